Context: an optimization exercise on an open-source flow, tuned for small area, a short achievable clock period and few clock cycles per item. The choices shown serve that exercise and are no tape-out recipe. At most, simulation tests tie the RTL to the original design; equivalence was not proved. Runs are listed by start time; runs that overlapped did not see each other's results, and the first one shown may already differ from the original design. Not every run is shown, and edits may drop behaviour that the tests do not exercise. For run 1, only the layout was checked, not whether the RTL still works. No activity file was given, so power comes from the tool's default toggle rates.

### config.mk
export PLATFORM = sky130hd
export DESIGN_NAME = ro_window
export DESIGN_NICKNAME = ro_window
export VERILOG_FILES = /design/flow/design.v
export SDC_FILE = /design/flow/constraint.sdc
export NUM_CORES = 4
export LEC_CHECK = 0
export CAP_MARGIN = 20
export CORE_MARGIN = 2
export CORE_UTILIZATION = 40
export SLEW_MARGIN = 20
### constraint.sdc
create_clock -name core_clock -period 17.5 [get_ports {clk}]
set_input_delay 3.5000 -clock core_clock [delete_from_list [all_inputs] [get_ports {clk}]]
set_output_delay 3.5000 -clock core_clock [all_outputs]
set_load 0.01 [all_outputs]
### design.v
module ro_window (
    input  wire        clk,
    input  wire        rst,
    input  wire        rs_we,
    input  wire [3:0]  rs_idx,
    input  wire [23:0] rs_ci,
    input  wire [23:0] rs_cq,
    input  wire [23:0] rs_rad,
    input  wire        ns_we,
    input  wire [3:0]  ns_val,
    input  wire        win_valid,
    output wire        win_ready,
    input  wire [9:0]  win_int_len,
    input  wire [8:0]  win_len,
    input  wire [1:0]  win_spf,
    input  wire [5:0]  win_rshift,
    input  wire        win_strict,
    input  wire        win_verd,
    input  wire        frm_valid,
    output wire        frm_ready,
    input  wire [17:0] frm_di,
    input  wire [17:0] frm_dq,
    input  wire        frm_inv,
    output wire [7:0]  w_addr,
    input  wire [31:0] w_data,
    output reg         res_valid,
    output reg  [23:0] res_ri,
    output reg  [23:0] res_rq,
    output reg  [10:0] res_inv_n,
    output reg  [3:0]  res_verdict
);
    localparam S_IDLE  = 3'd0;
    localparam S_ACC   = 3'd1;
    localparam S_LAST  = 3'd2;
    localparam S_ROUND = 3'd3;
    localparam S_DISC  = 3'd4;
    localparam S_JUDGE = 3'd5;
    reg signed [23:0] ci  [0:11];
    reg signed [23:0] cq  [0:11];
    reg        [23:0] rad [0:11];
    reg        [3:0]  nstates;
    always @(posedge clk) begin
        if (rs_we && rs_idx < 4'd12) begin
            ci[rs_idx]  <= rs_ci;
            cq[rs_idx]  <= rs_cq;
            rad[rs_idx] <= rs_rad;
        end
        if (ns_we)
            nstates <= ns_val;
    end
    wire [3:0] ns_eff = (nstates > 4'd12) ? 4'd12 : nstates;
    reg [2:0]  state;
    reg [10:0] n_frames;      
    reg [10:0] t;             
    reg [8:0]  len;           
    reg [1:0]  spf;           
    reg [5:0]  rshift;        
    reg        strict;
    reg        verd;
    reg [10:0] inv_n;
    assign win_ready = (state == S_IDLE);
    assign frm_ready = (state == S_ACC) && (t != n_frames);
    wire frm_take = frm_valid && frm_ready;
    wire [10:0] q      = t >> spf;
    wire        q_used = (q < {2'b00, len});
    assign w_addr = q[7:0];
    reg               p_valid;
    reg signed [17:0] p_di;
    reg signed [17:0] p_dq;
    wire signed [15:0] wi = w_data[15:0];
    wire signed [15:0] wq = w_data[31:16];
    wire signed [33:0] m_ii = p_di * wi;
    wire signed [33:0] m_qq = p_dq * wq;
    wire signed [33:0] m_qi = p_dq * wi;
    wire signed [33:0] m_iq = p_di * wq;
    reg signed [47:0] acc_i;
    reg signed [47:0] acc_q;
    wire signed [48:0] half  = (rshift == 6'd0) ? 49'sd0 : (49'sd1 <<< (rshift - 6'd1));
    wire signed [48:0] sum_i = acc_i + half;
    wire signed [48:0] sum_q = acc_q + half;
    wire signed [48:0] shr_i = sum_i >>> rshift;
    wire signed [48:0] shr_q = sum_q >>> rshift;
    function [23:0] sat24(input signed [48:0] v);
        if (v > 49'sd8388607)
            sat24 = 24'h7FFFFF;
        else if (v < -49'sd8388608)
            sat24 = 24'h800000;
        else
            sat24 = v[23:0];
    endfunction
    reg signed [23:0] r_i;
    reg signed [23:0] r_q;
    reg [3:0]  j;
    reg [3:0]  best;
    reg [49:0] best_dist;
    wire signed [24:0] dx = r_i - ci[j];
    wire signed [24:0] dy = r_q - cq[j];
    wire        [49:0] sq_dist = dx * dx + dy * dy;
    wire [23:0] best_rad = rad[best];
    wire [47:0] rad_sq   = best_rad * best_rad;
    always @(posedge clk) begin
        if (rst) begin
            state     <= S_IDLE;
            p_valid   <= 1'b0;
            t         <= 11'd0;
            n_frames  <= 11'd0;
            spf       <= 2'd0;
            res_valid <= 1'b0;
        end else begin
            res_valid <= 1'b0;
            case (state)
                S_IDLE: begin
                    if (win_valid) begin
                        n_frames <= {1'b0, win_int_len} + 11'd1;
                        len      <= (win_len > 9'd256) ? 9'd256 : win_len;
                        spf      <= (win_spf == 2'd3) ? 2'd2 : win_spf;
                        rshift   <= (win_rshift > 6'd47) ? 6'd47 : win_rshift;
                        strict   <= win_strict;
                        verd     <= win_verd;
                        t        <= 11'd0;
                        inv_n    <= 11'd0;
                        acc_i    <= 48'sd0;
                        acc_q    <= 48'sd0;
                        p_valid  <= 1'b0;
                        state    <= S_ACC;
                    end
                end
                S_ACC, S_LAST: begin
                    p_valid <= 1'b0;
                    if (frm_take) begin
                        t <= t + 11'd1;
                        if (frm_inv)
                            inv_n <= inv_n + 11'd1;
                        p_valid <= !frm_inv && q_used;
                        p_di    <= frm_di;
                        p_dq    <= frm_dq;
                    end
                    if (p_valid) begin
                        acc_i <= acc_i + m_ii + m_qq;
                        acc_q <= acc_q + m_qi - m_iq;
                    end
                    if (state == S_LAST)
                        state <= S_ROUND;
                    else if (t == n_frames)
                        state <= S_LAST;
                end
                S_ROUND: begin
                    r_i       <= sat24(shr_i);
                    r_q       <= sat24(shr_q);
                    j         <= 4'd0;
                    best      <= 4'd0;
                    best_dist <= 50'd0;
                    state     <= (ns_eff == 4'd0) ? S_JUDGE : S_DISC;
                end
                S_DISC: begin
                    if (j == 4'd0 || sq_dist < best_dist) begin
                        best      <= j;
                        best_dist <= sq_dist;
                    end
                    j <= j + 4'd1;
                    if (j + 4'd1 == ns_eff)
                        state <= S_JUDGE;
                end
                S_JUDGE: begin
                    res_valid <= 1'b1;
                    res_ri    <= r_i;
                    res_rq    <= r_q;
                    res_inv_n <= inv_n;
                    if (!verd)
                        res_verdict <= 4'hF;
                    else if (strict && inv_n != 11'd0)
                        res_verdict <= 4'hF;
                    else if (ns_eff == 4'd0 || best_dist > {2'b00, rad_sq})
                        res_verdict <= 4'hC;
                    else
                        res_verdict <= best;
                    state <= S_IDLE;
                end
                default: state <= S_IDLE;
            endcase
        end
    end
endmodule
### run.sh
#!/bin/bash
# synth_recipe.tcl (not shown) runs the flow's synth.tcl, then flattens the netlist and writes it again
# the make line also repeats each setting of config.mk as NAME=value (left out here)
make -C /OpenROAD-flow-scripts/flow DESIGN_CONFIG=/design/flow/config.mk WORK_HOME=/design/flow/orfs CLKGATE_MAP_FILE= SYNTH_SCRIPT=/design/flow/synth_recipe.tcl finish
==> metrics.md, run 1 <==
| Metric | Value |
|---|---|
| Final HPWL from detailed placement | 407000 um |
| Antenna Violating Nets Remaining | 0 |
| Nature of the critical path endpoint | register |
| Cell taking the most area after synthesis | sky130_fd_sc_hd__fa_1 |
| Type of element launching the critical path | register |
| Post-synthesis async set-or-reset flop share | 0% |
| Cell count after synthesis | 16500 |
| Hold violation count in the final report | 0 |
| Rows | between 200 and 250 |
| Transition at the pin with the smallest max-transition slack | around 1200 ps |
| Crit-path slowest cell | sky130_fd_sc_hd__nor2_1 |
| Setup Crit Path Kind | reg2reg |
| Share of cells above drive strength 1 | between 6 and 7% |
| Net count, final | ~21000 |
| Critical Path RT | approximately 18000 ps |
| Max Cap Violations | 0 |
| Commonest register cell after synthesis | sky130_fd_sc_hd__edfxtp_1 |
| All-layer global routing usage | about a quarter |
| Maximum single-stage delay on the critical path | 710 ps |
| Initial core utilization | 40.1% |
| YS warnings | 1 |
| 1st-pass router iterations | 8 |
| Worst Path Buf+Inv | 7 |
| Count of input and output buffers | about 260 |
| Most area-consuming cells after synthesis | sky130_fd_sc_hd__fa_1 (39%), sky130_fd_sc_hd__edfxtp_1 (21%), sky130_fd_sc_hd__inv_1 (8.2%), sky130_fd_sc_hd__ha_1 (7.5%), sky130_fd_sc_hd__mux4_2 (3.3%) |
| Detail-routed net length per standard cell | roughly 23 um |
| Count of fill cells added during filler insertion | just over 40000 |
| Vias in the first global route | ~130k |
| Area of the multi-input gates | approximately 0.12 mm2 |
| Buffer type at the clock tree root | sky130_fd_sc_hd__clkbuf_16 |
| Number of setup violations in the final report | 0 |
| Result of the run | timing/DRC/antenna clean |
| Y dimension of the die | about 660 um |
| Worst slew margin | a little under a fifth |
| Clk sinks | between 1000 and 1500 |
| GP Congestion | just under 1 |
| Number of antenna violations at the first check in global routing | 57 |
| Worst endpoint data arrival time | roughly 17000 ps |
| Cell Area, Synth | roughly 0.17 mm2 |
| Vias after detailed routing | between 100k and 150k |
| CP most frequent cell | sky130_fd_sc_hd__fa_1 |
| Post-synthesis average cell area | roughly 11 um2 |
| WP depth | 60 |
| Crit-path max FO | 25 |
| Wire length of the first global-routing pass | 787000 um |
| Period utilisation layout | a little over nine tenths |
| I/O pin total | ~260 |
| Unrepaired setup endpoints after global routing | no |
| Clock Tree Buf Depth | 4 |
| Cell class contributing the biggest share of worst-path delay | compound AO/OA/AOI/OAI gates |
| TritonCTS Buffers | 145 |
| Top-area cell type share of the netlist area | between 30% and 40% |
| Number of flops mapped to enable cells by yosys | approximately 1200 |
| Worst min-delay path class | reg2reg |
| H-tree depth | 4 |
| Initial DRC Count | 8802 |
| CTS tree | built |
| Die Span X | between 600 and 700 um |
| Number of flip-flops and latches in the synthesized netlist | 1234 |
| Total Wirelength | around 500000 um |
| Count of final max-slew check failures | 0 |
| Count of cells along the worst register-to-register path | 60 |
| Synth-to-layout area growth | 8.38% |
| Hold-fix buffers, CTS | 0 |
| Setup tns final | 0 ps |
| Core Footprint | ~0.43 mm2 |
| DRC violation count after routing | 0 |
| Die Outline Area | between 0.4 and 0.5 mm2 |
| Combined flip-flop and latch cell area | 0.0367 mm2 |
| Reg-to-reg setup timing slack | roughly 1000 ps |
| Mean number of vias per cell | 5.26 |
| CTS clk-pin slew, worst paths | approximately 60 ps |
| Clock skew | approximately 90 ps |
| Count of different cell masters after synthesis | between 100 and 150 |
| Worst-Skew Late Latency | ~900 ps |
| Final Critical Period | around 16000 ps |
| Timing-limited maximum frequency | around 0.061 GHz |
| Pin count of the biggest net entering global routing | just under 80 |
| Part of the Yosys area used for sequential elements | 21.1% |
| Synthesized net count | around 21000 |
| Grt ovf | 0 |
-- what timing repair did --
action                     CTS  global route
setup endpoints to repair    0            58
gates resized for setup      0             3
setup buffers                0             4
-- state kept, by name, indices dropped and copies added, names as in the netlist, 11 cells and up, named ones only --
register / flops
r_q: 24
p_di: 18
rad: 288
n_frames: 11
r_i: 24
res_rq: 24
t: 11
acc_i: 48
res_ri: 24
acc_q: 48
ci: 288
res_inv_n: 11
inv_n: 11
p_dq: 18
cq: 288
best_dist: 50
-- how the worst min path moves through the flow --
stage / start / end / slack (ps) / cells past startpoint
2_1_floorplan: r_i[0]$_SDFFCE_PN1P_ / res_ri[0]$_DFFE_PP_ / 430 / 0
3_3_place_gp: p_valid$_SDFFE_PP0P_ / p_valid$_SDFFE_PP0P_ / 440 / 2
3_5_place_dp: p_valid$_SDFFE_PP0P_ / p_valid$_SDFFE_PP0P_ / 450 / 2
4_1_cts: p_valid$_SDFFE_PP0P_ / p_valid$_SDFFE_PP0P_ / 460 / 2
5_1_grt: n_frames[1]$_SDFFE_PP0P_ / n_frames[1]$_SDFFE_PP0P_ / 500 / 2
6_report: p_valid$_SDFFE_PP0P_ / p_valid$_SDFFE_PP0P_ / 460 / 2
-- worst register-to-register path, delay by kind of cell, from the launching register on --
family | cells | cell delay, ps
compound gates | 26 | 5830
xor+xnor | 1 | 180
fa+ha+maj | 12 | 5140
buf+inv | 7 | 890
flops | 1 | 670
mux | 3 | 1070
simple gates | 11 | 2540
-- per-layer routing --
layer | global-route usage [%] | share of wire, %
met5 | 0 | 0.021
met4 | 9.25 | 4.7
met3 | 2.99 | 6.0
met2 | 40.1 | 49
met1 | 30.9 | 40
-- layout by cell type (no fill, tap or decap), types with 168 or more instances in the layout --
master / instances
sky130_fd_sc_hd__and2_1: 540
sky130_fd_sc_hd__buf_4: 291
sky130_fd_sc_hd__nand2_1: 1401
sky130_fd_sc_hd__xnor2_1: 233
sky130_fd_sc_hd__mux2i_1: 168
sky130_fd_sc_hd__o21ai_0: 291
sky130_fd_sc_hd__clkdlybuf4s50_1: 239
sky130_fd_sc_hd__a21oi_1: 456
sky130_fd_sc_hd__inv_1: 3799
sky130_fd_sc_hd__nor2_1: 1053
sky130_fd_sc_hd__fa_1: 3352
sky130_fd_sc_hd__edfxtp_1: 1197
sky130_fd_sc_hd__a21o_1: 200
sky130_fd_sc_hd__ha_1: 1037
sky130_fd_sc_hd__mux4_2: 256
-- stage by stage --
step / setup WS [ps] / util (%) / cells / hold slack [ps] / area, um2
global route: 3.32 / 43.4 / 22400 / 501 / 188000
CTS: 657 / 43.4 / 22300 / 459 / 188000
detailed placement: 808 / 42.3 / 22100 / 452 / 183000
global placement: 981 / 42.3 / 22100 / 443 / 183000
finish: 1040 / 43.5 / 22400 / 459 / 188000
floorplan: 647 / - / 16500 / 426 / 174000
-- cell usage after synthesis, drive strengths merged (84+ instances only) --
| cell | number |
|---|---|
| o21ai | 308 |
| nand2 | 1402 |
| buf | 104 |
| nand2b | 133 |
| a21o | 200 |
| xor2 | 133 |
| a21oi | 480 |
| xnor2 | 237 |
| clkbuf | 567 |
| mux2i | 169 |
| and2 | 542 |
| ha | 1037 |
| mux4 | 256 |
| nor3 | 135 |
| fa | 3353 |
| nor2 | 1066 |
| edfxtp | 1197 |
| nand3 | 123 |
| inv | 3808 |
| or2 | 93 |
| a211oi | 84 |
-- kinds of logic after synthesis --
| group | Yosys count | synth area share, % |
|---|---|---|
| muxes | 462 | 4.54 |
| AOI/OAI and AO/OA | 1684 | 6.43 |
| DFF | 1234 | 21.1 |
| buffers and inverters | 4493 | 9.75 |
| and+or+nand+nor | 3837 | 10.2 |
| adders and majority gates | 4390 | 46.1 |
| other | 1 | 0.00216 |
| xor gates and xnor gates | 370 | 1.87 |
-- cell type report --
class	count	area share, %
clock buffers	177	2.06
well taps	5734	3.81
diodes	21	0.0279
clock inverters	77	0.490
repair buffers	552	2.52
flip-flops and latches	1234	19.5
multi-input cells	10700	64.0
inverters	3822	7.62
Power of run 1 is left out: the tool's default activity adds up to more than one toggle a clock period on the data nets, which glitch-free logic cannot reach.
--- run 2: outline of the changes from run 1 ---
design.v: 183 -> 2640 lines; modules unchanged: 0
  ro_window: edited, 183 -> 369 lines
  ro_mac_tree: new, 1564 lines, shown in part
  ro_sq_tree: new, 707 lines, not shown
==> module ro_window as of run 2 <==
module ro_window (
    input  wire        clk,
    input  wire        rst,
    input  wire        rs_we,
    input  wire [3:0]  rs_idx,
    input  wire [23:0] rs_ci,
    input  wire [23:0] rs_cq,
    input  wire [23:0] rs_rad,
    input  wire        ns_we,
    input  wire [3:0]  ns_val,
    input  wire        win_valid,
    output wire        win_ready,
    input  wire [9:0]  win_int_len,
    input  wire [8:0]  win_len,
    input  wire [1:0]  win_spf,
    input  wire [5:0]  win_rshift,
    input  wire        win_strict,
    input  wire        win_verd,
    input  wire        frm_valid,
    output wire        frm_ready,
    input  wire [17:0] frm_di,
    input  wire [17:0] frm_dq,
    input  wire        frm_inv,
    output wire [7:0]  w_addr,
    input  wire [31:0] w_data,
    output reg         res_valid,
    output wire [23:0] res_ri,
    output wire [23:0] res_rq,
    output wire [10:0] res_inv_n,
    output reg  [3:0]  res_verdict
);
    reg [23:0] rci  [0:11];
    reg [23:0] rcq  [0:11];
    reg [23:0] rrad [0:11];
    reg [3:0]  ph;
    reg [3:0]  nstates;
    wire [3:0] ph_n = (ph >= 4'd11) ? 4'd0 : ph + 4'd1;
    reg [3:0] tag0, tag1, tag2, tag3, tag4, tag5, tag6, tag7, tag8, tag9, tag10, tag11;
    always @* begin
        case (ph)
            4'd0: begin tag0 = 4'd6; tag1 = 4'd0; tag2 = 4'd11; tag3 = 4'd5; tag4 = 4'd10; tag5 = 4'd4; tag6 = 4'd9; tag7 = 4'd3; tag8 = 4'd8; tag9 = 4'd2; tag10 = 4'd7; tag11 = 4'd1; end
            4'd1: begin tag0 = 4'd1; tag1 = 4'd6; tag2 = 4'd0; tag3 = 4'd11; tag4 = 4'd5; tag5 = 4'd10; tag6 = 4'd4; tag7 = 4'd9; tag8 = 4'd3; tag9 = 4'd8; tag10 = 4'd2; tag11 = 4'd7; end
            4'd2: begin tag0 = 4'd7; tag1 = 4'd1; tag2 = 4'd6; tag3 = 4'd0; tag4 = 4'd11; tag5 = 4'd5; tag6 = 4'd10; tag7 = 4'd4; tag8 = 4'd9; tag9 = 4'd3; tag10 = 4'd8; tag11 = 4'd2; end
            4'd3: begin tag0 = 4'd2; tag1 = 4'd7; tag2 = 4'd1; tag3 = 4'd6; tag4 = 4'd0; tag5 = 4'd11; tag6 = 4'd5; tag7 = 4'd10; tag8 = 4'd4; tag9 = 4'd9; tag10 = 4'd3; tag11 = 4'd8; end
            4'd4: begin tag0 = 4'd8; tag1 = 4'd2; tag2 = 4'd7; tag3 = 4'd1; tag4 = 4'd6; tag5 = 4'd0; tag6 = 4'd11; tag7 = 4'd5; tag8 = 4'd10; tag9 = 4'd4; tag10 = 4'd9; tag11 = 4'd3; end
            4'd5: begin tag0 = 4'd3; tag1 = 4'd8; tag2 = 4'd2; tag3 = 4'd7; tag4 = 4'd1; tag5 = 4'd6; tag6 = 4'd0; tag7 = 4'd11; tag8 = 4'd5; tag9 = 4'd10; tag10 = 4'd4; tag11 = 4'd9; end
            4'd6: begin tag0 = 4'd9; tag1 = 4'd3; tag2 = 4'd8; tag3 = 4'd2; tag4 = 4'd7; tag5 = 4'd1; tag6 = 4'd6; tag7 = 4'd0; tag8 = 4'd11; tag9 = 4'd5; tag10 = 4'd10; tag11 = 4'd4; end
            4'd7: begin tag0 = 4'd4; tag1 = 4'd9; tag2 = 4'd3; tag3 = 4'd8; tag4 = 4'd2; tag5 = 4'd7; tag6 = 4'd1; tag7 = 4'd6; tag8 = 4'd0; tag9 = 4'd11; tag10 = 4'd5; tag11 = 4'd10; end
            4'd8: begin tag0 = 4'd10; tag1 = 4'd4; tag2 = 4'd9; tag3 = 4'd3; tag4 = 4'd8; tag5 = 4'd2; tag6 = 4'd7; tag7 = 4'd1; tag8 = 4'd6; tag9 = 4'd0; tag10 = 4'd11; tag11 = 4'd5; end
            4'd9: begin tag0 = 4'd5; tag1 = 4'd10; tag2 = 4'd4; tag3 = 4'd9; tag4 = 4'd3; tag5 = 4'd8; tag6 = 4'd2; tag7 = 4'd7; tag8 = 4'd1; tag9 = 4'd6; tag10 = 4'd0; tag11 = 4'd11; end
            4'd10: begin tag0 = 4'd11; tag1 = 4'd5; tag2 = 4'd10; tag3 = 4'd4; tag4 = 4'd9; tag5 = 4'd3; tag6 = 4'd8; tag7 = 4'd2; tag8 = 4'd7; tag9 = 4'd1; tag10 = 4'd6; tag11 = 4'd0; end
            4'd11: begin tag0 = 4'd0; tag1 = 4'd11; tag2 = 4'd5; tag3 = 4'd10; tag4 = 4'd4; tag5 = 4'd9; tag6 = 4'd3; tag7 = 4'd8; tag8 = 4'd2; tag9 = 4'd7; tag10 = 4'd1; tag11 = 4'd6; end
            default: begin tag0 = 4'd0; tag1 = 4'd11; tag2 = 4'd5; tag3 = 4'd10; tag4 = 4'd4; tag5 = 4'd9; tag6 = 4'd3; tag7 = 4'd8; tag8 = 4'd2; tag9 = 4'd7; tag10 = 4'd1; tag11 = 4'd6; end
        endcase
    end
    wire [11:0] wsel;
    assign wsel[0] = rs_we & (rs_idx == tag0);
    assign wsel[1] = rs_we & (rs_idx == tag1);
    assign wsel[2] = rs_we & (rs_idx == tag2);
    assign wsel[3] = rs_we & (rs_idx == tag3);
    assign wsel[4] = rs_we & (rs_idx == tag4);
    assign wsel[5] = rs_we & (rs_idx == tag5);
    assign wsel[6] = rs_we & (rs_idx == tag6);
    assign wsel[7] = rs_we & (rs_idx == tag7);
    assign wsel[8] = rs_we & (rs_idx == tag8);
    assign wsel[9] = rs_we & (rs_idx == tag9);
    assign wsel[10] = rs_we & (rs_idx == tag10);
    assign wsel[11] = rs_we & (rs_idx == tag11);
    always @(posedge clk) begin
        ph <= ph_n;
        rci[0] <= wsel[0] ? rs_ci : rci[11];
        rcq[0] <= wsel[0] ? rs_cq : rcq[11];
        rrad[0] <= wsel[0] ? rs_rad : rrad[11];
        rci[1] <= wsel[1] ? rs_ci : rci[0];
        rcq[1] <= wsel[1] ? rs_cq : rcq[0];
        rrad[1] <= wsel[1] ? rs_rad : rrad[0];
        rci[2] <= wsel[2] ? rs_ci : rci[1];
        rcq[2] <= wsel[2] ? rs_cq : rcq[1];
        rrad[2] <= wsel[2] ? rs_rad : rrad[1];
        rci[3] <= wsel[3] ? rs_ci : rci[2];
        rcq[3] <= wsel[3] ? rs_cq : rcq[2];
        rrad[3] <= wsel[3] ? rs_rad : rrad[2];
        rci[4] <= wsel[4] ? rs_ci : rci[3];
        rcq[4] <= wsel[4] ? rs_cq : rcq[3];
        rrad[4] <= wsel[4] ? rs_rad : rrad[3];
        rci[5] <= wsel[5] ? rs_ci : rci[4];
        rcq[5] <= wsel[5] ? rs_cq : rcq[4];
        rrad[5] <= wsel[5] ? rs_rad : rrad[4];
        rci[6] <= wsel[6] ? rs_ci : rci[5];
        rcq[6] <= wsel[6] ? rs_cq : rcq[5];
        rrad[6] <= wsel[6] ? rs_rad : rrad[5];
        rci[7] <= wsel[7] ? rs_ci : rci[6];
        rcq[7] <= wsel[7] ? rs_cq : rcq[6];
        rrad[7] <= wsel[7] ? rs_rad : rrad[6];
        rci[8] <= wsel[8] ? rs_ci : rci[7];
        rcq[8] <= wsel[8] ? rs_cq : rcq[7];
        rrad[8] <= wsel[8] ? rs_rad : rrad[7];
        rci[9] <= wsel[9] ? rs_ci : rci[8];
        rcq[9] <= wsel[9] ? rs_cq : rcq[8];
        rrad[9] <= wsel[9] ? rs_rad : rrad[8];
        rci[10] <= wsel[10] ? rs_ci : rci[9];
        rcq[10] <= wsel[10] ? rs_cq : rcq[9];
        rrad[10] <= wsel[10] ? rs_rad : rrad[9];
        rci[11] <= wsel[11] ? rs_ci : rci[10];
        rcq[11] <= wsel[11] ? rs_cq : rcq[10];
        rrad[11] <= wsel[11] ? rs_rad : rrad[10];
        if (ns_we)
            nstates <= ns_val;
    end
    wire [3:0] ns_eff = (nstates > 4'd12) ? 4'd12 : nstates;
    reg        v2, wr;
    reg [9:0]  il2;
    reg [8:0]  len2;
    reg [1:0]  spf2;
    reg [5:0]  rsh2;
    reg        str2, ver2;
    reg        v1, fr;
    reg [9:0]  il1;
    reg [8:0]  len1;
    reg [1:0]  spf1;
    reg [5:0]  rsh1;        
    reg        str1, ver1;
    reg [9:0]  t1;
    reg [10:0] inv1;
    reg [9:0]  wa;
    assign win_ready = wr;
    assign frm_ready = fr;
    assign w_addr    = wa[7:0];
    wire take_w = win_valid & wr;
    wire take_f = frm_valid & fr;
    wire last1  = (t1 == il1);
    wire [9:0] q  = t1 >> spf1;
    wire       qu = (q < {1'b0, len1});
    wire [9:0] t1p = t1 + 10'd1;
    wire [9:0] qn  = last1 ? 10'd0 : (t1p >> spf1);
    wire ld1 = v2 & (!v1 | (take_f & last1));
    reg        pb, pl;
    reg [5:0]  rem;
    reg [5:0]  prsh;
    reg        pstr, pver;
    reg [10:0] pinv;
    reg [45:0] bI, bQ;
    reg        db;
    wire       hand = pl & (rem == 6'd0) & !db;
    wire fr_A = v2 & (il2 != 10'd0);
    wire fr_B = !((t1p == il1) & pb & !hand);
    wire v1_C = v1 | v2;
    wire last_C = v1 ? last1 : (il2 == 10'd0);
    wire fr_C = v1_C & !(last_C & pb & !hand);
    wire fr_n = take_f ? (last1 ? fr_A : fr_B) : fr_C;
    always @(posedge clk) begin
        if (wr) begin
            il2  <= win_int_len;
            len2 <= win_len;
            spf2 <= win_spf;
            rsh2 <= win_rshift;
            str2 <= win_strict;
            ver2 <= win_verd;
        end
        if (ld1) begin
            il1  <= il2;
            len1 <= (len2 > 9'd256) ? 9'd256 : len2;
            spf1 <= (spf2 == 2'd3) ? 2'd2 : spf2;
            rsh1 <= (rsh2 > 6'd45) ? 6'd45 : rsh2;
            str1 <= str2;
            ver1 <= ver2;
        end
        if (rst) begin
            v2   <= 1'b0;
            wr   <= 1'b1;
            v1   <= 1'b0;
            fr   <= 1'b0;
            t1   <= 10'd0;
            inv1 <= 11'd0;
            wa   <= 10'd0;
        end else begin
            if (take_w)
                v2 <= 1'b1;
            else if (ld1)
                v2 <= 1'b0;
            wr <= !(take_w | (v2 & !ld1));
            if (ld1)
                v1 <= 1'b1;
            else if (take_f & last1)
                v1 <= 1'b0;
            fr <= fr_n;
            if (take_f) begin
                t1   <= last1 ? 10'd0 : t1p;
                inv1 <= last1 ? 11'd0 : inv1 + {10'd0, frm_inv};
                wa   <= qn;
            end
        end
    end
    reg [17:0] f1di, f1dq, f2di, f2dq;
    reg        f1v, f1first, f1last, f2first, f2last, snap;
    reg [5:0]  f1rsh, f2rsh;
    reg [31:0] wreg;
    reg [45:0] sI, cI, sQ, cQ;
    wire [45:0] rvec = (f2first && f2rsh != 6'd0) ? (46'd1 << (f2rsh - 6'd1)) : 46'd0;
    wire [45:0] sIg = f2first ? rvec : sI;
    wire [45:0] cIg = f2first ? 46'd0 : cI;
    wire [45:0] sQg = f2first ? rvec : sQ;
    wire [45:0] cQg = f2first ? 46'd0 : cQ;
    wire [45:0] nsI, ncI, nsQ, ncQ;
    ro_mac_tree u_mac (
        .di(f2di), .dq(f2dq), .wi(wreg[15:0]), .wq(wreg[31:16]),
        .sa(sIg), .ca(cIg), .sb(sQg), .cb(cQg),
        .oi_s(nsI), .oi_c(ncI), .oq_s(nsQ), .oq_c(ncQ)
    );
    always @(posedge clk) begin
        f1di  <= frm_di;
        f1dq  <= frm_dq;
        f1rsh <= rsh1;
        f2di  <= f1di;
        f2dq  <= f1dq;
        f2rsh <= f1rsh;
        wreg  <= f1v ? w_data : 32'd0;
        sI <= nsI;
        cI <= ncI;
        sQ <= nsQ;
        cQ <= ncQ;
        if (rst) begin
            f1v <= 1'b0; f1first <= 1'b0; f1last <= 1'b0;
            f2first <= 1'b0; f2last <= 1'b0; snap <= 1'b0;
        end else begin
            f1v     <= take_f & ~frm_inv & qu;
            f1first <= take_f & (t1 == 10'd0);
            f1last  <= take_f & last1;
            f2first <= f1first;
            f2last  <= f1last;
            snap    <= f2last;
        end
    end
    function [23:0] sat24(input [45:0] v);
        if ((&v[45:23]) | ~(|v[45:23]))
            sat24 = v[23:0];
        else
            sat24 = v[45] ? 24'h800000 : 24'h7FFFFF;
    endfunction
    reg [23:0] rI, rQ;
    reg        dstr, dver;
    reg [10:0] dinv;
    always @(posedge clk) begin
        if (take_f & last1) begin
            prsh <= rsh1;
            pstr <= str1;
            pver <= ver1;
            pinv <= inv1 + {10'd0, frm_inv};
        end
        if (snap) begin
            bI  <= sI + cI;
            bQ  <= sQ + cQ;
            rem <= prsh;
        end else if (rem >= 6'd8) begin
            bI  <= {{8{bI[45]}}, bI[45:8]};
            bQ  <= {{8{bQ[45]}}, bQ[45:8]};
            rem <= rem - 6'd8;
        end else if (rem != 6'd0) begin
            bI  <= {bI[45], bI[45:1]};
            bQ  <= {bQ[45], bQ[45:1]};
            rem <= rem - 6'd1;
        end
        if (hand) begin
            rI   <= sat24(bI);
            rQ   <= sat24(bQ);
            dstr <= pstr;
            dver <= pver;
            dinv <= pinv;
        end
        if (rst) begin
            pb <= 1'b0;
            pl <= 1'b0;
        end else begin
            if (take_f & last1)
                pb <= 1'b1;
            else if (hand)
                pb <= 1'b0;
            if (snap)
                pl <= 1'b1;
            else if (hand)
                pl <= 1'b0;
        end
    end
    assign res_ri    = rI;
    assign res_rq    = rQ;
    assign res_inv_n = dinv;
    reg        dsw, nsw, fc, rz;
    reg [4:0]  sc;
    reg [3:0]  k1, k2, k3, bk;
    reg        i1, i2, i3, e1, e2, e3, r0, r1, r2;
    reg [24:0] X;
    reg [49:0] qS, qC, bd;
    reg [23:0] brad;
    wire [3:0]  headk = ph[0] ? (4'd6 + {1'b0, ph[3:1]}) : {1'b0, ph[3:1]};
    wire        winA  = (sc < 5'd12);
    wire        winB  = (sc >= 5'd13);
    wire        iss   = dsw & (winA ? (headk < 4'd6) : (winB & (headk >= 4'd6))) & (headk < ns_eff);
    wire        swend = dsw & (nsw ? (sc == 5'd24) : (sc == 5'd11));
    wire [23:0] opA   = i1 ? rQ : rI;
    wire [23:0] opB   = i1 ? rcq[1] : rci[0];
    wire [24:0] diff  = {opA[23], opA} - {opB[23], opB};
    wire [49:0] nqS, nqC;
    wire [49:0] dsum  = qS + qC;
    wire        lt    = {dsum, (i3 ? k3 : 4'hF)} < {bd, bk};
    ro_sq_tree u_sq (
        .x(X), .sa(i2 ? qS : 50'd0), .ca(i2 ? qC : 50'd0),
        .o_s(nqS), .o_c(nqC)
    );
    always @(posedge clk) begin
        X  <= r0 ? {1'b0, brad} : diff;
        qS <= nqS;
        qC <= nqC;
        k1 <= headk;
        k2 <= k1;
        k3 <= k2;
        if (i3 && (fc || lt)) begin
            bd   <= dsum;
            bk   <= k3;
            brad <= rrad[3];
        end
        if (hand) begin
            sc  <= 5'd0;
            nsw <= (ns_eff > 4'd6);
        end else begin
            sc  <= sc + 5'd1;
        end
        if (rst) begin
            db <= 1'b0; dsw <= 1'b0; fc <= 1'b0; rz <= 1'b0;
            i1 <= 1'b0; i2 <= 1'b0; i3 <= 1'b0;
            e1 <= 1'b0; e2 <= 1'b0; e3 <= 1'b0;
            r0 <= 1'b0; r1 <= 1'b0; r2 <= 1'b0;
            res_valid <= 1'b0;
        end else begin
            i1 <= iss;
            i2 <= i1;
            i3 <= i2;
            e1 <= swend;
            e2 <= e1;
            e3 <= e2;
            r0 <= e3;
            r1 <= r0;
            r2 <= r1;
            rz <= hand & (ns_eff == 4'd0);
            if (hand) begin
                db  <= 1'b1;
                fc  <= 1'b1;
                dsw <= (ns_eff != 4'd0);
            end else begin
                if (swend)
                    dsw <= 1'b0;
                if (i3)
                    fc <= 1'b0;
                if (r2 | rz)
                    db <= 1'b0;
            end
            res_valid <= r2 | rz;
        end
        if (r2 | rz) begin
            if (!dver)
                res_verdict <= 4'hF;
            else if (dstr && dinv != 11'd0)
                res_verdict <= 4'hF;
            else if (rz || lt)
                res_verdict <= 4'hC;
            else
                res_verdict <= bk;
        end
    end
endmodule
==> module ro_mac_tree as of run 2, first 39 of 1564 lines <==
module ro_mac_tree(input wire [17:0] di, input wire [17:0] dq, input wire [15:0] wi, input wire [15:0] wq,
  input wire [45:0] sa, input wire [45:0] ca, input wire [45:0] sb, input wire [45:0] cb,
  output wire [45:0] oi_s, output wire [45:0] oi_c, output wire [45:0] oq_s, output wire [45:0] oq_c);
wire bi_one0 = wi[0] ^ 1'b0;
wire bi_two0 = (wi[1] & ~wi[0] & ~1'b0) | (~wi[1] & wi[0] & 1'b0);
wire bi_neg0 = wi[1];
wire bi_one1 = wi[2] ^ wi[1];
wire bi_two1 = (wi[3] & ~wi[2] & ~wi[1]) | (~wi[3] & wi[2] & wi[1]);
wire bi_neg1 = wi[3];
wire bi_one2 = wi[4] ^ wi[3];
wire bi_two2 = (wi[5] & ~wi[4] & ~wi[3]) | (~wi[5] & wi[4] & wi[3]);
wire bi_neg2 = wi[5];
wire bi_one3 = wi[6] ^ wi[5];
wire bi_two3 = (wi[7] & ~wi[6] & ~wi[5]) | (~wi[7] & wi[6] & wi[5]);
wire bi_neg3 = wi[7];
wire bi_one4 = wi[8] ^ wi[7];
wire bi_two4 = (wi[9] & ~wi[8] & ~wi[7]) | (~wi[9] & wi[8] & wi[7]);
wire bi_neg4 = wi[9];
wire bi_one5 = wi[10] ^ wi[9];
wire bi_two5 = (wi[11] & ~wi[10] & ~wi[9]) | (~wi[11] & wi[10] & wi[9]);
wire bi_neg5 = wi[11];
wire bi_one6 = wi[12] ^ wi[11];
wire bi_two6 = (wi[13] & ~wi[12] & ~wi[11]) | (~wi[13] & wi[12] & wi[11]);
wire bi_neg6 = wi[13];
wire bi_one7 = wi[14] ^ wi[13];
wire bi_two7 = (wi[15] & ~wi[14] & ~wi[13]) | (~wi[15] & wi[14] & wi[13]);
wire bi_neg7 = wi[15];
wire bq_one0 = wq[0] ^ 1'b0;
wire bq_two0 = (wq[1] & ~wq[0] & ~1'b0) | (~wq[1] & wq[0] & 1'b0);
wire bq_neg0 = wq[1];
wire bq_one1 = wq[2] ^ wq[1];
wire bq_two1 = (wq[3] & ~wq[2] & ~wq[1]) | (~wq[3] & wq[2] & wq[1]);
wire bq_neg1 = wq[3];
wire bq_one2 = wq[4] ^ wq[3];
wire bq_two2 = (wq[5] & ~wq[4] & ~wq[3]) | (~wq[5] & wq[4] & wq[3]);
wire bq_neg2 = wq[5];
wire bq_one3 = wq[6] ^ wq[5];
wire bq_two3 = (wq[7] & ~wq[6] & ~wq[5]) | (~wq[7] & wq[6] & wq[5]);
wire bq_neg3 = wq[7];
==> run 2 against run 1 <==
Synthesized area down 33%. Maximum frequency up 140%. Final cell count down 28%. Critical path type unchanged. Hold slack worse by 140 ps. Design area down 32%. Still clean. Setup slack better by 9600 ps. Sequential cell count up 491.
==> metrics.md, run 2 <==
| Metric | Value |
|---|---|
| CTS clk-pin slew, worst paths | 60 ps (about the same) |
| Setup tns final | 0 ps (unchanged) |
| Vias after detailed routing | 89200 (-24%) |
| Clk sinks | 1725 (+40%) |
| Max Cap Violations | 0 (unchanged) |
| Clock Tree Buf Depth | 4 (unchanged) |
| Final standard cell area without fillers | 0.127 mm2 (-32%) |
| Result of the run | timing/DRC/antenna clean |
| YS warnings | 4 (+3) |
| Cell Area, Synth | 0.116 mm2 (-33%) |
| Most numerous cell types in the synthesized netlist | sky130_fd_sc_hd__dfxtp_1 (1402), sky130_fd_sc_hd__inv_1 (1283), sky130_fd_sc_hd__fa_1 (946), sky130_fd_sc_hd__clkbuf_1 (903), sky130_fd_sc_hd__mux2_2 (900) |
| Worst min-delay path class | reg2reg |
| Final HPWL from detailed placement | 261000 um (-36%) |
| Number of antenna violations at the first check in global routing | 17 (-70%) |
| CTS tree | built |
| Initial DRC Count | 9503 (+8.0%) |
| Number of setup buffers added after CTS | 0 (unchanged) |
| Number of setup violations in the final report | 0 (unchanged) |
| Worst-Skew Late Latency | 910 ps (about the same) |
| Die Outline Area | 0.294 mm2 (-33%) |
| Cell with the most instances after synthesis | sky130_fd_sc_hd__dfxtp_1 |
| Buffer type at the clock tree root | sky130_fd_sc_hd__clkbuf_16 |
| Transition at the pin with the smallest max-transition slack | 1240 ps (+20.5 ps) |
| Clock skew | 120 ps (+31.8 ps) |
| Count of final max-slew check failures | 0 (unchanged) |
| H-tree depth | 4 (unchanged) |
| Number of flip-flops and latches in the synthesized netlist | 1725 (+40%) |
| Y dimension of the die | 542 um (-18%) |
| Part of the Yosys area used for sequential elements | 32.6% (+11 points) |
| 1st-pass router iterations | 6 (-2) |
| Reg-to-reg setup timing slack | 10670 ps (+9630 ps) |
| Die Span X | 542 um (-18%) |
| Vias in the first global route | 84600 (-33%) |
| Number of flops mapped to enable cells by yosys | 323 (-73%) |
| Largest registers | rci x288, rcq x288, rrad x288 |
| Initial core utilization | 40.2% (+0.11 points) |
| Cell count after synthesis | 12500 (-24%) |
| Synth-to-layout area growth | 9.87% |
| Rows | 197 (-19%) |
| Worst endpoint data arrival time | 7230 ps (-9970 ps) |
| Worst slew margin | 17.2% (-1.0 points) |
| Count of input and output buffers | 257 (unchanged) |
| Wire length of the first global-routing pass | 554000 um (-30%) |
| Type of element launching the critical path | register |
| All-layer global routing usage | 24.7% (+1.0 points) |
| Cell area after placement | 0.121 mm2 (-34%) |
| Leading cell type in the layout, fill and taps excluded | sky130_fd_sc_hd__dfxtp_1 |
| Post-synthesis async set-or-reset flop share | 0% (unchanged) |
| Nature of the critical path endpoint | register |
| Commonest register cell after synthesis | sky130_fd_sc_hd__dfxtp_1 |
| Crit-path max FO | 62 (+150%) |
| Total Wirelength | 370000 um (-27%) |
| Share of cells above drive strength 1 | 12.6% (+6.3 points) |
| Unrepaired setup endpoints after global routing | no |
| Cell taking the most area after synthesis | sky130_fd_sc_hd__dfxtp_1 |
| Post-synthesis average cell area | 9.26 um2 (-12%) |
| Net count, final | 13600 (-36%) |
| Top-area cell type share of the netlist area | 24.2% (-14 points) |
| Final cell utilization of the core | 44.2% (+0.72 points) |
| Mean number of vias per cell | 5.57 (+5.9%) |
| Leak pwr | 50.8 nW |
| Grt ovf | 0 (unchanged) |
| GP Congestion | 0.961 (-0.72%) |
| Antenna Violating Nets Remaining | 0 (unchanged) |
| I/O pin total | 258 (unchanged) |
| PostCTS Resize Cnt | 0 (unchanged) |
| TritonCTS Buffers | 192 (+32%) |
| Pin count of the biggest net entering global routing | 109 (+40%) |
| Max IR drop VDD | ~0.15 mV |
| Critical Path RT | 17900 ps (-340 ps) |
| Synthesized net count | 14000 (-33%) |
| Detail-routed net length per standard cell | 23.1 um (+1.3%) |
| Areal power density over the cells | 160 mW/mm2 |
| Period utilisation layout | 39.0% (-55 points) |
| Total power consumption of the routed design | 20.4 mW |
| Final Critical Period | 6830 ps (-9630 ps) |
| Timing-limited maximum frequency | 0.146 GHz (+140%) |
| DRC violation count after routing | 0 (unchanged) |
| Count of different cell masters after synthesis | 85 (-24%) |
| Leading cell types in the layout, fill and taps excluded | sky130_fd_sc_hd__dfxtp_1 (1333), sky130_fd_sc_hd__inv_1 (1281), sky130_fd_sc_hd__fa_1 (946), sky130_fd_sc_hd__mux2_2 (900), sky130_fd_sc_hd__a21oi_1 (898) |
| Core Footprint | 0.288 mm2 (-33%) |
| Hold violation count in the final report | 0 (unchanged) |
| Setup Crit Path Kind | reg2reg |
| Hold-fix buffers, CTS | 0 (unchanged) |
| Most area-consuming cells after synthesis | sky130_fd_sc_hd__dfxtp_1 (24%), sky130_fd_sc_hd__fa_1 (16%), sky130_fd_sc_hd__mux2_2 (8.7%), sky130_fd_sc_hd__edfxtp_1 (8.4%), sky130_fd_sc_hd__inv_1 (4.2%) |
==> run 2: cell count changes in the layout (fill, tap and decap cells not counted), moves of 505 or more <==
cell and change:
sky130_fd_sc_hd__mux2_2 +863, sky130_fd_sc_hd__ha_1 -656, sky130_fd_sc_hd__edfxtp_1 -874, sky130_fd_sc_hd__nand2_1 -505
sky130_fd_sc_hd__inv_1 -2518, sky130_fd_sc_hd__dfxtp_1 +1304, sky130_fd_sc_hd__o21ai_0 +565, sky130_fd_sc_hd__fa_1 -2406
==> run 2: power breakdown <==
part	switching (mW)	internal, mW
Clock	1.73	2.38
Combinational	6.06	4.37
Sequential	0.536	5.32
Total	8.33	12.1
==> run 2: routing by layer <==
layer	wire length (um)	vias up	track usage, %	part of all wire, %
met5	112	-	0	0.030
met4	11400	12	6.93	3.1
met3	38100	615	6.61	10
met2	155000	3907	36.3	42
met1	165000	43500	35.3	45
li1	-	41200	-	-
==> run 2: cells by family (layout without fill, tap and decap cells) <==
| logic type | after synthesis | after routing | share of synthesized area [%] |
|---|---|---|---|
| AOI/OAI and AO/OA | 2863 | 2863 | 14.8 |
| xor gates and xnor gates | 347 | 347 | 2.62 |
| adders and majority gates | 1469 | 1469 | 21.7 |
| buffers and inverters | 2381 | 2093 | 7.72 |
| DFF | 1725 | 1725 | 32.6 |
| muxes | 1020 | 1020 | 9.85 |
| other | 0 | 8 | 0 |
| and+or+nand+nor | 2708 | 2708 | 10.7 |
==> run 2: worst paths after layout <==
kind,startpoint,end,depth (start not counted)
worst max-delay path,qS[12]$_DFF_P_,bd[3]$_DFFE_PP_,23
worst min register to register,f1di[7]$_DFF_P_,f2di[7]$_DFF_P_,0
worst max register to register,qS[12]$_DFF_P_,bd[3]$_DFFE_PP_,23
worst min-delay path,f1di[7]$_DFF_P_,f2di[7]$_DFF_P_,0
==> run 2: final cells by class <==
type / count / area [um2]
multi-input cells: 8407 / 69300
fillers: 27600 / 161000
diodes: 8 / 20.0
clock buffers: 271 / 5700
well taps: 3781 / 4730
flip-flops and latches: 1725 / 37900
repair buffers: 448 / 4000
inverters: 1296 / 4870
clock inverters: 78 / 738
==> run 2: stage by stage <==
stage          instances  worst slack (ps)  hold WS (ps)
5_1_grt            16000             10150           325
3_5_place_dp       15700             10690           312
3_3_place_gp       15700             10750           310
2_1_floorplan      12500              9480           310
6_report           16000             10670           314
4_1_cts            16000             10700           309
==> run 2: critical path, cell delays in order, from the launching register on <==
cell	delay [ps]
sky130_fd_sc_hd__dfxtp_1	320
sky130_fd_sc_hd__ha_1	400
sky130_fd_sc_hd__and3_1	220
sky130_fd_sc_hd__nand2_1	80
sky130_fd_sc_hd__a2111oi_0	620
sky130_fd_sc_hd__a211oi_1	180
sky130_fd_sc_hd__o21ai_1	300
sky130_fd_sc_hd__and2_1	220
sky130_fd_sc_hd__nand4_1	120
sky130_fd_sc_hd__o21ai_0	380
sky130_fd_sc_hd__a31oi_1	210
sky130_fd_sc_hd__xnor2_1	170
sky130_fd_sc_hd__ha_1	200
sky130_fd_sc_hd__a21o_1	150
sky130_fd_sc_hd__a21oi_1	140
sky130_fd_sc_hd__nor2b_1	60
sky130_fd_sc_hd__o21ai_0	140
sky130_fd_sc_hd__nand2b_1	80
sky130_fd_sc_hd__a221oi_1	310
sky130_fd_sc_hd__o21ai_0	200
sky130_fd_sc_hd__o211ai_1	340
sky130_fd_sc_hd__a31oi_1	180
sky130_fd_sc_hd__nor2b_4	440
sky130_fd_sc_hd__buf_4	820
Testbench counts for the RTL of run 2, summed over its fixed seeds: cycles 156,045, windows 2,875.
--- run 3: outline of the changes from run 2 ---
design.v: 2640 -> 2683 lines; modules unchanged: 0
  ro_window: edited, 369 -> 372 lines
  ro_mac_tree: edited, 1564 -> 1534 lines, shown in part
  ro_booth16: new, 58 lines
  ro_sq_tree: edited, 707 -> 707 lines, not shown
  ro_fa: new, 4 lines
  ro_ha: new, 4 lines
  ro_hai: new, 4 lines
==> module ro_window as of run 3 <==
module ro_window (
    input  wire        clk,
    input  wire        rst,
    input  wire        rs_we,
    input  wire [3:0]  rs_idx,
    input  wire [23:0] rs_ci,
    input  wire [23:0] rs_cq,
    input  wire [23:0] rs_rad,
    input  wire        ns_we,
    input  wire [3:0]  ns_val,
    input  wire        win_valid,
    output wire        win_ready,
    input  wire [9:0]  win_int_len,
    input  wire [8:0]  win_len,
    input  wire [1:0]  win_spf,
    input  wire [5:0]  win_rshift,
    input  wire        win_strict,
    input  wire        win_verd,
    input  wire        frm_valid,
    output wire        frm_ready,
    input  wire [17:0] frm_di,
    input  wire [17:0] frm_dq,
    input  wire        frm_inv,
    output wire [7:0]  w_addr,
    input  wire [31:0] w_data,
    output reg         res_valid,
    output wire [23:0] res_ri,
    output wire [23:0] res_rq,
    output wire [10:0] res_inv_n,
    output reg  [3:0]  res_verdict
);
    reg [23:0] rci  [0:11];
    reg [23:0] rcq  [0:11];
    reg [23:0] rrad [0:11];
    reg [3:0]  ph;
    reg [3:0]  nstates;
    wire [3:0] ph_n = (ph >= 4'd11) ? 4'd0 : ph + 4'd1;
    function [3:0] ring_tag(input [3:0] p, input [3:0] phn);
        reg [3:0] v;
        begin
            v = (p >= phn) ? p - phn : p + 4'd12 - phn;
            if (v[0])
                ring_tag = 4'd6 + ((4'd11 - v) >> 1);
            else if (v == 4'd0)
                ring_tag = 4'd0;
            else
                ring_tag = (4'd12 - v) >> 1;
        end
    endfunction
    wire [11:0] wsel;
    assign wsel[0] = rs_we & (rs_idx == ring_tag(4'd0, ph_n));
    assign wsel[1] = rs_we & (rs_idx == ring_tag(4'd1, ph_n));
    assign wsel[2] = rs_we & (rs_idx == ring_tag(4'd2, ph_n));
    assign wsel[3] = rs_we & (rs_idx == ring_tag(4'd3, ph_n));
    assign wsel[4] = rs_we & (rs_idx == ring_tag(4'd4, ph_n));
    assign wsel[5] = rs_we & (rs_idx == ring_tag(4'd5, ph_n));
    assign wsel[6] = rs_we & (rs_idx == ring_tag(4'd6, ph_n));
    assign wsel[7] = rs_we & (rs_idx == ring_tag(4'd7, ph_n));
    assign wsel[8] = rs_we & (rs_idx == ring_tag(4'd8, ph_n));
    assign wsel[9] = rs_we & (rs_idx == ring_tag(4'd9, ph_n));
    assign wsel[10] = rs_we & (rs_idx == ring_tag(4'd10, ph_n));
    assign wsel[11] = rs_we & (rs_idx == ring_tag(4'd11, ph_n));
    always @(posedge clk) begin
        ph <= ph_n;
        rci[0] <= wsel[0] ? rs_ci : ~rci[11];
        rcq[0] <= wsel[0] ? rs_cq : ~rcq[11];
        rrad[0] <= wsel[0] ? rs_rad : ~rrad[11];
        rci[1] <= wsel[1] ? ~rs_ci : ~rci[0];
        rcq[1] <= wsel[1] ? ~rs_cq : ~rcq[0];
        rrad[1] <= wsel[1] ? ~rs_rad : ~rrad[0];
        rci[2] <= wsel[2] ? rs_ci : ~rci[1];
        rcq[2] <= wsel[2] ? rs_cq : ~rcq[1];
        rrad[2] <= wsel[2] ? rs_rad : ~rrad[1];
        rci[3] <= wsel[3] ? ~rs_ci : ~rci[2];
        rcq[3] <= wsel[3] ? ~rs_cq : ~rcq[2];
        rrad[3] <= wsel[3] ? ~rs_rad : ~rrad[2];
        rci[4] <= wsel[4] ? rs_ci : ~rci[3];
        rcq[4] <= wsel[4] ? rs_cq : ~rcq[3];
        rrad[4] <= wsel[4] ? rs_rad : ~rrad[3];
        rci[5] <= wsel[5] ? ~rs_ci : ~rci[4];
        rcq[5] <= wsel[5] ? ~rs_cq : ~rcq[4];
        rrad[5] <= wsel[5] ? ~rs_rad : ~rrad[4];
        rci[6] <= wsel[6] ? rs_ci : ~rci[5];
        rcq[6] <= wsel[6] ? rs_cq : ~rcq[5];
        rrad[6] <= wsel[6] ? rs_rad : ~rrad[5];
        rci[7] <= wsel[7] ? ~rs_ci : ~rci[6];
        rcq[7] <= wsel[7] ? ~rs_cq : ~rcq[6];
        rrad[7] <= wsel[7] ? ~rs_rad : ~rrad[6];
        rci[8] <= wsel[8] ? rs_ci : ~rci[7];
        rcq[8] <= wsel[8] ? rs_cq : ~rcq[7];
        rrad[8] <= wsel[8] ? rs_rad : ~rrad[7];
        rci[9] <= wsel[9] ? ~rs_ci : ~rci[8];
        rcq[9] <= wsel[9] ? ~rs_cq : ~rcq[8];
        rrad[9] <= wsel[9] ? ~rs_rad : ~rrad[8];
        rci[10] <= wsel[10] ? rs_ci : ~rci[9];
        rcq[10] <= wsel[10] ? rs_cq : ~rcq[9];
        rrad[10] <= wsel[10] ? rs_rad : ~rrad[9];
        rci[11] <= wsel[11] ? ~rs_ci : ~rci[10];
        rcq[11] <= wsel[11] ? ~rs_cq : ~rcq[10];
        rrad[11] <= wsel[11] ? ~rs_rad : ~rrad[10];
        if (ns_we)
            nstates <= ns_val;
    end
    wire [3:0] ns_eff = (nstates > 4'd12) ? 4'd12 : nstates;
    reg        vA, vB, act, ins, wr, fr;
    reg [9:0]  ilA, ilB;
    reg [8:0]  lenA, lenB;
    reg [1:0]  spfA, spfB;
    reg [5:0]  rshA, rshB;
    reg        strA, strB, verA, verB;
    reg [9:0]  t1;
    reg [10:0] inv1;
    reg [9:0]  wa;
    wire       v_act  = act ? vB : vA;
    wire       v_oth  = act ? vA : vB;
    wire [9:0] il1    = act ? ilB : ilA;
    wire [9:0] il_oth = act ? ilA : ilB;
    wire [8:0] len_r  = act ? lenB : lenA;
    wire [1:0] spf_r  = act ? spfB : spfA;
    wire [5:0] rsh_r  = act ? rshB : rshA;
    wire       str1   = act ? strB : strA;
    wire       ver1   = act ? verB : verA;
    wire [8:0] len1   = (len_r > 9'd256) ? 9'd256 : len_r;
    wire [1:0] spf1   = (spf_r == 2'd3) ? 2'd2 : spf_r;
    wire [5:0] rsh1   = (rsh_r > 6'd45) ? 6'd45 : rsh_r;   
    assign win_ready = wr;
    assign frm_ready = fr;
    assign w_addr    = wa[7:0];
    wire take_w = win_valid & wr;
    wire take_f = frm_valid & fr;
    wire last1  = (t1 == il1);
    wire [9:0] q  = t1 >> spf1;
    wire       qu = (q < {1'b0, len1});
    wire [9:0] t1p = t1 + 10'd1;
    wire [9:0] qn  = last1 ? 10'd0 : (t1p >> spf1);
    wire       fin = take_f & last1;
    wire       vA_n = ((take_w & !ins) | (fin & !act)) ? (take_w & !ins) : vA;
    wire       vB_n = ((take_w & ins) | (fin & act)) ? (take_w & ins) : vB;
    reg        pb, pl;
    reg [5:0]  rem;
    reg [5:0]  prsh;
    reg        pstr, pver;
    reg [10:0] pinv;
    reg [45:0] bI, bQ;
    reg        db;
    wire       hand = pl & (rem == 6'd0) & !db;
    wire       pbh  = pb & !hand;
    wire fr_A = v_oth & (il_oth != 10'd0);
    wire fr_B = !((t1p == il1) & pbh);
    wire fr_C = v_act & !(last1 & pbh);
    wire fr_n = take_f ? (last1 ? fr_A : fr_B) : fr_C;
    always @(posedge clk) begin
        if (wr & !ins) begin
            ilA <= win_int_len; lenA <= win_len; spfA <= win_spf;
            rshA <= win_rshift; strA <= win_strict; verA <= win_verd;
        end
        if (wr & ins) begin
            ilB <= win_int_len; lenB <= win_len; spfB <= win_spf;
            rshB <= win_rshift; strB <= win_strict; verB <= win_verd;
        end
        if (rst) begin
            vA   <= 1'b0;
            vB   <= 1'b0;
            act  <= 1'b0;
            ins  <= 1'b0;
            wr   <= 1'b1;
            fr   <= 1'b0;
            t1   <= 10'd0;
            inv1 <= 11'd0;
            wa   <= 10'd0;
        end else begin
            vA <= vA_n;
            vB <= vB_n;
            if (take_w)
                ins <= !ins;
            if (fin)
                act <= !act;
            wr <= !(vA_n & vB_n);
            fr <= fr_n;
            if (take_f) begin
                t1   <= last1 ? 10'd0 : t1p;
                inv1 <= last1 ? 11'd0 : inv1 + {10'd0, frm_inv};
                wa   <= qn;
            end
        end
    end
    reg [17:0] f1di, f1dq, f2di, f2dq;
    reg        f1v, f1first, f1last, f2first, f2last, snap;
    reg [5:0]  f1rsh, f2rsh;
    reg [7:0]  wi_one, wi_two, wi_neg, wq_one, wq_two, wq_neg;
    reg [45:0] sI, cI, sQ, cQ;
    wire [7:0] ei_one, ei_two, ei_neg, eq_one, eq_two, eq_neg;
    ro_booth16 u_ei (.y(w_data[15:0]),  .v(f1v), .one(ei_one), .two(ei_two), .neg(ei_neg));
    ro_booth16 u_eq (.y(w_data[31:16]), .v(f1v), .one(eq_one), .two(eq_two), .neg(eq_neg));
    wire [45:0] rvec = (f2first && f2rsh != 6'd0) ? (46'd1 << (f2rsh - 6'd1)) : 46'd0;
    wire [45:0] sIg = f2first ? ~rvec : sI;
    wire [45:0] cIg = f2first ? {46{1'b1}} : cI;
    wire [45:0] sQg = f2first ? ~rvec : sQ;
    wire [45:0] cQg = f2first ? {46{1'b1}} : cQ;
    wire [45:0] nsI, ncI, nsQ, ncQ;
    ro_mac_tree u_mac (
        .di(f2di), .dq(f2dq),
        .wi_one(wi_one), .wi_two(wi_two), .wi_neg(wi_neg),
        .wq_one(wq_one), .wq_two(wq_two), .wq_neg(wq_neg),
        .sa(sIg), .ca(cIg), .sb(sQg), .cb(cQg),
        .oi_s(nsI), .oi_c(ncI), .oq_s(nsQ), .oq_c(ncQ)
    );
    always @(posedge clk) begin
        f1di   <= frm_di;
        f1dq   <= frm_dq;
        f1rsh  <= rsh1;
        f2di   <= f1di;
        f2dq   <= f1dq;
        f2rsh  <= f1rsh;
        wi_one <= ei_one; wi_two <= ei_two; wi_neg <= ei_neg;
        wq_one <= eq_one; wq_two <= eq_two; wq_neg <= eq_neg;
        sI <= nsI;
        cI <= ncI;
        sQ <= nsQ;
        cQ <= ncQ;
        if (rst) begin
            f1v <= 1'b0; f1first <= 1'b0; f1last <= 1'b0;
            f2first <= 1'b0; f2last <= 1'b0; snap <= 1'b0;
        end else begin
            f1v     <= take_f & ~frm_inv & qu;
            f1first <= take_f & (t1 == 10'd0);
            f1last  <= fin;
            f2first <= f1first;
            f2last  <= f1last;
            snap    <= f2last;
        end
    end
    function [23:0] sat24(input [45:0] v);
        if ((&v[45:23]) | ~(|v[45:23]))
            sat24 = v[23:0];
        else
            sat24 = v[45] ? 24'h800000 : 24'h7FFFFF;
    endfunction
    reg [23:0] rI, rQ;
    reg        dstr, dver;
    reg [10:0] dinv;
    always @(posedge clk) begin
        if (!pbh) begin
            prsh <= rsh1;
            pstr <= str1;
            pver <= ver1;
            pinv <= inv1 + {10'd0, frm_inv};
        end
        if (snap) begin
            bI  <= ~(sI + cI + 46'd1);    
            bQ  <= ~(sQ + cQ + 46'd1);
            rem <= prsh;
        end else if (rem >= 6'd8) begin
            bI  <= {{8{bI[45]}}, bI[45:8]};
            bQ  <= {{8{bQ[45]}}, bQ[45:8]};
            rem <= rem - 6'd8;
        end else if (rem != 6'd0) begin
            bI  <= {bI[45], bI[45:1]};
            bQ  <= {bQ[45], bQ[45:1]};
            rem <= rem - 6'd1;
        end
        if (hand) begin
            rI   <= sat24(bI);
            rQ   <= sat24(bQ);
            dstr <= pstr;
            dver <= pver;
            dinv <= pinv;
        end
        if (rst) begin
            pb <= 1'b0;
            pl <= 1'b0;
        end else begin
            if (fin)
                pb <= 1'b1;
            else if (hand)
                pb <= 1'b0;
            if (snap)
                pl <= 1'b1;
            else if (hand)
                pl <= 1'b0;
        end
    end
    assign res_ri    = rI;
    assign res_rq    = rQ;
    assign res_inv_n = dinv;
    reg        dsw, nsw, fc, rz;
    reg [4:0]  sc;
    reg [3:0]  k1, k2, k3, k4, bk;
    reg        i1, i2, i3, i4, e1, e2, e3, e4, r0, r1, r2, r3;
    reg [24:0] X;
    reg [49:0] qS, qC, D, bd;
    reg [23:0] brad;
    wire [3:0]  headk = ring_tag(4'd0, ph);
    wire        winA  = (sc < 5'd12);
    wire        winB  = (sc >= 5'd13);
    wire        iss   = dsw & (winA ? (headk < 4'd6) : (winB & (headk >= 4'd6))) & (headk < ns_eff);
    wire        swend = dsw & (nsw ? (sc == 5'd24) : (sc == 5'd11));
    wire [23:0] opA   = i1 ? rQ : rI;
    wire [23:0] opB   = i1 ? ~rcq[1] : rci[0];
    wire [24:0] diff  = {opA[23], opA} - {opB[23], opB};
    wire [49:0] nqS, nqC;
    wire        lt    = {D, (i4 ? k4 : 4'hF)} < {bd, bk};
    ro_sq_tree u_sq (
        .x(X), .sa(i2 ? qS : {50{1'b1}}), .ca(i2 ? qC : {50{1'b1}}),
        .o_s(nqS), .o_c(nqC)
    );
    always @(posedge clk) begin
        X  <= r0 ? {1'b0, brad} : diff;
        qS <= nqS;
        qC <= nqC;
        D  <= ~(qS + qC + 50'd1);    
        k1 <= headk;
        k2 <= k1;
        k3 <= k2;
        k4 <= k3;
        if (i4 && (fc || lt)) begin
            bd   <= D;
            bk   <= k4;
            brad <= rrad[4];
        end
        if (hand) begin
            sc  <= 5'd0;
            nsw <= (ns_eff > 4'd6);
        end else begin
            sc  <= sc + 5'd1;
        end
        if (rst) begin
            db <= 1'b0; dsw <= 1'b0; fc <= 1'b0; rz <= 1'b0;
            i1 <= 1'b0; i2 <= 1'b0; i3 <= 1'b0; i4 <= 1'b0;
            e1 <= 1'b0; e2 <= 1'b0; e3 <= 1'b0; e4 <= 1'b0;
            r0 <= 1'b0; r1 <= 1'b0; r2 <= 1'b0; r3 <= 1'b0;
            res_valid <= 1'b0;
        end else begin
            i1 <= iss;
            i2 <= i1;
            i3 <= i2;
            i4 <= i3;
            e1 <= swend;
            e2 <= e1;
            e3 <= e2;
            e4 <= e3;
            r0 <= e4;
            r1 <= r0;
            r2 <= r1;
            r3 <= r2;
            rz <= hand & (ns_eff == 4'd0);
            if (hand) begin
                db  <= 1'b1;
                fc  <= 1'b1;
                dsw <= (ns_eff != 4'd0);
            end else begin
                if (swend)
                    dsw <= 1'b0;
                if (i4)
                    fc <= 1'b0;
                if (r3 | rz)
                    db <= 1'b0;
            end
            res_valid <= r3 | rz;
        end
        if (r3 | rz) begin
            if (!dver)
                res_verdict <= 4'hF;
            else if (dstr && dinv != 11'd0)
                res_verdict <= 4'hF;
            else if (rz || lt)
                res_verdict <= 4'hC;
            else
                res_verdict <= bk;
        end
    end
endmodule
==> module ro_mac_tree as of run 3, first 26 of 1534 lines <==
module ro_mac_tree(input wire [17:0] di, input wire [17:0] dq,
  input wire [7:0] wi_one, input wire [7:0] wi_two, input wire [7:0] wi_neg,
  input wire [7:0] wq_one, input wire [7:0] wq_two, input wire [7:0] wq_neg,
  input wire [45:0] sa, input wire [45:0] ca, input wire [45:0] sb, input wire [45:0] cb,
  output wire [45:0] oi_s, output wire [45:0] oi_c, output wire [45:0] oq_s, output wire [45:0] oq_c);
wire wi_negi0 = (wi_one[0] | wi_two[0]) & ~wi_neg[0];
wire wi_negi1 = (wi_one[1] | wi_two[1]) & ~wi_neg[1];
wire wi_negi2 = (wi_one[2] | wi_two[2]) & ~wi_neg[2];
wire wi_negi3 = (wi_one[3] | wi_two[3]) & ~wi_neg[3];
wire wi_negi4 = (wi_one[4] | wi_two[4]) & ~wi_neg[4];
wire wi_negi5 = (wi_one[5] | wi_two[5]) & ~wi_neg[5];
wire wi_negi6 = (wi_one[6] | wi_two[6]) & ~wi_neg[6];
wire wi_negi7 = (wi_one[7] | wi_two[7]) & ~wi_neg[7];
wire wq_negi0 = (wq_one[0] | wq_two[0]) & ~wq_neg[0];
wire wq_negi1 = (wq_one[1] | wq_two[1]) & ~wq_neg[1];
wire wq_negi2 = (wq_one[2] | wq_two[2]) & ~wq_neg[2];
wire wq_negi3 = (wq_one[3] | wq_two[3]) & ~wq_neg[3];
wire wq_negi4 = (wq_one[4] | wq_two[4]) & ~wq_neg[4];
wire wq_negi5 = (wq_one[5] | wq_two[5]) & ~wq_neg[5];
wire wq_negi6 = (wq_one[6] | wq_two[6]) & ~wq_neg[6];
wire wq_negi7 = (wq_one[7] | wq_two[7]) & ~wq_neg[7];
wire ti_w1, ti_w2;
ro_hai ti_ha0 (.a(~(((wi_one[0] & (di[14] ^ wi_neg[0])) | (wi_two[0] & (di[13] ^ wi_neg[0]))))), .b(~(((wi_one[1] & (di[12] ^ wi_neg[1])) | (wi_two[1] & (di[11] ^ wi_neg[1]))))), .s(ti_w1), .co(ti_w2));
wire ti_w3, ti_w4;
ro_hai ti_ha1 (.a(~(((wi_one[0] & (di[8] ^ wi_neg[0])) | (wi_two[0] & (di[7] ^ wi_neg[0]))))), .b(~(((wi_one[1] & (di[6] ^ wi_neg[1])) | (wi_two[1] & (di[5] ^ wi_neg[1]))))), .s(ti_w3), .co(ti_w4));
wire ti_w5, ti_w6;
==> module ro_booth16 as of run 3 <==
module ro_booth16(input wire [15:0] y, input wire v, output wire [7:0] one, output wire [7:0] two, output wire [7:0] neg);
wire e_one0 = y[0] ^ 1'b0;
wire e_two0 = (y[1] & ~y[0] & ~1'b0) | (~y[1] & y[0] & 1'b0);
wire e_neg0 = y[1] & ~(y[0] & 1'b0);
wire e_negi0 = ~y[1] & (y[0] | 1'b0);
wire e_one1 = y[2] ^ y[1];
wire e_two1 = (y[3] & ~y[2] & ~y[1]) | (~y[3] & y[2] & y[1]);
wire e_neg1 = y[3] & ~(y[2] & y[1]);
wire e_negi1 = ~y[3] & (y[2] | y[1]);
wire e_one2 = y[4] ^ y[3];
wire e_two2 = (y[5] & ~y[4] & ~y[3]) | (~y[5] & y[4] & y[3]);
wire e_neg2 = y[5] & ~(y[4] & y[3]);
wire e_negi2 = ~y[5] & (y[4] | y[3]);
wire e_one3 = y[6] ^ y[5];
wire e_two3 = (y[7] & ~y[6] & ~y[5]) | (~y[7] & y[6] & y[5]);
wire e_neg3 = y[7] & ~(y[6] & y[5]);
wire e_negi3 = ~y[7] & (y[6] | y[5]);
wire e_one4 = y[8] ^ y[7];
wire e_two4 = (y[9] & ~y[8] & ~y[7]) | (~y[9] & y[8] & y[7]);
wire e_neg4 = y[9] & ~(y[8] & y[7]);
wire e_negi4 = ~y[9] & (y[8] | y[7]);
wire e_one5 = y[10] ^ y[9];
wire e_two5 = (y[11] & ~y[10] & ~y[9]) | (~y[11] & y[10] & y[9]);
wire e_neg5 = y[11] & ~(y[10] & y[9]);
wire e_negi5 = ~y[11] & (y[10] | y[9]);
wire e_one6 = y[12] ^ y[11];
wire e_two6 = (y[13] & ~y[12] & ~y[11]) | (~y[13] & y[12] & y[11]);
wire e_neg6 = y[13] & ~(y[12] & y[11]);
wire e_negi6 = ~y[13] & (y[12] | y[11]);
wire e_one7 = y[14] ^ y[13];
wire e_two7 = (y[15] & ~y[14] & ~y[13]) | (~y[15] & y[14] & y[13]);
wire e_neg7 = y[15] & ~(y[14] & y[13]);
wire e_negi7 = ~y[15] & (y[14] | y[13]);
assign one[0] = v & e_one0;
assign two[0] = v & e_two0;
assign neg[0] = v & e_neg0;
assign one[1] = v & e_one1;
assign two[1] = v & e_two1;
assign neg[1] = v & e_neg1;
assign one[2] = v & e_one2;
assign two[2] = v & e_two2;
assign neg[2] = v & e_neg2;
assign one[3] = v & e_one3;
assign two[3] = v & e_two3;
assign neg[3] = v & e_neg3;
assign one[4] = v & e_one4;
assign two[4] = v & e_two4;
assign neg[4] = v & e_neg4;
assign one[5] = v & e_one5;
assign two[5] = v & e_two5;
assign neg[5] = v & e_neg5;
assign one[6] = v & e_one6;
assign two[6] = v & e_two6;
assign neg[6] = v & e_neg6;
assign one[7] = v & e_one7;
assign two[7] = v & e_two7;
assign neg[7] = v & e_neg7;
endmodule
==> module ro_fa as of run 3 <==
module ro_fa(input wire a, input wire b, input wire c, output wire s, output wire co);
assign s = a ^ b ^ c;
assign co = (a & b) | (c & (a ^ b));
endmodule
==> module ro_ha as of run 3 <==
module ro_ha(input wire a, input wire b, output wire s, output wire co);
assign s = a ^ b;
assign co = a & b;
endmodule
==> module ro_hai as of run 3 <==
module ro_hai(input wire a, input wire b, output wire s, output wire co);
assign s = ~(a ^ b);
assign co = a | b;
endmodule
==> run 3 against run 2 <==
First-iteration DRC count is 0.97% higher. Wire length is 4.7% lower. Core utilization is 0.39 points higher.
==> metrics.md, run 3 <==
| Metric | Value |
|---|---|
| Synthesized net count | 12500 (-11%) |
| Clk sinks | 1760 (+2.0%) |
| I/O pin total | 258 (unchanged) |
| Initial DRC Count | 9595 (+0.97%) |
| GP Congestion | 0.933 (-2.9%) |
| Setup Crit Path Kind | in2reg |
| Count of cells along the worst register-to-register path | 18 (-22%) |
| Number of setup buffers added after CTS | 0 (unchanged) |
| Hold violation count in the final report | 0 (unchanged) |
| Timing-limited maximum frequency | 0.153 GHz (+4.6%) |
| Antenna Violating Nets Remaining | 0 (unchanged) |
| Die Outline Area | 0.280 mm2 (-4.8%) |
| Cell internal pwr | 12.1 mW (about the same) |
| Sequential fraction of design power | 30.6% (+1.9 points) |
| TritonCTS Buffers | 197 (+2.6%) |
| Worst slew margin | 19.1% (+1.8 points) |
| Area of the multi-input gates | 0.0636 mm2 (-8.2%) |
| Net count, final | 12200 (-10%) |
| CTS tree | built |
| Leak pwr | 53.4 nW (+5.1%) |
| Wire length of the first global-routing pass | 536000 um (-3.2%) |
| Top-area cell type share of the netlist area | 26.1% (+1.9 points) |
| Core Footprint | 0.274 mm2 (-5.0%) |
| Unrepaired setup endpoints after global routing | no |
| Count of input and output buffers | 257 (unchanged) |
| Clock skew | 81.8 ps (-37.8 ps) |
| Largest registers | rci x288, rcq x288, rrad x288 |
| Number of flip-flops and latches in the synthesized netlist | 1760 (+2.0%) |
| Clock power frac | 22.0% (+1.8 points) |
| Max IR drop VDD | 0.139 mV (-6.1%) |
| Count of final max-slew check failures | 0 (unchanged) |
| Most numerous cell types in the synthesized netlist | sky130_fd_sc_hd__dfxtp_1 (1437), sky130_fd_sc_hd__inv_1 (1130), sky130_fd_sc_hd__fa_1 (964), sky130_fd_sc_hd__mux2i_1 (899), sky130_fd_sc_hd__clkbuf_1 (784) |
| 1st-pass router iterations | 8 (+2) |
| Setup tns final | 0 ps (unchanged) |
| Worst Path Buf+Inv | 3 (+2) |
| Worst-Skew Late Latency | 920 ps (about the same) |
| Cell class contributing the biggest share of worst-path delay | buffers and inverters |
| Mean number of vias per cell | 5.89 (+5.7%) |
| CTS clk-pin slew, worst paths | 50 ps (about the same) |
| Hold-fix buffers, CTS | 0 (unchanged) |
| Initial core utilization | 40.2% (about the same) |
| Areal power density over the cells | 164 mW/mm2 (+2.1%) |
| Worst hold stages | 0 (unchanged) |
| Series of cell instances along the critical path | clkdlybuf4s50_1 > xor2_1 > nand2_1 > o21ai_0 > a22oi_1 > o21ai_0 > nand3_1 > nor2_4 > buf_4 > buf_4 > mux2i_1 |
| YS warnings | 4 (unchanged) |
| Logic pwr share | 47.3% (-3.8 points) |
| Worst endpoint data arrival time | 7290 ps (+60 ps) |
| Buffer type at the clock tree root | sky130_fd_sc_hd__clkbuf_16 |
| Count of fill cells added during filler insertion | 25700 (-6.8%) |
| Transition at the pin with the smallest max-transition slack | 1210 ps (-26.8 ps) |
| Total Wirelength | 353000 um (-4.7%) |
| Cell Area, Synth | 0.110 mm2 (-4.9%) |
| DRC violation count after routing | 0 (unchanged) |
| Y dimension of the die | 529 um (-2.5%) |
| PostCTS Resize Cnt | 0 (unchanged) |
| Worst hold margin | 323 ps (+9.58 ps) |
| Period utilisation layout | 37.3% (-1.7 points) |
| Vias after detailed routing | 84800 (-4.9%) |
| Leading cell types in the layout, fill and taps excluded | sky130_fd_sc_hd__dfxtp_1 (1385), sky130_fd_sc_hd__inv_1 (1127), sky130_fd_sc_hd__fa_1 (964), sky130_fd_sc_hd__mux2i_1 (897), sky130_fd_sc_hd__nor2_1 (734) |
| Count of placed standard cells including taps | 14000 (-10%) |
| Number of setup violations in the final report | 0 (unchanged) |
| Power spent charging and discharging nets | 7.91 mW (-5.0%) |
| Grt ovf | 0 (unchanged) |
| Result of the run | timing/DRC/antenna clean |
| Leading cell type in the layout, fill and taps excluded | sky130_fd_sc_hd__dfxtp_1 |
| Post-synthesis average cell area | 10.1 um2 (+8.9%) |
| Cell taking the most area after synthesis | sky130_fd_sc_hd__dfxtp_1 |
| Die Span X | 529 um (-2.5%) |
| Detail-routed net length per standard cell | 24.5 um (+5.9%) |
| Count of different cell masters after synthesis | 86 (+1.2%) |
| Total power consumption of the routed design | 20.0 mW (-2.1%) |
| Share of cells above drive strength 1 | 7.65% (-4.9 points) |
| Final non-filler cell total | 14400 (-10%) |
| Cell count after synthesis | 10900 (-13%) |
| Pin count of the biggest net entering global routing | 100 (-8.3%) |
| Vias in the first global route | 86900 (+2.7%) |
| All-layer global routing usage | 24.9% (+0.21 points) |
| Cell with the most instances after synthesis | sky130_fd_sc_hd__dfxtp_1 |
| Crit-path slowest cell | sky130_fd_sc_hd__buf_4 |
| Max Cap Violations | 0 (unchanged) |
| WP depth | 11 (-52%) |
| Final HPWL from detailed placement | 239000 um (-8.5%) |
| Synth-to-layout area growth | 10.8% |
| Crit-path max FO | 40 (-35%) |
| Number of flops mapped to enable cells by yosys | 323 (unchanged) |
| Post-synthesis async set-or-reset flop share | 0% (unchanged) |
| Number of antenna violations at the first check in global routing | 27 (+10) |
| Commonest register cell after synthesis | sky130_fd_sc_hd__dfxtp_1 |
| Rows | 192 (-2.5%) |
| Critical Path RT | 18260 ps (+360 ps) |
| Fraction of power spent switching nets | 39.6% (-1.2 points) |
| Part of the Yosys area used for sequential elements | 34.9% (+2.3 points) |
| Nature of the critical path endpoint | register |
| Clock Tree Buf Depth | 4 (unchanged) |
| Worst min-delay path class | reg2reg |
| Final Critical Period | 6530 ps (-297 ps) |
| Combined flip-flop and latch cell area | 0.0385 mm2 (+1.7%) |
| Most area-consuming cells after synthesis | sky130_fd_sc_hd__dfxtp_1 (26%), sky130_fd_sc_hd__fa_1 (18%), sky130_fd_sc_hd__edfxtp_1 (8.8%), sky130_fd_sc_hd__mux2i_1 (8.2%), sky130_fd_sc_hd__ha_1 (4.8%) |
| Maximum single-stage delay on the critical path | 800 ps (-20 ps) |
| Type of element launching the critical path | input port |
| H-tree depth | 4 (unchanged) |
[run 3: cell count changes after synthesis, sizes merged, moves of 354 or more]
| cell | before | now |
|---|---|---|
| a21oi | 899 | 479 |
| nand2 | 896 | 439 |
| mux2i | 114 | 899 |
| mux2 | 900 | 37 |
| o21ai | 858 | 438 |
| a221oi | 88 | 442 |
[run 3: layout make-up]
class / count / share of cell area [%]
sequential: 1760 / 31.6
multi-input combinational: 7068 / 52.1
clock inverter: 102 / 1.12
clock buffer: 254 / 4.53
inverter: 1158 / 3.56
tap: 3589 / 3.68
timing repair buffer: 466 / 3.40
antenna: 15 / 0.0308
[run 3: path summary, 6_finish.rpt]
| check | startpoint | endpoint | slack [ps] |
|---|---|---|---|
| setup / recovery | rs_idx[0] | rci[4][18]$_DFF_P_ | 10970 |
| hold / removal | f1dq[14]$_DFF_P_ | f2dq[14]$_DFF_P_ | 320 |
| setup reg to reg | ph[0]$_DFF_P_ | rci[4][18]$_DFF_P_ | 11050 |
| hold reg to reg | f1dq[14]$_DFF_P_ | f2dq[14]$_DFF_P_ | 320 |
[run 3: logic make-up after synthesis]
group | after synthesis | synth area share (%)
AOI/OAI and AO/OA | 2456 | 15.7
xor gates and xnor gates | 323 | 2.61
adders and majority gates | 1384 | 22.3
buffers and inverters | 2097 | 7.47
DFF | 1760 | 34.9
muxes | 936 | 8.55
and+or+nand+nor | 1969 | 8.48
[run 3: power groups by stage]
stage | sequential, mW | clock [mW] | combinational (mW)
3_5_place_dp | 6.17 | 0 | 9.51
3_3_place_gp | 6.16 | 0 | 9.18
6_report | 6.12 | 4.40 | 9.46
4_1_cts | 6.10 | 4.48 | 9.56
5_1_grt | 6.20 | 4.64 | 11.0
2_1_floorplan | 5.83 | 0 | 7.07
[run 3: worst reg2reg max path: stages (launching register included)]
cell	delay [ps]
sky130_fd_sc_hd__dfxtp_1	720
sky130_fd_sc_hd__ha_1	470
sky130_fd_sc_hd__xor2_1	110
sky130_fd_sc_hd__nand2_1	370
sky130_fd_sc_hd__inv_2	260
sky130_fd_sc_hd__ha_1	370
sky130_fd_sc_hd__a21oi_1	340
sky130_fd_sc_hd__mux2i_1	230
sky130_fd_sc_hd__o22ai_1	110
sky130_fd_sc_hd__xnor2_1	290
sky130_fd_sc_hd__ha_1	220
sky130_fd_sc_hd__o21ai_0	70
sky130_fd_sc_hd__o21ai_0	280
sky130_fd_sc_hd__xor2_1	190
sky130_fd_sc_hd__nand3_1	150
sky130_fd_sc_hd__nor2_4	540
sky130_fd_sc_hd__buf_4	510
sky130_fd_sc_hd__buf_4	810
sky130_fd_sc_hd__mux2i_1	320
[run 3: stage by stage]
step / utilization, % / setup slack, ps / instance area, um2
after CTS: 44.5 / 10990 / 122000
after detailed placement: 42.0 / 10110 / 115000
final: 44.6 / 10970 / 122000
after global placement: 42.0 / 10020 / 115000
after global routing: 44.5 / 10540 / 122000
after floorplan: - / 12080 / 110000
[run 3: routing by layer]
layer	vias up	part of all wire [%]	GRT usage [%]
li1	37300	-	-
met1	41800	40	31.2
met2	4495	45	38.9
met3	1298	9.0	6.17
met4	18	6.8	14.4
met5	-	0.085	0.485
Testbench counts for the RTL of run 3, summed over its fixed seeds: cycles 156,935, windows 2,875.
==> run 4: too many edits to list; what changed since run 3 <==
design.v: 2683 -> 2710 lines; modules unchanged: 4
  ro_window: edited, 372 -> 385 lines
  ro_mac_tree: edited, 1534 -> 1548 lines, shown in part
  ro_sq_tree: edited, 707 -> 707 lines, not shown
==> module ro_window, changes in run 4 <==
@@ -48,55 +48,62 @@
         end
     endfunction
-    wire [11:0] wsel;
-    assign wsel[0] = rs_we & (rs_idx == ring_tag(4'd0, ph_n));
-    assign wsel[1] = rs_we & (rs_idx == ring_tag(4'd1, ph_n));
-    assign wsel[2] = rs_we & (rs_idx == ring_tag(4'd2, ph_n));
-    assign wsel[3] = rs_we & (rs_idx == ring_tag(4'd3, ph_n));
-    assign wsel[4] = rs_we & (rs_idx == ring_tag(4'd4, ph_n));
-    assign wsel[5] = rs_we & (rs_idx == ring_tag(4'd5, ph_n));
-    assign wsel[6] = rs_we & (rs_idx == ring_tag(4'd6, ph_n));
-    assign wsel[7] = rs_we & (rs_idx == ring_tag(4'd7, ph_n));
-    assign wsel[8] = rs_we & (rs_idx == ring_tag(4'd8, ph_n));
-    assign wsel[9] = rs_we & (rs_idx == ring_tag(4'd9, ph_n));
-    assign wsel[10] = rs_we & (rs_idx == ring_tag(4'd10, ph_n));
-    assign wsel[11] = rs_we & (rs_idx == ring_tag(4'd11, ph_n));
+    reg [11:0] wsel;
+    reg [23:0] wci, wcq, wrad;
+    wire [3:0] ph_nn = (ph_n >= 4'd11) ? 4'd0 : ph_n + 4'd1;
+    wire [11:0] wsel_n;
+    assign wsel_n[0] = rs_we & (rs_idx == ring_tag(4'd0, ph_nn));
+    assign wsel_n[1] = rs_we & (rs_idx == ring_tag(4'd1, ph_nn));
+    assign wsel_n[2] = rs_we & (rs_idx == ring_tag(4'd2, ph_nn));
+    assign wsel_n[3] = rs_we & (rs_idx == ring_tag(4'd3, ph_nn));
+    assign wsel_n[4] = rs_we & (rs_idx == ring_tag(4'd4, ph_nn));
+    assign wsel_n[5] = rs_we & (rs_idx == ring_tag(4'd5, ph_nn));
+    assign wsel_n[6] = rs_we & (rs_idx == ring_tag(4'd6, ph_nn));
+    assign wsel_n[7] = rs_we & (rs_idx == ring_tag(4'd7, ph_nn));
+    assign wsel_n[8] = rs_we & (rs_idx == ring_tag(4'd8, ph_nn));
+    assign wsel_n[9] = rs_we & (rs_idx == ring_tag(4'd9, ph_nn));
+    assign wsel_n[10] = rs_we & (rs_idx == ring_tag(4'd10, ph_nn));
+    assign wsel_n[11] = rs_we & (rs_idx == ring_tag(4'd11, ph_nn));
     always @(posedge clk) begin
+        wsel  <= wsel_n;
+        wci   <= rs_ci;
+        wcq   <= rs_cq;
+        wrad  <= rs_rad;
         ph <= ph_n;
-        rci[0] <= wsel[0] ? rs_ci : ~rci[11];
-        rcq[0] <= wsel[0] ? rs_cq : ~rcq[11];
-        rrad[0] <= wsel[0] ? rs_rad : ~rrad[11];
-        rci[1] <= wsel[1] ? ~rs_ci : ~rci[0];
-        rcq[1] <= wsel[1] ? ~rs_cq : ~rcq[0];
-        rrad[1] <= wsel[1] ? ~rs_rad : ~rrad[0];
-        rci[2] <= wsel[2] ? rs_ci : ~rci[1];
-        rcq[2] <= wsel[2] ? rs_cq : ~rcq[1];
-        rrad[2] <= wsel[2] ? rs_rad : ~rrad[1];
-        rci[3] <= wsel[3] ? ~rs_ci : ~rci[2];
-        rcq[3] <= wsel[3] ? ~rs_cq : ~rcq[2];
-        rrad[3] <= wsel[3] ? ~rs_rad : ~rrad[2];
-        rci[4] <= wsel[4] ? rs_ci : ~rci[3];
-        rcq[4] <= wsel[4] ? rs_cq : ~rcq[3];
-        rrad[4] <= wsel[4] ? rs_rad : ~rrad[3];
-        rci[5] <= wsel[5] ? ~rs_ci : ~rci[4];
-        rcq[5] <= wsel[5] ? ~rs_cq : ~rcq[4];
-        rrad[5] <= wsel[5] ? ~rs_rad : ~rrad[4];
-        rci[6] <= wsel[6] ? rs_ci : ~rci[5];
-        rcq[6] <= wsel[6] ? rs_cq : ~rcq[5];
-        rrad[6] <= wsel[6] ? rs_rad : ~rrad[5];
-        rci[7] <= wsel[7] ? ~rs_ci : ~rci[6];
-        rcq[7] <= wsel[7] ? ~rs_cq : ~rcq[6];
-        rrad[7] <= wsel[7] ? ~rs_rad : ~rrad[6];
-        rci[8] <= wsel[8] ? rs_ci : ~rci[7];
-        rcq[8] <= wsel[8] ? rs_cq : ~rcq[7];
-        rrad[8] <= wsel[8] ? rs_rad : ~rrad[7];
-        rci[9] <= wsel[9] ? ~rs_ci : ~rci[8];
-        rcq[9] <= wsel[9] ? ~rs_cq : ~rcq[8];
-        rrad[9] <= wsel[9] ? ~rs_rad : ~rrad[8];
-        rci[10] <= wsel[10] ? rs_ci : ~rci[9];
-        rcq[10] <= wsel[10] ? rs_cq : ~rcq[9];
-        rrad[10] <= wsel[10] ? rs_rad : ~rrad[9];
-        rci[11] <= wsel[11] ? ~rs_ci : ~rci[10];
-        rcq[11] <= wsel[11] ? ~rs_cq : ~rcq[10];
-        rrad[11] <= wsel[11] ? ~rs_rad : ~rrad[10];
+        rci[0] <= wsel[0] ? wci : ~rci[11];
+        rcq[0] <= wsel[0] ? wcq : ~rcq[11];
+        rrad[0] <= wsel[0] ? wrad : ~rrad[11];
+        rci[1] <= wsel[1] ? ~wci : ~rci[0];
+        rcq[1] <= wsel[1] ? ~wcq : ~rcq[0];
+        rrad[1] <= wsel[1] ? ~wrad : ~rrad[0];
+        rci[2] <= wsel[2] ? wci : ~rci[1];
+        rcq[2] <= wsel[2] ? wcq : ~rcq[1];
+        rrad[2] <= wsel[2] ? wrad : ~rrad[1];
+        rci[3] <= wsel[3] ? ~wci : ~rci[2];
+        rcq[3] <= wsel[3] ? ~wcq : ~rcq[2];
+        rrad[3] <= wsel[3] ? ~wrad : ~rrad[2];
+        rci[4] <= wsel[4] ? wci : ~rci[3];
+        rcq[4] <= wsel[4] ? wcq : ~rcq[3];
+        rrad[4] <= wsel[4] ? wrad : ~rrad[3];
+        rci[5] <= wsel[5] ? ~wci : ~rci[4];
+        rcq[5] <= wsel[5] ? ~wcq : ~rcq[4];
+        rrad[5] <= wsel[5] ? ~wrad : ~rrad[4];
+        rci[6] <= wsel[6] ? wci : ~rci[5];
+        rcq[6] <= wsel[6] ? wcq : ~rcq[5];
+        rrad[6] <= wsel[6] ? wrad : ~rrad[5];
+        rci[7] <= wsel[7] ? ~wci : ~rci[6];
+        rcq[7] <= wsel[7] ? ~wcq : ~rcq[6];
+        rrad[7] <= wsel[7] ? ~wrad : ~rrad[6];
+        rci[8] <= wsel[8] ? wci : ~rci[7];
+        rcq[8] <= wsel[8] ? wcq : ~rcq[7];
+        rrad[8] <= wsel[8] ? wrad : ~rrad[7];
+        rci[9] <= wsel[9] ? ~wci : ~rci[8];
+        rcq[9] <= wsel[9] ? ~wcq : ~rcq[8];
+        rrad[9] <= wsel[9] ? ~wrad : ~rrad[8];
+        rci[10] <= wsel[10] ? wci : ~rci[9];
+        rcq[10] <= wsel[10] ? wcq : ~rcq[9];
+        rrad[10] <= wsel[10] ? wrad : ~rrad[9];
+        rci[11] <= wsel[11] ? ~wci : ~rci[10];
+        rcq[11] <= wsel[11] ? ~wcq : ~rcq[10];
+        rrad[11] <= wsel[11] ? ~wrad : ~rrad[10];
         if (ns_we)
             nstates <= ns_val;
@@ -133,4 +140,5 @@
     wire       qu = (q < {1'b0, len1});
     wire [9:0] t1p = t1 + 10'd1;
+    wire [10:0] inv1p = inv1 + 11'd1;
     wire [9:0] qn  = last1 ? 10'd0 : (t1p >> spf1);
     wire       fin = take_f & last1;
@@ -180,5 +188,5 @@
             if (take_f) begin
                 t1   <= last1 ? 10'd0 : t1p;
-                inv1 <= last1 ? 11'd0 : inv1 + {10'd0, frm_inv};
+                inv1 <= last1 ? 11'd0 : (frm_inv ? inv1p : inv1);
                 wa   <= qn;
             end
@@ -188,5 +196,6 @@
     reg        f1v, f1first, f1last, f2first, f2last, snap;
     reg [5:0]  f1rsh, f2rsh;
-    reg [7:0]  wi_one, wi_two, wi_neg, wq_one, wq_two, wq_neg;
+    reg [7:0]  wi_one, wi_two, wi_neg, wq_one, wq_two, wq_neg;     
+    reg [7:0]  ui_one, ui_two, ui_neg, uq_one, uq_two, uq_neg;     
     reg [45:0] sI, cI, sQ, cQ;
     wire [7:0] ei_one, ei_two, ei_neg, eq_one, eq_two, eq_neg;
@@ -203,4 +212,6 @@
         .wi_one(wi_one), .wi_two(wi_two), .wi_neg(wi_neg),
         .wq_one(wq_one), .wq_two(wq_two), .wq_neg(wq_neg),
+        .ui_one(ui_one), .ui_two(ui_two), .ui_neg(ui_neg),
+        .uq_one(uq_one), .uq_two(uq_two), .uq_neg(uq_neg),
         .sa(sIg), .ca(cIg), .sb(sQg), .cb(cQg),
         .oi_s(nsI), .oi_c(ncI), .oq_s(nsQ), .oq_c(ncQ)
@@ -215,4 +226,6 @@
         wi_one <= ei_one; wi_two <= ei_two; wi_neg <= ei_neg;
         wq_one <= eq_one; wq_two <= eq_two; wq_neg <= eq_neg;
+        ui_one <= ~ei_one; ui_two <= ~ei_two; ui_neg <= ~ei_neg;
+        uq_one <= ~eq_one; uq_two <= ~eq_two; uq_neg <= ~eq_neg;
         sI <= nsI;
         cI <= ncI;
@@ -245,5 +258,5 @@
             pstr <= str1;
             pver <= ver1;
-            pinv <= inv1 + {10'd0, frm_inv};
+            pinv <= frm_inv ? inv1p : inv1;
         end
         if (snap) begin
==> module ro_mac_tree, changes in run 4, first 27 of 2295 lines <==
@@ -2,4 +2,6 @@
   input wire [7:0] wi_one, input wire [7:0] wi_two, input wire [7:0] wi_neg,
   input wire [7:0] wq_one, input wire [7:0] wq_two, input wire [7:0] wq_neg,
+  input wire [7:0] ui_one, input wire [7:0] ui_two, input wire [7:0] ui_neg,
+  input wire [7:0] uq_one, input wire [7:0] uq_two, input wire [7:0] uq_neg,
   input wire [45:0] sa, input wire [45:0] ca, input wire [45:0] sb, input wire [45:0] cb,
   output wire [45:0] oi_s, output wire [45:0] oi_c, output wire [45:0] oq_s, output wire [45:0] oq_c);
@@ -20,1515 +22,1527 @@
 wire wq_negi6 = (wq_one[6] | wq_two[6]) & ~wq_neg[6];
 wire wq_negi7 = (wq_one[7] | wq_two[7]) & ~wq_neg[7];
+wire ui_negi0 = (~ui_one[0] | ~ui_two[0]) & ~~ui_neg[0];
+wire ui_negi1 = (~ui_one[1] | ~ui_two[1]) & ~~ui_neg[1];
+wire ui_negi2 = (~ui_one[2] | ~ui_two[2]) & ~~ui_neg[2];
+wire ui_negi3 = (~ui_one[3] | ~ui_two[3]) & ~~ui_neg[3];
+wire ui_negi4 = (~ui_one[4] | ~ui_two[4]) & ~~ui_neg[4];
+wire ui_negi5 = (~ui_one[5] | ~ui_two[5]) & ~~ui_neg[5];
+wire ui_negi6 = (~ui_one[6] | ~ui_two[6]) & ~~ui_neg[6];
+wire ui_negi7 = (~ui_one[7] | ~ui_two[7]) & ~~ui_neg[7];
+wire uq_negi0 = (~uq_one[0] | ~uq_two[0]) & ~~uq_neg[0];
+wire uq_negi1 = (~uq_one[1] | ~uq_two[1]) & ~~uq_neg[1];
+wire uq_negi2 = (~uq_one[2] | ~uq_two[2]) & ~~uq_neg[2];
+wire uq_negi3 = (~uq_one[3] | ~uq_two[3]) & ~~uq_neg[3];
+wire uq_negi4 = (~uq_one[4] | ~uq_two[4]) & ~~uq_neg[4];
+wire uq_negi5 = (~uq_one[5] | ~uq_two[5]) & ~~uq_neg[5];
+wire uq_negi6 = (~uq_one[6] | ~uq_two[6]) & ~~uq_neg[6];
+wire uq_negi7 = (~uq_one[7] | ~uq_two[7]) & ~~uq_neg[7];
 wire ti_w1, ti_w2;
removed: run.sh
==> flow/run.sh (new file) <==
#!/bin/bash
# Layout flow: the standard ORFS layout (standard.sh) at the design's clock period and
# SDC, with the standard synthesis unchanged. The only difference from the standard flow is a
# larger SETUP_SLACK_MARGIN, so that ORFS's repair_timing keeps sizing and buffering the
# critical paths past the point where they just meet the 17.5 ns clock.
set -euo pipefail
cd "$(dirname "$0")/.."
bash standard.sh synth > synth.log 2>&1
bash standard.sh SETUP_SLACK_MARGIN=12.5 finish > layout.log 2>&1
test -s out/final.def
==> standard.sh (new file) <==
#!/bin/bash
# synth_recipe.tcl (not shown) runs the flow's synth.tcl, then flattens the netlist and writes it again
# the make line also repeats each setting of config.mk as NAME=value (left out here)
make -C /OpenROAD-flow-scripts/flow DESIGN_CONFIG=/design/flow/config.mk WORK_HOME=/design/flow/orfs CLKGATE_MAP_FILE= SYNTH_SCRIPT=/design/flow/synth_recipe.tcl "${@:-finish}"
==> run 4 against run 3 <==
Still clean on timing, DRC and antenna. Sequential share of layout area rose by 1.8 points. Hold slack got worse by 23 ps. Clock skew rose by 36 ps. First-iteration DRC count fell by 26%. Synthesized cell count fell by 3.7%. Sequential power rose by 7.2%. Power rose by 2.7%. Non-clock buffer count rose by 4. Critical endpoint is now res_rq[4].
==> metrics.md, run 4 <==
| Metric | Value |
|---|---|
| Result of the run | timing/DRC/antenna clean |
| Cell area after placement | 0.116 mm2 (+0.78%) |
| Number of flops mapped to enable cells by yosys | 323 (unchanged) |
| Count of input and output buffers | 257 (unchanged) |
| Cell with the most instances after synthesis | sky130_fd_sc_hd__dfxtp_1 |
| Core Footprint | 0.274 mm2 (about the same) |
| Vias in the first global route | 79900 (-8.1%) |
| Setup Crit Path Kind | reg2out |
| Total Wirelength | 341000 um (-3.3%) |
| Final non-filler cell total | 14300 (-0.58%) |
| Met2 routed WL | 154000 um (-2.2%) |
| Final HPWL from detailed placement | 247000 um (+3.1%) |
| Worst min-delay path class | reg2reg |
| Vias after detailed routing | 78300 (-7.8%) |
| WP depth | 1 (-10) |
| Count of different cell masters after synthesis | 85 (-1.2%) |
| Initial core utilization | 40.3% (+0.065 points) |
| Worst hold stages | 0 (unchanged) |
| Total power consumption of the routed design | 20.5 mW (+2.7%) |
| Worst Path Buf+Inv | 1 (-2) |
| Top Layer Used | met5 |
| Detail-routed net length per standard cell | 23.8 um (-2.7%) |
| Leak pwr | 50.9 nW (-4.7%) |
| Transition at the pin with the smallest max-transition slack | 1200 ps (-6.11 ps) |
| Mean number of vias per cell | 5.46 (-7.2%) |
| Most numerous cell types in the synthesized netlist | sky130_fd_sc_hd__dfxtp_1 (1571), sky130_fd_sc_hd__inv_1 (1247), sky130_fd_sc_hd__fa_1 (988), sky130_fd_sc_hd__mux2i_1 (974), sky130_fd_sc_hd__clkbuf_1 (613) |
| Cell taking the most area after synthesis | sky130_fd_sc_hd__dfxtp_1 |
| Crit-path max FO | 2 (-95%) |
| Setup tns final | 0 ps (unchanged) |
| Initial DRC Count | 7108 (-26%) |
| CTS clk-pin slew, worst paths | 60 ps (about the same) |
| Type of element launching the critical path | register |
| Net count, final | 12000 (-1.7%) |
| Commonest register cell after synthesis | sky130_fd_sc_hd__dfxtp_1 |
| Wire length of the first global-routing pass | 509000 um (-5.0%) |
| Post-synthesis average cell area | 10.5 um2 (+4.1%) |
| Period utilisation layout | 29.3% (-8.0 points) |
| Max Cap Violations | 0 (unchanged) |
| Nature of the critical path endpoint | output pin |
| Part of the Yosys area used for sequential elements | 37.3% (+2.3 points) |
| Die Span X | 529 um (+0.12%) |
| Top-area cell type share of the netlist area | 28.5% (+2.4 points) |
| Crit-path slowest cell | sky130_fd_sc_hd__edfxtp_1 |
| Unrepaired setup endpoints after global routing | yes |
| Die Outline Area | 0.280 mm2 (+0.25%) |
| Cell Area, Synth | 0.110 mm2 (+0.25%) |
| Worst endpoint data arrival time | 1630 ps (-5660 ps) |
| Worst slew margin | 19.6% (+0.52 points) |
| H-tree depth | 4 (unchanged) |
| Hold-fix buffers, CTS | 0 (unchanged) |
| Leading cell type in the layout, fill and taps excluded | sky130_fd_sc_hd__dfxtp_1 |
| Cell count after synthesis | 10500 (-3.7%) |
| Grt ovf | 0 (unchanged) |
| Maximum single-stage delay on the critical path | 550 ps (-250 ps) |
| Share of cells above drive strength 1 | 8.70% (+1.0 points) |
| Worst-Skew Late Latency | 910 ps (about the same) |
| Synth-to-layout area growth | 12.1% |
| Largest registers | rci x288, rcq x288, rrad x288 |
| Pin count of the biggest net entering global routing | 127 (+27%) |
| Count of placed standard cells including taps | 13900 (-1.3%) |
| Final standard cell area without fillers | 0.124 mm2 (+1.4%) |
| Number of flip-flops and latches in the synthesized netlist | 1894 (+7.6%) |
| Series of cell instances along the critical path | buf_2 |
| All-layer global routing usage | 23.9% (-1.0 points) |
| Worst slack, placed | 11860 ps (+1750 ps) |
| Clock Tree Buf Depth | 4 (unchanged) |
| Met3 Routed Length | 23400 um (-26%) |
| Critical Path RT | 14000 ps (-4260 ps) |
| Areal power density over the cells | 166 mW/mm2 (+1.3%) |
| GP Congestion | 0.946 (+1.4%) |
| Count of fill cells added during filler insertion | 25400 (-0.96%) |
| Leading cell types in the layout, fill and taps excluded | sky130_fd_sc_hd__dfxtp_1 (1517), sky130_fd_sc_hd__inv_1 (1229), sky130_fd_sc_hd__fa_1 (988), sky130_fd_sc_hd__mux2i_1 (970), sky130_fd_sc_hd__nand2_1 (465) |
| 1st-pass router iterations | 7 (-1) |
| Max IR drop VDD | 0.190 mV (+37%) |
| Synthesized net count | 12100 (-3.5%) |
| Routed length on met1 | 143000 um (+2.1%) |
| Hold violation count in the final report | 0 (unchanged) |
| Clk sinks | 1894 (+7.6%) |
| TritonCTS Buffers | 206 (+4.6%) |
| Count of final max-slew check failures | 0 (unchanged) |
| Final Critical Period | 5130 ps (-1400 ps) |
| Count of cells along the worst register-to-register path | 16 (-2) |
| Buffer type at the clock tree root | sky130_fd_sc_hd__clkbuf_16 |
| Post-synthesis async set-or-reset flop share | 0% (unchanged) |
| Timing-limited maximum frequency | 0.195 GHz (+27%) |
| Cell class contributing the biggest share of worst-path delay | flip-flops |
| YS warnings | 4 (unchanged) |
| Antenna Violating Nets Remaining | 0 (unchanged) |
| DRC violation count after routing | 0 (unchanged) |
| Setup WS post-layout | 12370 ps (+1400 ps) |
| CTS tree | built |
| I/O pin total | 258 (unchanged) |
| Most area-consuming cells after synthesis | sky130_fd_sc_hd__dfxtp_1 (28%), sky130_fd_sc_hd__fa_1 (18%), sky130_fd_sc_hd__mux2i_1 (8.8%), sky130_fd_sc_hd__edfxtp_1 (8.8%), sky130_fd_sc_hd__inv_1 (4.2%) |
| Clock skew | 118 ps (+36.1 ps) |
| Number of setup violations in the final report | 0 (unchanged) |
| Number of antenna violations at the first check in global routing | 7 (-74%) |
| Y dimension of the die | 529 um (+0.12%) |
| Rows | 192 (unchanged) |
==> run 4: power breakdown <==
group | total (mW) | switching, mW | internal [mW]
combinational | 9.53 | 5.42 | 4.11
sequential | 6.56 | 0.773 | 5.78
clock | 4.43 | 1.87 | 2.56
==> run 4: cells by family after synthesis <==
logic type	synth area share (%)
adders and majority gates	22.1
AOI/OAI and AO/OA	12.4
buffers and inverters	6.86
and+or+nand+nor	7.67
xor gates and xnor gates	4.51
muxes	9.20
DFF	37.3
==> run 4: worst paths after layout <==
kind	end	startpoint	slack (ps)
max	res_rq[4]	rQ[4]$_DFFE_PP_	12370
min reg2reg	k3[0]$_DFF_P_	k2[0]$_DFF_P_	300
min	k3[0]$_DFF_P_	k2[0]$_DFF_P_	300
max reg2reg	cI[19]$_DFF_P_	f2dq[8]$_DFF_P_	12590
==> run 4: final cells by class <==
class                   instances  area [um2]  share of cell area, %
diodes                          9        22.5                 0.0182
clock buffers                 288        6010                   4.85
clock inverters                88         935                  0.755
inverters                    1283        4920                   3.97
multi-input cells            6606       61900                   50.0
flip-flops and latches       1894       41300                   33.3
well taps                    3686        4610                   3.73
repair buffers                470        4140                   3.35
repair inverters                5        30.0                 0.0243
==> run 4: layer usage <==
metal  vias up  global-route usage, %
met4         2                   12.8
met5         -                      0
met1     38900                   31.1
li1      35500                      -
met2      3100                   37.9
met3       763                   4.13
==> run 4: per-stage QoR <==
step | util (%) | hold WS (ps)
2_1_floorplan | - | 310
3_3_place_gp | 42.3 | 311
4_1_cts | 45.1 | 299
5_1_grt | 45.2 | 304
3_5_place_dp | 42.3 | 312
6_report | 45.2 | 300
==> run 4: timing repair <==
item | CTS | global route
pin swaps | 0 | 0
gates cloned | 3 | 2
gates resized for setup | 417 | 35
setup buffers | 70 | 15
hold endpoints to repair | 0 | 0
setup endpoints to repair | 156 | 102
Testbench counts for the RTL of run 4, summed over its fixed seeds: cycles 156,935, windows 2,875.
==> run 5: changes to the inputs <==
--- a/design.v
+++ b/design.v
@@ -50,18 +50,31 @@
     reg [11:0] wsel;
     reg [23:0] wci, wcq, wrad;
-    wire [3:0] ph_nn = (ph_n >= 4'd11) ? 4'd0 : ph_n + 4'd1;
+    wire [11:0] ohn;
+    wire [15:0] dec = 16'd1 << rs_idx;
     wire [11:0] wsel_n;
-    assign wsel_n[0] = rs_we & (rs_idx == ring_tag(4'd0, ph_nn));
-    assign wsel_n[1] = rs_we & (rs_idx == ring_tag(4'd1, ph_nn));
-    assign wsel_n[2] = rs_we & (rs_idx == ring_tag(4'd2, ph_nn));
-    assign wsel_n[3] = rs_we & (rs_idx == ring_tag(4'd3, ph_nn));
-    assign wsel_n[4] = rs_we & (rs_idx == ring_tag(4'd4, ph_nn));
-    assign wsel_n[5] = rs_we & (rs_idx == ring_tag(4'd5, ph_nn));
-    assign wsel_n[6] = rs_we & (rs_idx == ring_tag(4'd6, ph_nn));
-    assign wsel_n[7] = rs_we & (rs_idx == ring_tag(4'd7, ph_nn));
-    assign wsel_n[8] = rs_we & (rs_idx == ring_tag(4'd8, ph_nn));
-    assign wsel_n[9] = rs_we & (rs_idx == ring_tag(4'd9, ph_nn));
-    assign wsel_n[10] = rs_we & (rs_idx == ring_tag(4'd10, ph_nn));
-    assign wsel_n[11] = rs_we & (rs_idx == ring_tag(4'd11, ph_nn));
+    assign ohn[0] = (ph == 4'd10);
+    assign ohn[1] = (ph >= 4'd11);
+    assign ohn[2] = (ph == 4'd0);
+    assign ohn[3] = (ph == 4'd1);
+    assign ohn[4] = (ph == 4'd2);
+    assign ohn[5] = (ph == 4'd3);
+    assign ohn[6] = (ph == 4'd4);
+    assign ohn[7] = (ph == 4'd5);
+    assign ohn[8] = (ph == 4'd6);
+    assign ohn[9] = (ph == 4'd7);
+    assign ohn[10] = (ph == 4'd8);
+    assign ohn[11] = (ph == 4'd9);
+    assign wsel_n[0] = rs_we & ((dec[0] & ohn[0]) | (dec[1] & ohn[2]) | (dec[2] & ohn[4]) | (dec[3] & ohn[6]) | (dec[4] & ohn[8]) | (dec[5] & ohn[10]) | (dec[6] & ohn[1]) | (dec[7] & ohn[3]) | (dec[8] & ohn[5]) | (dec[9] & ohn[7]) | (dec[10] & ohn[9]) | (dec[11] & ohn[11]));
+    assign wsel_n[1] = rs_we & ((dec[0] & ohn[1]) | (dec[1] & ohn[3]) | (dec[2] & ohn[5]) | (dec[3] & ohn[7]) | (dec[4] & ohn[9]) | (dec[5] & ohn[11]) | (dec[6] & ohn[2]) | (dec[7] & ohn[4]) | (dec[8] & ohn[6]) | (dec[9] & ohn[8]) | (dec[10] & ohn[10]) | (dec[11] & ohn[0]));
+    assign wsel_n[2] = rs_we & ((dec[0] & ohn[2]) | (dec[1] & ohn[4]) | (dec[2] & ohn[6]) | (dec[3] & ohn[8]) | (dec[4] & ohn[10]) | (dec[5] & ohn[0]) | (dec[6] & ohn[3]) | (dec[7] & ohn[5]) | (dec[8] & ohn[7]) | (dec[9] & ohn[9]) | (dec[10] & ohn[11]) | (dec[11] & ohn[1]));
+    assign wsel_n[3] = rs_we & ((dec[0] & ohn[3]) | (dec[1] & ohn[5]) | (dec[2] & ohn[7]) | (dec[3] & ohn[9]) | (dec[4] & ohn[11]) | (dec[5] & ohn[1]) | (dec[6] & ohn[4]) | (dec[7] & ohn[6]) | (dec[8] & ohn[8]) | (dec[9] & ohn[10]) | (dec[10] & ohn[0]) | (dec[11] & ohn[2]));
+    assign wsel_n[4] = rs_we & ((dec[0] & ohn[4]) | (dec[1] & ohn[6]) | (dec[2] & ohn[8]) | (dec[3] & ohn[10]) | (dec[4] & ohn[0]) | (dec[5] & ohn[2]) | (dec[6] & ohn[5]) | (dec[7] & ohn[7]) | (dec[8] & ohn[9]) | (dec[9] & ohn[11]) | (dec[10] & ohn[1]) | (dec[11] & ohn[3]));
+    assign wsel_n[5] = rs_we & ((dec[0] & ohn[5]) | (dec[1] & ohn[7]) | (dec[2] & ohn[9]) | (dec[3] & ohn[11]) | (dec[4] & ohn[1]) | (dec[5] & ohn[3]) | (dec[6] & ohn[6]) | (dec[7] & ohn[8]) | (dec[8] & ohn[10]) | (dec[9] & ohn[0]) | (dec[10] & ohn[2]) | (dec[11] & ohn[4]));
+    assign wsel_n[6] = rs_we & ((dec[0] & ohn[6]) | (dec[1] & ohn[8]) | (dec[2] & ohn[10]) | (dec[3] & ohn[0]) | (dec[4] & ohn[2]) | (dec[5] & ohn[4]) | (dec[6] & ohn[7]) | (dec[7] & ohn[9]) | (dec[8] & ohn[11]) | (dec[9] & ohn[1]) | (dec[10] & ohn[3]) | (dec[11] & ohn[5]));
+    assign wsel_n[7] = rs_we & ((dec[0] & ohn[7]) | (dec[1] & ohn[9]) | (dec[2] & ohn[11]) | (dec[3] & ohn[1]) | (dec[4] & ohn[3]) | (dec[5] & ohn[5]) | (dec[6] & ohn[8]) | (dec[7] & ohn[10]) | (dec[8] & ohn[0]) | (dec[9] & ohn[2]) | (dec[10] & ohn[4]) | (dec[11] & ohn[6]));
+    assign wsel_n[8] = rs_we & ((dec[0] & ohn[8]) | (dec[1] & ohn[10]) | (dec[2] & ohn[0]) | (dec[3] & ohn[2]) | (dec[4] & ohn[4]) | (dec[5] & ohn[6]) | (dec[6] & ohn[9]) | (dec[7] & ohn[11]) | (dec[8] & ohn[1]) | (dec[9] & ohn[3]) | (dec[10] & ohn[5]) | (dec[11] & ohn[7]));
+    assign wsel_n[9] = rs_we & ((dec[0] & ohn[9]) | (dec[1] & ohn[11]) | (dec[2] & ohn[1]) | (dec[3] & ohn[3]) | (dec[4] & ohn[5]) | (dec[5] & ohn[7]) | (dec[6] & ohn[10]) | (dec[7] & ohn[0]) | (dec[8] & ohn[2]) | (dec[9] & ohn[4]) | (dec[10] & ohn[6]) | (dec[11] & ohn[8]));
+    assign wsel_n[10] = rs_we & ((dec[0] & ohn[10]) | (dec[1] & ohn[0]) | (dec[2] & ohn[2]) | (dec[3] & ohn[4]) | (dec[4] & ohn[6]) | (dec[5] & ohn[8]) | (dec[6] & ohn[11]) | (dec[7] & ohn[1]) | (dec[8] & ohn[3]) | (dec[9] & ohn[5]) | (dec[10] & ohn[7]) | (dec[11] & ohn[9]));
+    assign wsel_n[11] = rs_we & ((dec[0] & ohn[11]) | (dec[1] & ohn[1]) | (dec[2] & ohn[3]) | (dec[3] & ohn[5]) | (dec[4] & ohn[7]) | (dec[5] & ohn[9]) | (dec[6] & ohn[0]) | (dec[7] & ohn[2]) | (dec[8] & ohn[4]) | (dec[9] & ohn[6]) | (dec[10] & ohn[8]) | (dec[11] & ohn[10]));
     always @(posedge clk) begin
         wsel  <= wsel_n;
@@ -152,5 +165,6 @@
     reg [45:0] bI, bQ;
     reg        db;
-    wire       hand = pl & (rem == 6'd0) & !db;
+    reg        r3, rz;
+    wire       hand = pl & (rem == 6'd0) & (!db | r3 | rz);
     wire       pbh  = pb & !hand;
     wire fr_A = v_oth & (il_oth != 10'd0);
@@ -250,4 +264,8 @@
             sat24 = v[45] ? 24'h800000 : 24'h7FFFFF;
     endfunction
+    wire [45:0] csI, csQ;
+    wire        coI, coQ;
+    ro_add46 u_cpI (.a(sI), .b(cI), .cin(1'b1), .s(csI), .co(coI));
+    ro_add46 u_cpQ (.a(sQ), .b(cQ), .cin(1'b1), .s(csQ), .co(coQ));
     reg [23:0] rI, rQ;
     reg        dstr, dver;
@@ -261,6 +279,6 @@
         end
         if (snap) begin
-            bI  <= ~(sI + cI + 46'd1);    
-            bQ  <= ~(sQ + cQ + 46'd1);
+            bI  <= ~csI;    
+            bQ  <= ~csQ;
             rem <= prsh;
         end else if (rem >= 6'd8) begin
@@ -294,15 +312,22 @@
         end
     end
-    assign res_ri    = rI;
-    assign res_rq    = rQ;
-    assign res_inv_n = dinv;
-    reg        dsw, nsw, fc, rz;
+    reg [23:0] ori, orq;
+    reg [10:0] oinv;
+    always @(posedge clk) begin
+        ori  <= rI;
+        orq  <= rQ;
+        oinv <= dinv;
+    end
+    assign res_ri    = ori;
+    assign res_rq    = orq;
+    assign res_inv_n = oinv;
+    reg        dsw, nsw, fc;
     reg [4:0]  sc;
     reg [3:0]  k1, k2, k3, k4, bk;
-    reg        i1, i2, i3, i4, e1, e2, e3, e4, r0, r1, r2, r3;
+    reg        i1, i2, i3, i4, e1, e2, e3, e4, r0, r1, r2;
     reg [24:0] X;
     reg [49:0] qS, qC, D, bd;
     reg [23:0] brad;
-    wire [3:0]  headk = ring_tag(4'd0, ph);
+    wire [3:0]  headk = ph[0] ? (4'd6 + {1'b0, ph[3:1]}) : {1'b0, ph[3:1]};    
     wire        winA  = (sc < 5'd12);
     wire        winB  = (sc >= 5'd13);
@@ -313,5 +338,11 @@
     wire [24:0] diff  = {opA[23], opA} - {opB[23], opB};
     wire [49:0] nqS, nqC;
-    wire        lt    = {D, (i4 ? k4 : 4'hF)} < {bd, bk};
+    wire [53:0] cmp_s;
+    wire        cmp_co;
+    ro_cmp54 u_cmp (.a({D, (i4 ? k4 : 4'hF)}), .b(~{bd, bk}), .cin(1'b1), .s(cmp_s), .co(cmp_co));
+    wire        lt    = ~cmp_co;
+    wire [49:0] cpD;
+    wire        coD;
+    ro_add50 u_cpD (.a(qS), .b(qC), .cin(1'b1), .s(cpD), .co(coD));
     ro_sq_tree u_sq (
         .x(X), .sa(i2 ? qS : {50{1'b1}}), .ca(i2 ? qC : {50{1'b1}}),
@@ -322,5 +353,5 @@
         qS <= nqS;
         qC <= nqC;
-        D  <= ~(qS + qC + 50'd1);    
+        D  <= ~cpD;    
         k1 <= headk;
         k2 <= k1;
@@ -372,14 +403,12 @@
             res_valid <= r3 | rz;
         end
-        if (r3 | rz) begin
-            if (!dver)
-                res_verdict <= 4'hF;
-            else if (dstr && dinv != 11'd0)
-                res_verdict <= 4'hF;
-            else if (rz || lt)
-                res_verdict <= 4'hC;
-            else
-                res_verdict <= bk;
-        end
+        if (!dver)
+            res_verdict <= 4'hF;
+        else if (dstr && dinv != 11'd0)
+            res_verdict <= 4'hF;
+        else if (rz || lt)
+            res_verdict <= 4'hC;
+        else
+            res_verdict <= bk;
     end
 endmodule
@@ -2709,2 +2738,659 @@
 assign co = a | b;
 endmodule
+module ro_add46(input wire [45:0] a, input wire [45:0] b, input wire cin, output wire [45:0] s, output wire co);
+wire [45:0] p = a ^ b;
+wire [45:0] g0 = a & b;
+wire gc0 = g0[0] | (p[0] & cin);
+wire bg1 = g0[1] | (p[1] & gc0);
+wire bp1 = p[1] & p[0];
+wire bg2 = g0[3] | (p[3] & g0[2]);
+wire bp2 = p[3] & p[2];
+wire bg3 = g0[5] | (p[5] & g0[4]);
+wire bp3 = p[5] & p[4];
+wire bg4 = g0[7] | (p[7] & g0[6]);
+wire bp4 = p[7] & p[6];
+wire bg5 = g0[9] | (p[9] & g0[8]);
+wire bp5 = p[9] & p[8];
+wire bg6 = g0[11] | (p[11] & g0[10]);
+wire bp6 = p[11] & p[10];
+wire bg7 = g0[13] | (p[13] & g0[12]);
+wire bp7 = p[13] & p[12];
+wire bg8 = g0[15] | (p[15] & g0[14]);
+wire bp8 = p[15] & p[14];
+wire bg9 = g0[17] | (p[17] & g0[16]);
+wire bp9 = p[17] & p[16];
+wire bg10 = g0[19] | (p[19] & g0[18]);
+wire bp10 = p[19] & p[18];
+wire bg11 = g0[21] | (p[21] & g0[20]);
+wire bp11 = p[21] & p[20];
+wire bg12 = g0[23] | (p[23] & g0[22]);
+wire bp12 = p[23] & p[22];
+wire bg13 = g0[25] | (p[25] & g0[24]);
+wire bp13 = p[25] & p[24];
+wire bg14 = g0[27] | (p[27] & g0[26]);
+wire bp14 = p[27] & p[26];
+wire bg15 = g0[29] | (p[29] & g0[28]);
+wire bp15 = p[29] & p[28];
+wire bg16 = g0[31] | (p[31] & g0[30]);
+wire bp16 = p[31] & p[30];
+wire bg17 = g0[33] | (p[33] & g0[32]);
+wire bp17 = p[33] & p[32];
+wire bg18 = g0[35] | (p[35] & g0[34]);
+wire bp18 = p[35] & p[34];
+wire bg19 = g0[37] | (p[37] & g0[36]);
+wire bp19 = p[37] & p[36];
+wire bg20 = g0[39] | (p[39] & g0[38]);
+wire bp20 = p[39] & p[38];
+wire bg21 = g0[41] | (p[41] & g0[40]);
+wire bp21 = p[41] & p[40];
+wire bg22 = g0[43] | (p[43] & g0[42]);
+wire bp22 = p[43] & p[42];
+wire bg23 = g0[45] | (p[45] & g0[44]);
+wire bp23 = p[45] & p[44];
+wire bg24 = bg2 | (bp2 & bg1);
+wire bp24 = bp2 & bp1;
+wire bg25 = bg4 | (bp4 & bg3);
+wire bp25 = bp4 & bp3;
+wire bg26 = bg6 | (bp6 & bg5);
+wire bp26 = bp6 & bp5;
+wire bg27 = bg8 | (bp8 & bg7);
+wire bp27 = bp8 & bp7;
+wire bg28 = bg10 | (bp10 & bg9);
+wire bp28 = bp10 & bp9;
+wire bg29 = bg12 | (bp12 & bg11);
+wire bp29 = bp12 & bp11;
+wire bg30 = bg14 | (bp14 & bg13);
+wire bp30 = bp14 & bp13;
+wire bg31 = bg16 | (bp16 & bg15);
+wire bp31 = bp16 & bp15;
+wire bg32 = bg18 | (bp18 & bg17);
+wire bp32 = bp18 & bp17;
+wire bg33 = bg20 | (bp20 & bg19);
+wire bp33 = bp20 & bp19;
+wire bg34 = bg22 | (bp22 & bg21);
+wire bp34 = bp22 & bp21;
+wire bg35 = bg25 | (bp25 & bg24);
+wire bp35 = bp25 & bp24;
+wire bg36 = bg27 | (bp27 & bg26);
+wire bp36 = bp27 & bp26;
+wire bg37 = bg29 | (bp29 & bg28);
+wire bp37 = bp29 & bp28;
+wire bg38 = bg31 | (bp31 & bg30);
+wire bp38 = bp31 & bp30;
+wire bg39 = bg33 | (bp33 & bg32);
+wire bp39 = bp33 & bp32;
+wire bg40 = bg36 | (bp36 & bg35);
+wire bp40 = bp36 & bp35;
+wire bg41 = bg38 | (bp38 & bg37);
+wire bp41 = bp38 & bp37;
+wire bg42 = bg41 | (bp41 & bg40);
+wire bp42 = bp41 & bp40;
+wire bg43 = bg37 | (bp37 & bg40);
+wire bp43 = bp37 & bp40;
+wire bg44 = bg39 | (bp39 & bg42);
+wire bp44 = bp39 & bp42;
+wire bg45 = bg26 | (bp26 & bg35);
+wire bp45 = bp26 & bp35;
+wire bg46 = bg28 | (bp28 & bg40);
+wire bp46 = bp28 & bp40;
+wire bg47 = bg30 | (bp30 & bg43);
+wire bp47 = bp30 & bp43;
+wire bg48 = bg32 | (bp32 & bg42);
+wire bp48 = bp32 & bp42;
+wire bg49 = bg34 | (bp34 & bg44);
+wire bp49 = bp34 & bp44;
+wire bg50 = bg3 | (bp3 & bg24);
+wire bp50 = bp3 & bp24;
+wire bg51 = bg5 | (bp5 & bg35);
+wire bp51 = bp5 & bp35;
+wire bg52 = bg7 | (bp7 & bg45);
+wire bp52 = bp7 & bp45;
+wire bg53 = bg9 | (bp9 & bg40);
+wire bp53 = bp9 & bp40;
+wire bg54 = bg11 | (bp11 & bg46);
+wire bp54 = bp11 & bp46;
+wire bg55 = bg13 | (bp13 & bg43);
+wire bp55 = bp13 & bp43;
+wire bg56 = bg15 | (bp15 & bg47);
+wire bp56 = bp15 & bp47;
+wire bg57 = bg17 | (bp17 & bg42);
+wire bp57 = bp17 & bp42;
+wire bg58 = bg19 | (bp19 & bg48);
+wire bp58 = bp19 & bp48;
+wire bg59 = bg21 | (bp21 & bg44);
+wire bp59 = bp21 & bp44;
+wire bg60 = bg23 | (bp23 & bg49);
+wire bp60 = bp23 & bp49;
+wire bg61 = g0[2] | (p[2] & bg1);
+wire bp61 = p[2] & bp1;
+wire bg62 = g0[4] | (p[4] & bg24);
+wire bp62 = p[4] & bp24;
+wire bg63 = g0[6] | (p[6] & bg50);
+wire bp63 = p[6] & bp50;
+wire bg64 = g0[8] | (p[8] & bg35);
+wire bp64 = p[8] & bp35;
+wire bg65 = g0[10] | (p[10] & bg51);
+wire bp65 = p[10] & bp51;
+wire bg66 = g0[12] | (p[12] & bg45);
+wire bp66 = p[12] & bp45;
+wire bg67 = g0[14] | (p[14] & bg52);
+wire bp67 = p[14] & bp52;
+wire bg68 = g0[16] | (p[16] & bg40);
+wire bp68 = p[16] & bp40;
+wire bg69 = g0[18] | (p[18] & bg53);
+wire bp69 = p[18] & bp53;
+wire bg70 = g0[20] | (p[20] & bg46);
+wire bp70 = p[20] & bp46;
+wire bg71 = g0[22] | (p[22] & bg54);
+wire bp71 = p[22] & bp54;
+wire bg72 = g0[24] | (p[24] & bg43);
+wire bp72 = p[24] & bp43;
+wire bg73 = g0[26] | (p[26] & bg55);
+wire bp73 = p[26] & bp55;
+wire bg74 = g0[28] | (p[28] & bg47);
+wire bp74 = p[28] & bp47;
+wire bg75 = g0[30] | (p[30] & bg56);
+wire bp75 = p[30] & bp56;
+wire bg76 = g0[32] | (p[32] & bg42);
+wire bp76 = p[32] & bp42;
+wire bg77 = g0[34] | (p[34] & bg57);
+wire bp77 = p[34] & bp57;
+wire bg78 = g0[36] | (p[36] & bg48);
+wire bp78 = p[36] & bp48;
+wire bg79 = g0[38] | (p[38] & bg58);
+wire bp79 = p[38] & bp58;
+wire bg80 = g0[40] | (p[40] & bg44);
+wire bp80 = p[40] & bp44;
+wire bg81 = g0[42] | (p[42] & bg59);
+wire bp81 = p[42] & bp59;
+wire bg82 = g0[44] | (p[44] & bg49);
+wire bp82 = p[44] & bp49;
+assign s[0] = p[0] ^ cin;
+assign s[1] = p[1] ^ gc0;
+assign s[2] = p[2] ^ bg1;
+assign s[3] = p[3] ^ bg61;
+assign s[4] = p[4] ^ bg24;
+assign s[5] = p[5] ^ bg62;
+assign s[6] = p[6] ^ bg50;
+assign s[7] = p[7] ^ bg63;
+assign s[8] = p[8] ^ bg35;
+assign s[9] = p[9] ^ bg64;
+assign s[10] = p[10] ^ bg51;
+assign s[11] = p[11] ^ bg65;
+assign s[12] = p[12] ^ bg45;
+assign s[13] = p[13] ^ bg66;
+assign s[14] = p[14] ^ bg52;
+assign s[15] = p[15] ^ bg67;
+assign s[16] = p[16] ^ bg40;
+assign s[17] = p[17] ^ bg68;
+assign s[18] = p[18] ^ bg53;
+assign s[19] = p[19] ^ bg69;
+assign s[20] = p[20] ^ bg46;
+assign s[21] = p[21] ^ bg70;
+assign s[22] = p[22] ^ bg54;
+assign s[23] = p[23] ^ bg71;
+assign s[24] = p[24] ^ bg43;
+assign s[25] = p[25] ^ bg72;
+assign s[26] = p[26] ^ bg55;
+assign s[27] = p[27] ^ bg73;
+assign s[28] = p[28] ^ bg47;
+assign s[29] = p[29] ^ bg74;
+assign s[30] = p[30] ^ bg56;
+assign s[31] = p[31] ^ bg75;
+assign s[32] = p[32] ^ bg42;
+assign s[33] = p[33] ^ bg76;
+assign s[34] = p[34] ^ bg57;
+assign s[35] = p[35] ^ bg77;
+assign s[36] = p[36] ^ bg48;
+assign s[37] = p[37] ^ bg78;
+assign s[38] = p[38] ^ bg58;
+assign s[39] = p[39] ^ bg79;
+assign s[40] = p[40] ^ bg44;
+assign s[41] = p[41] ^ bg80;
+assign s[42] = p[42] ^ bg59;
+assign s[43] = p[43] ^ bg81;
+assign s[44] = p[44] ^ bg49;
+assign s[45] = p[45] ^ bg82;
+assign co = bg60;
+endmodule
+module ro_add50(input wire [49:0] a, input wire [49:0] b, input wire cin, output wire [49:0] s, output wire co);
+wire [49:0] p = a ^ b;
+wire [49:0] g0 = a & b;
+wire gc0 = g0[0] | (p[0] & cin);
+wire bg1 = g0[1] | (p[1] & gc0);
+wire bp1 = p[1] & p[0];
+wire bg2 = g0[3] | (p[3] & g0[2]);
+wire bp2 = p[3] & p[2];
+wire bg3 = g0[5] | (p[5] & g0[4]);
+wire bp3 = p[5] & p[4];
+wire bg4 = g0[7] | (p[7] & g0[6]);
+wire bp4 = p[7] & p[6];
+wire bg5 = g0[9] | (p[9] & g0[8]);
+wire bp5 = p[9] & p[8];
+wire bg6 = g0[11] | (p[11] & g0[10]);
+wire bp6 = p[11] & p[10];
+wire bg7 = g0[13] | (p[13] & g0[12]);
+wire bp7 = p[13] & p[12];
+wire bg8 = g0[15] | (p[15] & g0[14]);
+wire bp8 = p[15] & p[14];
+wire bg9 = g0[17] | (p[17] & g0[16]);
+wire bp9 = p[17] & p[16];
+wire bg10 = g0[19] | (p[19] & g0[18]);
+wire bp10 = p[19] & p[18];
+wire bg11 = g0[21] | (p[21] & g0[20]);
+wire bp11 = p[21] & p[20];
+wire bg12 = g0[23] | (p[23] & g0[22]);
+wire bp12 = p[23] & p[22];
+wire bg13 = g0[25] | (p[25] & g0[24]);
+wire bp13 = p[25] & p[24];
+wire bg14 = g0[27] | (p[27] & g0[26]);
+wire bp14 = p[27] & p[26];
+wire bg15 = g0[29] | (p[29] & g0[28]);
+wire bp15 = p[29] & p[28];
+wire bg16 = g0[31] | (p[31] & g0[30]);
+wire bp16 = p[31] & p[30];
+wire bg17 = g0[33] | (p[33] & g0[32]);
+wire bp17 = p[33] & p[32];
+wire bg18 = g0[35] | (p[35] & g0[34]);
+wire bp18 = p[35] & p[34];
+wire bg19 = g0[37] | (p[37] & g0[36]);
+wire bp19 = p[37] & p[36];
+wire bg20 = g0[39] | (p[39] & g0[38]);
+wire bp20 = p[39] & p[38];
+wire bg21 = g0[41] | (p[41] & g0[40]);
+wire bp21 = p[41] & p[40];
+wire bg22 = g0[43] | (p[43] & g0[42]);
+wire bp22 = p[43] & p[42];
+wire bg23 = g0[45] | (p[45] & g0[44]);
+wire bp23 = p[45] & p[44];
+wire bg24 = g0[47] | (p[47] & g0[46]);
+wire bp24 = p[47] & p[46];
+wire bg25 = g0[49] | (p[49] & g0[48]);
+wire bp25 = p[49] & p[48];
+wire bg26 = bg2 | (bp2 & bg1);
+wire bp26 = bp2 & bp1;
+wire bg27 = bg4 | (bp4 & bg3);
+wire bp27 = bp4 & bp3;
+wire bg28 = bg6 | (bp6 & bg5);
+wire bp28 = bp6 & bp5;
+wire bg29 = bg8 | (bp8 & bg7);
+wire bp29 = bp8 & bp7;
+wire bg30 = bg10 | (bp10 & bg9);
+wire bp30 = bp10 & bp9;
+wire bg31 = bg12 | (bp12 & bg11);
+wire bp31 = bp12 & bp11;
+wire bg32 = bg14 | (bp14 & bg13);
+wire bp32 = bp14 & bp13;
+wire bg33 = bg16 | (bp16 & bg15);
+wire bp33 = bp16 & bp15;
+wire bg34 = bg18 | (bp18 & bg17);
+wire bp34 = bp18 & bp17;
+wire bg35 = bg20 | (bp20 & bg19);
+wire bp35 = bp20 & bp19;
+wire bg36 = bg22 | (bp22 & bg21);
+wire bp36 = bp22 & bp21;
+wire bg37 = bg24 | (bp24 & bg23);
+wire bp37 = bp24 & bp23;
+wire bg38 = bg27 | (bp27 & bg26);
+wire bp38 = bp27 & bp26;
+wire bg39 = bg29 | (bp29 & bg28);
+wire bp39 = bp29 & bp28;
+wire bg40 = bg31 | (bp31 & bg30);
+wire bp40 = bp31 & bp30;
+wire bg41 = bg33 | (bp33 & bg32);
+wire bp41 = bp33 & bp32;
+wire bg42 = bg35 | (bp35 & bg34);
+wire bp42 = bp35 & bp34;
+wire bg43 = bg37 | (bp37 & bg36);
+wire bp43 = bp37 & bp36;
+wire bg44 = bg39 | (bp39 & bg38);
+wire bp44 = bp39 & bp38;
+wire bg45 = bg41 | (bp41 & bg40);
+wire bp45 = bp41 & bp40;
+wire bg46 = bg43 | (bp43 & bg42);
+wire bp46 = bp43 & bp42;
+wire bg47 = bg45 | (bp45 & bg44);
+wire bp47 = bp45 & bp44;
+wire bg48 = bg46 | (bp46 & bg47);
+wire bp48 = bp46 & bp47;
+wire bg49 = bg40 | (bp40 & bg44);
+wire bp49 = bp40 & bp44;
+wire bg50 = bg42 | (bp42 & bg47);
+wire bp50 = bp42 & bp47;
+wire bg51 = bg28 | (bp28 & bg38);
+wire bp51 = bp28 & bp38;
+wire bg52 = bg30 | (bp30 & bg44);
+wire bp52 = bp30 & bp44;
+wire bg53 = bg32 | (bp32 & bg49);
+wire bp53 = bp32 & bp49;
+wire bg54 = bg34 | (bp34 & bg47);
+wire bp54 = bp34 & bp47;
+wire bg55 = bg36 | (bp36 & bg50);
+wire bp55 = bp36 & bp50;
+wire bg56 = bg3 | (bp3 & bg26);
+wire bp56 = bp3 & bp26;
+wire bg57 = bg5 | (bp5 & bg38);
+wire bp57 = bp5 & bp38;
+wire bg58 = bg7 | (bp7 & bg51);
+wire bp58 = bp7 & bp51;
+wire bg59 = bg9 | (bp9 & bg44);
+wire bp59 = bp9 & bp44;
+wire bg60 = bg11 | (bp11 & bg52);
+wire bp60 = bp11 & bp52;
+wire bg61 = bg13 | (bp13 & bg49);
+wire bp61 = bp13 & bp49;
+wire bg62 = bg15 | (bp15 & bg53);
+wire bp62 = bp15 & bp53;
+wire bg63 = bg17 | (bp17 & bg47);
+wire bp63 = bp17 & bp47;
+wire bg64 = bg19 | (bp19 & bg54);
+wire bp64 = bp19 & bp54;
+wire bg65 = bg21 | (bp21 & bg50);
+wire bp65 = bp21 & bp50;
+wire bg66 = bg23 | (bp23 & bg55);
+wire bp66 = bp23 & bp55;
+wire bg67 = bg25 | (bp25 & bg48);
+wire bp67 = bp25 & bp48;
+wire bg68 = g0[2] | (p[2] & bg1);
+wire bp68 = p[2] & bp1;
+wire bg69 = g0[4] | (p[4] & bg26);
+wire bp69 = p[4] & bp26;
+wire bg70 = g0[6] | (p[6] & bg56);
+wire bp70 = p[6] & bp56;
+wire bg71 = g0[8] | (p[8] & bg38);
+wire bp71 = p[8] & bp38;
+wire bg72 = g0[10] | (p[10] & bg57);
+wire bp72 = p[10] & bp57;
+wire bg73 = g0[12] | (p[12] & bg51);
+wire bp73 = p[12] & bp51;
+wire bg74 = g0[14] | (p[14] & bg58);
+wire bp74 = p[14] & bp58;
+wire bg75 = g0[16] | (p[16] & bg44);
+wire bp75 = p[16] & bp44;
+wire bg76 = g0[18] | (p[18] & bg59);
+wire bp76 = p[18] & bp59;
+wire bg77 = g0[20] | (p[20] & bg52);
+wire bp77 = p[20] & bp52;
+wire bg78 = g0[22] | (p[22] & bg60);
+wire bp78 = p[22] & bp60;
+wire bg79 = g0[24] | (p[24] & bg49);
+wire bp79 = p[24] & bp49;
+wire bg80 = g0[26] | (p[26] & bg61);
+wire bp80 = p[26] & bp61;
+wire bg81 = g0[28] | (p[28] & bg53);
+wire bp81 = p[28] & bp53;
+wire bg82 = g0[30] | (p[30] & bg62);
+wire bp82 = p[30] & bp62;
+wire bg83 = g0[32] | (p[32] & bg47);
+wire bp83 = p[32] & bp47;
+wire bg84 = g0[34] | (p[34] & bg63);
+wire bp84 = p[34] & bp63;
+wire bg85 = g0[36] | (p[36] & bg54);
+wire bp85 = p[36] & bp54;
+wire bg86 = g0[38] | (p[38] & bg64);
+wire bp86 = p[38] & bp64;
+wire bg87 = g0[40] | (p[40] & bg50);
+wire bp87 = p[40] & bp50;
+wire bg88 = g0[42] | (p[42] & bg65);
+wire bp88 = p[42] & bp65;
+wire bg89 = g0[44] | (p[44] & bg55);
+wire bp89 = p[44] & bp55;
+wire bg90 = g0[46] | (p[46] & bg66);
+wire bp90 = p[46] & bp66;
+wire bg91 = g0[48] | (p[48] & bg48);
+wire bp91 = p[48] & bp48;
+assign s[0] = p[0] ^ cin;
+assign s[1] = p[1] ^ gc0;
+assign s[2] = p[2] ^ bg1;
+assign s[3] = p[3] ^ bg68;
+assign s[4] = p[4] ^ bg26;
+assign s[5] = p[5] ^ bg69;
+assign s[6] = p[6] ^ bg56;
+assign s[7] = p[7] ^ bg70;
+assign s[8] = p[8] ^ bg38;
+assign s[9] = p[9] ^ bg71;
+assign s[10] = p[10] ^ bg57;
+assign s[11] = p[11] ^ bg72;
+assign s[12] = p[12] ^ bg51;
+assign s[13] = p[13] ^ bg73;
+assign s[14] = p[14] ^ bg58;
+assign s[15] = p[15] ^ bg74;
+assign s[16] = p[16] ^ bg44;
+assign s[17] = p[17] ^ bg75;
+assign s[18] = p[18] ^ bg59;
+assign s[19] = p[19] ^ bg76;
+assign s[20] = p[20] ^ bg52;
+assign s[21] = p[21] ^ bg77;
+assign s[22] = p[22] ^ bg60;
+assign s[23] = p[23] ^ bg78;
+assign s[24] = p[24] ^ bg49;
+assign s[25] = p[25] ^ bg79;
+assign s[26] = p[26] ^ bg61;
+assign s[27] = p[27] ^ bg80;
+assign s[28] = p[28] ^ bg53;
+assign s[29] = p[29] ^ bg81;
+assign s[30] = p[30] ^ bg62;
+assign s[31] = p[31] ^ bg82;
+assign s[32] = p[32] ^ bg47;
+assign s[33] = p[33] ^ bg83;
+assign s[34] = p[34] ^ bg63;
+assign s[35] = p[35] ^ bg84;
+assign s[36] = p[36] ^ bg54;
+assign s[37] = p[37] ^ bg85;
+assign s[38] = p[38] ^ bg64;
+assign s[39] = p[39] ^ bg86;
+assign s[40] = p[40] ^ bg50;
+assign s[41] = p[41] ^ bg87;
+assign s[42] = p[42] ^ bg65;
+assign s[43] = p[43] ^ bg88;
+assign s[44] = p[44] ^ bg55;
+assign s[45] = p[45] ^ bg89;
+assign s[46] = p[46] ^ bg66;
+assign s[47] = p[47] ^ bg90;
+assign s[48] = p[48] ^ bg48;
+assign s[49] = p[49] ^ bg91;
+assign co = bg67;
+endmodule
+module ro_cmp54(input wire [53:0] a, input wire [53:0] b, input wire cin, output wire [53:0] s, output wire co);
+wire [53:0] p = a ^ b;
+wire [53:0] g0 = a & b;
+wire gc0 = g0[0] | (p[0] & cin);
+wire bg1 = g0[1] | (p[1] & gc0);
+wire bp1 = p[1] & p[0];
+wire bg2 = g0[3] | (p[3] & g0[2]);
+wire bp2 = p[3] & p[2];
+wire bg3 = g0[5] | (p[5] & g0[4]);
+wire bp3 = p[5] & p[4];
+wire bg4 = g0[7] | (p[7] & g0[6]);
+wire bp4 = p[7] & p[6];
+wire bg5 = g0[9] | (p[9] & g0[8]);
+wire bp5 = p[9] & p[8];
+wire bg6 = g0[11] | (p[11] & g0[10]);
+wire bp6 = p[11] & p[10];
+wire bg7 = g0[13] | (p[13] & g0[12]);
+wire bp7 = p[13] & p[12];
+wire bg8 = g0[15] | (p[15] & g0[14]);
+wire bp8 = p[15] & p[14];
+wire bg9 = g0[17] | (p[17] & g0[16]);
+wire bp9 = p[17] & p[16];
+wire bg10 = g0[19] | (p[19] & g0[18]);
+wire bp10 = p[19] & p[18];
+wire bg11 = g0[21] | (p[21] & g0[20]);
+wire bp11 = p[21] & p[20];
+wire bg12 = g0[23] | (p[23] & g0[22]);
+wire bp12 = p[23] & p[22];
+wire bg13 = g0[25] | (p[25] & g0[24]);
+wire bp13 = p[25] & p[24];
+wire bg14 = g0[27] | (p[27] & g0[26]);
+wire bp14 = p[27] & p[26];
+wire bg15 = g0[29] | (p[29] & g0[28]);
+wire bp15 = p[29] & p[28];
+wire bg16 = g0[31] | (p[31] & g0[30]);
+wire bp16 = p[31] & p[30];
+wire bg17 = g0[33] | (p[33] & g0[32]);
+wire bp17 = p[33] & p[32];
+wire bg18 = g0[35] | (p[35] & g0[34]);
+wire bp18 = p[35] & p[34];
+wire bg19 = g0[37] | (p[37] & g0[36]);
+wire bp19 = p[37] & p[36];
+wire bg20 = g0[39] | (p[39] & g0[38]);
+wire bp20 = p[39] & p[38];
+wire bg21 = g0[41] | (p[41] & g0[40]);
+wire bp21 = p[41] & p[40];
+wire bg22 = g0[43] | (p[43] & g0[42]);
+wire bp22 = p[43] & p[42];
+wire bg23 = g0[45] | (p[45] & g0[44]);
+wire bp23 = p[45] & p[44];
+wire bg24 = g0[47] | (p[47] & g0[46]);
+wire bp24 = p[47] & p[46];
+wire bg25 = g0[49] | (p[49] & g0[48]);
+wire bp25 = p[49] & p[48];
+wire bg26 = g0[51] | (p[51] & g0[50]);
+wire bp26 = p[51] & p[50];
+wire bg27 = g0[53] | (p[53] & g0[52]);
+wire bp27 = p[53] & p[52];
+wire bg28 = bg2 | (bp2 & bg1);
+wire bp28 = bp2 & bp1;
+wire bg29 = bg4 | (bp4 & bg3);
+wire bp29 = bp4 & bp3;
+wire bg30 = bg6 | (bp6 & bg5);
+wire bp30 = bp6 & bp5;
+wire bg31 = bg8 | (bp8 & bg7);
+wire bp31 = bp8 & bp7;
+wire bg32 = bg10 | (bp10 & bg9);
+wire bp32 = bp10 & bp9;
+wire bg33 = bg12 | (bp12 & bg11);
+wire bp33 = bp12 & bp11;
+wire bg34 = bg14 | (bp14 & bg13);
+wire bp34 = bp14 & bp13;
+wire bg35 = bg16 | (bp16 & bg15);
+wire bp35 = bp16 & bp15;
+wire bg36 = bg18 | (bp18 & bg17);
+wire bp36 = bp18 & bp17;
+wire bg37 = bg20 | (bp20 & bg19);
+wire bp37 = bp20 & bp19;
+wire bg38 = bg22 | (bp22 & bg21);
+wire bp38 = bp22 & bp21;
+wire bg39 = bg24 | (bp24 & bg23);
+wire bp39 = bp24 & bp23;
+wire bg40 = bg26 | (bp26 & bg25);
+wire bp40 = bp26 & bp25;
+wire bg41 = bg29 | (bp29 & bg28);
+wire bp41 = bp29 & bp28;
+wire bg42 = bg31 | (bp31 & bg30);
+wire bp42 = bp31 & bp30;
+wire bg43 = bg33 | (bp33 & bg32);
+wire bp43 = bp33 & bp32;
+wire bg44 = bg35 | (bp35 & bg34);
+wire bp44 = bp35 & bp34;
+wire bg45 = bg37 | (bp37 & bg36);
+wire bp45 = bp37 & bp36;
+wire bg46 = bg39 | (bp39 & bg38);
+wire bp46 = bp39 & bp38;
+wire bg47 = bg42 | (bp42 & bg41);
+wire bp47 = bp42 & bp41;
+wire bg48 = bg44 | (bp44 & bg43);
+wire bp48 = bp44 & bp43;
+wire bg49 = bg46 | (bp46 & bg45);
+wire bp49 = bp46 & bp45;
+wire bg50 = bg48 | (bp48 & bg47);
+wire bp50 = bp48 & bp47;
+wire bg51 = bg49 | (bp49 & bg50);
+wire bp51 = bp49 & bp50;
+wire bg52 = bg43 | (bp43 & bg47);
+wire bp52 = bp43 & bp47;
+wire bg53 = bg45 | (bp45 & bg50);
+wire bp53 = bp45 & bp50;
+wire bg54 = bg30 | (bp30 & bg41);
+wire bp54 = bp30 & bp41;
+wire bg55 = bg32 | (bp32 & bg47);
+wire bp55 = bp32 & bp47;
+wire bg56 = bg34 | (bp34 & bg52);
+wire bp56 = bp34 & bp52;
+wire bg57 = bg36 | (bp36 & bg50);
+wire bp57 = bp36 & bp50;
+wire bg58 = bg38 | (bp38 & bg53);
+wire bp58 = bp38 & bp53;
+wire bg59 = bg40 | (bp40 & bg51);
+wire bp59 = bp40 & bp51;
+wire bg60 = bg3 | (bp3 & bg28);
+wire bp60 = bp3 & bp28;
+wire bg61 = bg5 | (bp5 & bg41);
+wire bp61 = bp5 & bp41;
+wire bg62 = bg7 | (bp7 & bg54);
+wire bp62 = bp7 & bp54;
+wire bg63 = bg9 | (bp9 & bg47);
+wire bp63 = bp9 & bp47;
+wire bg64 = bg11 | (bp11 & bg55);
+wire bp64 = bp11 & bp55;
+wire bg65 = bg13 | (bp13 & bg52);
+wire bp65 = bp13 & bp52;
+wire bg66 = bg15 | (bp15 & bg56);
+wire bp66 = bp15 & bp56;
+wire bg67 = bg17 | (bp17 & bg50);
+wire bp67 = bp17 & bp50;
+wire bg68 = bg19 | (bp19 & bg57);
+wire bp68 = bp19 & bp57;
+wire bg69 = bg21 | (bp21 & bg53);
+wire bp69 = bp21 & bp53;
+wire bg70 = bg23 | (bp23 & bg58);
+wire bp70 = bp23 & bp58;
+wire bg71 = bg25 | (bp25 & bg51);
+wire bp71 = bp25 & bp51;
+wire bg72 = bg27 | (bp27 & bg59);
+wire bp72 = bp27 & bp59;
+wire bg73 = g0[2] | (p[2] & bg1);
+wire bp73 = p[2] & bp1;
+wire bg74 = g0[4] | (p[4] & bg28);
+wire bp74 = p[4] & bp28;
+wire bg75 = g0[6] | (p[6] & bg60);
+wire bp75 = p[6] & bp60;
+wire bg76 = g0[8] | (p[8] & bg41);
+wire bp76 = p[8] & bp41;
+wire bg77 = g0[10] | (p[10] & bg61);
+wire bp77 = p[10] & bp61;
+wire bg78 = g0[12] | (p[12] & bg54);
+wire bp78 = p[12] & bp54;
+wire bg79 = g0[14] | (p[14] & bg62);
+wire bp79 = p[14] & bp62;
+wire bg80 = g0[16] | (p[16] & bg47);
+wire bp80 = p[16] & bp47;
+wire bg81 = g0[18] | (p[18] & bg63);
+wire bp81 = p[18] & bp63;
+wire bg82 = g0[20] | (p[20] & bg55);
+wire bp82 = p[20] & bp55;
+wire bg83 = g0[22] | (p[22] & bg64);
+wire bp83 = p[22] & bp64;
+wire bg84 = g0[24] | (p[24] & bg52);
+wire bp84 = p[24] & bp52;
+wire bg85 = g0[26] | (p[26] & bg65);
+wire bp85 = p[26] & bp65;
+wire bg86 = g0[28] | (p[28] & bg56);
+wire bp86 = p[28] & bp56;
+wire bg87 = g0[30] | (p[30] & bg66);
+wire bp87 = p[30] & bp66;
+wire bg88 = g0[32] | (p[32] & bg50);
+wire bp88 = p[32] & bp50;
+wire bg89 = g0[34] | (p[34] & bg67);
+wire bp89 = p[34] & bp67;
+wire bg90 = g0[36] | (p[36] & bg57);
+wire bp90 = p[36] & bp57;
+wire bg91 = g0[38] | (p[38] & bg68);
+wire bp91 = p[38] & bp68;
+wire bg92 = g0[40] | (p[40] & bg53);
+wire bp92 = p[40] & bp53;
+wire bg93 = g0[42] | (p[42] & bg69);
+wire bp93 = p[42] & bp69;
+wire bg94 = g0[44] | (p[44] & bg58);
+wire bp94 = p[44] & bp58;
+wire bg95 = g0[46] | (p[46] & bg70);
+wire bp95 = p[46] & bp70;
+wire bg96 = g0[48] | (p[48] & bg51);
+wire bp96 = p[48] & bp51;
+wire bg97 = g0[50] | (p[50] & bg71);
+wire bp97 = p[50] & bp71;
+wire bg98 = g0[52] | (p[52] & bg59);
+wire bp98 = p[52] & bp59;
+assign s = 54'd0;
+assign co = bg72;
+endmodule
==> flow/run.sh (replaced) <==
#!/bin/bash
# Layout flow: the standard ORFS layout (standard.sh) at the design's clock period and
# SDC, with the standard synthesis unchanged. Differences from the standard flow:
#  - a larger SETUP_SLACK_MARGIN, so that ORFS's repair_timing keeps sizing and buffering
#    the critical paths past the point where they just meet the 17.5 ns clock;
#  - the port buffers that ORFS inserts on every input and output are buf_4 cells.
set -euo pipefail
cd "$(dirname "$0")/.."
bash standard.sh synth > synth.log 2>&1
bash standard.sh SETUP_SLACK_MARGIN=13.0 "BUFFER_PORTS_ARGS=-buffer_cell sky130_fd_sc_hd__buf_4" finish > layout.log 2>&1
test -s out/final.def
--- a/config.mk
+++ b/config.mk
@@ -8,4 +8,4 @@
 export CAP_MARGIN = 20
 export CORE_MARGIN = 2
-export CORE_UTILIZATION = 40
+export CORE_UTILIZATION = 65
 export SLEW_MARGIN = 20
==> run 5 against run 4 <==
Still clean. Sequential share of layout area rose by 1.6 points. Hold slack improved by 11 ps. Clock-buffer cell count fell by 25. Register-to-register slack better by 430 ps. Sequential power grew 2%. Clock power fell by 0.9%. Power fell by 6.4%. Design area fell by 1.4%. Largest cell class unchanged. Largest power group unchanged.
==> metrics.md, run 5 <==
| Metric | Value |
|---|---|
| Unrepaired setup endpoints after global routing | yes |
| Crit-path slowest cell | sky130_fd_sc_hd__dfxtp_4 |
| Leading cell types in the layout, fill and taps excluded | sky130_fd_sc_hd__dfxtp_1 (1492), sky130_fd_sc_hd__inv_1 (1286), sky130_fd_sc_hd__fa_1 (1050), sky130_fd_sc_hd__mux2i_1 (894), sky130_fd_sc_hd__nand2_1 (485) |
| Number of setup violations in the final report | 0 (unchanged) |
| YS warnings | 4 (unchanged) |
| Min-Delay Startpoint | k3[0]$_DFF_P_ |
| Clock skew | 88.9 ps (-29.0 ps) |
| Nature of the critical path endpoint | output pin |
| Net count, final | 11800 (-2.0%) |
| Area fraction in compound gates after synthesis | 11.8% (-0.64 points) |
| Grt ovf | 0 (unchanged) |
| Part of the Yosys area used for sequential elements | 38.6% (+1.3 points) |
| Buffer type at the clock tree root | sky130_fd_sc_hd__clkbuf_16 |
| Synth-to-layout area growth | 11.3% |
| Worst min-delay path class | reg2reg |
| Total power consumption of the routed design | 19.2 mW (-6.4%) |
| All-layer global routing usage | 37.1% (+13 points) |
| Antenna Violating Nets Remaining | 0 (unchanged) |
| Crit-path max FO | 1 (-1) |
| Area of the multi-input gates | 0.0596 mm2 (-3.6%) |
| Area share of xor/xnor cells in the synthesized design | 3.68% (-0.84 points) |
| Total Wirelength | 326000 um (-4.6%) |
| Number of flops mapped to enable cells by yosys | 319 (-1.2%) |
| 1st-pass router iterations | 7 (unchanged) |
| Count of different cell masters after synthesis | 81 (-4.7%) |
| Worst-Skew Late Latency | 870 ps (-40 ps) |
| Initial core utilization | 65.5% (+25 points) |
| Number of antenna violations at the first check in global routing | 4 (-3) |
| Die Outline Area | 0.172 mm2 (-39%) |
| Period utilisation layout | 27.9% (-1.4 points) |
| Worst endpoint data arrival time | 1390 ps (-240 ps) |
| Count of fill cells added during filler insertion | 11800 (-53%) |
| Worst setup path startpoint | ori[9]$_DFF_P_ |
| Cell Area, Synth | 0.110 mm2 (-0.77%) |
| Critical Path RT | 14000 ps (about the same) |
| Combined flip-flop and latch cell area | 0.0426 mm2 (+3.4%) |
| Worst Path Buf+Inv | 1 (unchanged) |
| Hold-fix buffers, CTS | 0 (unchanged) |
| Vias in the first global route | 77800 (-2.6%) |
| Type of element launching the critical path | register |
| Areal power density over the cells | 157 mW/mm2 (-5.0%) |
| Leak pwr | 53.0 nW (+4.1%) |
| Worst slew margin | 19.8% (+0.18 points) |
| Max IR drop VDD | 0.171 mV (-10%) |
| Wire length of the first global-routing pass | 482000 um (-5.4%) |
| Cell taking the most area after synthesis | sky130_fd_sc_hd__dfxtp_1 |
| Final HPWL from detailed placement | 227000 um (-7.9%) |
| Share of cells above drive strength 1 | 12.3% (+3.6 points) |
| Vias after detailed routing | 77200 (-1.3%) |
| Rows | 150 (-22%) |
| Hold violation count in the final report | 0 (unchanged) |
| WP depth | 1 (unchanged) |
| Count of cells along the worst register-to-register path | 15 (-1) |
| Reg-to-reg setup timing slack | 13020 ps (+430 ps) |
| Transition at the pin with the smallest max-transition slack | 1200 ps (-5.12 ps) |
| Top-area cell type share of the netlist area | 29.8% (+1.4 points) |
| Main combinational cell family by area after synthesis | adder cells |
| Y dimension of the die | 415 um (-22%) |
| Most area-consuming cells after synthesis | sky130_fd_sc_hd__dfxtp_1 (30%), sky130_fd_sc_hd__fa_1 (19%), sky130_fd_sc_hd__edfxtp_1 (8.7%), sky130_fd_sc_hd__mux2i_1 (8.2%), sky130_fd_sc_hd__inv_1 (4.5%) |
| Timing-limited maximum frequency | 0.204 GHz (+4.9%) |
| Commonest register cell after synthesis | sky130_fd_sc_hd__dfxtp_1 |
| Maximum single-stage delay on the critical path | 410 ps (-140 ps) |
| Post-synthesis average cell area | 10.7 um2 (+1.8%) |
| Largest registers | rci x288, rcq x288, rrad x288 |
| Cell with the most instances after synthesis | sky130_fd_sc_hd__dfxtp_1 |
| Post-synthesis async set-or-reset flop share | 0% (unchanged) |
| Cell class contributing the biggest share of worst-path delay | flip-flops |
| Setup Crit Path Kind | reg2out |
| Mean number of vias per cell | 6.15 (+13%) |
| Core Footprint | 0.167 mm2 (-39%) |
| Pin count of the biggest net entering global routing | 109 (-14%) |
| Initial DRC Count | 8474 (+19%) |
| Detail-routed net length per standard cell | 25.9 um (+8.9%) |
| Mux cell area share after synthesis | 8.63% (-0.57 points) |
| Clock Tree Buf Depth | 3 (-1) |
| Setup tns final | 0 ps (unchanged) |
| Count of input and output buffers | 257 (unchanged) |
| Most numerous cell types in the synthesized netlist | sky130_fd_sc_hd__dfxtp_1 (1634), sky130_fd_sc_hd__inv_1 (1306), sky130_fd_sc_hd__fa_1 (1055), sky130_fd_sc_hd__mux2i_1 (896), sky130_fd_sc_hd__clkbuf_1 (648) |
| Setup crit end | res_ri[9] |
| R2r startpoint | f2dq[11]$_DFF_P_ |
| Share of synthesized cell area in full adder, half adder and majority cells | 23.1% (+1.1 points) |
| Result of the run | timing/DRC/antenna clean |
| Die Span X | 415 um (-22%) |
| GP Congestion | 1.01 (+6.4%) |
| Post-synthesis share of cell area spent on and, or, nand and nor gates | 6.88% (-0.79 points) |
| TritonCTS Buffers | 192 (-6.8%) |
| CTS clk-pin slew, worst paths | 60 ps (about the same) |
| H-tree depth | 4 (unchanged) |
| Cell count after synthesis | 10300 (-2.5%) |
| Max Cap Violations | 0 (unchanged) |
| Worst reg2reg path endpoint | cI[16]$_DFF_P_ |
| CTS tree | built |
| Count of final max-slew check failures | 0 (unchanged) |
| Synthesized net count | 11800 (-1.9%) |
| Final Critical Period | 4890 ps (-238 ps) |
| I/O pin total | 258 (unchanged) |
| Clk sinks | 1953 (+3.1%) |
| Leading cell type in the layout, fill and taps excluded | sky130_fd_sc_hd__dfxtp_1 |
| DRC violation count after routing | 0 (unchanged) |
| Number of flip-flops and latches in the synthesized netlist | 1953 (+3.1%) |
| Series of cell instances along the critical path | buf_6 |
run 5: cell types whose count changed after synthesis, sizes merged, moves of 45 or more:
cell,previous run,this run
a21oi,333,231
o22ai,205,293
nor2,409,322
mux2i,974,898
fa,988,1055
xor2,279,215
dfxtp,1571,1634
inv,1256,1314
xnor2,290,245
run 5: final cells by class:
type                            count  area share [%]
Timing Repair Buffer              510            3.98
Sequential cell                  1953            34.9
Antenna cell                        2         0.00410
Clock buffer                      263            4.44
Tap cell                         2204            2.26
Timing Repair inverter              8          0.0451
Clock inverter                    100            1.16
Multi-Input combinational cell   6177            48.9
Inverter                         1341            4.28
run 5: what timing repair did:
| action | 4_1_cts | 5_1_grt |
|---|---|---|
| endpoints found under the hold margin | 0 | 0 |
| gates cloned | 11 | 9 |
| setup buffers | 43 | 64 |
| resized for setup | 337 | 169 |
| pin swaps | 0 | 5 |
| endpoints found under the setup margin | 182 | 157 |
run 5: how the worst min path moves through the flow:
stage / cells past startpoint / endpoint
global route: 0 / k4[0]$_DFF_P_
detailed placement: 0 / f2dq[17]$_DFF_P_
global placement: 0 / f2dq[17]$_DFF_P_
CTS: 0 / k4[0]$_DFF_P_
finish: 0 / k4[0]$_DFF_P_
floorplan: 0 / f2di[0]$_DFF_P_
run 5: logic make-up (layout without fill, tap and decap cells):
logic type	Yosys count	after routing
AOI/OAI and AO/OA	1849	1849
adders and majority gates	1394	1394
DFF	1953	1953
other	0	2
muxes	939	939
buffers and inverters	2122	2222
and+or+nand+nor	1535	1535
xor gates and xnor gates	460	460
run 5: report_power, final:
part | internal [mW] | switching (mW)
Sequential | 5.85 | 0.825
Combinational | 3.55 | 4.59
Clock | 2.51 | 1.88
Total | 11.9 | 7.29
run 5: metrics by stage:
| step | instances | worst slack (ps) | instance area, um2 | util [%] | hold WS, ps |
|---|---|---|---|---|---|
| after detailed placement | 12100 | 12180 | 113000 | 67.2 | 312 |
| after floorplan | 10300 | 12670 | 110000 | - | 310 |
| final | 12600 | 12610 | 122000 | 72.9 | 311 |
| after global placement | 12100 | 12150 | 112000 | 67.2 | 310 |
| after CTS | 12500 | 12580 | 121000 | 72.2 | 307 |
| after global routing | 12600 | 12580 | 122000 | 72.9 | 312 |
run 5: metal layers:
| layer | GRT usage [%] | up-vias | wire length (um) |
|---|---|---|---|
| met2 | 59.0 | 3797 | 150000 |
| met5 | 0 | - | 23 |
| met1 | 46.3 | 38300 | 124000 |
| met4 | 23.7 | 4 | 24700 |
| met3 | 7.57 | 968 | 27000 |
| li1 | - | 34200 | - |
Testbench counts for the RTL of run 5, summed over its fixed seeds: cycles 156,570, windows 2,875.
==> run 6: changes to the inputs <==
--- a/flow/run.sh
+++ b/flow/run.sh
@@ -8,4 +8,4 @@
 cd "$(dirname "$0")/.."
 bash standard.sh synth > synth.log 2>&1
-bash standard.sh SETUP_SLACK_MARGIN=13.0 "BUFFER_PORTS_ARGS=-buffer_cell sky130_fd_sc_hd__buf_4" finish > layout.log 2>&1
+bash standard.sh SETUP_SLACK_MARGIN=12.75 "BUFFER_PORTS_ARGS=-buffer_cell sky130_fd_sc_hd__buf_4" finish > layout.log 2>&1
 test -s out/final.def
==> run 6 against run 5 <==
Synthesized area is the same. Via count shrank 1.3%. Register-to-register slack lost 250 ps. Hold slack lost 16 ps. Sequential cell count is the same. Clock skew grew 20 ps. Maximum frequency grew 0.16%. Critical endpoint is now res_ri[2]. Sequential share of layout area grew 0.42 points. Core utilization shrank 0.95 points.
==> metrics.md, run 6 <==
| Metric | Value |
|---|---|
| Result of the run | timing/DRC/antenna clean |
| Worst-Skew Late Latency | 890 ps (+20 ps) |
| Clock skew | 109 ps (+20.4 ps) |
| Core Footprint | 0.167 mm2 (unchanged) |
| Total Wirelength | 314000 um (-3.6%) |
| Y dimension of the die | 415 um (unchanged) |
| Leading cell type in the layout, fill and taps excluded | sky130_fd_sc_hd__dfxtp_1 |
| Total power consumption of the routed design | 19.0 mW (-1.2%) |
| WP depth | 1 (unchanged) |
| Post-synthesis async set-or-reset flop share | 0% (unchanged) |
| R2r startpoint | f2dq[9]$_DFF_P_ |
| Worst hold margin | 296 ps (-15.6 ps) |
| Worst slew margin | 21.5% (+1.7 points) |
| Most area-consuming cells after synthesis | sky130_fd_sc_hd__dfxtp_1 (30%), sky130_fd_sc_hd__fa_1 (19%), sky130_fd_sc_hd__edfxtp_1 (8.7%), sky130_fd_sc_hd__mux2i_1 (8.2%), sky130_fd_sc_hd__inv_1 (4.5%) |
| Setup tns final | 0 ps (unchanged) |
| Setup Crit Path Kind | reg2out |
| Critical Path RT | 14000 ps (about the same) |
| Final cell utilization of the core | 71.9% (-0.95 points) |
| Leading cell types in the layout, fill and taps excluded | sky130_fd_sc_hd__dfxtp_1 (1510), sky130_fd_sc_hd__inv_1 (1287), sky130_fd_sc_hd__fa_1 (1055), sky130_fd_sc_hd__mux2i_1 (895), sky130_fd_sc_hd__nand2_1 (492) |
| Largest registers | rci x288, rcq x288, rrad x288 |
| Vias in the first global route | 77400 (-0.49%) |
| Count of different cell masters after synthesis | 81 (unchanged) |
| Vias after detailed routing | 76200 (-1.3%) |
| Antenna Violating Nets Remaining | 0 (unchanged) |
| YS warnings | 4 (unchanged) |
| Die Span X | 415 um (unchanged) |
| Number of setup violations in the final report | 0 (unchanged) |
| Areal power density over the cells | 158 mW/mm2 (+0.13%) |
| Final standard cell area without fillers | 0.120 mm2 (-1.3%) |
| I/O pin total | 258 (unchanged) |
| Hold violation count in the final report | 0 (unchanged) |
| CTS clk-pin slew, worst paths | 60 ps (about the same) |
| Unrepaired setup endpoints after global routing | yes |
| Worst setup path startpoint | ori[2]$_DFF_P_ |
| GP Congestion | 1.02 (+1.4%) |
| Final non-filler cell total | 12500 (-0.65%) |
| Count of final max-slew check failures | 0 (unchanged) |
| Timing-limited maximum frequency | 0.205 GHz (+0.16%) |
| H-tree depth | 4 (unchanged) |
| Die Outline Area | 0.172 mm2 (unchanged) |
| Detail-routed net length per standard cell | 25.2 um (-3.0%) |
| Worst reg2reg path endpoint | cQ[16]$_DFF_P_ |
| DRC violation count after routing | 0 (unchanged) |
| Count of cells along the worst register-to-register path | 14 (-1) |
| Top-area cell type share of the netlist area | 29.8% (unchanged) |
| Number of flops mapped to enable cells by yosys | 319 (unchanged) |
| Clk sinks | 1953 (unchanged) |
| Worst Path Buf+Inv | 1 (unchanged) |
| Clock Tree Buf Depth | 3 (unchanged) |
| Post-synthesis average cell area | 10.7 um2 (unchanged) |
| Nature of the critical path endpoint | output pin |
| Count of placed standard cells including taps | 12100 (-0.091%) |
| Number of antenna violations at the first check in global routing | 4 (unchanged) |
| Rows | 150 (unchanged) |
| Synth-to-layout area growth | 9.86% |
| Maximum single-stage delay on the critical path | 430 ps (+20 ps) |
| Grt ovf | 0 (unchanged) |
| Pin count of the biggest net entering global routing | 116 (+6.4%) |
| Synthesized net count | 11800 (unchanged) |
| Setup crit end | res_ri[2] |
| Setup WS post-layout | 12620 ps (+7.90 ps) |
| Transition at the pin with the smallest max-transition slack | 1180 ps (-23.5 ps) |
| Net count, final | 11700 (-0.69%) |
| Commonest register cell after synthesis | sky130_fd_sc_hd__dfxtp_1 |
| Reg-to-reg setup timing slack | 12770 ps (-250 ps) |
| Initial DRC Count | 7476 (-12%) |
| Worst endpoint data arrival time | 1380 ps (about the same) |
| Part of the Yosys area used for sequential elements | 38.6% (unchanged) |
| Final HPWL from detailed placement | 225000 um (-1.0%) |
| Cell with the most instances after synthesis | sky130_fd_sc_hd__dfxtp_1 |
| Cell taking the most area after synthesis | sky130_fd_sc_hd__dfxtp_1 |
| Cell Area, Synth | 0.110 mm2 (unchanged) |
| Max IR drop VDD | 0.141 mV (-18%) |
| Mean number of vias per cell | 6.11 (-0.68%) |
| Worst min-delay path class | reg2reg |
| Max Cap Violations | 0 (unchanged) |
| Hold-fix buffers, CTS | 0 (unchanged) |
| Worst hold stages | 0 (unchanged) |
| Period utilisation layout | 27.9% (-0.045 points) |
| Final Critical Period | 4880 ps (-7.90 ps) |
| Wire length of the first global-routing pass | 474000 um (-1.6%) |
| Worst slack, placed | 12100 ps (-76.4 ps) |
| CTS tree | built |
| Number of flip-flops and latches in the synthesized netlist | 1953 (unchanged) |
| Buffer type at the clock tree root | sky130_fd_sc_hd__clkbuf_16 |
| Type of element launching the critical path | register |
| Crit-path max FO | 1 (unchanged) |
| Crit-path slowest cell | sky130_fd_sc_hd__dfxtp_4 |
| Series of cell instances along the critical path | buf_6 |
| Share of cells above drive strength 1 | 10.9% (-1.5 points) |
| All-layer global routing usage | 36.2% (-0.83 points) |
| Count of input and output buffers | 257 (unchanged) |
| Cell area after placement | 0.112 mm2 (-0.13%) |
| 1st-pass router iterations | 7 (unchanged) |
| Most numerous cell types in the synthesized netlist | sky130_fd_sc_hd__dfxtp_1 (1634), sky130_fd_sc_hd__inv_1 (1306), sky130_fd_sc_hd__fa_1 (1055), sky130_fd_sc_hd__mux2i_1 (896), sky130_fd_sc_hd__clkbuf_1 (648) |
| Cell class contributing the biggest share of worst-path delay | flip-flops |
| Initial core utilization | 65.5% (unchanged) |
| Leak pwr | 52.3 nW (-1.3%) |
| TritonCTS Buffers | 194 (+1.0%) |
| Cell count after synthesis | 10300 (unchanged) |
run 6: cell counts after synthesis:
No cell type changed its count.
run 6: kinds of logic (layout without fill, tap and decap cells):
logic type	count (synthesis)	count (layout)	share of synthesized area, %
DFF	1953	1953	38.6
buffers and inverters	2122	2141	7.31
muxes	939	939	8.63
and+or+nand+nor	1535	1535	6.88
xor gates and xnor gates	460	460	3.68
AOI/OAI and AO/OA	1849	1849	11.8
other	0	2	0
adders and majority gates	1394	1394	23.1
run 6: cell type report:
class / count / area, um2
timing repair buffer: 428 / 3630
timing repair inverter: 7 / 42.5
fill: 12200 / 47000
sequential: 1953 / 42600
antenna: 2 / 5.00
inverter: 1341 / 5150
clock inverter: 102 / 1410
multi-input combinational: 6177 / 59400
tap: 2204 / 2760
clock buffer: 263 / 5450
run 6: worst min-delay path by stage:
stage,to,slack (ps),startpoint
after global placement,f2di[1]$_DFF_P_,310,f1di[1]$_DFF_P_
after global routing,f2rsh[5]$_DFF_P_,310,f1rsh[5]$_DFF_P_
after CTS,k2[0]$_DFF_P_,310,k1[0]$_DFF_P_
after floorplan,f2di[0]$_DFF_P_,310,f1di[0]$_DFF_P_
final,k2[0]$_DFF_P_,300,k1[0]$_DFF_P_
after detailed placement,f2di[14]$_DFF_P_,310,f1di[14]$_DFF_P_
run 6: where the power goes:
part           internal (mW)  leakage (nW)  total (mW)  switching, mW
logic                   3.46          32.2        7.91           4.45
clock network           2.53          3.35        4.40           1.87
registers               5.86          16.8        6.67          0.819
run 6: per-layer routing:
layer  part of all wire [%]  track usage [%]  vias to the layer above
met5                 0.0048                0                        -
met4                    7.6             23.7                        2
met3                    7.7             6.45                      908
met2                     46             57.5                     3550
met1                     38             45.9                    37700
li1                       -                -                    34100
run 6: what timing repair did:
action / in CTS / in global routing
gates resized for setup: 242 / 72
hold endpoints to repair: 0 / 0
setup buffers: 40 / 7
cloned: 7 / 1
endpoints found under the setup margin: 214 / 134
==> run 7: changes to the inputs <==
--- a/flow/run.sh
+++ b/flow/run.sh
@@ -8,4 +8,4 @@
 cd "$(dirname "$0")/.."
 bash standard.sh synth > synth.log 2>&1
-bash standard.sh SETUP_SLACK_MARGIN=12.75 "BUFFER_PORTS_ARGS=-buffer_cell sky130_fd_sc_hd__buf_4" finish > layout.log 2>&1
+bash standard.sh SETUP_SLACK_MARGIN=12.5 "BUFFER_PORTS_ARGS=-buffer_cell sky130_fd_sc_hd__buf_4" finish > layout.log 2>&1
 test -s out/final.def
==> run 7 against run 6 <==
Maximum frequency decreased by 2.1%. Highest routed layer is now met4. Still clean. Wire length decreased by 0.21%. Sequential cell count unchanged. Synthesized cell count did not move. Largest cell class unchanged. Die area did not move. Via count hardly changed. Register-to-register slack worse by 250 ps. Global-route usage decreased by 0.12 points. Power is essentially flat. Clock skew is 22 ps lower. Combinational power rose by 0.8%. Sequential power barely moved. Critical endpoint is now res_rq[6].
==> metrics.md, run 7 <==
| Metric | Value |
|---|---|
| Cell with the most instances after synthesis | sky130_fd_sc_hd__dfxtp_1 |
| Final cell utilization of the core | 71.4% (-0.52 points) |
| Clk sinks | 1953 (unchanged) |
| Worst-Skew Late Latency | 870 ps (-20 ps) |
| Leading cell type in the layout, fill and taps excluded | sky130_fd_sc_hd__dfxtp_1 |
| Y dimension of the die | 415 um (unchanged) |
| Max IR drop VDD | 0.127 mV (-9.9%) |
| Most area-consuming cells after synthesis | sky130_fd_sc_hd__dfxtp_1 (30%), sky130_fd_sc_hd__fa_1 (19%), sky130_fd_sc_hd__edfxtp_1 (8.7%), sky130_fd_sc_hd__mux2i_1 (8.2%), sky130_fd_sc_hd__inv_1 (4.5%) |
| Areal power density over the cells | 159 mW/mm2 (+0.68%) |
| Count of final max-slew check failures | 0 (unchanged) |
| CTS tree | built |
| Rows | 150 (unchanged) |
| Nature of the critical path endpoint | output pin |
| Synth-to-layout area growth | 9.06% |
| Result of the run | timing/DRC/antenna clean |
| Hold-fix buffers, CTS | 0 (unchanged) |
| Post-synthesis average cell area | 10.7 um2 (unchanged) |
| Vias after detailed routing | 76100 (-0.10%) |
| Max Cap Violations | 0 (unchanged) |
| YS warnings | 4 (unchanged) |
| Unrepaired setup endpoints after global routing | yes |
| Timing-limited maximum frequency | 0.201 GHz (-2.1%) |
| Cell class contributing the biggest share of worst-path delay | flip-flops |
| Setup tns final | 0 ps (unchanged) |
| Vias in the first global route | 76800 (-0.80%) |
| Buffer type at the clock tree root | sky130_fd_sc_hd__clkbuf_16 |
| Total Wirelength | 313000 um (-0.21%) |
| Worst min-delay path class | reg2reg |
| Series of cell instances along the critical path | buf_4 |
| Final Critical Period | 4990 ps (+103 ps) |
| Leading cell types in the layout, fill and taps excluded | sky130_fd_sc_hd__dfxtp_1 (1567), sky130_fd_sc_hd__inv_1 (1289), sky130_fd_sc_hd__fa_1 (1055), sky130_fd_sc_hd__mux2i_1 (894), sky130_fd_sc_hd__nand2_1 (493) |
| Number of flip-flops and latches in the synthesized netlist | 1953 (unchanged) |
| Worst endpoint data arrival time | 1490 ps (+110 ps) |
| Initial DRC Count | 8567 (+15%) |
| Count of input and output buffers | 257 (unchanged) |
| Count of fill cells added during filler insertion | 12200 (+0.57%) |
| Clock Tree Buf Depth | 3 (unchanged) |
| Most numerous cell types in the synthesized netlist | sky130_fd_sc_hd__dfxtp_1 (1634), sky130_fd_sc_hd__inv_1 (1306), sky130_fd_sc_hd__fa_1 (1055), sky130_fd_sc_hd__mux2i_1 (896), sky130_fd_sc_hd__clkbuf_1 (648) |
| GP Congestion | 1.02 (-0.29%) |
| Count of different cell masters after synthesis | 81 (unchanged) |
| Worst slew margin | 23.5% (+2.0 points) |
| Commonest register cell after synthesis | sky130_fd_sc_hd__dfxtp_1 |
| H-tree depth | 4 (unchanged) |
| Worst Path Buf+Inv | 1 (unchanged) |
| DRC violation count after routing | 0 (unchanged) |
| Detail-routed net length per standard cell | 25.1 um (about the same) |
| Hold violation count in the final report | 0 (unchanged) |
| Type of element launching the critical path | register |
| Largest registers | rci x288, rcq x288, rrad x288 |
| Initial core utilization | 65.5% (unchanged) |
| I/O pin total | 258 (unchanged) |
| Cell taking the most area after synthesis | sky130_fd_sc_hd__dfxtp_1 |
| Number of setup violations in the final report | 0 (unchanged) |
| Crit-path max FO | 1 (unchanged) |
| Cell count after synthesis | 10300 (unchanged) |
| Cell Area, Synth | 0.110 mm2 (unchanged) |
| All-layer global routing usage | 36.1% (-0.12 points) |
| Final HPWL from detailed placement | 225000 um (about the same) |
| Die Span X | 415 um (unchanged) |
| CTS clk-pin slew, worst paths | 70 ps (about the same) |
| Antenna Violating Nets Remaining | 0 (unchanged) |
| Wire length of the first global-routing pass | 472000 um (-0.47%) |
| Number of antenna violations at the first check in global routing | 2 (-2) |
| Net count, final | 11700 (-0.077%) |
| Pin count of the biggest net entering global routing | 110 (-5.2%) |
| Setup Crit Path Kind | reg2out |
| Mean number of vias per cell | 6.11 (about the same) |
| Core Footprint | 0.167 mm2 (unchanged) |
| TritonCTS Buffers | 193 (-0.52%) |
| Critical Path RT | 14000 ps (about the same) |
| Leak pwr | 52.1 nW (-0.45%) |
| Top-area cell type share of the netlist area | 29.8% (unchanged) |
| Period utilisation layout | 28.5% (+0.59 points) |
| Crit-path slowest cell | sky130_fd_sc_hd__dfxtp_1 |
| Transition at the pin with the smallest max-transition slack | 1150 ps (-27.8 ps) |
| Part of the Yosys area used for sequential elements | 38.6% (unchanged) |
| Grt ovf | 0 (unchanged) |
| Post-synthesis async set-or-reset flop share | 0% (unchanged) |
| Maximum single-stage delay on the critical path | 450 ps (+20 ps) |
| Share of cells above drive strength 1 | 10.1% (-0.76 points) |
| Synthesized net count | 11800 (unchanged) |
| Die Outline Area | 0.172 mm2 (unchanged) |
| 1st-pass router iterations | 9 (+2) |
| Number of flops mapped to enable cells by yosys | 319 (unchanged) |
| Clock skew | 86.9 ps (-22.4 ps) |
==> run 7: cell counts after synthesis <==
Identical to the previous run, type by type.
==> run 7: final cells by class <==
cell class,instances,area (um2),share of cell area (%)
Timing Repair Buffer,421,3180,2.66
Antenna cell,5,12.5,0.0105
Clock inverter,92,1150,0.961
Inverter,1341,5120,4.28
Timing Repair inverter,6,40.0,0.0335
Sequential cell,1953,42400,35.5
Tap cell,2204,2760,2.31
Clock buffer,264,5530,4.63
Multi-Input combinational cell,6177,59300,49.6
==> run 7: path summary, 6_finish.rpt <==
kind | start | end | slack, ps | depth (start not counted)
max reg2reg | wq_two[2]$_DFF_P_ | cI[16]$_DFF_P_ | 12520 | 13
max | orq[6]$_DFF_P_ | res_rq[6] | 12510 | 1
min | f1dq[17]$_DFF_P_ | f2dq[17]$_DFF_P_ | 320 | 0
min reg2reg | f1dq[17]$_DFF_P_ | f2dq[17]$_DFF_P_ | 320 | 0
==> run 7: power by group <==
group,internal (mW),total [mW],switching (mW)
clock,2.44,4.31,1.87
combinational,3.49,7.97,4.48
sequential,5.86,6.69,0.828
total,11.8,19.0,7.18
==> run 7: repair_timing <==
action | CTS | global route
pin swaps | 0 | 0
setup buffers | 2 | 37
setup endpoints to repair | 72 | 40
gates cloned | 0 | 6
gates resized for setup | 46 | 39
==> run 7: routing by layer <==
metal / track usage [%] / up-vias / wire, um
met3: 6.29 / 883 / 23000
met2: 58.5 / 3496 / 147000
met4: 22.1 / 0 / 23000
met1: 45.4 / 37700 / 120000
li1: - / 34000 / -
met5: 0.0556 / - / 0
==> run 7: cells by family (layout without fill, tap and decap cells) <==
| logic type | Yosys count | after routing | synth area share, % |
|---|---|---|---|
| adders and majority gates | 1394 | 1394 | 23.1 |
| and+or+nand+nor | 1535 | 1535 | 6.88 |
| AOI/OAI and AO/OA | 1849 | 1849 | 11.8 |
| muxes | 939 | 939 | 8.63 |
| buffers and inverters | 2122 | 2124 | 7.31 |
| xor gates and xnor gates | 460 | 460 | 3.68 |
| other | 0 | 5 | 0 |
| DFF | 1953 | 1953 | 38.6 |
==> run 7: metrics by stage <==
stage	power [mW]	cell area (um2)	std cells	hold slack, ps	setup WS [ps]
finish	19.0	120000	12500	318	12510
detailed placement	14.7	112000	12100	312	12200
global placement	14.3	112000	12100	310	12230
CTS	19.0	119000	12400	318	12410
floorplan	12.3	110000	10300	310	12530
global route	20.5	120000	12500	325	12450

port drivers added, routing unchanged:
Ports are ideal in the flow. The routed layouts listed here were re-timed in OpenROAD.
Step 1 sets driving cells, clkbuf_16 on the clock port and buf_2 on the other inputs (assumed; they add their load-dependent delay and slew).
Step 2 times the ports against the registers' clock, not the clock port: input delays grow and output delays shrink by t, the midpoint of the rising clock arrivals with the driver on.
Slacks: ideal ports / drivers / drivers and shift; pairs: ideal ports / drivers.
run | t, ns | setup WS [ns] | worst setup path at the end
run 1 | 0.963 | 1.040 / 1.040 / 1.040 | register to register
run 2 | 0.946 | 10.669 / 10.669 / 10.669 | register to register
run 3 | 0.958 | 10.967 / 11.036 / 10.078 | input to register
run 4 | 0.958 | 12.371 / 12.267 / 11.888 | input to register
run 5 | 0.924 | 12.609 / 12.515 / 12.262 | input to register
run 6 | 0.927 | 12.617 / 12.524 / 12.282 | input to register
run 7 | 0.921 | 12.514 / 12.419 / 12.158 | input to register
After both steps every run listed still meets setup and hold. For run 3, which loses most, drivers alone change the setup slack by +0.069 ns; drivers and shift together by -0.889 ns.
